Background: an optimization exercise with open tools, aiming at small area, a short achievable clock period and few clock cycles per item. Do not read the settings as production practice. Function was checked by simulation only, so behaviour that the tests miss may differ from the original. The runs stand in the order in which they began. Some may have run side by side, so a run need not build on the results above it, and the first need not be the original design. The series may have gaps, and a smaller design here may also do less where the tests do not look.

--- flow/run.sh ---
#!/bin/bash
# synth_recipe.tcl (not shown) runs the flow's synth.tcl, then flattens the netlist and writes it again
# the make line also repeats each setting of config.mk as NAME=value (left out here)
make -C /OpenROAD-flow-scripts/flow DESIGN_CONFIG=/design/flow/config.mk WORK_HOME=/design/flow/orfs CLKGATE_MAP_FILE= SYNTH_SCRIPT=/design/flow/synth_recipe.tcl finish
--- flow/config.mk ---
export PLATFORM = sky130hd
export DESIGN_NAME = fliax_group_dot
export DESIGN_NICKNAME = fliax_group_dot
export VERILOG_FILES = /design/flow/design.v
export SDC_FILE = /design/flow/constraint.sdc
export NUM_CORES = 4
export LEC_CHECK = 0
export CAP_MARGIN = 20
export CORE_MARGIN = 2
export CORE_UTILIZATION = 25
export PLACE_DENSITY = 0.35
export SLEW_MARGIN = 20
--- flow/constraint.sdc ---
create_clock -name core_clock -period 90.0 [get_ports {clk}]
set_input_delay 18.0000 -clock core_clock [delete_from_list [all_inputs] [get_ports {clk}]]
set_output_delay 18.0000 -clock core_clock [all_outputs]
set_load 0.01 [all_outputs]
--- flow/design.v ---
module fliax_gd_prod (
    input  wire [15:0]        a,
    input  wire [15:0]        b,
    output wire               nan,
    output wire               inf,
    output wire               zero_inf,    
    output wire               sign,
    output wire               nonzero,
    output wire [23:0]        mant,        
    output wire signed [10:0] top          
);
    wire [7:0] ea = a[14:7];
    wire [7:0] eb = b[14:7];
    wire [6:0] fa = a[6:0];
    wire [6:0] fb = b[6:0];
    wire a_nan  = (ea == 8'hFF) && (fa != 7'd0);
    wire b_nan  = (eb == 8'hFF) && (fb != 7'd0);
    wire a_inf  = (ea == 8'hFF) && (fa == 7'd0);
    wire b_inf  = (eb == 8'hFF) && (fb == 7'd0);
    wire a_zero = (ea == 8'h00) && (fa == 7'd0);
    wire b_zero = (eb == 8'h00) && (fb == 7'd0);
    assign nan      = a_nan | b_nan;
    assign zero_inf = (a_zero & b_inf) | (a_inf & b_zero);
    assign inf      = (a_inf | b_inf) & ~nan & ~zero_inf;
    assign sign     = a[15] ^ b[15];
    assign nonzero  = ~a_zero & ~b_zero;
    wire [7:0] ma = {(ea != 8'h00), fa};
    wire [7:0] mb = {(eb != 8'h00), fb};
    wire signed [10:0] ela = (ea != 8'h00) ? ($signed({3'b000, ea}) - 11'sd134) : -11'sd133;
    wire signed [10:0] elb = (eb != 8'h00) ? ($signed({3'b000, eb}) - 11'sd134) : -11'sd133;
    wire [15:0] p = ma * mb;
    reg [4:0] lz;
    integer k;
    always @(*) begin
        lz = 5'd16;
        for (k = 0; k < 16; k = k + 1)
            if (p[k]) lz = 5'd15 - k[4:0];
    end
    wire [15:0] pn = p << lz;
    assign mant = {pn, 8'h00};
    assign top  = ela + elb + 11'sd15 - $signed({6'b0, lz});
endmodule
module fliax_gd_acc (
    input  wire [31:0]        c,
    output wire               nan,
    output wire               inf,
    output wire               sign,
    output wire               nonzero,
    output wire [23:0]        mant,
    output wire signed [10:0] top
);
    wire [7:0]  ec = c[30:23];
    wire [22:0] fc = c[22:0];
    assign nan     = (ec == 8'hFF) && (fc != 23'd0);
    assign inf     = (ec == 8'hFF) && (fc == 23'd0);
    assign sign    = c[31];
    assign nonzero = (ec != 8'h00) || (fc != 23'd0);
    wire [23:0] m = {(ec != 8'h00), fc};
    wire signed [10:0] el = (ec != 8'h00) ? ($signed({3'b000, ec}) - 11'sd150) : -11'sd149;
    reg [4:0] lz;
    integer k;
    always @(*) begin
        lz = 5'd24;
        for (k = 0; k < 24; k = k + 1)
            if (m[k]) lz = 5'd23 - k[4:0];
    end
    assign mant = m << lz;
    assign top  = el + 11'sd23 - $signed({6'b0, lz});
endmodule
module fliax_gd_align (
    input  wire [23:0]        mant,
    input  wire               nonzero,
    input  wire signed [10:0] top,
    input  wire signed [10:0] emax,
    output wire [71:0]        win,
    output wire               sticky
);
    wire signed [11:0] d = $signed({emax[10], emax}) - $signed({top[10], top});
    wire far = (d >= 12'sd72);
    wire [95:0] sh = {mant, 72'd0} >> d[6:0];
    assign win    = (~nonzero | far) ? 72'd0 : sh[95:24];
    assign sticky = nonzero & (far ? 1'b1 : (sh[23:0] != 24'd0));
endmodule
module fliax_group_dot (
    input  wire         clk,
    input  wire         rst,
    input  wire         in_valid,
    output wire         in_ready,
    input  wire [127:0] a,
    input  wire [127:0] b,
    input  wire [31:0]  c,
    output reg          out_valid,
    output reg  [31:0]  out_result,
    output reg  [3:0]   out_flags
);
    localparam [31:0] CNAN = 32'h7FC0_0000;
    assign in_ready = 1'b1;
    reg         v_q;
    reg [127:0] a_q;
    reg [127:0] b_q;
    reg [31:0]  c_q;
    always @(posedge clk) begin
        if (rst) begin
            v_q <= 1'b0;
        end else begin
            v_q <= in_valid;
        end
        if (in_valid) begin
            a_q <= a;
            b_q <= b;
            c_q <= c;
        end
    end
    wire [8:0]        t_nan, t_inf, t_sign, t_nz;
    wire [7:0]        t_zinf;
    wire [23:0]       t_mant [0:8];
    wire signed [10:0] t_top [0:8];
    genvar gi;
    generate
        for (gi = 0; gi < 8; gi = gi + 1) begin : g_prod
            fliax_gd_prod u_prod (
                .a        (a_q[16*gi +: 16]),
                .b        (b_q[16*gi +: 16]),
                .nan      (t_nan[gi]),
                .inf      (t_inf[gi]),
                .zero_inf (t_zinf[gi]),
                .sign     (t_sign[gi]),
                .nonzero  (t_nz[gi]),
                .mant     (t_mant[gi]),
                .top      (t_top[gi])
            );
        end
    endgenerate
    fliax_gd_acc u_acc (
        .c       (c_q),
        .nan     (t_nan[8]),
        .inf     (t_inf[8]),
        .sign    (t_sign[8]),
        .nonzero (t_nz[8]),
        .mant    (t_mant[8]),
        .top     (t_top[8])
    );
    wire any_nan  = |t_nan;
    wire any_zinf = |t_zinf;
    wire pos_inf  = |(t_inf & ~t_sign);
    wire neg_inf  = |(t_inf & t_sign);
    wire all_zero = ~|t_nz;
    wire all_negz = all_zero & (&t_sign);
    reg signed [10:0] emax;
    integer k;
    always @(*) begin
        emax = -11'sd1024;
        for (k = 0; k < 9; k = k + 1)
            if (t_nz[k] && (t_top[k] > emax)) emax = t_top[k];
    end
    wire [71:0] t_win [0:8];
    wire [8:0]  t_sticky;
    generate
        for (gi = 0; gi < 9; gi = gi + 1) begin : g_align
            fliax_gd_align u_align (
                .mant    (t_mant[gi]),
                .nonzero (t_nz[gi]),
                .top     (t_top[gi]),
                .emax    (emax),
                .win     (t_win[gi]),
                .sticky  (t_sticky[gi])
            );
        end
    endgenerate
    wire gsticky = |t_sticky;
    reg signed [77:0] sum;
    always @(*) begin
        sum = 78'sd0;
        for (k = 0; k < 9; k = k + 1)
            if (t_sign[k]) sum = sum - $signed({6'd0, t_win[k]});
            else           sum = sum + $signed({6'd0, t_win[k]});
    end
    wire        s_neg = sum[77];
    wire [77:0] s_abs_w = s_neg ? -sum : sum;
    wire [75:0] s_abs = s_abs_w[75:0];    
    reg [6:0] lz;
    always @(*) begin
        lz = 7'd76;
        for (k = 0; k < 76; k = k + 1)
            if (s_abs[k]) lz = 7'd75 - k[6:0];
    end
    wire signed [11:0] lmax = $signed({emax[10], emax}) + 12'sd130;
    wire signed [11:0] lsh  = (lmax < $signed({5'd0, lz})) ? lmax : $signed({5'd0, lz});
    wire [11:0]        rsh  = -lsh;
    reg [75:0] n;
    reg        n_sticky;
    always @(*) begin
        if (!lsh[11]) begin
            n        = s_abs << lsh[6:0];
            n_sticky = 1'b0;
        end else if (rsh >= 12'd76) begin
            n        = 76'd0;
            n_sticky = (s_abs != 76'd0);
        end else begin
            n        = s_abs >> rsh[6:0];
            n_sticky = ((s_abs & ~({76{1'b1}} << rsh[6:0])) != 76'd0);
        end
    end
    wire signed [12:0] bexp = $signed({{2{emax[10]}}, emax}) + 13'sd131 - $signed({lsh[11], lsh});
    wire [7:0]  bexp8 = n[75] ? bexp[7:0] : 8'd0;
    wire        big   = n[75] && (bexp >= 13'sd255);
    wire        g_bit  = n[51];
    wire        st_bit = (n[50:0] != 51'd0) | n_sticky | gsticky;
    wire        up     = g_bit & (st_bit | n[52]);
    wire [31:0] rmag   = {1'b0, bexp8, n[74:52]} + {31'd0, up};
    wire        ovf    = big | (rmag[30:23] == 8'hFF);
    wire        inex   = g_bit | st_bit | ovf;
    wire        unf    = inex & ~ovf & (rmag[30:23] == 8'h00);
    reg [31:0] res;
    reg [3:0]  flg;
    always @(*) begin
        if (any_nan | any_zinf) begin
            res = CNAN;
            flg = {any_zinf, 3'b000};
        end else if (pos_inf & neg_inf) begin
            res = CNAN;
            flg = 4'b1000;
        end else if (pos_inf | neg_inf) begin
            res = {neg_inf, 31'h7F80_0000};
            flg = 4'b0000;
        end else if (all_zero) begin
            res = {all_negz, 31'd0};
            flg = 4'b0000;
        end else if (ovf) begin
            res = {s_neg, 31'h7F80_0000};
            flg = 4'b0101;
        end else begin
            res = {s_neg, rmag[30:0]};
            flg = {2'b00, unf, inex};
        end
    end
    always @(posedge clk) begin
        if (rst) begin
            out_valid <= 1'b0;
        end else begin
            out_valid <= v_q;
        end
        if (v_q) begin
            out_result <= res;
            out_flags  <= flg;
        end
    end
endmodule
==> results of run 1 <==
-- area by class of cell --
class / instances / area [sq um]
diodes: 24 / 60.1
clock buffers: 53 / 1200
clock inverters: 33 / 408
fillers: 64500 / 416000
inverters: 1163 / 4370
multi-input cells: 18600 / 128000
flip-flops and latches: 326 / 9770
well taps: 7727 / 9670
repair buffers: 900 / 7610
-- routing by layer --
metal  part of all wire, %  vias to the layer above  GRT usage [%]
li1                      -                    78000              -
met3                   6.2                      986           3.17
met4                   4.3                       18           9.99
met1                    46                    83200           39.3
met5                 0.015                        -              0
met2                    43                     6759           43.2
-- flip-flops by register name, indices dropped and copies added (netlist names) --
| name | count |
|---|---|
| out_result | 32 |
| a_q | 128 |
| c_q | 32 |
| out_valid | 1 |
| out_flags | 4 |
| v_q | 1 |
| b_q | 128 |
-- cell families (layout without fill, tap and decap cells) --
logic type / count (synthesis) / count (layout) / share of synthesized area [%]
multiplexers: 430 / 430 / 3.31
buffers and inverters: 2049 / 2149 / 5.62
adder cells (fa/ha/maj): 1677 / 1677 / 16.3
flip-flops: 326 / 326 / 6.75
XOR/XNOR: 1458 / 1458 / 8.93
other: 1 / 25 / 0.00259
AND/OR/NAND/NOR: 8133 / 8133 / 27.0
AO/OA/AOI/OAI: 6947 / 6947 / 32.1
-- final timing paths --
kind	from	end	slack (ns)	cells after the start
worst max-delay path	a_q[11]	out_result[4]	18.12	275
worst min-delay path	v_q	out_flags[3]	0.85	0
worst max register to register	a_q[11]	out_result[4]	18.12	275
worst min register to register	v_q	out_flags[3]	0.85	0
-- cell usage in the layout (no fill, tap or decap), types with 307 or more instances in the layout --
cell	netlist	layout
nand3_1	654	654
inv_1	1132	1128
fa_1	355	354
a31oi_1	344	341
buf_4	18	571
edfxtp_1	324	324
ha_1	1319	1317
xor2_1	542	523
a21oi_1	1743	1739
a21o_1	370	369
xnor2_1	904	865
nor3_1	695	684
mux2i_1	308	307
nand2_1	2130	2129
o21ai_0	1248	1243
nor2_1	2262	2251
and2_1	663	663
clkdlybuf4s50_1	0	326
-- worst reg2reg max path: cells and delay by family (launching register included) --
kind | cells | cell delay, ns
AOI/OAI and AO/OA | 127 | 32.07
xor gates and xnor gates | 7 | 2.60
adders and majority gates | 31 | 11.77
buffers and inverters | 19 | 4.94
DFF | 1 | 0.47
muxes | 9 | 3.65
and+or+nand+nor | 82 | 16.02
-- per-stage QoR --
stage,hold WS (ns),cells,setup WS [ns]
after floorplan,0.900,21000,31.66
after global placement,0.905,28800,19.29
after detailed placement,0.886,28800,19.05
after CTS,0.891,28800,18.74
after global routing,0.910,28900,12.84
final,0.850,28900,18.12
==> key figures, run 1 <==
Floorplanning
  • Core Box Area: 0.577 sq mm
  • Starting Density: 25.1%
  • Full die area: 0.585 sq mm
  • # IOs: 329
  • FP Rows: 279
  • DIE WIDTH: 765 um
  • Die H: 765 um

Flow run
  • Max Cap Viol: 0

CTS
  • Postcts setup bufs: 0
  • CTS Buffer Depth: 3
  • Post-CTS Hold Buffers: 0
  • CTS tree: done
  • # H-tree levels: 2
  • Num CTS Buffers: 47
  • CTS resizes: 0
  • Clock transition at path regs: 0.06 ns
  • Sink Count: 326
  • Clock root buffer: clkbuf_16
  • Clock Latency Late Sink: 0.78 ns

STA
  • Max-slew headroom: 10.4%
  • Skew final: 0.0881 ns
  • Min Tclk post-route: 71.88 ns
  • Final Hold Violating Endpoints: 0
  • Actual slew at the worst max-slew pin: 1.34 ns
  • Endpoints failing setup: 0
  • Slew Viols, Final: 0
  • Crit share post-route: 79.9%
  • RSZ-0062 raised after global routing: false
  • Fmax: 13.9 MHz
  • Total negative slack: 0 ns

Global route
  • Vias in the first global route: 159000
  • First-pass GRT wire length: 1210000 um
  • Total track usage: 27.8%
  • Largest net degree at the start of global routing: 97
  • Initial antenna violation count: 56
  • Total grt overflow: 0

Yosys
  • Mean post-synth cell area: 6.89 sq um
  • Ys flop type: edfxtp_1
  • Register area share after synthesis: 6.75%
  • Synth top area share: 11.4%
  • Synth Register Bits: 326
  • Syn Inst Count: 21000
  • Synth warn: 3
  • Post-synthesis async set-or-reset flop share: 0%
  • Top cells by area, synth: ha_1 11%, edfxtp_1 6.7%, a21oi_1 6.0%, nor2_1 5.9%, nand2_1 5.5%
  • Post-synth top cells: 2262 x nor2_1, 2130 x nand2_1, 1743 x a21oi_1
  • Synth area leader: ha_1
  • EDFF count, synth: 324
  • Mapped cell area: 0.145 sq mm
  • Most common cell in the netlist: nor2_1
  • Yosys cell types: 158

Worst setup path
  • Crit-path max FO: 46
  • Crit-path max cell delay: 0.85 ns
  • Worst Setup End Kind: flip-flop
  • Startpoint types: flip-flop
  • Worst Path Arrival: 72.29 ns
  • WP data required: 90.42 ns
  • Delay-heaviest family, CP: compound AO/OA/AOI/OAI gates
  • WS Path Type: flip-flop to flip-flop
  • Critical-path top delay cell: a221oi_2
  • Most common cell on crit path: a21oi_1
  • CP Buf/Inv Count: 19

Detailed routing
  • DRC: 0
  • Routed Antenna Nets: 0
  • Drt pass-1 iters: 10
  • Per-cell routed wire length: 29.5 um
  • 1st-iter DRT viols: 18200
  • Via count: 169000
  • WL final: 852000 um
  • Vias per std cell: 5.85

Run status
  • Status: timing/DRC/antenna clean

Cells and area
  • Post-layout nets: 23000
  • Area delta synth->final: 11.1%
  • Final Core Density: 27.9%
  • Final Cell Area: 0.161 sq mm
  • Share of cells above drive strength 1: 6.25%

Placed design
  • RD Place Congestion: 1.01
  • Number of port buffers: 327
  • DP Wirelength: 713000 um
  • Placed Area: 0.159 sq mm

Hold path
  • HP Class: flip-flop to flip-flop
Testbench counts, summed over its fixed seeds: cycles 16,016, items 16,000.
Power of run 1 is left out: the tool's default activity adds up to more than one toggle a clock period on the data nets, which glitch-free logic cannot reach.
==> inputs of run 2 (changes only) <==
==> flow/design.v (replaced) <==
module fliax_group_dot (
    input  wire         clk,
    input  wire         rst,
    input  wire         in_valid,
    output wire         in_ready,
    input  wire [127:0] a,
    input  wire [127:0] b,
    input  wire [31:0]  c,
    output reg          out_valid,
    output reg  [31:0]  out_result,
    output reg  [3:0]   out_flags
);
    localparam [31:0] CNAN = 32'h7FC0_0000;
    assign in_ready = 1'b1;
    function [31:0] csa16(input [15:0] x, input [15:0] y, input [15:0] z);
        csa16 = {((x & y) | (x & z) | (y & z)) << 1, x ^ y ^ z};
    endfunction
    function [15:0] rca16(input [15:0] x, input [15:0] y);
        reg cy;
        integer i;
        begin
            cy = 1'b0;
            for (i = 0; i < 16; i = i + 1) begin
                rca16[i] = x[i] ^ y[i] ^ cy;
                cy = (x[i] & y[i]) | (x[i] & cy) | (y[i] & cy);
            end
        end
    endfunction
    function [15:0] mul8(input [7:0] x, input [7:0] y);
        reg [15:0] pp0, pp1, pp2, pp3, pp4, pp5, pp6, pp7;
        reg [31:0] l1a, l1b, l2a, l2b, l3a, l4a;
        begin
            pp0 = {8'd0, x & {8{y[0]}}};
            pp1 = {7'd0, x & {8{y[1]}}, 1'd0};
            pp2 = {6'd0, x & {8{y[2]}}, 2'd0};
            pp3 = {5'd0, x & {8{y[3]}}, 3'd0};
            pp4 = {4'd0, x & {8{y[4]}}, 4'd0};
            pp5 = {3'd0, x & {8{y[5]}}, 5'd0};
            pp6 = {2'd0, x & {8{y[6]}}, 6'd0};
            pp7 = {1'd0, x & {8{y[7]}}, 7'd0};
            l1a = csa16(pp0, pp1, pp2);
            l1b = csa16(pp3, pp4, pp5);
            l2a = csa16(l1a[15:0], l1a[31:16], l1b[15:0]);
            l2b = csa16(l1b[31:16], pp6, pp7);
            l3a = csa16(l2a[15:0], l2a[31:16], l2b[15:0]);
            l4a = csa16(l3a[15:0], l3a[31:16], l2b[31:16]);
            mul8 = rca16(l4a[15:0], l4a[31:16]);
        end
    endfunction
    function [153:0] csa77(input [76:0] x, input [76:0] y, input [76:0] z);
        csa77 = {((x & y) | (x & z) | (y & z)) << 1, x ^ y ^ z};
    endfunction
    function [76:0] add77(input [76:0] x, input [76:0] y, input ci);
        reg [79:0] xx, yy;
        reg [7:0]  s0, pl;
        reg        c0, cb;
        integer blk, i;
        begin
            xx = {3'd0, x};
            yy = {3'd0, y};
            cb = ci;
            for (blk = 0; blk < 10; blk = blk + 1) begin
                c0 = 1'b0;
                for (i = 0; i < 8; i = i + 1) begin
                    s0[i] = xx[8*blk+i] ^ yy[8*blk+i] ^ c0;
                    c0 = (xx[8*blk+i] & yy[8*blk+i]) | (xx[8*blk+i] & c0) | (yy[8*blk+i] & c0);
                end
                pl[0] = 1'b1;
                for (i = 1; i < 8; i = i + 1)
                    pl[i] = pl[i-1] & s0[i-1];
                for (i = 0; i < 8; i = i + 1)
                    if (8*blk+i < 77) add77[8*blk+i] = s0[i] ^ (cb & pl[i]);
                cb = c0 | (cb & pl[7] & s0[7]);
            end
        end
    endfunction
    function [79:0] incr(input [79:0] x, input inc);
        reg [7:0] pl;
        reg       cb;
        integer blk, i;
        begin
            cb = inc;
            for (blk = 0; blk < 10; blk = blk + 1) begin
                pl[0] = 1'b1;
                for (i = 1; i < 8; i = i + 1)
                    pl[i] = pl[i-1] & x[8*blk+i-1];
                for (i = 0; i < 8; i = i + 1)
                    incr[8*blk+i] = x[8*blk+i] ^ (cb & pl[i]);
                cb = cb & pl[7] & x[8*blk+7];
            end
        end
    endfunction
    function [3:0] msb7p1(input [6:0] x);
        begin
            casez (x)
                7'b1??????: msb7p1 = 4'd7;
                7'b01?????: msb7p1 = 4'd6;
                7'b001????: msb7p1 = 4'd5;
                7'b0001???: msb7p1 = 4'd4;
                7'b00001??: msb7p1 = 4'd3;
                7'b000001?: msb7p1 = 4'd2;
                default:    msb7p1 = 4'd1;
            endcase
        end
    endfunction
    function [2:0] tzc8(input [7:0] x);
        begin
            casez (x)
                8'b???????1: tzc8 = 3'd0;
                8'b??????10: tzc8 = 3'd1;
                8'b?????100: tzc8 = 3'd2;
                8'b????1000: tzc8 = 3'd3;
                8'b???10000: tzc8 = 3'd4;
                8'b??100000: tzc8 = 3'd5;
                8'b?1000000: tzc8 = 3'd6;
                default:     tzc8 = 3'd7;
            endcase
        end
    endfunction
    function [4:0] lzc24(input [23:0] x);
        reg [31:0] y;
        begin
            y = {x, 8'hFF};
            lzc24[4] = (y[31:16] == 16'd0);
            y = lzc24[4] ? {y[15:0], 16'd0} : y;
            lzc24[3] = (y[31:24] == 8'd0);
            y = lzc24[3] ? {y[23:0], 8'd0} : y;
            lzc24[2] = (y[31:28] == 4'd0);
            y = lzc24[2] ? {y[27:0], 4'd0} : y;
            lzc24[1] = (y[31:30] == 2'd0);
            y = lzc24[1] ? {y[29:0], 2'd0} : y;
            lzc24[0] = ~y[31];
        end
    endfunction
    function [4:0] tzc24(input [23:0] x);
        reg [31:0] y;
        begin
            y = {8'hFF, x};
            tzc24[4] = (y[15:0] == 16'd0);
            y = tzc24[4] ? {16'd0, y[31:16]} : y;
            tzc24[3] = (y[7:0] == 8'd0);
            y = tzc24[3] ? {8'd0, y[31:8]} : y;
            tzc24[2] = (y[3:0] == 4'd0);
            y = tzc24[2] ? {4'd0, y[31:4]} : y;
            tzc24[1] = (y[1:0] == 2'd0);
            y = tzc24[1] ? {2'd0, y[31:2]} : y;
            tzc24[0] = ~y[0];
        end
    endfunction
    function [6:0] lzc76(input [75:0] x);
        reg [127:0] y;
        begin
            y = {x, 52'd0};
            lzc76[6] = (y[127:64] == 64'd0);
            y = lzc76[6] ? {y[63:0], 64'd0} : y;
            lzc76[5] = (y[127:96] == 32'd0);
            y = lzc76[5] ? {y[95:0], 32'd0} : y;
            lzc76[4] = (y[127:112] == 16'd0);
            y = lzc76[4] ? {y[111:0], 16'd0} : y;
            lzc76[3] = (y[127:120] == 8'd0);
            y = lzc76[3] ? {y[119:0], 8'd0} : y;
            lzc76[2] = (y[127:124] == 4'd0);
            y = lzc76[2] ? {y[123:0], 4'd0} : y;
            lzc76[1] = (y[127:126] == 2'd0);
            y = lzc76[1] ? {y[125:0], 2'd0} : y;
            lzc76[0] = ~y[127];
        end
    endfunction
    function [71:0] align16(input [15:0] d, input f, input [6:0] sh);
        reg [86:0] v;
        integer i;
        begin
            v = {d, {71{f}}};
            for (i = 0; i < 7; i = i + 1)
                if (sh[i]) v = (v >> (1 << i)) | ~({87{1'b1}} >> (1 << i)) & {87{f}};
            align16 = v[71:0];
        end
    endfunction
    function [71:0] align24(input [23:0] d, input f, input [6:0] sh);
        reg [94:0] v;
        integer i;
        begin
            v = {d, {71{f}}};
            for (i = 0; i < 7; i = i + 1)
                if (sh[i]) v = (v >> (1 << i)) | ~({95{1'b1}} >> (1 << i)) & {95{f}};
            align24 = v[71:0];
        end
    endfunction
    reg         v0;
    reg [127:0] a0;
    reg [127:0] b0;
    reg [31:0]  c0;
    always @(posedge clk) begin
        v0 <= ~rst & in_valid;
        a0 <= a;
        b0 <= b;
        c0 <= c;
    end
    wire [8:0] t_nan, t_inf, t_sign, t_nz, t_neg, t_cor;
    wire [7:0] t_zinf;
    wire [9:0] t_Tu [0:8];     
    wire [9:0] t_Q  [0:8];
    wire [9:0] t_L  [0:8];     
    wire [15:0] t_p [0:7];
    wire [23:0] t_mc;
    genvar gi;
    generate
        for (gi = 0; gi < 8; gi = gi + 1) begin : g_prod
            wire [15:0] xa = a0[16*gi +: 16];
            wire [15:0] xb = b0[16*gi +: 16];
            wire [7:0]  ea = xa[14:7];
            wire [7:0]  eb = xb[14:7];
            wire [6:0]  fa = xa[6:0];
            wire [6:0]  fb = xb[6:0];
            wire ha = |ea;
            wire hb = |eb;
            wire a_max = &ea;
            wire b_max = &eb;
            wire a_zero = ~ha & ~|fa;
            wire b_zero = ~hb & ~|fb;
            wire a_nan = a_max & |fa;
            wire b_nan = b_max & |fb;
            wire a_inf = a_max & ~|fa;
            wire b_inf = b_max & ~|fb;
            assign t_nan[gi]  = a_nan | b_nan;
            assign t_zinf[gi] = (a_zero & b_inf) | (a_inf & b_zero);
            assign t_inf[gi]  = (a_inf | b_inf) & ~t_nan[gi] & ~t_zinf[gi];
            assign t_sign[gi] = xa[15] ^ xb[15];
            assign t_nz[gi]   = ~a_zero & ~b_zero;
            assign t_neg[gi]  = t_sign[gi] & t_nz[gi];
            wire [7:0] ma = {ha, fa};
            wire [7:0] mb = {hb, fb};
            wire [8:0] la = ha ? ({1'b0, ea} + 9'd7) : {5'd0, msb7p1(fa)};
            wire [8:0] lb = hb ? ({1'b0, eb} + 9'd7) : {5'd0, msb7p1(fb)};
            wire [3:0] lzab = (ha ? 4'd0 : 4'd8 - msb7p1(fa)) + (hb ? 4'd0 : 4'd8 - msb7p1(fb));
            wire [15:0] p = mul8(ma, mb);
            wire [15:0] pl = p << lzab;
            assign t_p[gi]   = p;
            assign t_cor[gi] = ~pl[15];
            assign t_Q[gi]   = {2'b0, ea[7:1], ea[0] | ~ha} + {2'b0, eb[7:1], eb[0] | ~hb};
            assign t_Tu[gi]  = t_nz[gi] ? ({1'b0, la} + {1'b0, lb} + 10'd1) : 10'd0;
            assign t_L[gi]   = t_Q[gi] + 10'd72 + {7'd0, tzc8(ma)} + {7'd0, tzc8(mb)};
        end
    endgenerate
    wire [7:0]  ec = c0[30:23];
    wire [22:0] fc = c0[22:0];
    wire hc = |ec;
    assign t_nan[8]  = (&ec) & |fc;
    assign t_inf[8]  = (&ec) & ~|fc;
    assign t_sign[8] = c0[31];
    assign t_nz[8]   = hc | |fc;
    assign t_neg[8]  = t_sign[8] & t_nz[8];
    assign t_cor[8]  = 1'b0;
    assign t_mc      = {hc, fc};
    wire [7:0]  ecf  = {ec[7:1], ec[0] | ~hc};
    assign t_Q[8]  = {2'b0, ecf} + 10'd118;
    assign t_Tu[8] = t_nz[8] ? ({2'b0, ecf} + 10'd141 - {5'd0, lzc24(t_mc)}) : 10'd0;
    assign t_L[8]  = {2'b0, ecf} + 10'd190 + {5'd0, tzc24(t_mc)};
    wire [9:0] m01 = (t_Tu[0] > t_Tu[1]) ? t_Tu[0] : t_Tu[1];
    wire [9:0] m23 = (t_Tu[2] > t_Tu[3]) ? t_Tu[2] : t_Tu[3];
    wire [9:0] m45 = (t_Tu[4] > t_Tu[5]) ? t_Tu[4] : t_Tu[5];
    wire [9:0] m67 = (t_Tu[6] > t_Tu[7]) ? t_Tu[6] : t_Tu[7];
    wire [9:0] m03 = (m01 > m23) ? m01 : m23;
    wire [9:0] m47 = (m45 > m67) ? m45 : m67;
    wire [9:0] m07 = (m03 > m47) ? m03 : m47;
    wire [9:0] emu = (m07 > t_Tu[8]) ? m07 : t_Tu[8];
    wire [8:0] t_top;
    generate
        for (gi = 0; gi < 9; gi = gi + 1) begin : g_top
            assign t_top[gi] = (t_Tu[gi] == emu);
        end
    endgenerate
    wire corr = &(~t_top | t_cor);
    wire [9:0] emax = emu - {9'd0, corr};
    wire [6:0] t_sh [0:8];
    wire [8:0] t_sticky;
    generate
        for (gi = 0; gi < 9; gi = gi + 1) begin : g_sh
            wire [9:0] d = emax - t_Q[gi];
            assign t_sh[gi]     = d[6:0] | {7{|d[9:7]}};
            assign t_sticky[gi] = t_nz[gi] & (emax >= t_L[gi]);
        end
    endgenerate
    wire any_nan  = |t_nan;
    wire any_zinf = |t_zinf;
    wire pos_inf  = |(t_inf & ~t_sign);
    wire neg_inf  = |(t_inf & t_sign);
    wire all_zero = ~|t_nz;
    wire all_negz = all_zero & (&t_sign);
    reg         v1;
    reg [15:0]  p1 [0:7];
    reg [23:0]  mc1;
    reg [6:0]   sh1 [0:8];
    reg [8:0]   neg1;
    reg [9:0]   emax1;
    reg         gst1;
    reg         nan1, inv1, inf1, infs1, zero1, zs1;
    integer k;
    always @(posedge clk) begin
        v1 <= ~rst & v0;
        for (k = 0; k < 8; k = k + 1)
            p1[k] <= t_p[k] ^ {16{t_neg[k]}};
        mc1 <= t_mc ^ {24{t_neg[8]}};
        for (k = 0; k < 9; k = k + 1)
            sh1[k] <= t_sh[k];
        neg1  <= t_neg;
        emax1 <= emax;
        gst1  <= |t_sticky;
        nan1  <= any_nan | any_zinf | (pos_inf & neg_inf);
        inv1  <= any_zinf | (~any_nan & pos_inf & neg_inf);
        inf1  <= pos_inf | neg_inf;
        infs1 <= neg_inf;
        zero1 <= all_zero;
        zs1   <= all_negz;
    end
    wire [76:0] r [0:8];
    generate
        for (gi = 1; gi < 8; gi = gi + 1) begin : g_win
            assign r[gi] = {4'd0, ~neg1[gi], align16(p1[gi], neg1[gi], sh1[gi])};
        end
    endgenerate
    assign r[0] = {1'b1, ~neg1[0], {3{neg1[0]}}, align16(p1[0], neg1[0], sh1[0])};
    assign r[8] = {4'd0, ~neg1[8], align24(mc1, neg1[8], sh1[8])};
    wire [153:0] l1a = csa77(r[0], r[1], r[2]);
    wire [153:0] l1b = csa77(r[3], r[4], r[5]);
    wire [153:0] l1c = csa77(r[6], r[7], r[8]);
    wire [76:0]  l1ac = {l1a[153:78], neg1[0]};
    wire [76:0]  l1bc = {l1b[153:78], neg1[1]};
    wire [76:0]  l1cc = {l1c[153:78], neg1[2]};
    wire [153:0] l2a = csa77(l1a[76:0], l1ac, l1b[76:0]);
    wire [153:0] l2b = csa77(l1bc, l1c[76:0], l1cc);
    wire [76:0]  l2ac = {l2a[153:78], neg1[3]};
    wire [76:0]  l2bc = {l2b[153:78], neg1[4]};
    wire [153:0] l3a = csa77(l2a[76:0], l2ac, l2b[76:0]);
    wire [76:0]  l3ac = {l3a[153:78], neg1[5]};
    wire [153:0] l4a = csa77(l3a[76:0], l3ac, l2bc);
    wire [76:0]  l4ac = {l4a[153:78], neg1[6]};
    wire [76:0]  ssum = add77(l4a[76:0], l4ac, neg1[7]);
    reg         v2;
    reg [76:0]  s2;       
    reg         nc2;
    reg [9:0]   emax2;
    reg         gst2;
    reg         nan2, inv2, inf2, infs2, zero2, zs2;
    always @(posedge clk) begin
        v2    <= ~rst & v1;
        s2    <= ssum;
        nc2   <= neg1[8];
        emax2 <= emax1;
        gst2  <= gst1;
        nan2  <= nan1;
        inv2  <= inv1;
        inf2  <= inf1;
        infs2 <= infs1;
        zero2 <= zero1;
        zs2   <= zs1;
    end
    wire        s2_neg = s2[76];
    wire        s_neg = s2_neg & ~(nc2 & (&s2));
    wire [79:0] s_inc = incr({4'd0, s2[75:0] ^ {76{s2_neg}}}, s2_neg ^ nc2);
    wire [75:0] s_abs = s_inc[75:0];
    wire [6:0]  lz = lzc76(s_abs);
    wire [7:0]  r_a = 8'd76 - {1'b0, lz};
    wire [10:0] r_b = 11'd214 - {1'b0, emax2};
    wire        r_bsel = ~r_b[10] & (r_b[7:0] > r_a);
    wire [7:0]  rr = r_bsel ? r_b[7:0] : r_a;
    reg [100:0] ysh;
    reg [24:0]  x;
    integer j;
    always @(*) begin
        ysh = {s_abs, 25'd0};
        for (j = 7; j >= 0; j = j - 1)
            if (rr[j]) ysh = ysh >> (1 << j);
        x = ysh[24:0];
    end
    wire [100:0] y  = {s_abs, 25'd0};
    wire [100:0] ymask = ~({101{1'b1}} << rr);
    wire         st_low = |(y & ymask);
    wire [9:0]  bexp  = emax2 + {2'd0, rr} - 10'd213;
    wire [7:0]  bexp8 = x[24] ? bexp[7:0] : 8'd0;
    wire        big   = x[24] && (bexp >= 10'd255);
    wire        g_bit  = x[0];
    wire        st_bit = st_low | gst2;
    wire        up     = g_bit & (st_bit | x[1]);
    wire [79:0] rinc   = incr({49'd0, bexp8, x[23:1]}, up);
    wire [30:0] rmag   = rinc[30:0];
    wire        ovf    = big | (rmag[30:23] == 8'hFF);
    wire        inex   = g_bit | st_bit | ovf;
    wire        unf    = inex & ~ovf & (rmag[30:23] == 8'h00);
    reg [31:0] res;
    reg [3:0]  flg;
    always @(*) begin
        if (nan2) begin
            res = CNAN;
            flg = {inv2, 3'b000};
        end else if (inf2) begin
            res = {infs2, 31'h7F80_0000};
            flg = 4'b0000;
        end else if (zero2) begin
            res = {zs2, 31'd0};
            flg = 4'b0000;
        end else if (ovf) begin
            res = {s_neg, 31'h7F80_0000};
            flg = 4'b0101;
        end else begin
            res = {s_neg, rmag};
            flg = {2'b00, unf, inex};
        end
    end
    always @(posedge clk) begin
        out_valid  <= ~rst & v2;
        out_result <= res;
        out_flags  <= flg;
    end
endmodule
==> key figures, run 2 <==
Yosys
  • Mapped cell area: 0.0997 sq mm (was 0.145 sq mm)
  • Synth Register Bits: 664 (was 326)
  • EDFF count, synth: 0 (was 324)
  • Most common cell in the netlist: inv_1 (was nor2_1)
  • Top cells by area, synth: fa_1 21%, dfxtp_1 13%, ha_1 9.4%, inv_1 5.5%, o21ai_0 4.8% (was ha_1 11%, edfxtp_1 6.7%, a21oi_1 6.0%, nor2_1 5.9%, nand2_1 5.5%)
  • Mux cell area share after synthesis: 7.33% (was 3.31%)
  • Synth warn: 3 (unchanged)
  • Ys flop type: dfxtp_1 (was edfxtp_1)
  • Post-synth top cells: 1461 x inv_1, 1024 x fa_1, 953 x o21ai_0 (was 2262 x nor2_1, 2130 x nand2_1, 1743 x a21oi_1)
  • Compound-cell area share of the yosys netlist: 18.9% (was 32.1%)
  • Area share of and/or/nand/nor cells after synthesis: 16.0% (was 27.0%)
  • Xor/xnor share of the synthesized area: 6.23% (was 8.93%)
  • Post-synthesis async set-or-reset flop share: 0% (unchanged)
  • Area share of fa/ha/maj cells after synthesis: 29.9% (was 16.3%)
  • Syn Inst Count: 12200 (was 21000)
  • Synth top area share: 20.6% (was 11.4%)
  • Synth area leader: fa_1 (was ha_1)
  • Largest family of logic cells by synthesized area: adder cells (was compound AO/OA/AOI/OAI gates)
  • Yosys cell types: 123 (was 158)
  • Register area share after synthesis: 13.3% (was 6.75%)
  • Mean post-synth cell area: 8.14 sq um (was 6.89 sq um)

Placed design
  • DP Wirelength: 420000 um (was 713000 um)
  • RD Place Congestion: 1.04 (was 1.01)
  • Number of port buffers: 327 (unchanged)
  • DP Cell Count: 17400 (was 28800)

Floorplanning
  • Full die area: 0.404 sq mm (was 0.585 sq mm)
  • Die H: 636 um (was 765 um)
  • FP Rows: 231 (was 279)
  • DIE WIDTH: 636 um (was 765 um)
  • # IOs: 329 (unchanged)
  • Starting Density: 25.1% (about the same)
  • Core Box Area: 0.397 sq mm (was 0.577 sq mm)

Global route
  • Busiest layer in global routing: met2 (unchanged)
  • Met2 usage: 40.6% (was 43.2%)
  • Total grt overflow: 0 (unchanged)
  • Initial antenna violation count: 26 (was 56)
  • Total track usage: 23.9% (was 27.8%)
  • Largest net degree at the start of global routing: 87 (was 97)
  • GRT met3 Usage: 2.60% (was 3.17%)
  • First-pass GRT wire length: 697000 um (was 1210000 um)
  • Vias in the first global route: 90800 (was 159000)
  • Met1 usage: 30.4% (was 39.3%)

CTS
  • Clock Latency Late Sink: 0.86 ns (was 0.78 ns)
  • Post-CTS Hold Buffers: 0 (unchanged)
  • CTS tree: done (unchanged)
  • Clock transition at path regs: 0.06 ns (about the same)
  • Postcts setup bufs: 0 (unchanged)
  • # H-tree levels: 3 (was 2)
  • CTS resizes: 0 (unchanged)
  • Num CTS Buffers: 94 (was 47)
  • CTS Buffer Depth: 4 (was 3)
  • Sink Count: 664 (was 326)
  • Clock root buffer: clkbuf_16 (unchanged)

STA
  • Final Hold Violating Endpoints: 0 (unchanged)
  • Endpoints failing setup: 0 (unchanged)
  • Min Tclk post-route: 24.70 ns (was 71.88 ns)
  • RSZ-0062 raised after global routing: false (unchanged)
  • Skew final: 0.0609 ns (was 0.0881 ns)
  • Slew Viols, Final: 0 (unchanged)
  • Total negative slack: 0 ns (unchanged)
  • Fmax: 40.5 MHz (was 13.9 MHz)
  • Max-slew headroom: 13.5% (was 10.4%)
  • Actual slew at the worst max-slew pin: 1.30 ns (was 1.34 ns)
  • Crit share post-route: 27.4% (was 79.9%)

Cells and area
  • Most frequent cells in the layout: 1460 x inv_1, 1024 x fa_1, 935 x o21ai_0 (was 2251 x nor2_1, 2129 x nand2_1, 1739 x a21oi_1)
  • Area delta synth->final: 12.8% (was 11.1%)
  • Commonest non-fill, non-tap cell in the layout: inv_1 (was nor2_1)
  • Share of cells above drive strength 1: 6.63% (was 6.25%)
  • Final cell count without fillers: 17600 (was 28900)
  • Post-layout nets: 14300 (was 23000)
  • Top Registers: a0 x128, b0 x128, p1 x128 (was a_q x128, b_q x128)

Flow run
  • Max Cap Viol: 0 (unchanged)

Worst setup path
  • Most common cell on crit path: ha_1 (was a21oi_1)
  • Crit-path max FO: 86 (was 46)
  • WS Path Type: flip-flop to flip-flop (unchanged)
  • Crit-path max cell delay: 0.83 ns (was 0.85 ns)
  • Worst Setup End Kind: flip-flop (unchanged)
  • WP data required: 90.76 ns (was 90.42 ns)
  • Startpoint types: flip-flop (unchanged)
  • Worst Path Arrival: 25.46 ns (was 72.29 ns)
  • Critical-path top delay cell: dfxtp_4 (was a221oi_2)

Hold path
  • HP Class: flip-flop to flip-flop (unchanged)

Detailed routing
  • WL final: 496000 um (was 852000 um)
  • Per-cell routed wire length: 28.2 um (was 29.5 um)
  • Drt pass-1 iters: 7 (was 10)
  • Via count: 89700 (was 169000)
  • 1st-iter DRT viols: 7081 (was 18200)
  • Vias per std cell: 5.10 (was 5.85)
  • Routed Antenna Nets: 0 (unchanged)
  • DRC: 0 (unchanged)

Run status
  • Status: timing/DRC/antenna clean (unchanged)
[run 2: cell count changes after synthesis, sizes merged, moves of 484 or more]
cell and change:
ha -572, nor2 -1377, nand3 -515, dfxtp +662, nor3 -484, a21oi -860, fa +669, nand2 -1208
[run 2: critical path, delay by kind of cell (launching register included)]
family          cells  cell delay [ns]
compound gates     28             7.83
xor+xnor            2             0.55
fa+ha+maj          13             4.35
buf+inv             6             1.92
flops               1             0.83
simple gates       34             9.02
[run 2: layout make-up]
cell class              instances  area [sq um]
well taps                    5242          6560
fillers                     42700        284000
clock inverters                56           721
clock buffers                 108          2440
diodes                         11          27.5
repair buffers                586          5240
multi-input cells            9433         78600
flip-flops and latches        664         13300
inverters                    1476          5540
[run 2: path summary, 6_finish.rpt]
path                        to  startpoint  slack (ns)  cells after the start
setup / recovery  out_flags[1]      s2[76]       65.30                     83
hold / removal            inv2        inv1        0.33                      0
setup reg to reg  out_flags[1]      s2[76]       65.30                     83
hold reg to reg           inv2        inv1        0.33                      0
[run 2: kinds of logic after synthesis]
family	after synthesis
compound gates	3029
xor+xnor	699
fa+ha+maj	1772
buf+inv	2145
flops	664
mux	636
other cells	1
simple gates	3296
[run 2: through the flow]
stage,cell area [sq um],setup slack (ns),util (%),hold slack [ns]
after floorplan,99700,69.43,-,0.310
after global placement,109000,65.30,27.5,0.310
after detailed placement,109000,65.31,27.5,0.314
after CTS,112000,65.31,28.3,0.327
after global routing,112000,63.42,28.3,0.331
final,112000,65.30,28.4,0.326
[run 2: layer usage]
| metal | up-vias | share of wire, % | routed length [um] |
|---|---|---|---|
| met2 | 2524 | 47 | 235000 |
| met1 | 44900 | 43 | 215000 |
| met5 | - | 0.0068 | 34 |
| met3 | 548 | 4.0 | 20100 |
| li1 | 41700 | - | - |
| met4 | 6 | 5.3 | 26400 |
Testbench counts for the RTL of run 2, summed over its fixed seeds: cycles 16,032, items 16,000.
Power of run 2 is left out for the same reason.
==> inputs of run 3 (changes only) <==
==> flow/design.v (replaced) <==
module fliax_gd_lzc128 (
    input  wire [127:0] x,
    output wire [6:0]   cnt
);
    wire [63:0]  v1;
    wire [63:0]  c1;
    wire [31:0]  v2;
    wire [63:0]  c2;
    wire [15:0]  v3;
    wire [47:0]  c3;
    wire [7:0]   v4;
    wire [31:0]  c4;
    wire [3:0]   v5;
    wire [19:0]  c5;
    wire [1:0]   v6;
    wire [11:0]  c6;
    genvar i;
    generate
        for (i = 0; i < 64; i = i + 1) begin : g1
            assign v1[i] = x[2*i+1] | x[2*i];
            assign c1[i] = ~x[2*i+1];
        end
        for (i = 0; i < 32; i = i + 1) begin : g2
            assign v2[i]         = v1[2*i+1] | v1[2*i];
            assign c2[2*i +: 2]  = v1[2*i+1] ? {1'b0, c1[2*i+1]} : {1'b1, c1[2*i]};
        end
        for (i = 0; i < 16; i = i + 1) begin : g3
            assign v3[i]         = v2[2*i+1] | v2[2*i];
            assign c3[3*i +: 3]  = v2[2*i+1] ? {1'b0, c2[2*(2*i+1) +: 2]} : {1'b1, c2[2*(2*i) +: 2]};
        end
        for (i = 0; i < 8; i = i + 1) begin : g4
            assign v4[i]         = v3[2*i+1] | v3[2*i];
            assign c4[4*i +: 4]  = v3[2*i+1] ? {1'b0, c3[3*(2*i+1) +: 3]} : {1'b1, c3[3*(2*i) +: 3]};
        end
        for (i = 0; i < 4; i = i + 1) begin : g5
            assign v5[i]         = v4[2*i+1] | v4[2*i];
            assign c5[5*i +: 5]  = v4[2*i+1] ? {1'b0, c4[4*(2*i+1) +: 4]} : {1'b1, c4[4*(2*i) +: 4]};
        end
        for (i = 0; i < 2; i = i + 1) begin : g6
            assign v6[i]         = v5[2*i+1] | v5[2*i];
            assign c6[6*i +: 6]  = v5[2*i+1] ? {1'b0, c5[5*(2*i+1) +: 5]} : {1'b1, c5[5*(2*i) +: 5]};
        end
    endgenerate
    assign cnt = v6[1] ? {1'b0, c6[11:6]} : {1'b1, c6[5:0]};
endmodule
module fliax_gd_fa (
    input  wire a,
    input  wire b,
    input  wire c,
    output wire s,
    output wire co
);
    assign s  = a ^ b ^ c;
    assign co = (a & b) | (a & c) | (b & c);
endmodule
module fliax_gd_ha (
    input  wire a,
    input  wire b,
    output wire s,
    output wire co
);
    assign s  = a ^ b;
    assign co = a & b;
endmodule
module fliax_gd_csa #(parameter W = 73) (
    input  wire [W-1:0] x,
    input  wire [W-1:0] y,
    input  wire [W-1:0] z,
    output wire [W-1:0] s,
    output wire [W:1]   c
);
    genvar i;
    generate
        for (i = 0; i < W; i = i + 1) begin : g
            fliax_gd_fa u (.a(x[i]), .b(y[i]), .c(z[i]), .s(s[i]), .co(c[i+1]));
        end
    endgenerate
endmodule
module fliax_gd_add73 (
    input  wire [72:0] x,
    input  wire [72:0] y,
    input  wire        ci,
    output wire [72:0] s,
    output wire        co
);
    wire [72:0] s0;
    wire [72:0] rc;           
    genvar i;
    generate
        for (i = 0; i < 73; i = i + 1) begin : g
            if (i % 8 == 0) begin : g_h
                fliax_gd_ha u (.a(x[i]), .b(y[i]), .s(s0[i]), .co(rc[i]));
            end else begin : g_f
                fliax_gd_fa u (.a(x[i]), .b(y[i]), .c(rc[i-1]), .s(s0[i]), .co(rc[i]));
            end
        end
    endgenerate
    reg [9:0] bg, bp;
    reg [9:0] cin;
    reg [7:0] pl;
    reg [72:0] sum;
    integer blk, k, l, jj;
    always @(*) begin
        for (blk = 0; blk < 10; blk = blk + 1) begin
            bg[blk] = rc[(blk == 9) ? 72 : 8*blk+7];
            bp[blk] = (blk == 9) ? s0[72] : &s0[8*blk +: 8];
        end
        bg[0] = bg[0] | (bp[0] & ci);
        for (l = 0; l < 4; l = l + 1)
            for (blk = 9; blk >= 0; blk = blk - 1)
                if (blk & (1 << l)) begin
                    jj = ((blk >> l) << l) - 1;
                    bg[blk] = bg[blk] | (bp[blk] & bg[jj]);
                    bp[blk] = bp[blk] & bp[jj];
                end
        cin = {bg[8:0], ci};
        for (blk = 0; blk < 10; blk = blk + 1) begin
            pl[0] = 1'b1;
            for (k = 1; k < 8; k = k + 1)
                pl[k] = (8*blk+k-1 < 73) ? (pl[k-1] & s0[8*blk+k-1]) : 1'b0;
            for (k = 0; k < 8; k = k + 1)
                if (8*blk+k < 73) sum[8*blk+k] = s0[8*blk+k] ^ (cin[blk] & pl[k]);
        end
    end
    assign s  = sum;
    assign co = bg[9];
endmodule
module fliax_gd_mul8 (
    input  wire [7:0]  x,
    input  wire [7:0]  y,
    output wire [15:0] p
);
    wire [63:0] pp;
    genvar i, j;
    generate
        for (i = 0; i < 8; i = i + 1) begin : g_i
            for (j = 0; j < 8; j = j + 1) begin : g_j
                assign pp[8*i+j] = x[j] & y[i];
            end
        end
    endgenerate
    wire s1, c2, s3, c4, s5, c6, s7, c8;
    wire s9, c10, s11, c12, s13, c14, s15, c16;
    wire s17, c18, s19, c20, s21, c22, s23, c24;
    wire s25, c26, s27, c28, s29, c30, s31, c32;
    wire s33, c34, s35, c36, s37, c38, s39, c40;
    wire s41, c42, s43, c44, s45, c46, s47, c48;
    wire s49, c50, s51, c52, s53, c54, s55, c56;
    wire s57, c58, s59, c60, s61, c62, s63, c64;
    wire s65, c66, s67, c68, s69, c70, s71, c72;
    wire s73, c74, s75, c76, s77, c78, s79, c80;
    wire s81, c82, s83, c84, s85, c86, s87, c88;
    wire s89, c90, s91, c92, s93, c94, s95, c96;
    wire s97, c98, s99, c100, s101, c102, s103, c104;
    wire s105, c106, s107, c108, s109, c110, s111, c112;
    fliax_gd_ha u2 (.a(pp[6]), .b(pp[13]), .s(s1), .co(c2));
    fliax_gd_fa u4 (.a(pp[7]), .b(pp[14]), .c(pp[21]), .s(s3), .co(c4));
    fliax_gd_ha u6 (.a(pp[28]), .b(pp[35]), .s(s5), .co(c6));
    fliax_gd_fa u8 (.a(pp[15]), .b(pp[22]), .c(pp[29]), .s(s7), .co(c8));
    fliax_gd_ha u10 (.a(pp[36]), .b(pp[43]), .s(s9), .co(c10));
    fliax_gd_fa u12 (.a(pp[23]), .b(pp[30]), .c(pp[37]), .s(s11), .co(c12));
    fliax_gd_ha u14 (.a(pp[4]), .b(pp[11]), .s(s13), .co(c14));
    fliax_gd_fa u16 (.a(pp[5]), .b(pp[12]), .c(pp[19]), .s(s15), .co(c16));
    fliax_gd_ha u18 (.a(pp[26]), .b(pp[33]), .s(s17), .co(c18));
    fliax_gd_fa u20 (.a(s1), .b(pp[20]), .c(pp[27]), .s(s19), .co(c20));
    fliax_gd_fa u22 (.a(pp[34]), .b(pp[41]), .c(pp[48]), .s(s21), .co(c22));
    fliax_gd_fa u24 (.a(c2), .b(s3), .c(s5), .s(s23), .co(c24));
    fliax_gd_fa u26 (.a(pp[42]), .b(pp[49]), .c(pp[56]), .s(s25), .co(c26));
    fliax_gd_fa u28 (.a(c4), .b(c6), .c(s7), .s(s27), .co(c28));
    fliax_gd_fa u30 (.a(s9), .b(pp[50]), .c(pp[57]), .s(s29), .co(c30));
    fliax_gd_fa u32 (.a(c8), .b(c10), .c(s11), .s(s31), .co(c32));
    fliax_gd_fa u34 (.a(pp[44]), .b(pp[51]), .c(pp[58]), .s(s33), .co(c34));
    fliax_gd_fa u36 (.a(c12), .b(pp[31]), .c(pp[38]), .s(s35), .co(c36));
    fliax_gd_fa u38 (.a(pp[45]), .b(pp[52]), .c(pp[59]), .s(s37), .co(c38));
    fliax_gd_fa u40 (.a(pp[39]), .b(pp[46]), .c(pp[53]), .s(s39), .co(c40));
    fliax_gd_ha u42 (.a(pp[3]), .b(pp[10]), .s(s41), .co(c42));
    fliax_gd_fa u44 (.a(s13), .b(pp[18]), .c(pp[25]), .s(s43), .co(c44));
    fliax_gd_fa u46 (.a(c14), .b(s15), .c(s17), .s(s45), .co(c46));
    fliax_gd_fa u48 (.a(c16), .b(c18), .c(s19), .s(s47), .co(c48));
    fliax_gd_fa u50 (.a(c20), .b(c22), .c(s23), .s(s49), .co(c50));
    fliax_gd_fa u52 (.a(c24), .b(c26), .c(s27), .s(s51), .co(c52));
    fliax_gd_fa u54 (.a(c28), .b(c30), .c(s31), .s(s53), .co(c54));
    fliax_gd_fa u56 (.a(c32), .b(c34), .c(s35), .s(s55), .co(c56));
    fliax_gd_fa u58 (.a(c36), .b(c38), .c(s39), .s(s57), .co(c58));
    fliax_gd_fa u60 (.a(c40), .b(pp[47]), .c(pp[54]), .s(s59), .co(c60));
    fliax_gd_ha u62 (.a(pp[2]), .b(pp[9]), .s(s61), .co(c62));
    fliax_gd_fa u64 (.a(s41), .b(pp[17]), .c(pp[24]), .s(s63), .co(c64));
    fliax_gd_fa u66 (.a(c42), .b(s43), .c(pp[32]), .s(s65), .co(c66));
    fliax_gd_fa u68 (.a(c44), .b(s45), .c(pp[40]), .s(s67), .co(c68));
    fliax_gd_fa u70 (.a(c46), .b(s47), .c(s21), .s(s69), .co(c70));
    fliax_gd_fa u72 (.a(c48), .b(s49), .c(s25), .s(s71), .co(c72));
    fliax_gd_fa u74 (.a(c50), .b(s51), .c(s29), .s(s73), .co(c74));
    fliax_gd_fa u76 (.a(c52), .b(s53), .c(s33), .s(s75), .co(c76));
    fliax_gd_fa u78 (.a(c54), .b(s55), .c(s37), .s(s77), .co(c78));
    fliax_gd_fa u80 (.a(c56), .b(s57), .c(pp[60]), .s(s79), .co(c80));
    fliax_gd_fa u82 (.a(c58), .b(s59), .c(pp[61]), .s(s81), .co(c82));
    fliax_gd_fa u84 (.a(c60), .b(pp[55]), .c(pp[62]), .s(s83), .co(c84));
    fliax_gd_ha u86 (.a(pp[1]), .b(pp[8]), .s(s85), .co(c86));
    fliax_gd_fa u88 (.a(s61), .b(pp[16]), .c(c86), .s(s87), .co(c88));
    fliax_gd_fa u90 (.a(c62), .b(s63), .c(c88), .s(s89), .co(c90));
    fliax_gd_fa u92 (.a(c64), .b(s65), .c(c90), .s(s91), .co(c92));
    fliax_gd_fa u94 (.a(c66), .b(s67), .c(c92), .s(s93), .co(c94));
    fliax_gd_fa u96 (.a(c68), .b(s69), .c(c94), .s(s95), .co(c96));
    fliax_gd_fa u98 (.a(c70), .b(s71), .c(c96), .s(s97), .co(c98));
    fliax_gd_fa u100 (.a(c72), .b(s73), .c(c98), .s(s99), .co(c100));
    fliax_gd_fa u102 (.a(c74), .b(s75), .c(c100), .s(s101), .co(c102));
    fliax_gd_fa u104 (.a(c76), .b(s77), .c(c102), .s(s103), .co(c104));
    fliax_gd_fa u106 (.a(c78), .b(s79), .c(c104), .s(s105), .co(c106));
    fliax_gd_fa u108 (.a(c80), .b(s81), .c(c106), .s(s107), .co(c108));
    fliax_gd_fa u110 (.a(c82), .b(s83), .c(c108), .s(s109), .co(c110));
    fliax_gd_fa u112 (.a(c84), .b(pp[63]), .c(c110), .s(s111), .co(c112));
    assign p = {c112, s111, s109, s107, s105, s103, s101, s99, s97, s95, s93, s91, s89, s87, s85, pp[0]};
endmodule
module fliax_group_dot (
    input  wire         clk,
    input  wire         rst,
    input  wire         in_valid,
    output wire         in_ready,
    input  wire [127:0] a,
    input  wire [127:0] b,
    input  wire [31:0]  c,
    output reg          out_valid,
    output reg  [31:0]  out_result,
    output reg  [3:0]   out_flags
);
    localparam [31:0] CNAN = 32'h7FC0_0000;
    assign in_ready = 1'b1;
    function [9:0] rca10(input [9:0] x, input [9:0] y, input ci);
        reg cy;
        integer i;
        begin
            cy = ci;
            for (i = 0; i < 10; i = i + 1) begin
                rca10[i] = x[i] ^ y[i] ^ cy;
                cy = (x[i] & y[i]) | (x[i] & cy) | (y[i] & cy);
            end
        end
    endfunction
    function [79:0] incr(input [79:0] x, input inc);
        reg [79:0] p;
        integer l, i, jj;
        begin
            p = x;
            for (l = 0; l < 7; l = l + 1)
                for (i = 79; i >= 0; i = i - 1)
                    if (i & (1 << l)) begin
                        jj = ((i >> l) << l) - 1;
                        p[i] = p[i] & p[jj];
                    end
            incr[0] = x[0] ^ inc;
            for (i = 1; i < 80; i = i + 1)
                incr[i] = x[i] ^ (inc & p[i-1]);
        end
    endfunction
    function [3:0] msb7p1(input [6:0] x);
        begin
            casez (x)
                7'b1??????: msb7p1 = 4'd7;
                7'b01?????: msb7p1 = 4'd6;
                7'b001????: msb7p1 = 4'd5;
                7'b0001???: msb7p1 = 4'd4;
                7'b00001??: msb7p1 = 4'd3;
                7'b000001?: msb7p1 = 4'd2;
                default:    msb7p1 = 4'd1;
            endcase
        end
    endfunction
    function [2:0] tzc8(input [7:0] x);
        begin
            casez (x)
                8'b???????1: tzc8 = 3'd0;
                8'b??????10: tzc8 = 3'd1;
                8'b?????100: tzc8 = 3'd2;
                8'b????1000: tzc8 = 3'd3;
                8'b???10000: tzc8 = 3'd4;
                8'b??100000: tzc8 = 3'd5;
                8'b?1000000: tzc8 = 3'd6;
                default:     tzc8 = 3'd7;
            endcase
        end
    endfunction
    function [4:0] lzc24(input [23:0] x);
        reg [31:0] y;
        begin
            y = {x, 8'hFF};
            lzc24[4] = (y[31:16] == 16'd0);
            y = lzc24[4] ? {y[15:0], 16'd0} : y;
            lzc24[3] = (y[31:24] == 8'd0);
            y = lzc24[3] ? {y[23:0], 8'd0} : y;
            lzc24[2] = (y[31:28] == 4'd0);
            y = lzc24[2] ? {y[27:0], 4'd0} : y;
            lzc24[1] = (y[31:30] == 2'd0);
            y = lzc24[1] ? {y[29:0], 2'd0} : y;
            lzc24[0] = ~y[31];
        end
    endfunction
    function [4:0] tzc24(input [23:0] x);
        reg [31:0] y;
        begin
            y = {8'hFF, x};
            tzc24[4] = (y[15:0] == 16'd0);
            y = tzc24[4] ? {16'd0, y[31:16]} : y;
            tzc24[3] = (y[7:0] == 8'd0);
            y = tzc24[3] ? {8'd0, y[31:8]} : y;
            tzc24[2] = (y[3:0] == 4'd0);
            y = tzc24[2] ? {4'd0, y[31:4]} : y;
            tzc24[1] = (y[1:0] == 2'd0);
            y = tzc24[1] ? {2'd0, y[31:2]} : y;
            tzc24[0] = ~y[0];
        end
    endfunction
    function [71:0] align17(input [16:0] d, input f, input [6:0] sh);
        reg [87:0] v;
        integer i;
        begin
            v = {d, {71{f}}};
            for (i = 0; i < 7; i = i + 1)
                if (sh[i]) v = (v >> (1 << i)) | ~({88{1'b1}} >> (1 << i)) & {88{f}};
            align17 = v[71:0];
        end
    endfunction
    function [71:0] align25(input [24:0] d, input f, input [6:0] sh);
        reg [95:0] v;
        integer i;
        begin
            v = {d, {71{f}}};
            for (i = 0; i < 7; i = i + 1)
                if (sh[i]) v = (v >> (1 << i)) | ~({96{1'b1}} >> (1 << i)) & {96{f}};
            align25 = v[71:0];
        end
    endfunction
    reg         v0;
    reg [127:0] a0;
    reg [127:0] b0;
    reg [31:0]  c0;
    always @(posedge clk) begin
        v0 <= ~rst & in_valid;
        a0 <= a;
        b0 <= b;
        c0 <= c;
    end
    wire [8:0] t_nan, t_inf, t_sign, t_nz, t_neg, t_cor;
    wire [7:0] t_zinf;
    wire [9:0] t_Tu [0:8];
    wire [9:0] t_Q  [0:8];
    wire [4:0] t_tz [0:8];
    wire [15:0] t_p [0:7];
    wire [23:0] t_mc;
    genvar gi;
    generate
        for (gi = 0; gi < 8; gi = gi + 1) begin : g_prod
            wire [15:0] xa = a0[16*gi +: 16];
            wire [15:0] xb = b0[16*gi +: 16];
            wire [7:0]  ea = xa[14:7];
            wire [7:0]  eb = xb[14:7];
            wire [6:0]  fa = xa[6:0];
            wire [6:0]  fb = xb[6:0];
            wire ha = |ea;
            wire hb = |eb;
            wire a_max = &ea;
            wire b_max = &eb;
            wire a_zero = ~ha & ~|fa;
            wire b_zero = ~hb & ~|fb;
            wire a_nan = a_max & |fa;
            wire b_nan = b_max & |fb;
            wire a_inf = a_max & ~|fa;
            wire b_inf = b_max & ~|fb;
            assign t_nan[gi]  = a_nan | b_nan;
            assign t_zinf[gi] = (a_zero & b_inf) | (a_inf & b_zero);
            assign t_inf[gi]  = (a_inf | b_inf) & ~t_nan[gi] & ~t_zinf[gi];
            assign t_sign[gi] = xa[15] ^ xb[15];
            assign t_nz[gi]   = ~a_zero & ~b_zero;
            assign t_neg[gi]  = t_sign[gi] & t_nz[gi];
            wire [7:0] ma = {ha, fa};
            wire [7:0] mb = {hb, fb};
            wire [9:0] eaf = {2'b0, ea[7:1], ea[0] | ~ha};
            wire [9:0] ebf = {2'b0, eb[7:1], eb[0] | ~hb};
            wire [2:0] lza = ha ? 3'd0 : 3'd7 - msb7p1(fa[6:0]) + 3'd1;
            wire [2:0] lzb = hb ? 3'd0 : 3'd7 - msb7p1(fb[6:0]) + 3'd1;
            wire [3:0] lzab = {1'b0, lza} + {1'b0, lzb};
            wire [15:0] p;
            fliax_gd_mul8 u_mul (.x(ma), .y(mb), .p(p));
            wire [15:0] pl = p << lzab;
            assign t_p[gi]   = p;
            assign t_cor[gi] = ~pl[15];
            assign t_Q[gi]   = rca10(eaf, ebf, 1'b0);
            assign t_Tu[gi]  = t_nz[gi] ? (eaf + ebf + {6'd0, 4'd15 - lzab}) : 10'd0;
            assign t_tz[gi]  = {2'd0, tzc8(ma)} + {2'd0, tzc8(mb)};
        end
    endgenerate
    wire [7:0]  ec = c0[30:23];
    wire [22:0] fc = c0[22:0];
    wire hc = |ec;
    assign t_nan[8]  = (&ec) & |fc;
    assign t_inf[8]  = (&ec) & ~|fc;
    assign t_sign[8] = c0[31];
    assign t_nz[8]   = hc | |fc;
    assign t_neg[8]  = t_sign[8] & t_nz[8];
    assign t_cor[8]  = 1'b0;
    assign t_mc      = {hc, fc};
    wire [9:0]  ecf  = {2'b0, ec[7:1], ec[0] | ~hc};
    assign t_Q[8]  = rca10(ecf, 10'd118, 1'b0);
    assign t_Tu[8] = t_nz[8] ? (ecf + 10'd141 - {5'd0, lzc24(t_mc)}) : 10'd0;
    assign t_tz[8] = tzc24(t_mc);
    reg [9:0] emu;
    reg [8:0] cand;
    reg [8:0] tbit;
    integer k, kk;
    always @(*) begin
        cand = 9'h1FF;
        for (k = 9; k >= 0; k = k - 1) begin
            for (kk = 0; kk < 9; kk = kk + 1)
                tbit[kk] = t_Tu[kk][k];
            emu[k] = |(cand & tbit);
            if (emu[k]) cand = cand & tbit;
        end
    end
    wire corr = &(~cand | t_cor);
    wire [9:0] emax = emu - {9'd0, corr};
    wire [6:0] t_sh [0:8];
    wire [8:0] t_sticky;
    generate
        for (gi = 0; gi < 9; gi = gi + 1) begin : g_sh
            wire [9:0] d   = rca10(emu, ~t_Q[gi], 1'b1);
            wire       far = |d[9:7];
            wire [6:0] thr = 7'd72 + {2'd0, t_tz[gi]};
            wire       ge  = (d[6:0] >= thr);
            wire       gt  = (d[6:0] > thr);
            assign t_sh[gi]     = d[6:0] | {7{far}};
            assign t_sticky[gi] = t_nz[gi] & (far | (corr ? gt : ge));
        end
    endgenerate
    wire any_nan  = |t_nan;
    wire any_zinf = |t_zinf;
    wire pos_inf  = |(t_inf & ~t_sign);
    wire neg_inf  = |(t_inf & t_sign);
    wire all_zero = ~|t_nz;
    wire all_negz = all_zero & (&t_sign);
    reg         v1;
    reg [15:0]  p1 [0:7];
    reg [23:0]  mc1;
    reg [6:0]   sh1 [0:8];
    reg [8:0]   neg1;
    reg         cor1;
    reg [9:0]   emax1;
    reg         gst1;
    reg         nan1, inv1, inf1, infs1, zero1, zs1;
    always @(posedge clk) begin
        v1 <= ~rst & v0;
        for (k = 0; k < 8; k = k + 1)
            p1[k] <= t_p[k] ^ {16{t_neg[k]}};
        mc1 <= t_mc ^ {24{t_neg[8]}};
        for (k = 0; k < 9; k = k + 1)
            sh1[k] <= t_sh[k];
        neg1  <= t_neg;
        cor1  <= corr;
        emax1 <= emax;
        gst1  <= |t_sticky;
        nan1  <= any_nan | any_zinf | (pos_inf & neg_inf);
        inv1  <= any_zinf | (~any_nan & pos_inf & neg_inf);
        inf1  <= pos_inf | neg_inf;
        infs1 <= neg_inf;
        zero1 <= all_zero;
        zs1   <= all_negz;
    end
    wire [72:0] r [0:8];
    generate
        for (gi = 0; gi < 8; gi = gi + 1) begin : g_win
            wire [16:0] pc = cor1 ? {p1[gi], neg1[gi]} : {neg1[gi], p1[gi]};
            wire [71:0] w  = align17(pc, neg1[gi], sh1[gi]);
            assign r[gi] = {(gi == 0) ? neg1[gi] : ~neg1[gi], w};
        end
    endgenerate
    wire [24:0] mcc = cor1 ? {mc1, neg1[8]} : {neg1[8], mc1};
    assign r[8] = {~neg1[8], align25(mcc, neg1[8], sh1[8])};
    wire [72:0] l1as, l1bs, l1cs, l2as, l2bs, l3as, l4as;
    wire [73:1] l1ac, l1bc, l1cc, l2ac, l2bc, l3ac, l4ac;
    fliax_gd_csa u_l1a (.x(r[0]), .y(r[1]), .z(r[2]), .s(l1as), .c(l1ac));
    fliax_gd_csa u_l1b (.x(r[3]), .y(r[4]), .z(r[5]), .s(l1bs), .c(l1bc));
    fliax_gd_csa u_l1c (.x(r[6]), .y(r[7]), .z(r[8]), .s(l1cs), .c(l1cc));
    fliax_gd_csa u_l2a (.x(l1as), .y({l1ac[72:1], neg1[0]}), .z(l1bs), .s(l2as), .c(l2ac));
    fliax_gd_csa u_l2b (.x({l1bc[72:1], neg1[1]}), .y(l1cs), .z({l1cc[72:1], neg1[2]}), .s(l2bs), .c(l2bc));
    fliax_gd_csa u_l3a (.x(l2as), .y({l2ac[72:1], neg1[3]}), .z(l2bs), .s(l3as), .c(l3ac));
    fliax_gd_csa u_l4a (.x(l3as), .y({l3ac[72:1], neg1[5]}), .z({l2bc[72:1], neg1[4]}), .s(l4as), .c(l4ac));
    wire [72:0] slo;
    wire        sco;
    fliax_gd_add73 u_add (.x(l4as), .y({l4ac[72:1], neg1[6]}), .ci(neg1[7]), .s(slo), .co(sco));
    wire [3:0] shi = {3'd0, ~neg1[0]} + 4'd11 + {3'd0, l1ac[73]} + {3'd0, l1bc[73]}
                   + {3'd0, l1cc[73]} + {3'd0, l2ac[73]} + {3'd0, l2bc[73]}
                   + {3'd0, l3ac[73]} + {3'd0, l4ac[73]} + {3'd0, sco};
    wire [76:0] ssum = {shi, slo};
    reg         v2;
    reg [76:0]  s2;       
    reg         nc2;
    reg [9:0]   eb2;      
    reg [10:0]  rb2;      
    reg         gst2;
    reg         nan2, inv2, inf2, infs2, zero2, zs2;
    always @(posedge clk) begin
        v2    <= ~rst & v1;
        s2    <= ssum;
        nc2   <= neg1[8];
        eb2   <= emax1 - 10'd137;
        rb2   <= 11'd214 - {1'b0, emax1};
        gst2  <= gst1;
        nan2  <= nan1;
        inv2  <= inv1;
        inf2  <= inf1;
        infs2 <= infs1;
        zero2 <= zero1;
        zs2   <= zs1;
    end
    wire        s2_neg = s2[76];
    wire        s_neg  = s2_neg & ~(nc2 & (&s2));
    wire [79:0] s_inc  = incr({4'd0, s2[75:0] ^ {76{s2_neg}}}, s2_neg ^ nc2);
    wire [75:0] s_abs  = s_inc[75:0];
    wire [6:0]  lz;
    fliax_gd_lzc128 u_lzc (.x({s_abs, 1'b1, 51'd0}), .cnt(lz));
    wire [7:0]  r_a = 8'd76 - {1'b0, lz};
    wire        r_bsel = ~rb2[10] & (rb2[7:0] > r_a);
    wire [7:0]  rr = r_bsel ? rb2[7:0] : r_a;
    reg [100:0] ysh;
    reg [24:0]  x;
    integer j;
    always @(*) begin
        ysh = {s_abs, 25'd0};
        for (j = 7; j >= 0; j = j - 1)
            if (rr[j]) ysh = ysh >> (1 << j);
        x = ysh[24:0];
    end
    wire [100:0] y  = {s_abs, 25'd0};
    wire [100:0] ymask = ~({101{1'b1}} << rr);
    wire         st_low = |(y & ymask);
    wire [9:0]  bexp  = r_bsel ? 10'd1 : (eb2 - {3'd0, lz});
    wire [7:0]  bexp8 = x[24] ? bexp[7:0] : 8'd0;
    wire        big   = x[24] && (bexp >= 10'd255);
    wire        g_bit  = x[0];
    wire        st_bit = st_low | gst2;
    wire        up     = g_bit & (st_bit | x[1]);
    wire [79:0] rinc   = incr({49'd0, bexp8, x[23:1]}, up);
    wire [30:0] rmag   = rinc[30:0];
    wire        ovf    = big | (rmag[30:23] == 8'hFF);
    wire        inex   = g_bit | st_bit | ovf;
    wire        unf    = inex & ~ovf & (rmag[30:23] == 8'h00);
    reg [31:0] res;
    reg [3:0]  flg;
    always @(*) begin
        if (nan2) begin
            res = CNAN;
            flg = {inv2, 3'b000};
        end else if (inf2) begin
            res = {infs2, 31'h7F80_0000};
            flg = 4'b0000;
        end else if (zero2) begin
            res = {zs2, 31'd0};
            flg = 4'b0000;
        end else if (ovf) begin
            res = {s_neg, 31'h7F80_0000};
            flg = 4'b0101;
        end else begin
            res = {s_neg, rmag};
            flg = {2'b00, unf, inex};
        end
    end
    always @(posedge clk) begin
        out_valid  <= ~rst & v2;
        out_result <= res;
        out_flags  <= flg;
    end
endmodule
--- a/flow/config.mk
+++ b/flow/config.mk
@@ -10,3 +10,4 @@
 export CORE_UTILIZATION = 25
 export PLACE_DENSITY = 0.35
 export SLEW_MARGIN = 20
+export SYNTH_HIERARCHICAL = 1
==> key figures, run 3 <==
Detailed routing
  • Met3 WL: 19900 um (was 20100 um)
  • Per-cell routed wire length: 29.6 um (was 28.2 um)
  • Via count: 81800 (was 89700)
  • Drt pass-1 iters: 6 (was 7)
  • DR WL met2: 221000 um (was 235000 um)
  • M1 WL: 207000 um (was 215000 um)
  • Routed Antenna Nets: 0 (unchanged)
  • Vias per std cell: 5.20 (was 5.10)
  • 1st-iter DRT viols: 6873 (was 7081)
  • Highest metal used: met4 (was met5)
  • WL final: 466000 um (was 496000 um)
  • DRC: 0 (unchanged)

Floorplanning
  • Full die area: 0.370 sq mm (was 0.404 sq mm)
  • DIE WIDTH: 608 um (was 636 um)
  • Starting Density: 25.2% (was 25.1%)
  • Die H: 608 um (was 636 um)
  • # IOs: 329 (unchanged)
  • Core Box Area: 0.363 sq mm (was 0.397 sq mm)
  • FP Rows: 221 (was 231)

STA
  • Max-slew headroom: 14.3% (was 13.5%)
  • Crit share post-route: 21.9% (was 27.4%)
  • Slew Viols, Final: 0 (unchanged)
  • Final Hold Violating Endpoints: 0 (unchanged)
  • Fmax: 50.8 MHz (was 40.5 MHz)
  • Total negative slack: 0 ns (unchanged)
  • Skew final: 0.0708 ns (was 0.0609 ns)
  • Actual slew at the worst max-slew pin: 1.28 ns (was 1.30 ns)
  • Endpoints failing setup: 0 (unchanged)
  • RSZ-0062 raised after global routing: false (unchanged)
  • Min Tclk post-route: 19.67 ns (was 24.70 ns)

Yosys
  • Mapped cell area: 0.0913 sq mm (was 0.0997 sq mm)
  • Ys flop type: dfxtp_1 (unchanged)
  • Synth top area share: 25.2% (was 20.6%)
  • Synth Register Bits: 673 (was 664)
  • Yosys cell types: 138 (was 123)
  • Post-synth top cells: 1149 x fa_1, 1094 x nor2_1, 871 x nand2_1 (was 1461 x inv_1, 1024 x fa_1, 953 x o21ai_0)
  • Synth warn: 12 (was 3)
  • Mean post-synth cell area: 8.52 sq um (was 8.14 sq um)
  • Top cells by area, synth: fa_1 25%, dfxtp_1 15%, ha_1 4.7%, o21ai_0 4.6%, a21oi_1 4.6% (was fa_1 21%, dfxtp_1 13%, ha_1 9.4%, inv_1 5.5%, o21ai_0 4.8%)
  • Post-synthesis async set-or-reset flop share: 0% (unchanged)
  • EDFF count, synth: 0 (unchanged)
  • Syn Inst Count: 10700 (was 12200)
  • Register area share after synthesis: 14.8% (was 13.3%)
  • Synth area leader: fa_1 (unchanged)
  • Most common cell in the netlist: fa_1 (was inv_1)

Worst setup path
  • Worst Setup End Kind: primary output (was flip-flop)
  • Startpoint types: flip-flop (unchanged)
  • WP data required: 72.00 ns (was 90.76 ns)
  • WS Path Type: flip-flop to primary output (was flip-flop to flip-flop)
  • Crit-path max FO: 1 (was 86)
  • Crit-path max cell delay: 0.53 ns (was 0.83 ns)
  • CP Buf/Inv Count: 1 (was 6)
  • Delay-heaviest family, CP: buffers and inverters (was simple AND/OR/NAND/NOR gates)
  • Critical-path top delay cell: clkdlybuf4s50_1 (was dfxtp_4)
  • Worst Path Arrival: 1.67 ns (was 25.46 ns)
  • Ordered cell list for the critical path: clkdlybuf4s50_1

Placed design
  • DP Cell Count: 15500 (was 17400)
  • Number of port buffers: 327 (unchanged)
  • RD Place Congestion: 1.01 (was 1.04)
  • DP Wirelength: 399000 um (was 420000 um)
  • Placed Area: 0.0998 sq mm (was 0.109 sq mm)

Cells and area
  • Area delta synth->final: 13.0% (was 12.8%)
  • Share of cells above drive strength 1: 7.54% (was 6.63%)
  • Commonest non-fill, non-tap cell in the layout: fa_1 (was inv_1)
  • Post-layout nets: 12600 (was 14300)
  • Most frequent cells in the layout: 1149 x fa_1, 1094 x nor2_1, 871 x nand2_1 (was 1460 x inv_1, 1024 x fa_1, 935 x o21ai_0)
  • Final Cell Area: 0.103 sq mm (was 0.112 sq mm)
  • Filler cell count: 38700 (was 42700)
  • Final cell count without fillers: 15700 (was 17600)
  • Top Registers: a0 x128, b0 x128, p1 x128 (unchanged)

Global route
  • Total track usage: 24.6% (was 23.9%)
  • Vias in the first global route: 82900 (was 90800)
  • Total grt overflow: 0 (unchanged)
  • Largest net degree at the start of global routing: 72 (was 87)
  • First-pass GRT wire length: 654000 um (was 697000 um)
  • Initial antenna violation count: 22 (was 26)

CTS
  • Clock Latency Late Sink: 0.86 ns (about the same)
  • Sink Count: 673 (was 664)
  • CTS resizes: 0 (unchanged)
  • Clock root buffer: clkbuf_16 (unchanged)
  • CTS tree: done (unchanged)
  • Clock transition at path regs: 0.05 ns (was 0.06 ns)
  • Num CTS Buffers: 95 (was 94)
  • Post-CTS Hold Buffers: 0 (unchanged)
  • # H-tree levels: 3 (unchanged)
  • CTS Buffer Depth: 4 (unchanged)
  • Postcts setup bufs: 0 (unchanged)

Flow run
  • Max Cap Viol: 0 (unchanged)

Hold path
  • HP Class: flip-flop to flip-flop (unchanged)

Run status
  • Status: timing/DRC/antenna clean (unchanged)
[run 3: cell count changes after synthesis, sizes merged, moves of 125 or more]
| cell | before | now |
|---|---|---|
| inv | 1472 | 588 |
| and2 | 426 | 555 |
| nor2 | 889 | 1096 |
| fa | 1024 | 1149 |
| ha | 747 | 342 |
| xnor2 | 511 | 344 |
[run 3: final cells by class]
| cell class | instances | area [sq um] | share of cell area [%] |
|---|---|---|---|
| multi-input combinational | 8949 | 73300 | 71.1 |
| sequential | 673 | 13500 | 13.1 |
| tap | 4794 | 6000 | 5.82 |
| timing repair buffer | 532 | 4810 | 4.67 |
| clock buffer | 117 | 2620 | 2.54 |
| inverter | 592 | 2230 | 2.17 |
| clock inverter | 55 | 634 | 0.615 |
| antenna | 11 | 27.5 | 0.0267 |
[run 3: logic make-up after synthesis]
family                     Yosys count  synth area share [%]
xor gates and xnor gates           457                  4.40
adders and majority gates         1492                  29.9
DFF                                673                  14.8
muxes                              626                  7.77
AOI/OAI and AO/OA                 2725                  18.6
buffers and inverters             1231                  5.74
other                                2               0.00823
and+or+nand+nor                   3503                  18.8
[run 3: through the flow]
| stage | setup slack, ns | hold slack (ns) | utilization [%] |
|---|---|---|---|
| after floorplan | 71.67 | 0.310 | - |
| after global placement | 70.44 | 0.317 | 27.5 |
| after detailed placement | 70.33 | 0.320 | 27.5 |
| after CTS | 70.25 | 0.333 | 28.4 |
| after global routing | 69.81 | 0.338 | 28.4 |
| final | 70.33 | 0.331 | 28.4 |
[run 3: final timing paths]
kind / end / startpoint / slack [ns] / depth (start not counted)
max: out_result[31] / out_result[31] / 70.33 / 1
min: zero2 / zero1 / 0.33 / 0
max reg2reg: gst1 / c0[26] / 70.76 / 65
min reg2reg: zero2 / zero1 / 0.33 / 0
[run 3: per-layer routing]
layer	GRT usage [%]	up-vias
li1	-	37400
met1	32.6	41600
met2	41.6	2398
met3	2.59	501
met4	8.09	0
met5	0	-
[run 3: per-module statistics from Yosys (local to each module, per instance), a selection]
module,flops+latches,times used,cells inside,cell area [sq um]
fliax_gd_ha,0,74,1,12.5
fliax_gd_add73,0,1,207,1500
fliax_gd_lzc128,0,1,244,1430
fliax_gd_fa,0,958,1,20.0
fliax_gd_mul8,0,8,80,520
fliax_group_dot,673,1,8586,64100
Testbench counts for the RTL of run 3, summed over its fixed seeds: cycles 16,032, items 16,000.
Power of run 3 is left out for the same reason.
==> inputs of run 4 (changes only) <==
--- a/flow/design.v
+++ b/flow/design.v
@@ -62,6 +62,24 @@
     assign s  = a ^ b;
     assign co = a & b;
 endmodule
+module fliax_gd_rca #(parameter W = 8) (
+    input  wire [W-1:0] x,
+    input  wire [W-1:0] y,
+    output wire [W:0]   s
+);
+    wire [W-1:0] cy;
+    genvar i;
+    generate
+        for (i = 0; i < W; i = i + 1) begin : g
+            if (i == 0) begin : g_h
+                fliax_gd_ha u (.a(x[i]), .b(y[i]), .s(s[i]), .co(cy[i]));
+            end else begin : g_f
+                fliax_gd_fa u (.a(x[i]), .b(y[i]), .c(cy[i-1]), .s(s[i]), .co(cy[i]));
+            end
+        end
+    endgenerate
+    assign s[W] = cy[W-1];
+endmodule
 module fliax_gd_csa #(parameter W = 73) (
     input  wire [W-1:0] x,
     input  wire [W-1:0] y,
@@ -333,9 +351,12 @@
     reg [127:0] a0;
     reg [127:0] b0;
     reg [31:0]  c0;
+    integer     k0;
     always @(posedge clk) begin
         v0 <= ~rst & in_valid;
         a0 <= a;
+        for (k0 = 0; k0 < 8; k0 = k0 + 1)
+            a0[16*k0+15] <= a[16*k0+15] ^ b[16*k0+15];
         b0 <= b;
         c0 <= c;
     end
@@ -368,7 +389,7 @@
             assign t_nan[gi]  = a_nan | b_nan;
             assign t_zinf[gi] = (a_zero & b_inf) | (a_inf & b_zero);
             assign t_inf[gi]  = (a_inf | b_inf) & ~t_nan[gi] & ~t_zinf[gi];
-            assign t_sign[gi] = xa[15] ^ xb[15];
+            assign t_sign[gi] = xa[15];      
             assign t_nz[gi]   = ~a_zero & ~b_zero;
             assign t_neg[gi]  = t_sign[gi] & t_nz[gi];
             wire [7:0] ma = {ha, fa};
@@ -383,7 +404,9 @@
             wire [15:0] pl = p << lzab;
             assign t_p[gi]   = p;
             assign t_cor[gi] = ~pl[15];
-            assign t_Q[gi]   = rca10(eaf, ebf, 1'b0);
+            wire [8:0] qs;
+            fliax_gd_rca #(.W(8)) u_q (.x(eaf[7:0]), .y(ebf[7:0]), .s(qs));
+            assign t_Q[gi]   = {1'b0, qs};
             assign t_Tu[gi]  = t_nz[gi] ? (eaf + ebf + {6'd0, 4'd15 - lzab}) : 10'd0;
             assign t_tz[gi]  = {2'd0, tzc8(ma)} + {2'd0, tzc8(mb)};
         end
@@ -421,7 +444,9 @@
     wire [8:0] t_sticky;
     generate
         for (gi = 0; gi < 9; gi = gi + 1) begin : g_sh
-            wire [9:0] d   = rca10(emu, ~t_Q[gi], 1'b1);
+            wire [10:0] dn;
+            fliax_gd_rca #(.W(10)) u_d (.x(~emu), .y(t_Q[gi]), .s(dn));
+            wire [9:0] d   = ~dn[9:0];
             wire       far = |d[9:7];
             wire [6:0] thr = 7'd72 + {2'd0, t_tz[gi]};
             wire       ge  = (d[6:0] >= thr);
--- a/flow/config.mk
+++ b/flow/config.mk
@@ -7,7 +7,7 @@
 export LEC_CHECK = 0
 export CAP_MARGIN = 20
 export CORE_MARGIN = 2
-export CORE_UTILIZATION = 25
-export PLACE_DENSITY = 0.35
+export CORE_UTILIZATION = 55
+export PLACE_DENSITY = 0.65
 export SLEW_MARGIN = 20
 export SYNTH_HIERARCHICAL = 1
==> key figures, run 4 <==
Detailed routing
  • DRC: 0 (unchanged)
  • WL final: 375000 um (was 466000 um)
  • Via count: 85400 (was 81800)
  • Vias per std cell: 6.63 (was 5.20)
  • Per-cell routed wire length: 29.1 um (was 29.6 um)
  • Drt pass-1 iters: 10 (was 6)
  • 1st-iter DRT viols: 12200 (was 6873)
  • Routed Antenna Nets: 0 (unchanged)

Worst setup path
  • WP data required: 72.00 ns (about the same)
  • Flop2flop setup slack: 70.47 ns (was 70.76 ns)
  • Startpoint types: flip-flop (unchanged)
  • Worst Path Arrival: 1.62 ns (was 1.67 ns)
  • Reg2reg end: gst1 (unchanged)
  • Worst Setup End Kind: primary output (unchanged)
  • CP Buf/Inv Count: 1 (unchanged)
  • Crit-path max FO: 1 (unchanged)
  • Delay-heaviest family, CP: buffers and inverters (unchanged)
  • Critical-path top delay cell: clkdlybuf4s50_1 (unchanged)
  • Worst r2r src: a0[44] (was c0[26])
  • Crit-path max cell delay: 0.57 ns (was 0.53 ns)
  • WS Path Type: flip-flop to primary output (unchanged)
  • Reg2reg path depth: 54 (was 65)
  • Ordered cell list for the critical path: clkdlybuf4s50_1 (unchanged)

Global route
  • Total grt overflow: 0 (unchanged)
  • GRT met3 Usage: 12.4% (was 2.59%)
  • Met1 usage: 56.2% (was 32.6%)
  • First-pass GRT wire length: 543000 um (was 654000 um)
  • Largest net degree at the start of global routing: 92 (was 72)
  • Initial antenna violation count: 18 (was 22)
  • Vias in the first global route: 81400 (was 82900)
  • Total track usage: 43.6% (was 24.6%)
  • Met2 usage: 65.8% (was 41.6%)
  • Busiest layer in global routing: met2 (unchanged)

Hold path
  • HP Class: flip-flop to flip-flop (unchanged)
  • Hold Path Stages: 0 (unchanged)
  • Hold worst-path end: nan2 (was zero2)
  • Worst min-delay path startpoint: nan1 (was zero1)

STA
  • Skew final: 0.0522 ns (was 0.0708 ns)
  • Crit share post-route: 21.8% (was 21.9%)
  • Min Tclk post-route: 19.62 ns (was 19.67 ns)
  • RSZ-0062 raised after global routing: false (unchanged)
  • Fmax: 51.0 MHz (was 50.8 MHz)
  • Endpoints failing setup: 0 (unchanged)
  • Final Hold Violating Endpoints: 0 (unchanged)
  • Actual slew at the worst max-slew pin: 1.34 ns (was 1.28 ns)
  • Max-slew headroom: 9.44% (was 14.3%)
  • Total negative slack: 0 ns (unchanged)
  • Slew Viols, Final: 0 (unchanged)

Cells and area
  • Share of cells above drive strength 1: 6.20% (was 7.54%)
  • Post-layout nets: 12400 (was 12600)
  • Commonest non-fill, non-tap cell in the layout: fa_1 (unchanged)
  • Top Registers: a0 x128, p1 x128, b0 x120 (was a0 x128, b0 x128, p1 x128)
  • Area delta synth->final: 8.01% (was 13.0%)
  • Most frequent cells in the layout: 1158 x fa_1, 1082 x nor2_1, 891 x nand2_1 (was 1149 x fa_1, 1094 x nor2_1, 871 x nand2_1)

Floorplanning
  • Core Box Area: 0.164 sq mm (was 0.363 sq mm)
  • Starting Density: 55.2% (was 25.2%)
  • DIE WIDTH: 410 um (was 608 um)
  • Die H: 410 um (was 608 um)
  • # IOs: 329 (unchanged)
  • Full die area: 0.168 sq mm (was 0.370 sq mm)
  • FP Rows: 149 (was 221)

CTS
  • Clock Latency Late Sink: 0.74 ns (was 0.86 ns)
  • # H-tree levels: 3 (unchanged)
  • Sink Count: 665 (was 673)
  • CTS Buffer Depth: 3 (was 4)
  • Postcts setup bufs: 0 (unchanged)
  • Num CTS Buffers: 75 (was 95)
  • Clock transition at path regs: 0.06 ns (was 0.05 ns)
  • CTS tree: done (unchanged)
  • CTS resizes: 0 (unchanged)
  • Clock root buffer: clkbuf_16 (unchanged)
  • Post-CTS Hold Buffers: 0 (unchanged)

Yosys
  • Mapped cell area: 0.0907 sq mm (was 0.0913 sq mm)
  • Syn Inst Count: 10600 (was 10700)
  • Mean post-synth cell area: 8.56 sq um (was 8.52 sq um)
  • Synth warn: 12 (unchanged)

Placed design
  • DP Wirelength: 311000 um (was 399000 um)
  • RD Place Congestion: 1.14 (was 1.01)
  • Number of port buffers: 327 (unchanged)

Flow run
  • Max Cap Viol: 0 (unchanged)

Run status
  • Status: timing/DRC/antenna clean (unchanged)
==> run 4: cell count changes in the layout (fill, tap and decap cells not counted), sizes merged, moves of 14 or more <==
cell    before  now
buf        204  118
o21ai      855  871
or3         29   43
inv        602  456
nand2b     136   81
a21boi      29   52
clkbuf     118   93
a21oi      836  822
and2       555  571
nand2      874  896
==> run 4: worst max path at each step <==
stage	start	end	slack [ns]	cells after the start
finish	out_result[5]	out_result[5]	70.38	1
global route	b0[44]	gst1	69.73	55
CTS	out_result[5]	out_result[5]	70.35	1
detailed placement	b0[44]	gst1	70.78	52
global placement	b0[44]	gst1	71.04	55
floorplan	out_flags[0]	out_flags[0]	71.67	0
==> run 4: through the flow <==
stage / utilization [%] / std cells / area, sq um / setup slack (ns) / hold slack, ns
floorplan: - / 10800 / 91300 / 71.67 / 0.310
global placement: 58.0 / 12700 / 95300 / 71.04 / 0.313
detailed placement: 58.0 / 12700 / 95300 / 70.78 / 0.313
CTS: 59.6 / 12900 / 98000 / 70.35 / 0.327
global route: 59.6 / 12900 / 98000 / 69.73 / 0.334
finish: 59.6 / 12900 / 98000 / 70.38 / 0.326
==> run 4: metal layers <==
layer / vias to the layer above / wire (um) / share of wire (%)
met5: - / 27 / 0.0072
met4: 4 / 26600 / 7.1
met3: 1171 / 45000 / 12
met2: 5550 / 161000 / 43
met1: 41700 / 142000 / 38
li1: 37000 / - / -
==> run 4: layout make-up <==
| type | count | area [sq um] |
|---|---|---|
| Antenna cell | 6 | 15.0 |
| Clock buffer | 93 | 2070 |
| Clock inverter | 45 | 591 |
| Fill cell | 14500 | 66400 |
| Inverter | 445 | 1670 |
| Multi-Input combinational cell | 9004 | 73400 |
| Sequential cell | 665 | 13300 |
| Tap cell | 2189 | 2740 |
| Timing Repair Buffer | 445 | 4160 |
Testbench counts for the RTL of run 4, summed over its fixed seeds: cycles 16,032, items 16,000.
Power of run 4 is left out for the same reason.
==> inputs of run 5 (changes only) <==
--- a/flow/design.v
+++ b/flow/design.v
@@ -327,24 +327,34 @@
             tzc24[0] = ~y[0];
         end
     endfunction
-    function [71:0] align17(input [16:0] d, input f, input [6:0] sh);
+    function [71:0] align16(input [15:0] d, input f, input [6:0] sh, input cor);
         reg [87:0] v;
         integer i;
         begin
-            v = {d, {71{f}}};
-            for (i = 0; i < 7; i = i + 1)
+            if (cor & ~sh[0])
+                v = {d, {72{f}}};
+            else if (~cor & sh[0])
+                v = {f, f, d, {70{f}}};
+            else
+                v = {f, d, {71{f}}};
+            for (i = 1; i < 7; i = i + 1)
                 if (sh[i]) v = (v >> (1 << i)) | ~({88{1'b1}} >> (1 << i)) & {88{f}};
-            align17 = v[71:0];
+            align16 = v[71:0];
         end
     endfunction
-    function [71:0] align25(input [24:0] d, input f, input [6:0] sh);
+    function [71:0] align24(input [23:0] d, input f, input [6:0] sh, input cor);
         reg [95:0] v;
         integer i;
         begin
-            v = {d, {71{f}}};
-            for (i = 0; i < 7; i = i + 1)
+            if (cor & ~sh[0])
+                v = {d, {72{f}}};
+            else if (~cor & sh[0])
+                v = {f, f, d, {70{f}}};
+            else
+                v = {f, d, {71{f}}};
+            for (i = 1; i < 7; i = i + 1)
                 if (sh[i]) v = (v >> (1 << i)) | ~({96{1'b1}} >> (1 << i)) & {96{f}};
-            align25 = v[71:0];
+            align24 = v[71:0];
         end
     endfunction
     reg         v0;
@@ -491,13 +501,11 @@
     wire [72:0] r [0:8];
     generate
         for (gi = 0; gi < 8; gi = gi + 1) begin : g_win
-            wire [16:0] pc = cor1 ? {p1[gi], neg1[gi]} : {neg1[gi], p1[gi]};
-            wire [71:0] w  = align17(pc, neg1[gi], sh1[gi]);
+            wire [71:0] w  = align16(p1[gi], neg1[gi], sh1[gi], cor1);
             assign r[gi] = {(gi == 0) ? neg1[gi] : ~neg1[gi], w};
         end
     endgenerate
-    wire [24:0] mcc = cor1 ? {mc1, neg1[8]} : {neg1[8], mc1};
-    assign r[8] = {~neg1[8], align25(mcc, neg1[8], sh1[8])};
+    assign r[8] = {~neg1[8], align24(mc1, neg1[8], sh1[8], cor1)};
     wire [72:0] l1as, l1bs, l1cs, l2as, l2bs, l3as, l4as;
     wire [73:1] l1ac, l1bc, l1cc, l2ac, l2bc, l3ac, l4ac;
     fliax_gd_csa u_l1a (.x(r[0]), .y(r[1]), .z(r[2]), .s(l1as), .c(l1ac));
==> flow/flow/run.sh (new file) <==
#!/bin/bash
# The standard layout (standard.sh, standard synthesis included), with
# one change: the port buffers that global placement inserts are buf_2 cells
# instead of the default clkdlybuf4s50_1 delay cells.  The whole output of the
# ORFS run goes to standard.log; ORFS's per-step logs stay under orfs/logs.
set -euo pipefail
bash standard.sh 'BUFFER_PORTS_ARGS=-buffer_cell sky130_fd_sc_hd__buf_2' finish > standard.log 2>&1
==> flow/standard.sh (new file) <==
#!/bin/bash
# synth_recipe.tcl (not shown) runs the flow's synth.tcl, then flattens the netlist and writes it again
# the make line also repeats each setting of config.mk as NAME=value (left out here)
make -C /OpenROAD-flow-scripts/flow DESIGN_CONFIG=/design/flow/config.mk WORK_HOME=/design/flow/orfs CLKGATE_MAP_FILE= SYNTH_SCRIPT=/design/flow/synth_recipe.tcl "${@:-finish}"
--- a/flow/config.mk
+++ b/flow/config.mk
@@ -7,7 +7,7 @@
 export LEC_CHECK = 0
 export CAP_MARGIN = 20
 export CORE_MARGIN = 2
-export CORE_UTILIZATION = 55
-export PLACE_DENSITY = 0.65
+export CORE_UTILIZATION = 25
+export PLACE_DENSITY = 0.35
 export SLEW_MARGIN = 20
 export SYNTH_HIERARCHICAL = 1
removed: flow/run.sh
==> key figures, run 5 <==
Run status
  • Status: timing/DRC/antenna clean (unchanged)

Worst setup path
  • Worst setup startpoint: a0[14] (was out_result[5])
  • WP data required: 90.68 ns (was 72.00 ns)
  • Crit-path max cell delay: 0.90 ns (was 0.57 ns)
  • Crit-path max FO: 26 (was 1)
  • Worst Path Arrival: 21.48 ns (was 1.62 ns)
  • Worst Setup End Kind: flip-flop (was primary output)
  • Critical-path top delay cell: nor4_1 (was clkdlybuf4s50_1)
  • Startpoint types: flip-flop (unchanged)
  • Worst r2r src: a0[14] (was a0[44])
  • WS Path Type: flip-flop to flip-flop (was flip-flop to primary output)
  • Most common cell on crit path: fa_1

Cells and area
  • Top Registers: a0 x128, p1 x128, b0 x120 (unchanged)
  • Share of cells above drive strength 1: 10.1% (was 6.20%)
  • Final cell count without fillers: 15500 (was 12900)
  • Most frequent cells in the layout: 1158 x fa_1, 1025 x nor2_1, 858 x a21oi_1 (was 1158 x fa_1, 1082 x nor2_1, 891 x nand2_1)
  • Final Core Density: 27.8% (was 59.6%)
  • Area delta synth->final: 10.9% (was 8.01%)
  • Reg area: 0.0133 sq mm (about the same)
  • Post-layout nets: 12500 (was 12400)
  • Area occupied by multi-input gates: 0.0735 sq mm (was 0.0734 sq mm)
  • Filler cell count: 38900 (was 14500)
  • Commonest non-fill, non-tap cell in the layout: fa_1 (unchanged)

CTS
  • Sink Count: 665 (unchanged)
  • Num CTS Buffers: 93 (was 75)
  • Clock Latency Late Sink: 0.85 ns (was 0.74 ns)
  • CTS resizes: 0 (unchanged)
  • Clock root buffer: clkbuf_16 (unchanged)
  • CTS tree: done (unchanged)
  • # H-tree levels: 3 (unchanged)
  • CTS Buffer Depth: 4 (was 3)
  • Post-CTS Hold Buffers: 0 (unchanged)
  • Postcts setup bufs: 0 (unchanged)
  • Clock transition at path regs: 0.06 ns (about the same)

Placed design
  • RD Place Congestion: 1.00 (was 1.14)
  • Number of port buffers: 327 (unchanged)
  • DP Cell Count: 15400 (was 12700)
  • Place WS: 69.44 ns (was 70.78 ns)
  • DP Wirelength: 391000 um (was 311000 um)

Hold path
  • HP Class: flip-flop to flip-flop (unchanged)
  • Worst min-delay path startpoint: zero1 (was nan1)

Floorplanning
  • Starting Density: 25.1% (was 55.2%)
  • Full die area: 0.367 sq mm (was 0.168 sq mm)
  • # IOs: 329 (unchanged)
  • FP Rows: 221 (was 149)
  • DIE WIDTH: 606 um (was 410 um)
  • Core Box Area: 0.362 sq mm (was 0.164 sq mm)
  • Die H: 606 um (was 410 um)

Yosys
  • Synth warn: 12 (unchanged)
  • Mean post-synth cell area: 8.59 sq um (was 8.56 sq um)
  • Syn Inst Count: 10600 (about the same)
  • Mapped cell area: 0.0906 sq mm (was 0.0907 sq mm)

Global route
  • Largest net degree at the start of global routing: 71 (was 92)
  • First-pass GRT wire length: 642000 um (was 543000 um)
  • Vias in the first global route: 82200 (was 81400)
  • Total track usage: 24.5% (was 43.6%)
  • Initial antenna violation count: 23 (was 18)
  • Total grt overflow: 0 (unchanged)

Detailed routing
  • Vias per std cell: 5.24 (was 6.63)
  • Routed Antenna Nets: 0 (unchanged)
  • Drt pass-1 iters: 6 (was 10)
  • Per-cell routed wire length: 29.5 um (was 29.1 um)
  • DRC: 0 (unchanged)
  • 1st-iter DRT viols: 6872 (was 12200)
  • Via count: 81500 (was 85400)
  • WL final: 459000 um (was 375000 um)

STA
  • RSZ-0062 raised after global routing: false (unchanged)
  • Worst setup margin: 69.20 ns (was 70.38 ns)
  • Actual slew at the worst max-slew pin: 1.29 ns (was 1.34 ns)
  • Crit share post-route: 23.1% (was 21.8%)
  • Skew final: 0.0839 ns (was 0.0522 ns)
  • Total negative slack: 0 ns (unchanged)
  • Slew Viols, Final: 0 (unchanged)
  • Endpoints failing setup: 0 (unchanged)
  • Final Hold Violating Endpoints: 0 (unchanged)
  • Max-slew headroom: 13.4% (was 9.44%)
  • Fmax: 48.1 MHz (was 51.0 MHz)
  • Min Tclk post-route: 20.80 ns (was 19.62 ns)

Flow run
  • Max Cap Viol: 0 (unchanged)
run 5: routing by layer:
metal	share of wire [%]	global-route usage, %	wire length (um)	vias up
met5	0	0	0	-
met4	5.1	10.6	23500	0
met3	3.8	1.94	17300	517
met2	47	41.2	216000	2445
met1	44	32.1	202000	41300
li1	-	-	-	37200
run 5: path summary, 6_finish.rpt:
| kind | to | slack, ns | cells past startpoint |
|---|---|---|---|
| max | gst1 | 69.20 | 55 |
| min | zero2 | 0.33 | 0 |
| max reg2reg | gst1 | 69.20 | 55 |
| min reg2reg | zero2 | 0.33 | 0 |
run 5: worst max-delay path: cells and delay by family, from the launching register on:
family / cells / cell delay, ns
compound gates: 17 / 5.69
buf+inv: 7 / 2.17
fa+ha+maj: 15 / 6.50
flops: 1 / 0.37
simple gates: 16 / 5.79
run 5: layout make-up:
type                       count  share of cell area [%]
inverter                     428                    1.61
antenna                        5                  0.0124
tap                         4794                    5.97
clock buffer                 122                    2.64
clock inverter                46                   0.463
multi-input combinational   8976                    73.1
timing repair buffer         510                    2.99
sequential                   665                    13.3
run 5: through the flow:
step	hold WS, ns	cell area [sq um]
floorplan	0.310	91200
global placement	0.313	97400
detailed placement	0.318	97400
CTS	0.333	101000
global route	0.334	101000
finish	0.328	101000
Testbench counts for the RTL of run 5, summed over its fixed seeds: cycles 16,032, items 16,000.
Power of run 5 is left out for the same reason.
==> inputs of run 6 (changes only) <==
--- a/flow/design.v
+++ b/flow/design.v
@@ -146,88 +146,96 @@
 module fliax_gd_mul8 (
     input  wire [7:0]  x,
     input  wire [7:0]  y,
-    output wire [15:0] p
+    output wire [15:0] pn
 );
-    wire [63:0] pp;
+    wire [63:0] ppn;
     genvar i, j;
     generate
         for (i = 0; i < 8; i = i + 1) begin : g_i
             for (j = 0; j < 8; j = j + 1) begin : g_j
-                assign pp[8*i+j] = x[j] & y[i];
+                assign ppn[8*i+j] = ~(x[j] & y[i]);
             end
         end
     endgenerate
-    wire s1, c2, s3, c4, s5, c6, s7, c8;
-    wire s9, c10, s11, c12, s13, c14, s15, c16;
-    wire s17, c18, s19, c20, s21, c22, s23, c24;
-    wire s25, c26, s27, c28, s29, c30, s31, c32;
-    wire s33, c34, s35, c36, s37, c38, s39, c40;
-    wire s41, c42, s43, c44, s45, c46, s47, c48;
-    wire s49, c50, s51, c52, s53, c54, s55, c56;
-    wire s57, c58, s59, c60, s61, c62, s63, c64;
-    wire s65, c66, s67, c68, s69, c70, s71, c72;
-    wire s73, c74, s75, c76, s77, c78, s79, c80;
-    wire s81, c82, s83, c84, s85, c86, s87, c88;
-    wire s89, c90, s91, c92, s93, c94, s95, c96;
-    wire s97, c98, s99, c100, s101, c102, s103, c104;
-    wire s105, c106, s107, c108, s109, c110, s111, c112;
-    fliax_gd_ha u2 (.a(pp[6]), .b(pp[13]), .s(s1), .co(c2));
-    fliax_gd_fa u4 (.a(pp[7]), .b(pp[14]), .c(pp[21]), .s(s3), .co(c4));
-    fliax_gd_ha u6 (.a(pp[28]), .b(pp[35]), .s(s5), .co(c6));
-    fliax_gd_fa u8 (.a(pp[15]), .b(pp[22]), .c(pp[29]), .s(s7), .co(c8));
-    fliax_gd_ha u10 (.a(pp[36]), .b(pp[43]), .s(s9), .co(c10));
-    fliax_gd_fa u12 (.a(pp[23]), .b(pp[30]), .c(pp[37]), .s(s11), .co(c12));
-    fliax_gd_ha u14 (.a(pp[4]), .b(pp[11]), .s(s13), .co(c14));
-    fliax_gd_fa u16 (.a(pp[5]), .b(pp[12]), .c(pp[19]), .s(s15), .co(c16));
-    fliax_gd_ha u18 (.a(pp[26]), .b(pp[33]), .s(s17), .co(c18));
-    fliax_gd_fa u20 (.a(s1), .b(pp[20]), .c(pp[27]), .s(s19), .co(c20));
-    fliax_gd_fa u22 (.a(pp[34]), .b(pp[41]), .c(pp[48]), .s(s21), .co(c22));
-    fliax_gd_fa u24 (.a(c2), .b(s3), .c(s5), .s(s23), .co(c24));
-    fliax_gd_fa u26 (.a(pp[42]), .b(pp[49]), .c(pp[56]), .s(s25), .co(c26));
-    fliax_gd_fa u28 (.a(c4), .b(c6), .c(s7), .s(s27), .co(c28));
-    fliax_gd_fa u30 (.a(s9), .b(pp[50]), .c(pp[57]), .s(s29), .co(c30));
-    fliax_gd_fa u32 (.a(c8), .b(c10), .c(s11), .s(s31), .co(c32));
-    fliax_gd_fa u34 (.a(pp[44]), .b(pp[51]), .c(pp[58]), .s(s33), .co(c34));
-    fliax_gd_fa u36 (.a(c12), .b(pp[31]), .c(pp[38]), .s(s35), .co(c36));
-    fliax_gd_fa u38 (.a(pp[45]), .b(pp[52]), .c(pp[59]), .s(s37), .co(c38));
-    fliax_gd_fa u40 (.a(pp[39]), .b(pp[46]), .c(pp[53]), .s(s39), .co(c40));
-    fliax_gd_ha u42 (.a(pp[3]), .b(pp[10]), .s(s41), .co(c42));
-    fliax_gd_fa u44 (.a(s13), .b(pp[18]), .c(pp[25]), .s(s43), .co(c44));
-    fliax_gd_fa u46 (.a(c14), .b(s15), .c(s17), .s(s45), .co(c46));
-    fliax_gd_fa u48 (.a(c16), .b(c18), .c(s19), .s(s47), .co(c48));
-    fliax_gd_fa u50 (.a(c20), .b(c22), .c(s23), .s(s49), .co(c50));
-    fliax_gd_fa u52 (.a(c24), .b(c26), .c(s27), .s(s51), .co(c52));
-    fliax_gd_fa u54 (.a(c28), .b(c30), .c(s31), .s(s53), .co(c54));
-    fliax_gd_fa u56 (.a(c32), .b(c34), .c(s35), .s(s55), .co(c56));
-    fliax_gd_fa u58 (.a(c36), .b(c38), .c(s39), .s(s57), .co(c58));
-    fliax_gd_fa u60 (.a(c40), .b(pp[47]), .c(pp[54]), .s(s59), .co(c60));
-    fliax_gd_ha u62 (.a(pp[2]), .b(pp[9]), .s(s61), .co(c62));
-    fliax_gd_fa u64 (.a(s41), .b(pp[17]), .c(pp[24]), .s(s63), .co(c64));
-    fliax_gd_fa u66 (.a(c42), .b(s43), .c(pp[32]), .s(s65), .co(c66));
-    fliax_gd_fa u68 (.a(c44), .b(s45), .c(pp[40]), .s(s67), .co(c68));
-    fliax_gd_fa u70 (.a(c46), .b(s47), .c(s21), .s(s69), .co(c70));
-    fliax_gd_fa u72 (.a(c48), .b(s49), .c(s25), .s(s71), .co(c72));
-    fliax_gd_fa u74 (.a(c50), .b(s51), .c(s29), .s(s73), .co(c74));
-    fliax_gd_fa u76 (.a(c52), .b(s53), .c(s33), .s(s75), .co(c76));
-    fliax_gd_fa u78 (.a(c54), .b(s55), .c(s37), .s(s77), .co(c78));
-    fliax_gd_fa u80 (.a(c56), .b(s57), .c(pp[60]), .s(s79), .co(c80));
-    fliax_gd_fa u82 (.a(c58), .b(s59), .c(pp[61]), .s(s81), .co(c82));
-    fliax_gd_fa u84 (.a(c60), .b(pp[55]), .c(pp[62]), .s(s83), .co(c84));
-    fliax_gd_ha u86 (.a(pp[1]), .b(pp[8]), .s(s85), .co(c86));
-    fliax_gd_fa u88 (.a(s61), .b(pp[16]), .c(c86), .s(s87), .co(c88));
-    fliax_gd_fa u90 (.a(c62), .b(s63), .c(c88), .s(s89), .co(c90));
-    fliax_gd_fa u92 (.a(c64), .b(s65), .c(c90), .s(s91), .co(c92));
-    fliax_gd_fa u94 (.a(c66), .b(s67), .c(c92), .s(s93), .co(c94));
-    fliax_gd_fa u96 (.a(c68), .b(s69), .c(c94), .s(s95), .co(c96));
-    fliax_gd_fa u98 (.a(c70), .b(s71), .c(c96), .s(s97), .co(c98));
-    fliax_gd_fa u100 (.a(c72), .b(s73), .c(c98), .s(s99), .co(c100));
-    fliax_gd_fa u102 (.a(c74), .b(s75), .c(c100), .s(s101), .co(c102));
-    fliax_gd_fa u104 (.a(c76), .b(s77), .c(c102), .s(s103), .co(c104));
-    fliax_gd_fa u106 (.a(c78), .b(s79), .c(c104), .s(s105), .co(c106));
-    fliax_gd_fa u108 (.a(c80), .b(s81), .c(c106), .s(s107), .co(c108));
-    fliax_gd_fa u110 (.a(c82), .b(s83), .c(c108), .s(s109), .co(c110));
-    fliax_gd_fa u112 (.a(c84), .b(pp[63]), .c(c110), .s(s111), .co(c112));
-    assign p = {c112, s111, s109, s107, s105, s103, s101, s99, s97, s95, s93, s91, s89, s87, s85, pp[0]};
+    wire s1, c2, s3, c4, s6, c7, s8, c9;
+    wire s11, c12, s13, c14, s16, c17, s18, c19;
+    wire s21, c22, s23, c24, s26, c27, s29, c30;
+    wire s32, c33, s35, c36, s38, c39, s41, c42;
+    wire s44, c45, s47, c48, s50, c51, s53, c54;
+    wire s56, c57, s58, c59, s61, c62, s64, c65;
+    wire s67, c68, s70, c71, s73, c74, s76, c77;
+    wire s79, c80, s82, c83, s85, c86, s87, c88;
+    wire s90, c91, s93, c94, s96, c97, s99, c100;
+    wire s102, c103, s105, c106, s108, c109, s111, c112;
+    wire s114, c115, s117, c118, s120, c121, s122, c123;
+    wire s125, c126, s128, c129, s131, c132, s134, c135;
+    wire s137, c138, s140, c141, s143, c144, s146, c147;
+    wire s149, c150, s152, c153, s155, c156, s158, c159;
+    assign s1 = ~(ppn[6] ^ ppn[13]);
+    assign c2 = ppn[6] | ppn[13];
+    fliax_gd_fa u5 (.a(ppn[7]), .b(ppn[14]), .c(ppn[21]), .s(s3), .co(c4));
+    assign s6 = ~(ppn[28] ^ ppn[35]);
+    assign c7 = ppn[28] | ppn[35];
+    fliax_gd_fa u10 (.a(ppn[15]), .b(ppn[22]), .c(ppn[29]), .s(s8), .co(c9));
+    assign s11 = ~(ppn[36] ^ ppn[43]);
+    assign c12 = ppn[36] | ppn[43];
+    fliax_gd_fa u15 (.a(ppn[23]), .b(ppn[30]), .c(ppn[37]), .s(s13), .co(c14));
+    assign s16 = ~(ppn[4] ^ ppn[11]);
+    assign c17 = ppn[4] | ppn[11];
+    fliax_gd_fa u20 (.a(ppn[5]), .b(ppn[12]), .c(ppn[19]), .s(s18), .co(c19));
+    assign s21 = ~(ppn[26] ^ ppn[33]);
+    assign c22 = ppn[26] | ppn[33];
+    fliax_gd_fa u25 (.a(s1), .b(ppn[20]), .c(ppn[27]), .s(s23), .co(c24));
+    fliax_gd_fa u28 (.a(ppn[34]), .b(ppn[41]), .c(ppn[48]), .s(s26), .co(c27));
+    fliax_gd_fa u31 (.a(c2), .b(s3), .c(s6), .s(s29), .co(c30));
+    fliax_gd_fa u34 (.a(ppn[42]), .b(ppn[49]), .c(ppn[56]), .s(s32), .co(c33));
+    fliax_gd_fa u37 (.a(c4), .b(c7), .c(s8), .s(s35), .co(c36));
+    fliax_gd_fa u40 (.a(s11), .b(ppn[50]), .c(ppn[57]), .s(s38), .co(c39));
+    fliax_gd_fa u43 (.a(c9), .b(c12), .c(s13), .s(s41), .co(c42));
+    fliax_gd_fa u46 (.a(ppn[44]), .b(ppn[51]), .c(ppn[58]), .s(s44), .co(c45));
+    fliax_gd_fa u49 (.a(c14), .b(ppn[31]), .c(ppn[38]), .s(s47), .co(c48));
+    fliax_gd_fa u52 (.a(ppn[45]), .b(ppn[52]), .c(ppn[59]), .s(s50), .co(c51));
+    fliax_gd_fa u55 (.a(ppn[39]), .b(ppn[46]), .c(ppn[53]), .s(s53), .co(c54));
+    assign s56 = ~(ppn[3] ^ ppn[10]);
+    assign c57 = ppn[3] | ppn[10];
+    fliax_gd_fa u60 (.a(s16), .b(ppn[18]), .c(ppn[25]), .s(s58), .co(c59));
+    fliax_gd_fa u63 (.a(c17), .b(s18), .c(s21), .s(s61), .co(c62));
+    fliax_gd_fa u66 (.a(c19), .b(c22), .c(s23), .s(s64), .co(c65));
+    fliax_gd_fa u69 (.a(c24), .b(c27), .c(s29), .s(s67), .co(c68));
+    fliax_gd_fa u72 (.a(c30), .b(c33), .c(s35), .s(s70), .co(c71));
+    fliax_gd_fa u75 (.a(c36), .b(c39), .c(s41), .s(s73), .co(c74));
+    fliax_gd_fa u78 (.a(c42), .b(c45), .c(s47), .s(s76), .co(c77));
+    fliax_gd_fa u81 (.a(c48), .b(c51), .c(s53), .s(s79), .co(c80));
+    fliax_gd_fa u84 (.a(c54), .b(ppn[47]), .c(ppn[54]), .s(s82), .co(c83));
+    assign s85 = ~(ppn[2] ^ ppn[9]);
+    assign c86 = ppn[2] | ppn[9];
+    fliax_gd_fa u89 (.a(s56), .b(ppn[17]), .c(ppn[24]), .s(s87), .co(c88));
+    fliax_gd_fa u92 (.a(c57), .b(s58), .c(ppn[32]), .s(s90), .co(c91));
+    fliax_gd_fa u95 (.a(c59), .b(s61), .c(ppn[40]), .s(s93), .co(c94));
+    fliax_gd_fa u98 (.a(c62), .b(s64), .c(s26), .s(s96), .co(c97));
+    fliax_gd_fa u101 (.a(c65), .b(s67), .c(s32), .s(s99), .co(c100));
+    fliax_gd_fa u104 (.a(c68), .b(s70), .c(s38), .s(s102), .co(c103));
+    fliax_gd_fa u107 (.a(c71), .b(s73), .c(s44), .s(s105), .co(c106));
+    fliax_gd_fa u110 (.a(c74), .b(s76), .c(s50), .s(s108), .co(c109));
+    fliax_gd_fa u113 (.a(c77), .b(s79), .c(ppn[60]), .s(s111), .co(c112));
+    fliax_gd_fa u116 (.a(c80), .b(s82), .c(ppn[61]), .s(s114), .co(c115));
+    fliax_gd_fa u119 (.a(c83), .b(ppn[55]), .c(ppn[62]), .s(s117), .co(c118));
+    assign s120 = ~(ppn[1] ^ ppn[8]);
+    assign c121 = ppn[1] | ppn[8];
+    fliax_gd_fa u124 (.a(s85), .b(ppn[16]), .c(c121), .s(s122), .co(c123));
+    fliax_gd_fa u127 (.a(c86), .b(s87), .c(c123), .s(s125), .co(c126));
+    fliax_gd_fa u130 (.a(c88), .b(s90), .c(c126), .s(s128), .co(c129));
+    fliax_gd_fa u133 (.a(c91), .b(s93), .c(c129), .s(s131), .co(c132));
+    fliax_gd_fa u136 (.a(c94), .b(s96), .c(c132), .s(s134), .co(c135));
+    fliax_gd_fa u139 (.a(c97), .b(s99), .c(c135), .s(s137), .co(c138));
+    fliax_gd_fa u142 (.a(c100), .b(s102), .c(c138), .s(s140), .co(c141));
+    fliax_gd_fa u145 (.a(c103), .b(s105), .c(c141), .s(s143), .co(c144));
+    fliax_gd_fa u148 (.a(c106), .b(s108), .c(c144), .s(s146), .co(c147));
+    fliax_gd_fa u151 (.a(c109), .b(s111), .c(c147), .s(s149), .co(c150));
+    fliax_gd_fa u154 (.a(c112), .b(s114), .c(c150), .s(s152), .co(c153));
+    fliax_gd_fa u157 (.a(c115), .b(s117), .c(c153), .s(s155), .co(c156));
+    fliax_gd_fa u160 (.a(c118), .b(ppn[63]), .c(c156), .s(s158), .co(c159));
+    assign pn = {c159, s158, s155, s152, s149, s146, s143, s140, s137, s134, s131, s128, s125, s122, s120, ppn[0]};
 endmodule
 module fliax_group_dot (
     input  wire         clk,
@@ -409,8 +417,9 @@
             wire [2:0] lza = ha ? 3'd0 : 3'd7 - msb7p1(fa[6:0]) + 3'd1;
             wire [2:0] lzb = hb ? 3'd0 : 3'd7 - msb7p1(fb[6:0]) + 3'd1;
             wire [3:0] lzab = {1'b0, lza} + {1'b0, lzb};
-            wire [15:0] p;
-            fliax_gd_mul8 u_mul (.x(ma), .y(mb), .p(p));
+            wire [15:0] pn;
+            fliax_gd_mul8 u_mul (.x(ma), .y(mb), .pn(pn));
+            wire [15:0] p = ~pn;
             wire [15:0] pl = p << lzab;
             assign t_p[gi]   = p;
             assign t_cor[gi] = ~pl[15];
@@ -454,15 +463,20 @@
     wire [8:0] t_sticky;
     generate
         for (gi = 0; gi < 9; gi = gi + 1) begin : g_sh
-            wire [10:0] dn;
-            fliax_gd_rca #(.W(10)) u_d (.x(~emu), .y(t_Q[gi]), .s(dn));
-            wire [9:0] d   = ~dn[9:0];
+            wire [9:0] d   = emu - t_Q[gi];
             wire       far = |d[9:7];
             wire [6:0] thr = 7'd72 + {2'd0, t_tz[gi]};
-            wire       ge  = (d[6:0] >= thr);
-            wire       gt  = (d[6:0] > thr);
+            wire [6:0] cg  = d[6:0] & ~thr;
+            wire [6:0] cp  = d[6:0] | ~thr;
+            reg        gg;
+            integer    m;
+            always @(*) begin
+                gg = 1'b0;
+                for (m = 0; m < 7; m = m + 1)
+                    gg = cg[m] | (cp[m] & gg);
+            end
             assign t_sh[gi]     = d[6:0] | {7{far}};
-            assign t_sticky[gi] = t_nz[gi] & (far | (corr ? gt : ge));
+            assign t_sticky[gi] = t_nz[gi] & (far | gg | (~corr & (&cp)));
         end
     endgenerate
     wire any_nan  = |t_nan;
--- a/flow/config.mk
+++ b/flow/config.mk
@@ -7,7 +7,7 @@
 export LEC_CHECK = 0
 export CAP_MARGIN = 20
 export CORE_MARGIN = 2
-export CORE_UTILIZATION = 25
-export PLACE_DENSITY = 0.35
+export CORE_UTILIZATION = 55
+export PLACE_DENSITY = 0.65
 export SLEW_MARGIN = 20
 export SYNTH_HIERARCHICAL = 1
==> key figures, run 6 <==
Run status
  • Status: timing/DRC/antenna clean (unchanged)

CTS
  • Sink Count: 665 (unchanged)
  • Clock root buffer: clkbuf_16 (unchanged)
  • CTS Buffer Depth: 3 (was 4)
  • # H-tree levels: 3 (unchanged)
  • Clock Latency Late Sink: 0.77 ns (was 0.85 ns)
  • Post-CTS Hold Buffers: 0 (unchanged)
  • Postcts setup bufs: 0 (unchanged)
  • CTS tree: done (unchanged)
  • CTS resizes: 0 (unchanged)
  • Clock transition at path regs: 0.07 ns (was 0.06 ns)
  • Num CTS Buffers: 78 (was 93)

Detailed routing
  • Routed Antenna Nets: 0 (unchanged)
  • WL final: 375000 um (was 459000 um)
  • Via count: 86700 (was 81500)
  • Vias per std cell: 6.52 (was 5.24)
  • Drt pass-1 iters: 7 (was 6)
  • DRC: 0 (unchanged)
  • Per-cell routed wire length: 28.2 um (was 29.5 um)
  • 1st-iter DRT viols: 11400 (was 6872)

Global route
  • Initial antenna violation count: 19 (was 23)
  • Vias in the first global route: 82400 (was 82200)
  • Total track usage: 43.2% (was 24.5%)
  • First-pass GRT wire length: 542000 um (was 642000 um)
  • Largest net degree at the start of global routing: 76 (was 71)
  • Total grt overflow: 0 (unchanged)

Yosys
  • Yosys cell types: 139
  • Most common cell in the netlist: nand2_1
  • Top cells by area, synth: fa_1 24%, dfxtp_1 15%, nand2_1 5.2%, a21oi_1 5.2%, ha_1 5.1%
  • Synth top area share: 23.9%
  • Register area share after synthesis: 14.6%
  • EDFF count, synth: 0
  • Mapped cell area: 0.0911 sq mm (was 0.0906 sq mm)
  • Synth Register Bits: 665
  • Synth warn: 12 (unchanged)
  • Mean post-synth cell area: 8.28 sq um (was 8.59 sq um)
  • Synth area leader: fa_1
  • Post-synth top cells: 1271 x nand2_1, 1086 x fa_1, 1079 x nor2_1
  • Syn Inst Count: 11000 (was 10600)
  • Ys flop type: dfxtp_1
  • Post-synthesis async set-or-reset flop share: 0%

Placed design
  • RD Place Congestion: 1.13 (was 1.00)
  • Number of port buffers: 327 (unchanged)
  • DP Wirelength: 311000 um (was 391000 um)

Floorplanning
  • Die H: 411 um (was 606 um)
  • FP Rows: 149 (was 221)
  • DIE WIDTH: 411 um (was 606 um)
  • # IOs: 329 (unchanged)
  • Core Box Area: 0.165 sq mm (was 0.362 sq mm)
  • Starting Density: 55.3% (was 25.1%)
  • Full die area: 0.169 sq mm (was 0.367 sq mm)

Worst setup path
  • Worst Setup End Kind: primary output (was flip-flop)
  • WS Path Type: flip-flop to primary output (was flip-flop to flip-flop)
  • Worst Path Arrival: 1.19 ns (was 21.48 ns)
  • CP Buf/Inv Count: 1 (was 7)
  • Startpoint types: flip-flop (unchanged)
  • Crit-path max cell delay: 0.32 ns (was 0.90 ns)
  • Crit-path max FO: 1 (was 26)
  • Ordered cell list for the critical path: buf_2
  • WP data required: 72.00 ns (was 90.68 ns)
  • Delay-heaviest family, CP: flip-flops (was adder cells)
  • Flop2flop setup slack: 72.10 ns (was 69.20 ns)
  • Critical-path top delay cell: dfxtp_1 (was nor4_1)

STA
  • Min Tclk post-route: 19.19 ns (was 20.80 ns)
  • Max-slew headroom: 11.3% (was 13.4%)
  • Crit share post-route: 21.3% (was 23.1%)
  • Actual slew at the worst max-slew pin: 1.32 ns (was 1.29 ns)
  • Endpoints failing setup: 0 (unchanged)
  • Slew Viols, Final: 0 (unchanged)
  • Fmax: 52.1 MHz (was 48.1 MHz)
  • Total negative slack: 0 ns (unchanged)
  • Skew final: 0.0722 ns (was 0.0839 ns)
  • Final Hold Violating Endpoints: 0 (unchanged)
  • RSZ-0062 raised after global routing: false (unchanged)

Cells and area
  • Commonest non-fill, non-tap cell in the layout: nand2_1 (was fa_1)
  • Share of cells above drive strength 1: 9.35% (was 10.1%)
  • Top Registers: a0 x128, p1 x128, b0 x120 (unchanged)
  • Final Core Density: 58.8% (was 27.8%)
  • Filler cell count: 14800 (was 38900)
  • Most frequent cells in the layout: 1271 x nand2_1, 1086 x fa_1, 1078 x nor2_1 (was 1158 x fa_1, 1025 x nor2_1, 858 x a21oi_1)
  • Area delta synth->final: 6.37% (was 10.9%)
  • Post-layout nets: 12800 (was 12500)

Flow run
  • Max Cap Viol: 0 (unchanged)

Hold path
  • HP Class: flip-flop to flip-flop (unchanged)
## run 6: cell type report
| type | instances | area [sq um] | area share, % |
|---|---|---|---|
| tap | 2189 | 2740 | 2.82 |
| sequential | 665 | 13300 | 13.7 |
| clock buffer | 92 | 2070 | 2.14 |
| inverter | 624 | 2350 | 2.43 |
| multi-input combinational | 9194 | 73000 | 75.3 |
| antenna | 8 | 20.0 | 0.0206 |
| clock inverter | 47 | 697 | 0.719 |
| timing repair buffer | 474 | 2740 | 2.83 |
## run 6: logic make-up after synthesis
group,after synthesis,synth area share (%)
simple gates,3529,17.9
compound gates,2912,19.9
fa+ha+maj,1463,29.0
buf+inv,1289,6.02
flops,665,14.6
mux,637,7.77
xor+xnor,507,4.88
other cells,2,0.00824
## run 6: stage by stage
step | setup slack, ns | instance area, sq um | instances | hold WS [ns]
floorplan | 71.67 | 91700 | 11100 | 0.310
global placement | 71.59 | 94100 | 13100 | 0.313
detailed placement | 71.57 | 94100 | 13100 | 0.312
CTS | 70.76 | 96900 | 13300 | 0.328
global route | 70.77 | 96900 | 13300 | 0.340
finish | 70.81 | 97000 | 13300 | 0.328
## run 6: final timing paths
path                            depth (start not counted)           start              to
worst min register to register                          0            inv1            inv2
worst max register to register                         65          c0[29]            gst1
worst min-delay path                                    0            inv1            inv2
worst max-delay path                                    1  out_result[31]  out_result[31]
## run 6: metal layers
layer	routed length [um]	track usage (%)	vias up
met3	44200	11.8	1133
met1	144000	56.0	41900
met2	159000	64.3	5414
li1	-	-	38200
met4	28000	26.1	20
met5	142	0.424	-
## run 6: Yosys stat by module (local to each module, per instance), excerpt
module | cells inside | flip-flops and latches
fliax_gd_add73 | 195 | 0
fliax_gd_fa | 1 | 0
fliax_gd_ha | 1 | 0
fliax_gd_lzc128 | 244 | 0
fliax_gd_mul8 | 109 | 0
fliax_group_dot | 8653 | 665
Testbench counts for the RTL of run 6, summed over its fixed seeds: cycles 16,032, items 16,000.
Power of run 6 is left out for the same reason.
==> inputs of run 7 (changes only) <==
--- a/flow/design.v
+++ b/flow/design.v
@@ -497,8 +497,8 @@
     always @(posedge clk) begin
         v1 <= ~rst & v0;
         for (k = 0; k < 8; k = k + 1)
-            p1[k] <= t_p[k] ^ {16{t_neg[k]}};
-        mc1 <= t_mc ^ {24{t_neg[8]}};
+            p1[k] <= t_p[k];
+        mc1 <= t_mc;
         for (k = 0; k < 9; k = k + 1)
             sh1[k] <= t_sh[k];
         neg1  <= t_neg;
@@ -515,11 +515,11 @@
     wire [72:0] r [0:8];
     generate
         for (gi = 0; gi < 8; gi = gi + 1) begin : g_win
-            wire [71:0] w  = align16(p1[gi], neg1[gi], sh1[gi], cor1);
+            wire [71:0] w  = align16(p1[gi], 1'b0, sh1[gi], cor1) ^ {72{neg1[gi]}};
             assign r[gi] = {(gi == 0) ? neg1[gi] : ~neg1[gi], w};
         end
     endgenerate
-    assign r[8] = {~neg1[8], align24(mc1, neg1[8], sh1[8], cor1)};
+    assign r[8] = {~neg1[8], align24(mc1, 1'b0, sh1[8], cor1) ^ {72{neg1[8]}}};
     wire [72:0] l1as, l1bs, l1cs, l2as, l2bs, l3as, l4as;
     wire [73:1] l1ac, l1bc, l1cc, l2ac, l2bc, l3ac, l4ac;
     fliax_gd_csa u_l1a (.x(r[0]), .y(r[1]), .z(r[2]), .s(l1as), .c(l1ac));
==> key figures, run 7 <==
Run status
  • Status: timing/DRC/antenna clean (unchanged)

Cells and area
  • Top Registers: a0 x128, p1 x128, b0 x120 (unchanged)
  • Final Cell Area: 0.0948 sq mm (was 0.0970 sq mm)
  • Share of cells above drive strength 1: 8.82% (was 9.35%)
  • Post-layout nets: 12200 (was 12800)
  • Commonest non-fill, non-tap cell in the layout: nand2_1 (unchanged)
  • Area delta synth->final: 6.53% (was 6.37%)
  • Final Core Density: 59.0% (was 58.8%)
  • Filler cell count: 14400 (was 14800)
  • Most frequent cells in the layout: 1267 x nand2_1, 1086 x fa_1, 908 x nor2_1 (was 1271 x nand2_1, 1086 x fa_1, 1078 x nor2_1)

Detailed routing
  • Vias per std cell: 6.38 (was 6.52)
  • Routed Antenna Nets: 0 (unchanged)
  • Via count: 80900 (was 86700)
  • DRC: 0 (unchanged)
  • WL final: 359000 um (was 375000 um)
  • Per-cell routed wire length: 28.3 um (was 28.2 um)
  • 1st-iter DRT viols: 10700 (was 11400)
  • Drt pass-1 iters: 6 (was 7)

CTS
  • Postcts setup bufs: 0 (unchanged)
  • Clock root buffer: clkbuf_16 (unchanged)
  • Post-CTS Hold Buffers: 0 (unchanged)
  • CTS resizes: 0 (unchanged)
  • Clock Latency Late Sink: 0.75 ns (was 0.77 ns)
  • CTS Buffer Depth: 3 (unchanged)
  • CTS tree: done (unchanged)
  • Num CTS Buffers: 74 (was 78)
  • Clock transition at path regs: 0.06 ns (was 0.07 ns)
  • # H-tree levels: 3 (unchanged)
  • Sink Count: 665 (unchanged)

Worst setup path
  • Reg2reg path depth: 57 (was 65)
  • Crit-path max cell delay: 0.31 ns (was 0.32 ns)
  • Worst Setup End Kind: primary output (unchanged)
  • Startpoint types: flip-flop (unchanged)
  • Worst setup startpoint: out_result[31] (unchanged)
  • Crit-path max FO: 1 (unchanged)
  • WS Path Type: flip-flop to primary output (unchanged)
  • WP data required: 72.00 ns (about the same)
  • Delay-heaviest family, CP: flip-flops (unchanged)
  • CP Buf/Inv Count: 1 (unchanged)
  • Ordered cell list for the critical path: buf_2 (unchanged)
  • Worst r2r src: a0[8] (was c0[29])
  • Flop2flop setup slack: 72.34 ns (was 72.10 ns)
  • Worst Path Arrival: 1.15 ns (was 1.19 ns)
  • Critical-path top delay cell: dfxtp_1 (unchanged)
  • Reg2reg end: gst1 (unchanged)

Global route
  • First-pass GRT wire length: 517000 um (was 542000 um)
  • Vias in the first global route: 77600 (was 82400)
  • Initial antenna violation count: 23 (was 19)
  • Total track usage: 42.8% (was 43.2%)
  • Largest net degree at the start of global routing: 85 (was 76)
  • Total grt overflow: 0 (unchanged)

Yosys
  • Synth top area share: 24.4% (was 23.9%)
  • Mean post-synth cell area: 8.57 sq um (was 8.28 sq um)
  • Syn Inst Count: 10400 (was 11000)
  • Yosys cell types: 126 (was 139)
  • Most common cell in the netlist: nand2_1 (unchanged)
  • Ys flop type: dfxtp_1 (unchanged)
  • EDFF count, synth: 0 (unchanged)
  • Post-synth top cells: 1267 x nand2_1, 1086 x fa_1, 911 x nor2_1 (was 1271 x nand2_1, 1086 x fa_1, 1079 x nor2_1)
  • Register area share after synthesis: 15.0% (was 14.6%)
  • Top cells by area, synth: fa_1 24%, dfxtp_1 15%, xnor2_1 8.3%, nand2_1 5.3%, ha_1 5.2% (was fa_1 24%, dfxtp_1 15%, nand2_1 5.2%, a21oi_1 5.2%, ha_1 5.1%)
  • Synth warn: 12 (unchanged)
  • Synth Register Bits: 665 (unchanged)
  • Synth area leader: fa_1 (unchanged)
  • Mapped cell area: 0.0890 sq mm (was 0.0911 sq mm)
  • Post-synthesis async set-or-reset flop share: 0% (unchanged)

STA
  • Final Hold Violating Endpoints: 0 (unchanged)
  • Crit share post-route: 21.3% (about the same)
  • RSZ-0062 raised after global routing: false (unchanged)
  • Fmax: 52.2 MHz (was 52.1 MHz)
  • Min Tclk post-route: 19.15 ns (was 19.19 ns)
  • Skew final: 0.0601 ns (was 0.0722 ns)
  • Total negative slack: 0 ns (unchanged)
  • Slew Viols, Final: 0 (unchanged)
  • Worst setup margin: 70.85 ns (was 70.81 ns)
  • Actual slew at the worst max-slew pin: 1.21 ns (was 1.32 ns)
  • Max-slew headroom: 18.6% (was 11.3%)
  • Endpoints failing setup: 0 (unchanged)

Floorplanning
  • Die H: 406 um (was 411 um)
  • DIE WIDTH: 406 um (was 411 um)
  • Starting Density: 55.4% (was 55.3%)
  • # IOs: 329 (unchanged)
  • Full die area: 0.165 sq mm (was 0.169 sq mm)
  • FP Rows: 147 (was 149)
  • Core Box Area: 0.161 sq mm (was 0.165 sq mm)

Hold path
  • Hold Path Stages: 0 (unchanged)
  • HP Class: flip-flop to flip-flop (unchanged)
  • Hold worst-path end: zs2 (was inv2)
  • Worst min-delay path startpoint: zs1 (was inv1)

Placed design
  • DP Wirelength: 300000 um (was 311000 um)
  • Place WS: 71.57 ns (about the same)
  • Number of port buffers: 327 (unchanged)
  • Placed Area: 0.0921 sq mm (was 0.0941 sq mm)
  • RD Place Congestion: 1.13 (about the same)

Flow run
  • Max Cap Viol: 0 (unchanged)
-- run 7: changes by cell type after synthesis, moves of 69 or more --
cell	delta
a21oi_1	-447
a221oi_1	-143
inv_1	+79
mux2i_1	-84
nor2_1	-168
o21a_1	-69
o21ai_0	-463
o22ai_1	+291
xnor2_1	+594
xor2_1	-86
-- run 7: final cells by class --
type | count | area (sq um) | share of cell area [%]
flip-flops and latches | 665 | 13300 | 14.1
diodes | 2 | 5.00 | 0.00528
well taps | 2160 | 2700 | 2.85
multi-input cells | 8569 | 70900 | 74.8
repair buffers | 442 | 2500 | 2.64
inverters | 712 | 2680 | 2.83
clock buffers | 92 | 2080 | 2.20
clock inverters | 45 | 577 | 0.609
-- run 7: routing by layer --
| metal | track usage [%] | vias to the layer above | part of all wire, % |
|---|---|---|---|
| met2 | 62.6 | 5003 | 42 |
| met1 | 57.1 | 39400 | 39 |
| met3 | 10.4 | 982 | 12 |
| li1 | - | 35500 | - |
| met4 | 26.0 | 6 | 7.4 |
| met5 | 0 | - | 0.019 |
-- run 7: worst max-delay path by stage --
stage                          end  slack [ns]  cells past startpoint
floorplan             out_flags[0]       71.67                      0
global placement      out_flags[3]       71.59                      1
detailed placement   out_result[6]       71.57                      1
CTS                 out_result[31]       70.80                      1
global route        out_result[31]       70.81                      1
finish              out_result[31]       70.85                      1
-- run 7: per-module statistics from Yosys, one instance, submodules excluded, a selection --
module           area (sq um)  times used  cells inside
fliax_gd_lzc128          1430           1           244
fliax_gd_ha              12.5          18             1
fliax_group_dot         60900           1          8018
fliax_gd_mul8             586           8           109
fliax_gd_fa              20.0        1014             1
fliax_gd_add73           1410           1           201
-- run 7: through the flow --
stage,hold slack [ns],instances
detailed placement,0.315,12500
global route,0.338,12700
floorplan,0.310,10500
finish,0.330,12700
CTS,0.331,12700
global placement,0.313,12500
-- run 7: kinds of logic after synthesis --
| logic type | Yosys count | share of synthesized area (%) |
|---|---|---|
| XOR/XNOR | 1014 | 9.98 |
| adder cells (fa/ha/maj) | 1462 | 29.7 |
| AO/OA/AOI/OAI | 2093 | 15.3 |
| other | 2 | 0.00844 |
| buffers and inverters | 1285 | 6.12 |
| multiplexers | 490 | 6.23 |
| flip-flops | 665 | 15.0 |
| AND/OR/NAND/NOR | 3364 | 17.6 |
Testbench counts for the RTL of run 7, summed over its fixed seeds: cycles 16,032, items 16,000.
Power of run 7 is left out for the same reason.
==> inputs of run 8 (changes only) <==
--- a/flow/config.mk
+++ b/flow/config.mk
@@ -8,6 +8,7 @@
 export CAP_MARGIN = 20
 export CORE_MARGIN = 2
 export CORE_UTILIZATION = 55
+export CTS_BUF_LIST = sky130_fd_sc_hd__clkbuf_8
 export PLACE_DENSITY = 0.65
 export SLEW_MARGIN = 20
 export SYNTH_HIERARCHICAL = 1
==> key figures, run 8 <==
Global route
  • Largest net degree at the start of global routing: 85 (unchanged)
  • Initial antenna violation count: 23 (unchanged)
  • First-pass GRT wire length: 516000 um (was 517000 um)
  • Total track usage: 42.8% (about the same)
  • Vias in the first global route: 77900 (was 77600)
  • Total grt overflow: 0 (unchanged)

STA
  • Final Hold Violating Endpoints: 0 (unchanged)
  • Actual slew at the worst max-slew pin: 1.27 ns (was 1.21 ns)
  • RSZ-0062 raised after global routing: false (unchanged)
  • Fmax: 51.7 MHz (was 52.2 MHz)
  • Skew final: 0.118 ns (was 0.0601 ns)
  • Slew Viols, Final: 0 (unchanged)
  • Max-slew headroom: 14.9% (was 18.6%)
  • Min Tclk post-route: 19.35 ns (was 19.15 ns)
  • Crit share post-route: 21.5% (was 21.3%)
  • WHS: 0.336 ns (was 0.330 ns)
  • Endpoints failing setup: 0 (unchanged)
  • Total negative slack: 0 ns (unchanged)

Yosys
  • Syn Inst Count: 10400 (unchanged)
  • Most common cell in the netlist: nand2_1 (unchanged)
  • Post-synthesis async set-or-reset flop share: 0% (unchanged)
  • Mapped cell area: 0.0890 sq mm (unchanged)
  • EDFF count, synth: 0 (unchanged)
  • Mean post-synth cell area: 8.57 sq um (unchanged)
  • Register area share after synthesis: 15.0% (unchanged)
  • Post-synth top cells: 1267 x nand2_1, 1086 x fa_1, 911 x nor2_1 (unchanged)
  • Synth top area share: 24.4% (unchanged)
  • Top cells by area, synth: fa_1 24%, dfxtp_1 15%, xnor2_1 8.3%, nand2_1 5.3%, ha_1 5.2% (unchanged)
  • Synth warn: 12 (unchanged)
  • Synth area leader: fa_1 (unchanged)
  • Ys flop type: dfxtp_1 (unchanged)
  • Yosys cell types: 126 (unchanged)
  • Synth Register Bits: 665 (unchanged)

CTS
  • Postcts setup bufs: 0 (unchanged)
  • CTS resizes: 0 (unchanged)
  • Post-CTS Hold Buffers: 0 (unchanged)
  • Clock root buffer: clkbuf_8 (was clkbuf_16)
  • CTS tree: done (unchanged)
  • Clock transition at path regs: 0.07 ns (was 0.06 ns)
  • Num CTS Buffers: 112 (was 74)
  • # H-tree levels: 3 (unchanged)
  • CTS Buffer Depth: 3 (unchanged)
  • Sink Count: 665 (unchanged)
  • Clock Latency Late Sink: 0.98 ns (was 0.75 ns)

Cells and area
  • Area occupied by multi-input gates: 0.0709 sq mm (unchanged)
  • Share of cells above drive strength 1: 9.35% (was 8.82%)
  • Most frequent cells in the layout: 1267 x nand2_1, 1086 x fa_1, 908 x nor2_1 (unchanged)
  • Filler cell count: 14400 (about the same)
  • Reg area: 0.0133 sq mm (unchanged)
  • Commonest non-fill, non-tap cell in the layout: nand2_1 (unchanged)
  • Post-layout nets: 12200 (about the same)
  • Final Cell Area: 0.0948 sq mm (about the same)
  • Top Registers: a0 x128, p1 x128, b0 x120 (unchanged)
  • Area delta synth->final: 6.58% (was 6.53%)

Worst setup path
  • Worst Setup End Kind: primary output (unchanged)
  • CP Buf/Inv Count: 1 (unchanged)
  • Ordered cell list for the critical path: buf_2 (unchanged)
  • Worst Path Arrival: 1.35 ns (was 1.15 ns)
  • WP data required: 72.00 ns (about the same)
  • WS Path Type: flip-flop to primary output (unchanged)
  • Crit-path max cell delay: 0.31 ns (about the same)
  • Startpoint types: flip-flop (unchanged)
  • Critical-path top delay cell: dfxtp_1 (unchanged)
  • Crit-path max FO: 1 (unchanged)
  • Delay-heaviest family, CP: flip-flops (unchanged)

Placed design
  • DP Wirelength: 300000 um (unchanged)
  • Number of port buffers: 327 (unchanged)
  • RD Place Congestion: 1.13 (unchanged)
  • Placed Area: 0.0921 sq mm (unchanged)

Detailed routing
  • WL final: 359000 um (about the same)
  • Via count: 81100 (was 80900)
  • Routed Antenna Nets: 0 (unchanged)
  • 1st-iter DRT viols: 10800 (was 10700)
  • DRC: 0 (unchanged)
  • Drt pass-1 iters: 7 (was 6)
  • Vias per std cell: 6.35 (was 6.38)
  • Per-cell routed wire length: 28.2 um (was 28.3 um)

Floorplanning
  • Starting Density: 55.4% (unchanged)
  • Die H: 406 um (unchanged)
  • Full die area: 0.165 sq mm (unchanged)
  • # IOs: 329 (unchanged)
  • Core Box Area: 0.161 sq mm (unchanged)
  • FP Rows: 147 (unchanged)
  • DIE WIDTH: 406 um (unchanged)

Flow run
  • Max Cap Viol: 0 (unchanged)

Hold path
  • HP Class: flip-flop to flip-flop (unchanged)

Run status
  • Status: timing/DRC/antenna clean (unchanged)
[run 8: cell families after synthesis]
| kind of cell | synth area share (%) |
|---|---|
| flip-flops | 15.0 |
| multiplexers | 6.23 |
| buffers and inverters | 6.12 |
| XOR/XNOR | 9.98 |
| AND/OR/NAND/NOR | 17.6 |
| AO/OA/AOI/OAI | 15.3 |
| other | 0.00844 |
| adder cells (fa/ha/maj) | 29.7 |
[run 8: final timing paths]
| kind | from | end | slack, ns | cells past startpoint |
|---|---|---|---|---|
| setup reg to reg | a0[10] | gst1 | 72.29 | 57 |
| hold / removal | infs1 | infs2 | 0.34 | 0 |
| hold reg to reg | infs1 | infs2 | 0.34 | 0 |
| setup / recovery | out_result[24] | out_result[24] | 70.65 | 1 |
[run 8: layout make-up]
cell class	count	share of cell area, %
inverter	712	2.83
timing repair buffer	442	2.63
clock inverter	80	0.965
sequential	665	14.1
clock buffer	130	1.89
antenna	6	0.0158
tap	2160	2.85
multi-input combinational	8569	74.8
[run 8: per-layer routing]
layer  routed length [um]  part of all wire [%]  vias up  track usage [%]
met4                27000                   7.5        6             26.6
li1                     -                     -    35600                -
met5                   33                0.0092        -                0
met3                41200                    11     1033             10.3
met1               141000                    39    39600             57.1
met2               150000                    42     4913             62.4
[run 8: per-module statistics from Yosys (local to each module, per instance), excerpt]
module	cells	times used
fliax_group_dot	8018	1
fliax_gd_fa	1	1014
fliax_gd_lzc128	244	1
fliax_gd_mul8	109	8
fliax_gd_ha	1	18
fliax_gd_add73	201	1
[run 8: stage by stage]
step	utilization (%)	instances	worst slack (ns)
finish	59.1	12800	70.65
global route	59.0	12800	70.58
CTS	59.0	12800	70.56
detailed placement	57.3	12500	71.57
global placement	57.3	12500	71.59
floorplan	-	10500	71.67
Power of run 8 is left out for the same reason.
==> inputs of run 9 (changes only) <==
--- a/flow/design.v
+++ b/flow/design.v
@@ -383,7 +383,7 @@
     wire [9:0] t_Tu [0:8];
     wire [9:0] t_Q  [0:8];
     wire [4:0] t_tz [0:8];
-    wire [15:0] t_p [0:7];
+    wire [15:0] t_p [0:7];      
     wire [23:0] t_mc;
     genvar gi;
     generate
@@ -419,10 +419,9 @@
             wire [3:0] lzab = {1'b0, lza} + {1'b0, lzb};
             wire [15:0] pn;
             fliax_gd_mul8 u_mul (.x(ma), .y(mb), .pn(pn));
-            wire [15:0] p = ~pn;
-            wire [15:0] pl = p << lzab;
-            assign t_p[gi]   = p;
-            assign t_cor[gi] = ~pl[15];
+            wire [15:0] pnl = pn << lzab;
+            assign t_p[gi]   = pn;           
+            assign t_cor[gi] = pnl[15];
             wire [8:0] qs;
             fliax_gd_rca #(.W(8)) u_q (.x(eaf[7:0]), .y(ebf[7:0]), .s(qs));
             assign t_Q[gi]   = {1'b0, qs};
@@ -486,7 +485,7 @@
     wire all_zero = ~|t_nz;
     wire all_negz = all_zero & (&t_sign);
     reg         v1;
-    reg [15:0]  p1 [0:7];
+    reg [15:0]  p1 [0:7];       
     reg [23:0]  mc1;
     reg [6:0]   sh1 [0:8];
     reg [8:0]   neg1;
@@ -515,7 +514,7 @@
     wire [72:0] r [0:8];
     generate
         for (gi = 0; gi < 8; gi = gi + 1) begin : g_win
-            wire [71:0] w  = align16(p1[gi], 1'b0, sh1[gi], cor1) ^ {72{neg1[gi]}};
+            wire [71:0] w  = align16(p1[gi], 1'b1, sh1[gi], cor1) ^ {72{~neg1[gi]}};
             assign r[gi] = {(gi == 0) ? neg1[gi] : ~neg1[gi], w};
         end
     endgenerate
--- a/flow/config.mk
+++ b/flow/config.mk
@@ -8,7 +8,6 @@
 export CAP_MARGIN = 20
 export CORE_MARGIN = 2
 export CORE_UTILIZATION = 55
-export CTS_BUF_LIST = sky130_fd_sc_hd__clkbuf_8
 export PLACE_DENSITY = 0.65
 export SLEW_MARGIN = 20
 export SYNTH_HIERARCHICAL = 1
==> key figures, run 9 <==
Cells and area
  • Share of cells above drive strength 1: 9.34% (was 9.35%)
  • Top Registers: a0 x128, p1 x128, b0 x120 (unchanged)
  • Post-layout nets: 12100 (was 12200)
  • Area delta synth->final: 6.38% (was 6.58%)
  • Commonest non-fill, non-tap cell in the layout: nand2_1 (unchanged)
  • Most frequent cells in the layout: 1265 x nand2_1, 1086 x fa_1, 990 x nor2_1 (was 1267 x nand2_1, 1086 x fa_1, 908 x nor2_1)
  • Filler cell count: 14200 (was 14400)
  • Final cell count without fillers: 12600 (was 12800)

Global route
  • First-pass GRT wire length: 532000 um (was 516000 um)
  • Vias in the first global route: 78900 (was 77900)
  • Total grt overflow: 0 (unchanged)
  • Initial antenna violation count: 33 (was 23)
  • Largest net degree at the start of global routing: 81 (was 85)
  • Total track usage: 44.5% (was 42.8%)

Worst setup path
  • Startpoint types: flip-flop (unchanged)
  • Reg2reg path depth: 60 (was 57)
  • WS Path Type: flip-flop to primary output (unchanged)
  • Crit-path max FO: 1 (unchanged)
  • Worst Path Arrival: 1.27 ns (was 1.35 ns)
  • CP Buf/Inv Count: 1 (unchanged)
  • Critical-path top delay cell: dfxtp_1 (unchanged)
  • WP data required: 72.00 ns (about the same)
  • Worst Setup End Kind: primary output (unchanged)
  • Delay-heaviest family, CP: flip-flops (unchanged)
  • Critical path depth: 1 (unchanged)
  • Crit-path max cell delay: 0.33 ns (was 0.31 ns)
  • Ordered cell list for the critical path: buf_2 (unchanged)

CTS
  • Num CTS Buffers: 75 (was 112)
  • Postcts setup bufs: 0 (unchanged)
  • Post-CTS Hold Buffers: 0 (unchanged)
  • CTS tree: done (unchanged)
  • Clock root buffer: clkbuf_16 (was clkbuf_8)
  • Clock Latency Late Sink: 0.82 ns (was 0.98 ns)
  • CTS resizes: 0 (unchanged)
  • # H-tree levels: 3 (unchanged)
  • Sink Count: 665 (unchanged)
  • Clock transition at path regs: 0.09 ns (was 0.07 ns)
  • CTS Buffer Depth: 3 (unchanged)

Yosys
  • Top cells by area, synth: fa_1 24%, dfxtp_1 15%, xnor2_1 8.6%, nand2_1 5.3%, ha_1 5.2% (was fa_1 24%, dfxtp_1 15%, xnor2_1 8.3%, nand2_1 5.3%, ha_1 5.2%)
  • Syn Inst Count: 10300 (was 10400)
  • Most common cell in the netlist: nand2_1 (unchanged)
  • Post-synth top cells: 1265 x nand2_1, 1086 x fa_1, 991 x nor2_1 (was 1267 x nand2_1, 1086 x fa_1, 911 x nor2_1)
  • Mean post-synth cell area: 8.61 sq um (was 8.57 sq um)
  • Ys flop type: dfxtp_1 (unchanged)
  • Synth area leader: fa_1 (unchanged)
  • EDFF count, synth: 0 (unchanged)
  • Synth top area share: 24.5% (was 24.4%)
  • Synth Register Bits: 665 (unchanged)
  • Register area share after synthesis: 15.0% (about the same)
  • Synth warn: 12 (unchanged)
  • Mapped cell area: 0.0889 sq mm (was 0.0890 sq mm)
  • Yosys cell types: 135 (was 126)
  • Post-synthesis async set-or-reset flop share: 0% (unchanged)

Detailed routing
  • WL final: 372000 um (was 359000 um)
  • DRC: 0 (unchanged)
  • Drt pass-1 iters: 7 (unchanged)
  • Via count: 81700 (was 81100)
  • Vias per std cell: 6.46 (was 6.35)
  • Routed Antenna Nets: 0 (unchanged)
  • Per-cell routed wire length: 29.4 um (was 28.2 um)
  • 1st-iter DRT viols: 10600 (was 10800)

STA
  • RSZ-0062 raised after global routing: false (unchanged)
  • Min Tclk post-route: 19.27 ns (was 19.35 ns)
  • Final Hold Violating Endpoints: 0 (unchanged)
  • Skew final: 0.120 ns (was 0.118 ns)
  • Actual slew at the worst max-slew pin: 1.37 ns (was 1.27 ns)
  • Fmax: 51.9 MHz (was 51.7 MHz)
  • Max-slew headroom: 8.86% (was 14.9%)
  • Endpoints failing setup: 0 (unchanged)
  • Crit share post-route: 21.4% (was 21.5%)
  • Total negative slack: 0 ns (unchanged)
  • Slew Viols, Final: 0 (unchanged)

Floorplanning
  • # IOs: 329 (unchanged)
  • Full die area: 0.165 sq mm (about the same)
  • FP Rows: 147 (unchanged)
  • Core Box Area: 0.161 sq mm (unchanged)
  • Die H: 406 um (about the same)
  • Starting Density: 55.4% (about the same)
  • DIE WIDTH: 406 um (about the same)

Placed design
  • DP Wirelength: 310000 um (was 300000 um)
  • RD Place Congestion: 1.14 (was 1.13)
  • Number of port buffers: 327 (unchanged)
  • DP Cell Count: 12500 (about the same)

Run status
  • Status: timing/DRC/antenna clean (unchanged)

Hold path
  • Hold Path Stages: 0 (unchanged)
  • HP Class: flip-flop to flip-flop (unchanged)

Flow run
  • Max Cap Viol: 0 (unchanged)
==> run 9: cell count changes after synthesis, sizes merged, moves of 27 or more <==
cell / previous run / this run
o22a: 63 / 28
o21ai: 399 / 445
xor2: 173 / 119
inv: 691 / 528
clkbuf: 334 / 287
xnor2: 841 / 872
o22ai: 339 / 243
or3: 70 / 43
buf: 239 / 299
nor2: 912 / 995
a22oi: 90 / 237
==> run 9: cell type report <==
class	instances	area, sq um	area share [%]
inverters	542	2040	2.16
diodes	13	32.5	0.0344
clock buffers	91	2090	2.21
well taps	2160	2700	2.86
multi-input cells	8674	71300	75.4
flip-flops and latches	665	13300	14.1
clock inverters	45	539	0.570
repair buffers	445	2520	2.67
==> run 9: path summary, 6_finish.rpt <==
| path | startpoint | to | slack [ns] |
|---|---|---|---|
| setup reg to reg | a0[12] | gst1 | 71.54 |
| hold / removal | inv1 | inv2 | 0.33 |
| hold reg to reg | inv1 | inv2 | 0.33 |
| setup / recovery | out_result[2] | out_result[2] | 70.73 |
==> run 9: cell families after synthesis <==
kind of cell	synth area share, %
other	0.00845
buffers and inverters	5.50
xor gates and xnor gates	9.79
AOI/OAI and AO/OA	15.8
DFF	15.0
and+or+nand+nor	18.1
adders and majority gates	29.7
muxes	6.05
==> run 9: Yosys stat by module, one instance, submodules excluded, a selection <==
module           area, sq um  flip-flops and latches
fliax_gd_add73          1410                       0
fliax_gd_mul8            586                       0
fliax_gd_fa             20.0                       0
fliax_gd_ha             12.5                       0
fliax_gd_lzc128         1430                       0
fliax_group_dot        60800                     665
==> run 9: per-layer routing <==
layer,global-route usage [%],vias up,share of wire [%]
met5,0,-,0.040
met4,30.8,22,8.5
met3,13.6,1244,12
met2,65.5,5140,42
met1,55.8,39700,37
li1,-,35500,-
==> run 9: per-stage QoR <==
stage	hold slack, ns	setup slack [ns]	cell area [sq um]	util [%]
floorplan	0.310	71.67	89400	-
global placement	0.312	71.59	91900	57.2
global route	0.334	70.71	94500	58.9
CTS	0.331	70.75	94500	58.9
detailed placement	0.312	71.56	91900	57.2
finish	0.327	70.73	94500	58.9
Testbench counts for the RTL of run 9, summed over its fixed seeds: cycles 16,032, items 16,000.
Power of run 9 is left out for the same reason.
==> inputs of run 10 (changes only) <==
--- a/flow/config.mk
+++ b/flow/config.mk
@@ -7,7 +7,7 @@
 export LEC_CHECK = 0
 export CAP_MARGIN = 20
 export CORE_MARGIN = 2
-export CORE_UTILIZATION = 55
-export PLACE_DENSITY = 0.65
+export CORE_UTILIZATION = 65
+export PLACE_DENSITY = 0.75
 export SLEW_MARGIN = 20
 export SYNTH_HIERARCHICAL = 1
==> key figures, run 10 <==
Worst setup path
  • Reg2reg end: gst1 (unchanged)
  • Startpoint types: flip-flop (unchanged)
  • WP data required: 90.57 ns (was 72.00 ns)
  • Worst Setup End Kind: flip-flop (was primary output)
  • Reg2reg path depth: 60 (unchanged)
  • Flop2flop setup slack: 70.77 ns (was 71.54 ns)
  • Crit-path max FO: 19 (was 1)
  • Worst setup startpoint: b0[34] (was out_result[2])
  • WS Path Type: flip-flop to flip-flop (was flip-flop to primary output)
  • Worst setup path endpoint: gst1 (was out_result[2])
  • Critical-path top delay cell: o311ai_1 (was dfxtp_1)
  • Crit-path max cell delay: 0.98 ns (was 0.33 ns)
  • Worst Path Arrival: 19.80 ns (was 1.27 ns)
  • Worst r2r src: b0[34] (was a0[12])

CTS
  • Clock root buffer: clkbuf_16 (unchanged)
  • CTS tree: done (unchanged)
  • Clock Latency Late Sink: 0.74 ns (was 0.82 ns)
  • Sink Count: 665 (unchanged)
  • # H-tree levels: 3 (unchanged)
  • Postcts setup bufs: 0 (unchanged)
  • Num CTS Buffers: 72 (was 75)
  • Post-CTS Hold Buffers: 0 (unchanged)
  • Clock transition at path regs: 0.07 ns (was 0.09 ns)
  • CTS resizes: 0 (unchanged)
  • CTS Buffer Depth: 3 (unchanged)

Floorplanning
  • Starting Density: 65.5% (was 55.4%)
  • FP Rows: 135 (was 147)
  • # IOs: 329 (unchanged)
  • Die H: 374 um (was 406 um)
  • Core Box Area: 0.136 sq mm (was 0.161 sq mm)
  • DIE WIDTH: 374 um (was 406 um)
  • Full die area: 0.140 sq mm (was 0.165 sq mm)

Yosys
  • Post-synthesis async set-or-reset flop share: 0% (unchanged)
  • Synth top area share: 24.5% (unchanged)
  • Synth area leader: fa_1 (unchanged)
  • Most common cell in the netlist: nand2_1 (unchanged)
  • Mapped cell area: 0.0889 sq mm (unchanged)
  • Top cells by area, synth: fa_1 24%, dfxtp_1 15%, xnor2_1 8.6%, nand2_1 5.3%, ha_1 5.2% (unchanged)
  • Post-synth top cells: 1265 x nand2_1, 1086 x fa_1, 991 x nor2_1 (unchanged)
  • Register area share after synthesis: 15.0% (unchanged)
  • Ys flop type: dfxtp_1 (unchanged)
  • Synth warn: 12 (unchanged)
  • Yosys cell types: 135 (unchanged)
  • EDFF count, synth: 0 (unchanged)
  • Mean post-synth cell area: 8.61 sq um (unchanged)
  • Syn Inst Count: 10300 (unchanged)
  • Synth Register Bits: 665 (unchanged)

STA
  • Endpoints failing setup: 0 (unchanged)
  • Max-slew headroom: 12.3% (was 8.86%)
  • Crit share post-route: 21.4% (about the same)
  • Slew Viols, Final: 0 (unchanged)
  • Fmax: 52.0 MHz (was 51.9 MHz)
  • Final Hold Violating Endpoints: 0 (unchanged)
  • RSZ-0062 raised after global routing: false (unchanged)
  • Min Tclk post-route: 19.23 ns (was 19.27 ns)
  • Actual slew at the worst max-slew pin: 1.32 ns (was 1.37 ns)
  • Skew final: 0.0711 ns (was 0.120 ns)
  • Worst setup margin: 70.77 ns (was 70.73 ns)
  • WHS: 0.330 ns (was 0.327 ns)
  • Total negative slack: 0 ns (unchanged)

Cells and area
  • Share of cells above drive strength 1: 9.29% (was 9.34%)
  • Area occupied by multi-input gates: 0.0713 sq mm (about the same)
  • Post-layout nets: 12100 (unchanged)
  • Top Registers: a0 x128, p1 x128, b0 x120 (unchanged)
  • Reg area: 0.0133 sq mm (about the same)
  • Most frequent cells in the layout: 1265 x nand2_1, 1086 x fa_1, 990 x nor2_1 (unchanged)
  • Area delta synth->final: 5.75% (was 6.38%)
  • Filler cell count: 9959 (was 14200)
  • Final Cell Area: 0.0940 sq mm (was 0.0945 sq mm)
  • Commonest non-fill, non-tap cell in the layout: nand2_1 (unchanged)

Detailed routing
  • 1st-iter DRT viols: 15700 (was 10600)
  • WL final: 390000 um (was 372000 um)
  • Via count: 87300 (was 81700)
  • Routed Antenna Nets: 0 (unchanged)
  • Drt pass-1 iters: 17 (was 7)
  • Vias per std cell: 7.12 (was 6.46)
  • DRC: 0 (unchanged)
  • Per-cell routed wire length: 31.8 um (was 29.4 um)

Placed design
  • Placed Area: 0.0914 sq mm (was 0.0919 sq mm)
  • Place WS: 71.56 ns (about the same)
  • DP Wirelength: 304000 um (was 310000 um)
  • Number of port buffers: 327 (unchanged)
  • RD Place Congestion: 1.17 (was 1.14)

Global route
  • Largest net degree at the start of global routing: 72 (was 81)
  • Total track usage: 54.6% (was 44.5%)
  • Total grt overflow: 0 (unchanged)
  • Busiest layer in global routing: met2 (unchanged)
  • Vias in the first global route: 85500 (was 78900)
  • Met1 usage: 63.2% (was 55.8%)
  • Met2 usage: 76.3% (was 65.5%)
  • First-pass GRT wire length: 561000 um (was 532000 um)
  • Initial antenna violation count: 32 (was 33)
  • GRT met3 Usage: 25.1% (was 13.6%)

Hold path
  • HP Class: flip-flop to flip-flop (unchanged)

Flow run
  • Max Cap Viol: 0 (unchanged)

Run status
  • Status: timing/DRC/antenna clean (unchanged)
[run 10: changes by cell type in the layout (fill, tap and decap cells not counted), moves of 3 or more]
| cell | before | now |
|---|---|---|
| clkbuf_1 | 2 | 7 |
| diode_2 | 13 | 21 |
| bufinv_16 | 4 | 7 |
| clkinv_2 | 12 | 5 |
| clkbuf_8 | 13 | 7 |
| inv_6 | 9 | 12 |
| clkbuf_16 | 76 | 73 |
[run 10: kinds of logic (layout without fill, tap and decap cells)]
kind of cell	Yosys count	in the layout	share of synthesized area, %
and+or+nand+nor	3462	3462	18.1
DFF	665	665	15.0
buffers and inverters	1128	1118	5.50
muxes	472	472	6.05
adders and majority gates	1463	1463	29.7
xor gates and xnor gates	991	991	9.79
AOI/OAI and AO/OA	2140	2140	15.8
other	2	167	0.00845
[run 10: worst min-delay path by stage]
stage / start / end / slack (ns) / depth (start not counted)
2_1_floorplan: gst1 / gst2 / 0.31 / 0
3_3_place_gp: zero1 / zero2 / 0.31 / 0
3_5_place_dp: inv1 / inv2 / 0.31 / 0
4_1_cts: inv1 / inv2 / 0.33 / 0
5_1_grt: inv1 / inv2 / 0.34 / 0
6_report: inv1 / inv2 / 0.33 / 0
[run 10: layer usage]
metal  wire (um)  vias up
met2      154000     8136
met4       43500       28
li1            -    35500
met1      129000    41000
met3       63000     2592
met5         218        -
[run 10: final cells by class]
| class | instances | area share [%] |
|---|---|---|
| sequential | 665 | 14.2 |
| clock buffer | 87 | 2.07 |
| inverter | 542 | 2.17 |
| tap | 1781 | 2.37 |
| multi-input combinational | 8674 | 75.9 |
| clock inverter | 41 | 0.571 |
| antenna | 21 | 0.0559 |
| timing repair buffer | 448 | 2.71 |
[run 10: worst max-delay path: cells and delay by family, from the launching register on]
family                     cells  cell delay (ns)
DFF                            1             0.75
and+or+nand+nor               18             5.72
adders and majority gates      6             2.24
buffers and inverters          8             1.70
AOI/OAI and AO/OA             28             8.57
[run 10: per-stage QoR]
stage / instances / utilization, %
after floorplan: 10500 / -
after global placement: 12100 / 67.4
after detailed placement: 12100 / 67.4
after CTS: 12200 / 69.2
after global routing: 12200 / 69.3
final: 12300 / 69.3
[run 10: per-module statistics from Yosys (local to each module, per instance), excerpt]
module / flops+latches / copies in the design
fliax_group_dot: 665 / 1
fliax_gd_lzc128: 0 / 1
fliax_gd_add73: 0 / 1
fliax_gd_mul8: 0 / 8
fliax_gd_fa: 0 / 1014
fliax_gd_ha: 0 / 18
Power of run 10 is left out for the same reason.

-- afterwards: timing with drivers on the ports --
The results above use ideal ports. As a check the final layouts listed here were re-extracted and re-timed, cells and wires unchanged. Step 1, drivers: a clkbuf_16 drives clk and a buf_2 each remaining input, both assumed. Step 2 also shifts input and output timing later by t, the mid clock arrival at the registers, as if the neighbouring blocks saw the same clock. Three values: ideal ports, drivers, drivers and shift; two values: the first two.
run | t, ns | setup slack, ns | latest minus earliest clock arrival (ns) | slew at the worst register clock pin (ns)
run 1 | 0.865 | 18.124 / 18.124 / 18.124 | 0.089 / 0.089 | 0.08 / 0.08
run 2 | 0.944 | 65.302 / 65.302 / 65.302 | 0.062 / 0.062 | 0.07 / 0.07
run 3 | 0.926 | 70.328 / 70.222 / 70.762 | 0.075 / 0.076 | 0.09 / 0.09
run 4 | 0.809 | 70.382 / 70.291 / 70.471 | 0.053 / 0.052 | 0.08 / 0.08
run 5 | 0.916 | 69.199 / 69.199 / 69.199 | 0.084 / 0.084 | 0.08 / 0.08
run 6 | 0.822 | 70.808 / 70.717 / 71.539 | 0.074 / 0.075 | 0.07 / 0.07
run 7 | 0.808 | 70.848 / 70.759 / 71.567 | 0.066 / 0.066 | 0.08 / 0.08
run 8 | 1.008 | 70.648 / 70.559 / 71.567 | 0.118 / 0.118 | 0.08 / 0.08
run 9 | 0.856 | 70.728 / 70.635 / 71.491 | 0.123 / 0.124 | 0.09 / 0.09
run 10 | 0.797 | 70.770 / 70.716 / 70.770 | 0.071 / 0.071 | 0.08 / 0.08
After both steps setup and hold are still met in every run listed.
